Source: an optimization exercise on an open RTL-to-GDS flow (aim: small area). Production flows keep margins and buffers that such runs may drop.
The RTL was checked by simulation tests, not by an equivalence proof against the original design.
The runs stand in the order in which they began. Some may have run side by side, so a run need not build on the results above it, and the first need not be the original design.
Some runs may be left out. An edit can pass the tests and still lose a function that they never use.
Power is estimated from default activity; no workload was simulated. The flow treats the clock pin as an ideal source, which a real chip does not have.

**constraint.sdc**
```tcl
create_clock -name core_clock -period 25.0 [get_ports {clk}]
set_input_delay 5.0000 -clock core_clock [delete_from_list [all_inputs] [get_ports {clk}]]
set_output_delay 5.0000 -clock core_clock [all_outputs]
set_load 0.01 [all_outputs]
```
**run.sh**
```bash
#!/bin/bash
# synth_recipe.tcl (not shown) runs the flow's synth.tcl, then flattens the netlist and writes it again
# the make line also repeats each setting of config.mk as NAME=value (left out here)
make -C /OpenROAD-flow-scripts/flow DESIGN_CONFIG=/design/flow/config.mk WORK_HOME=/design/flow/orfs CLKGATE_MAP_FILE= SYNTH_SCRIPT=/design/flow/synth_recipe.tcl finish
```
**config.mk**
```make
export PLATFORM = sky130hd
export DESIGN_NAME = pc_decim
export DESIGN_NICKNAME = pc_decim
export VERILOG_FILES = /design/flow/design.v
export SDC_FILE = /design/flow/constraint.sdc
export NUM_CORES = 4
export LEC_CHECK = 0
export CAP_MARGIN = 20
export CORE_MARGIN = 2
export CORE_UTILIZATION = 25
export PLACE_DENSITY = 0.45
export SLEW_MARGIN = 20
```
**design.v**
```verilog
module pc_decim (
    input  wire         clk,
    input  wire         rst,
    input  wire         cfg_we,
    input  wire [1:0]   cfg_ch,
    input  wire [31:0]  cfg_data,
    input  wire         mod_tick,
    input  wire [3:0]   mod_bits,
    output wire [3:0]   pc_valid,
    output wire [3:0]   pc_settled,
    output wire [127:0] pc_word
);
    genvar c;
    generate
        for (c = 0; c < 4; c = c + 1) begin : g_ch
            pc_decim_chan u_chan (
                .clk      (clk),
                .rst      (rst),
                .cfg_we   (cfg_we && (cfg_ch == c)),
                .cfg_data (cfg_data),
                .mod_tick (mod_tick),
                .mod_bit  (mod_bits[c]),
                .valid    (pc_valid[c]),
                .settled  (pc_settled[c]),
                .word     (pc_word[32*c +: 32])
            );
        end
    endgenerate
endmodule
module pc_decim_chan (
    input  wire        clk,
    input  wire        rst,
    input  wire        cfg_we,
    input  wire [31:0] cfg_data,
    input  wire        mod_tick,
    input  wire        mod_bit,
    output reg         valid,
    output reg         settled,
    output reg  [31:0] word
);
    localparam W = 62;    
    reg        en;
    reg        raw, align, ofsbin;
    reg [1:0]  order;     
    reg [3:0]  l2osr;
    wire [1:0] new_order = cfg_data[26:25];
    wire [3:0] new_l2osr = cfg_data[24:21];
    wire       cfg_ok    = (new_order != 2'b11) && (new_l2osr >= 4'd4) && (new_l2osr <= 4'd12);
    wire       restart   = cfg_we && cfg_ok && cfg_data[31] &&
                           (!en || (new_order != order) || (new_l2osr != l2osr));
    reg [W-1:0] integ [0:4];
    reg [W-1:0] dly   [0:4];
    reg [11:0]  phase;         
    reg [2:0]   nsamp;         
    reg         close;         
    wire [2:0]  n_ord = {1'b0, order} + 3'd3;
    reg [W-1:0] integ_nx [0:4];
    integer i;
    always @* begin
        integ_nx[0] = integ[0] + (mod_bit ? {{(W-1){1'b0}}, 1'b1} : {W{1'b1}});
        for (i = 1; i < 5; i = i + 1)
            integ_nx[i] = integ[i] + integ_nx[i-1];
    end
    reg [W-1:0] comb  [0:4];
    reg [W-1:0] tap;
    always @* begin
        case (order)
            2'd0:    tap = integ[2];
            2'd1:    tap = integ[3];
            default: tap = integ[4];
        endcase
        comb[0] = tap - dly[0];
        for (i = 1; i < 5; i = i + 1)
            comb[i] = comb[i-1] - dly[i];
    end
    wire [W-1:0] sum = (order == 2'd0) ? comb[2] :
                       (order == 2'd1) ? comb[3] : comb[4];
    wire [5:0]  nl    = n_ord * l2osr;
    wire [4:0]  r     = (nl > 6'd23) ? 5'd23 : nl[4:0];
    wire [5:0]  shamt = nl - {1'b0, r};
    wire signed [W-1:0] shifted = $signed(sum) >>> shamt;
    wire [31:0] top_r = 32'd1 << r;                        
    wire [31:0] val   = (shifted == {{(W-32){1'b0}}, top_r}) ? (top_r - 32'd1)
                                                            : shifted[31:0];
    wire [31:0] ofs   = val + top_r;
    wire [31:0] sel   = (raw && ofsbin) ? ofs : val;
    wire [31:0] fmt   = (raw && align) ? (sel << (5'd31 - r)) : sel;
    always @(posedge clk) begin
        if (rst) begin
            en      <= 1'b0;
            raw     <= 1'b0;
            align   <= 1'b0;
            ofsbin  <= 1'b0;
            order   <= 2'b01;
            l2osr   <= 4'd8;
            phase   <= 12'd0;
            nsamp   <= 3'd0;
            close   <= 1'b0;
            valid   <= 1'b0;
            settled <= 1'b0;
            word    <= 32'd0;
            for (i = 0; i < 5; i = i + 1) begin
                integ[i] <= {W{1'b0}};
                dly[i]   <= {W{1'b0}};
            end
        end else begin
            valid <= 1'b0;
            close <= 1'b0;
            if (cfg_we && cfg_ok) begin
                en     <= cfg_data[31];
                raw    <= cfg_data[30];
                align  <= cfg_data[29];
                ofsbin <= cfg_data[28];
                order  <= new_order;
                l2osr  <= new_l2osr;
            end
            if (restart) begin
                phase <= 12'd0;
                nsamp <= 3'd0;
                for (i = 0; i < 5; i = i + 1) begin
                    integ[i] <= {W{1'b0}};
                    dly[i]   <= {W{1'b0}};
                end
            end else if (en && mod_tick) begin
                for (i = 0; i < 5; i = i + 1)
                    integ[i] <= integ_nx[i];
                if (phase == (12'd1 << l2osr) - 12'd1) begin
                    phase <= 12'd0;
                    close <= 1'b1;
                end else begin
                    phase <= phase + 12'd1;
                end
            end
            if (close && en) begin
                dly[0] <= tap;
                for (i = 1; i < 5; i = i + 1)
                    dly[i] <= comb[i-1];
                valid   <= 1'b1;
                settled <= (nsamp >= n_ord);
                word    <= fmt;
                if (nsamp != 3'd5)
                    nsamp <= nsamp + 3'd1;
            end
        end
    end
endmodule
```
==> results.py, run 1 <==
metrics = {
    "floorplan": {
        "dieArea_um2": 1100000,
        "rows": 383,
        "die_h_um": 1050,
        "ioPinCount": 178,
        "fp.dieW_um": 1050,
        "core_um2": 1090000,
        "start_util": 0.251,
    },
    "critical_path": {
        "reg2reg_from": "g_ch[2].u_chan.order[1]",
        "cpMaxStageDelayCell": "ha_1",
        "critPathMostFrequentCell": "o21ai_0",
        "worstRegToRegCells": 102,
        "end_kind": "register",
        "worst_ep_required_time_ns": 25.94,
        "crit_end": "g_ch[2].u_chan.word[30]",
        "startpoint_type": "register",
        "crit_buf_inv": 8,
        "critical_path_class": "register to register",
        "crit_path_max_incr_delay_ns": 0.60,
        "r2r_slack_ns": 1.55,
        "rr_endpoint": "g_ch[2].u_chan.word[30]",
        "cp.arrival_ns": 24.39,
        "critical_path.top_delay_family": "compound AO/OA/AOI/OAI gates",
        "critPathMaxFanout": 27,
        "cp-startpoint": "g_ch[2].u_chan.order[1]",
        "path_depth": 102,
    },
    "yosys": {
        "synthTopCellsByArea": "dfxtp_1 20%, ha_1 12%, a21oi_1 8.3%",
        "synth.top_cell.area_share": 0.200,
        "synth_area_um2": 272000,
        "synthCells": 37900,
        "ys_types": 133,
        "syn_avg_cell_area_um2": 7.18,
        "synth_async_sr_flop_share": 0,
        "ys_seq_elements": 2720,
        "synthFlopType": "dfxtp_1",
        "synth_top_cell_by_area": "dfxtp_1",
        "synth_warnings": 5,
        "synth-edff-count": 0,
        "ys_seq_area_frac": 0.200,
    },
    "drt": {
        "drc": 0,
        "finalWirelength_um": 1010000,
        "firstDrtPassIters": 7,
        "route.vias.total": 273000,
        "wl_per_cell_um": 19.3,
        "drt-initial-drc-count": 17900,
        "drtAntennaViolNets": 0,
        "via_per_inst": 5.21,
    },
    "placement": {
        "dp.cells": 51600,
        "place_area_um2": 293000,
        "port_buffers": 155,
        "dp_slack_ns": 0.922,
        "dpl.hpwl_um": 761000,
        "place_congestion": 0.906,
    },
    "grt": {
        "grt_max_degree": 168,
        "grt_antenna_before_repair": 19,
        "grt_usage": 0.175,
        "grt_pass1_wl_um": 1560000,
        "grt_pass1_vias": 262000,
        "grt-ovfl-total": 0,
    },
    "sta": {
        "finalCritPeriodShare": 0.938,
        "finalMaxSlewViolations": 0,
        "tightest_slew_ns": 1.28,
        "hold_ws_ns": 0.452,
        "timing.fmax_mhz": 42.6,
        "final_hold_viol_count": 0,
        "max-slew-margin-rel": 0.143,
        "worst_slack_ns": 1.55,
        "fin_skew_ns": 0.110,
        "setup_viol": 0,
        "min_period_ns": 23.45,
    },
    "clock_tree": {
        "postCtsHoldBufs": 0,
        "htree_levels": 5,
        "numCtsBuffers": 388,
        "max-clock-path-buffers": 5,
        "root_buffer": "clkbuf_16",
        "cts_tree": "done",
        "clk_latency_ns": 1.10,
        "path_clk_slew_ns": 0.06,
        "cts_num_sinks": 2720,
    },
    "final_layout": {
        "nets": 40300,
        "fillers": 118000,
        "drive_above_1_share": 0.0662,
        "syn2layout_area_growth_pct": 12.5,
        "layout_commonest_cell": "nand2_1",
        "fin_area_um2": 307000,
        "most-common-layout-cells": "4,698 x nand2_1, 4,521 x a21oi_1, 3,255 x nor2_1",
        "instances_no_fill": 52400,
    },
    "hold_path": {
        "hold_depth": 2,
        "min_path_type": "register to register",
        "min_from": "g_ch[3].u_chan.dly[4][29]",
    },
    "flow_run": {
        "cap_violations": 0,
    },
    "outcome": {
        "outcome": "no timing/DRC/antenna violations",
    },
}
worst reg2reg max path, delay by kind of cell, from the launching register on:
| kind | cells | cell delay (ns) |
|---|---|---|
| AND/OR/NAND/NOR | 22 | 4.33 |
| flip-flops | 1 | 0.38 |
| multiplexers | 3 | 0.88 |
| AO/OA/AOI/OAI | 55 | 11.69 |
| buffers and inverters | 8 | 1.37 |
| adder cells (fa/ha/maj) | 8 | 3.01 |
| XOR/XNOR | 6 | 1.76 |
flip-flops by register name (all words and copies together) (netlist names), 8 cells and up:
signal	count
g_ch.u_chan.dly	1240
g_ch.u_chan.integ	1240
g_ch.u_chan.l2osr	16
g_ch.u_chan.nsamp	12
g_ch.u_chan.order	8
g_ch.u_chan.phase	48
g_ch.u_chan.word	128
per-stage QoR:
stage | TNS [ns] | util
6_report | 0 | 0.282
5_1_grt | -0.00947 | 0.282
4_1_cts | 0 | 0.281
3_5_place_dp | 0 | 0.270
3_3_place_gp | 0 | 0.270
2_1_floorplan | 0 | -
cell families after synthesis:
| logic type | Yosys count | share of synthesized area |
|---|---|---|
| compound gates | 12700 | 0.304 |
| fa+ha+maj | 2684 | 0.125 |
| other cells | 1 | 0.0000138 |
| mux | 654 | 0.0272 |
| simple gates | 12600 | 0.211 |
| xor+xnor | 2230 | 0.0722 |
| flops | 2720 | 0.200 |
| buf+inv | 4347 | 0.0606 |
per-layer routing:
| layer | wire length [µm] | vias to the layer above | track usage |
|---|---|---|---|
| met2 | 466000 | 5870 | 0.298 |
| met3 | 43700 | 1226 | 0.0181 |
| met1 | 465000 | 129000 | 0.231 |
| met5 | 40 | - | 0 |
| met4 | 34600 | 6 | 0.0551 |
| li1 | - | 136000 | - |
synthesized netlist by cell type, types with 415 or more instances:
master    count
ha_1       2628
nor3_1      780
inv_1      2425
nor2_1     3278
a21oi_1    4531
o21ai_0    1833
nand2_1    4716
clkbuf_1   1618
nand3_1     989
o21a_1      454
a21o_1     1166
xor2_1      647
a211oi_1    415
a22o_1      890
mux2i_1     420
xnor2_1    1573
dfxtp_1    2720
how the worst min path moves through the flow:
stage               slack, ns                           to
global route             0.47  g_ch[0].u_chan.integ[0][58]
detailed placement       0.44    g_ch[1].u_chan.dly[4][60]
CTS                      0.45    g_ch[2].u_chan.dly[3][14]
finish                   0.45    g_ch[3].u_chan.dly[4][29]
floorplan                0.43    g_ch[0].u_chan.dly[3][17]
global placement         0.43     g_ch[1].u_chan.dly[3][4]
cell type report:
type,instances,area [µm²],area share
multi-input cells,30900,203000,0.662
clock inverters,121,1430,0.00467
clock buffers,568,11300,0.0369
repair buffers,1164,9260,0.0302
well taps,14400,18100,0.0589
diodes,9,22.5,0.0000735
inverters,2436,9190,0.0300
flip-flops and latches,2720,54500,0.178
timing repair:
action                     4_1_cts  5_1_grt
setup endpoints to repair        0       41
resized for setup                0      147
setup buffers                    0       14
Power of run 1 is left out: the tool's default activity adds up to more than one toggle a clock period on the data nets, which glitch-free logic cannot reach.
==> inputs of run 2 (changes only) <==
==> design.v (replaced) <==
module pc_decim (
    input  wire         clk,
    input  wire         rst,
    input  wire         cfg_we,
    input  wire [1:0]   cfg_ch,
    input  wire [31:0]  cfg_data,
    input  wire         mod_tick,
    input  wire [3:0]   mod_bits,
    output wire [3:0]   pc_valid,
    output wire [3:0]   pc_settled,
    output wire [127:0] pc_word
);
    reg [1:0] ph;
    always @(posedge clk)
        if (rst) ph <= 2'd0;
        else     ph <= ph + 2'd1;
    wire [1:0] new_order = cfg_data[26:25];
    wire [3:0] new_l2osr = cfg_data[24:21];
    wire       cfg_ok    = (new_order != 2'b11) && (new_l2osr >= 4'd4) && (new_l2osr <= 4'd12);
    wire [2:0] new_n     = {1'b0, new_order} + 3'd3;
    wire [5:0] new_nl    = new_n * new_l2osr;
    wire [5:0] new_s     = (new_nl >= 6'd23) ? (6'd60 - new_nl) : 6'd37;
    wire [15:0] sd   [0:3];
    wire [3:0]  zf, lastb, clsf, rawf, alignf, ofsf;
    wire [1:0]  ordf [0:3];
    wire [3:0]  l2f  [0:3];
    wire [2:0]  nsf  [0:3];
    genvar c;
    generate
        for (c = 0; c < 4; c = c + 1) begin : g_ch
            pc_decim_chan u_chan (
                .clk      (clk),
                .rst      (rst),
                .dig      (ph - c[1:0]),
                .cfg_we   (cfg_we && (cfg_ch == c)),
                .cfg_ok   (cfg_ok),
                .cfg_data (cfg_data),
                .new_s    (new_s),
                .mod_tick (mod_tick),
                .mod_bit  (mod_bits[c]),
                .sd       (sd[c]),
                .zero     (zf[c]),
                .lastbit  (lastb[c]),
                .cls      (clsf[c]),
                .raw      (rawf[c]),
                .align    (alignf[c]),
                .ofsbin   (ofsf[c]),
                .order    (ordf[c]),
                .l2osr    (l2f[c]),
                .nsamp    (nsf[c])
            );
        end
    endgenerate
    wire [1:0]  c2 = ph - 2'd2;
    reg  [10:0] cap;
    always @(posedge clk) cap <= sd[c2][15:5];
    wire [1:0]  f     = ph + 2'd1;
    wire [23:0] t24   = {sd[f][12:0], cap};
    wire [2:0]  n_ord = {1'b0, ordf[f]} + 3'd3;
    wire [5:0]  nl    = n_ord * l2f[f];
    wire        big   = (nl >= 6'd23);
    wire [4:0]  r     = big ? 5'd23 : nl[4:0];
    wire [24:0] oh    = 25'd1 << r;                  
    wire [23:0] msk   = oh[23:0] | (oh[23:0] - 24'd1);  
    wire        clamp = lastb[f] && zf[f] && ((t24 & msk) == oh[23:0]);
    wire [23:0] v     = clamp ? (oh[23:0] - 24'd1) : t24;
    wire        raw   = rawf[f];
    wire [31:0] u     = (raw && ofsf[f]) ? {8'd0, (v ^ oh[23:0]) & msk}
                                         : {{8{v[23]}}, v};
    wire [31:0] fmt   = (raw && alignf[f]) ? (u << (5'd31 - r)) : u;
    reg [31:0] word;
    reg [3:0]  valid;
    reg        settled;
    always @(posedge clk) begin
        if (rst) valid <= 4'd0;
        else     valid <= clsf[f] ? (4'd1 << f) : 4'd0;
        word    <= fmt;
        settled <= (nsf[f] > n_ord);
    end
    assign pc_valid   = valid;
    assign pc_settled = {4{settled}};
    assign pc_word    = {4{word}};
endmodule
module pc_decim_chan (
    input  wire        clk,
    input  wire        rst,
    input  wire [1:0]  dig,         
    input  wire        cfg_we,
    input  wire        cfg_ok,
    input  wire [31:0] cfg_data,
    input  wire [5:0]  new_s,
    input  wire        mod_tick,
    input  wire        mod_bit,
    output wire [15:0] sd,          
    output reg         zero,        
    output reg         lastbit,     
    output reg         cls,         
    output reg         raw,
    output reg         align,
    output reg         ofsbin,
    output reg  [1:0]  order,
    output reg  [3:0]  l2osr,
    output reg  [2:0]  nsamp        
);
    reg        en;
    reg [5:0]  s;
    wire [1:0] new_order = cfg_data[26:25];
    wire [3:0] new_l2osr = cfg_data[24:21];
    wire       restart   = cfg_we && cfg_ok && cfg_data[31] &&
                           (!en || (new_order != order) || (new_l2osr != l2osr));
    always @(posedge clk) begin
        if (rst)
            en <= 1'b0;
        else if (cfg_we && cfg_ok)
            en <= cfg_data[31];
        if (cfg_we && cfg_ok) begin
            raw    <= cfg_data[30];
            align  <= cfg_data[29];
            ofsbin <= cfg_data[28];
            order  <= new_order;
            l2osr  <= new_l2osr;
            s      <= new_s;
        end
    end
    reg  [11:0] phase;
    wire [11:0] pmask = ~(12'hfff << l2osr);
    wire        wlast = &(phase | ~pmask);
    wire        tick  = mod_tick && en && !restart;
    always @(posedge clk) begin
        if (restart) begin
            phase <= 12'd0;
            nsamp <= 3'd0;
        end else if (tick) begin
            phase <= wlast ? 12'd0 : phase + 12'd1;
            if (wlast && nsamp != 3'd6)
                nsamp <= nsamp + 3'd1;
        end
    end
    reg pend, pbit, pcls, clrp, act, clr;
    always @(posedge clk) begin
        if (rst) begin
            pend <= 1'b0;
            clrp <= 1'b0;
            act  <= 1'b0;
            cls  <= 1'b0;
            clr  <= 1'b0;
        end else if (dig == 2'd3) begin
            act     <= pend | tick;
            lastbit <= tick ? mod_bit : pbit;
            cls     <= tick ? wlast : (pend & pcls);
            clr     <= clrp | restart;
            pend    <= 1'b0;
            clrp    <= 1'b0;
        end else begin
            if (tick) begin
                pend <= 1'b1;
                pbit <= mod_bit;
                pcls <= wlast;
            end
            if (restart)
                clrp <= 1'b1;
        end
    end
    reg [63:0] g1, g2, g3, g4, dd, c1, c2, c3, c4;
    wire [15:0] o_g1 = clr ? 16'd0 : g1[15:0];
    wire [15:0] o_g2 = clr ? 16'd0 : g2[15:0];
    wire [15:0] o_g3 = clr ? 16'd0 : g3[15:0];
    wire [15:0] o_g4 = clr ? 16'd0 : g4[15:0];
    wire [15:0] o_dd = clr ? 16'd0 : dd[15:0];
    wire [15:0] o_c1 = clr ? 16'd0 : c1[15:0];
    wire [15:0] o_c2 = clr ? 16'd0 : c2[15:0];
    wire [15:0] o_c3 = clr ? 16'd0 : c3[15:0];
    wire [15:0] o_c4 = clr ? 16'd0 : c4[15:0];
    wire        d0 = (dig == 2'd0);
    wire        eqd = (dig == s[5:4]);
    wire        gtd = (dig > s[5:4]);
    reg  [15:0] inp;
    integer l;
    always @* begin
        for (l = 0; l < 16; l = l + 1)
            inp[l] = act && (lastbit ? (eqd && (l == s[3:0]))
                                     : (gtd || (eqd && (l >= s[3:0]))));
    end
    reg  [8:0] cy;      
    wire [8:0] ci = d0 ? 9'b111100000 : cy;
    wire [16:0] n_g1 = o_g1 + inp + ci[0];
    wire [16:0] n_g2 = o_g2 + (act ? n_g1[15:0] : 16'd0) + ci[1];
    wire [16:0] n_g3 = o_g3 + (act ? n_g2[15:0] : 16'd0) + ci[2];
    wire [16:0] n_g4 = o_g4 + (act ? n_g3[15:0] : 16'd0) + ci[3];
    wire [15:0] tap  = (order == 2'd0) ? n_g2[15:0] :
                       (order == 2'd1) ? n_g3[15:0] : n_g4[15:0];
    wire [16:0] n_dd = o_dd + (act ? tap : 16'd0) + ci[4];
    wire [15:0] m_c1 = ~o_c1, m_c2 = ~o_c2, m_c3 = ~o_c3, m_c4 = ~o_c4;
    wire [16:0] y1   = n_dd[15:0] + m_c1 + ci[5];
    wire [16:0] y2   = y1[15:0] + m_c2 + ci[6];
    wire [16:0] y3   = y2[15:0] + m_c3 + ci[7];
    wire [16:0] y4   = y3[15:0] + m_c4 + ci[8];
    assign sd = (order == 2'd0) ? y2[15:0] :
                (order == 2'd1) ? y3[15:0] : y4[15:0];
    always @(posedge clk) begin
        cy <= {y4[16], y3[16], y2[16], y1[16], n_dd[16], n_g4[16], n_g3[16], n_g2[16], n_g1[16]};
        g1 <= {n_g1[15:0], g1[63:16]};
        g2 <= {n_g2[15:0], g2[63:16]};
        g3 <= {n_g3[15:0], g3[63:16]};
        g4 <= {n_g4[15:0], g4[63:16]};
        dd <= {cls ? 16'd0 : n_dd[15:0], dd[63:16]};
        c1 <= {cls ? n_dd[15:0] : o_c1, c1[63:16]};
        c2 <= {cls ? y1[15:0]   : o_c2, c2[63:16]};
        c3 <= {cls ? y2[15:0]   : o_c3, c3[63:16]};
        c4 <= {cls ? y3[15:0]   : o_c4, c4[63:16]};
        zero <= (d0 | zero) & ((dig == 2'd2) ? (sd[4:0] == 5'd0) : (sd == 16'd0));
    end
endmodule
==> results.py, run 2 <==
metrics = {
    "outcome": {
        "outcome": "no timing/DRC/antenna violations",
    },
    "yosys": {
        "synth_top_cell_by_area": "dfxtp_1",
        "synthTopCellsByCount": "2,478 x dfxtp_1, 726 x nand2_1, 602 x ha_1, 578 x nor2_1, 563 x o21ai_0",
        "ys_types": 109,
        "ys_seq_elements": 2550,
        "synthFlopType": "dfxtp_1",
        "synth-edff-count": 72,
        "synthMostInstantiatedCell": "dfxtp_1",
        "synth.top_cell.area_share": 0.511,
        "synthTopCellsByArea": "dfxtp_1 51%, ha_1 7.8%, xnor2_1 3.3%",
        "synth_warnings": 2,
        "synth_area_um2": 97000,
        "synthCells": 9482,
        "ys_seq_area_frac": 0.534,
        "synth_async_sr_flop_share": 0,
        "syn_avg_cell_area_um2": 10.2,
    },
    "critical_path": {
        "cpMaxStageDelayCell": "mux2i_1",
        "startpoint_type": "register",
        "critPathMostFrequentCell": "ha_1",
        "end_kind": "register",
        "critical_path_class": "register to register",
        "worst_ep_required_time_ns": 25.72,
        "crit_path_max_incr_delay_ns": 0.86,
        "cp.arrival_ns": 19.57,
        "critPathMaxFanout": 23,
    },
    "placement": {
        "dpl.hpwl_um": 177000,
        "place_congestion": 0.860,
        "port_buffers": 155,
    },
    "sta": {
        "timing.fmax_mhz": 53.0,
        "tightest_slew_ns": 1.15,
        "fin_tns_setup_ns": 0,
        "final_hold_viol_count": 0,
        "setup_viol": 0,
        "max-slew-margin-rel": 0.230,
        "finalMaxSlewViolations": 0,
        "finalCritPeriodShare": 0.754,
        "rsz0062_at_grt": "no",
        "min_period_ns": 18.85,
        "fin_skew_ns": 0.0679,
    },
    "final_layout": {
        "most-common-layout-cells": "2,469 x dfxtp_1, 725 x nand2_1, 598 x ha_1",
        "fin_util": 0.294,
        "nets": 10300,
        "layout_commonest_cell": "dfxtp_1",
        "syn2layout_area_growth_pct": 16.9,
        "drive_above_1_share": 0.0679,
        "seq_area_um2": 51800,
        "fillers": 39800,
        "multi_input_area_um2": 41400,
    },
    "clock_tree": {
        "clk_latency_ns": 0.88,
        "cts_resized": 0,
        "max-clock-path-buffers": 4,
        "postCtsHoldBufs": 0,
        "root_buffer": "clkbuf_16",
        "path_clk_slew_ns": 0.07,
        "post-cts-setup-buffer-count": 0,
        "numCtsBuffers": 288,
        "cts_num_sinks": 2550,
        "cts_tree": "done",
        "htree_levels": 5,
    },
    "grt": {
        "grt_antenna_before_repair": 14,
        "grt-ovfl-total": 0,
        "grt_pass1_wl_um": 387000,
        "grt_usage": 0.125,
        "grt_pass1_vias": 65400,
        "grt_max_degree": 98,
    },
    "floorplan": {
        "die_h_um": 627,
        "rows": 228,
        "start_util": 0.251,
        "core_um2": 386000,
        "fp.dieW_um": 627,
        "dieArea_um2": 393000,
        "ioPinCount": 178,
    },
    "flow_run": {
        "cap_violations": 0,
    },
    "drt": {
        "route.vias.total": 64900,
        "drt-initial-drc-count": 3748,
        "wl_per_cell_um": 16.7,
        "drc": 0,
        "finalWirelength_um": 250000,
        "firstDrtPassIters": 6,
        "drtAntennaViolNets": 0,
        "via_per_inst": 4.33,
    },
    "hold_path": {
        "min_path_type": "register to register",
    },
}
## run 2: critical path, delay by kind of cell, from the launching register on
family	cells	cell delay [ns]
compound gates	30	7.51
fa+ha+maj	11	3.94
flops	1	0.50
simple gates	14	2.84
mux	2	1.17
xor+xnor	4	0.96
buf+inv	6	1.65
## run 2: logic make-up after synthesis
| logic type | after synthesis | share of synthesized area |
|---|---|---|
| compound gates | 1989 | 0.130 |
| flops | 2550 | 0.534 |
| simple gates | 2648 | 0.136 |
| buf+inv | 920 | 0.0399 |
| fa+ha+maj | 680 | 0.0937 |
| mux | 189 | 0.0205 |
| xor+xnor | 506 | 0.0461 |
## run 2: final timing paths
path                          from                     to  slack (ns)  cells after the start
max reg2reg                  ph[0]               word[30]        6.15                     67
max                          ph[0]               word[30]        6.15                     67
min          g_ch[1].u_chan.g4[40]  g_ch[1].u_chan.g4[24]        0.30                      0
min reg2reg  g_ch[1].u_chan.g4[40]  g_ch[1].u_chan.g4[24]        0.30                      0
## run 2: metal layers
metal / global-route usage / vias to the layer above / share of wire
met5: 0 / - / 0
met4: 0.0461 / 0 / 0.036
met3: 0.0180 / 454 / 0.041
met2: 0.205 / 1299 / 0.45
met1: 0.167 / 30900 / 0.47
li1: - / 32300 / -
## run 2: cell type report
cell class / instances / area share
inverter: 494 / 0.0164
tap: 5175 / 0.0571
timing repair buffer: 242 / 0.0194
sequential: 2550 / 0.457
multi-input combinational: 6012 / 0.365
antenna: 4 / 0.0000882
clock buffer: 407 / 0.0736
clock inverter: 101 / 0.0118
## run 2: stage by stage
stage / setup slack [ns] / std cells / hold slack [ns] / area, µm²
4_1_cts: 6.08 / 15000 / 0.289 / 113000
3_3_place_gp: 6.31 / 14500 / 0.310 / 104000
2_1_floorplan: 10.84 / 9482 / 0.310 / 97000
3_5_place_dp: 6.23 / 14500 / 0.312 / 104000
5_1_grt: 5.08 / 15000 / 0.301 / 113000
6_report: 6.15 / 15000 / 0.303 / 113000
Power of run 2 is not shown: the default activity estimate is doubtful for this run.
==> inputs of run 3 (changes only) <==
==> design.v (replaced) <==
module pc_decim (
    input  wire         clk,
    input  wire         rst,
    input  wire         cfg_we,
    input  wire [1:0]   cfg_ch,
    input  wire [31:0]  cfg_data,
    input  wire         mod_tick,
    input  wire [3:0]   mod_bits,
    output wire [3:0]   pc_valid,
    output wire [3:0]   pc_settled,
    output wire [127:0] pc_word
);
    reg [1:0] ph;
    always @(posedge clk)
        if (rst) ph <= 2'd0;
        else     ph <= ph + 2'd1;
    wire [1:0] new_order = cfg_data[26:25];
    wire [3:0] new_l2osr = cfg_data[24:21];
    wire       cfg_ok    = (new_order != 2'b11) && (new_l2osr >= 4'd4) && (new_l2osr <= 4'd12);
    wire [2:0] new_n     = {1'b0, new_order} + 3'd3;
    wire [5:0] new_s     = 6'd60 - new_n * new_l2osr;
    wire [15:0] sd   [0:3];
    wire [3:0]  zf, lastb, clsf, rawf, alignf, ofsf;
    wire [1:0]  ordf [0:3];
    wire [5:0]  sf   [0:3];
    wire [2:0]  nsf  [0:3];
    genvar c;
    generate
        for (c = 0; c < 4; c = c + 1) begin : g_ch
            wire [1:0] dg = ph - c;
            pc_decim_chan u_chan (
                .clk      (clk),
                .rst      (rst),
                .dig      (dg),
                .cfg_we   (cfg_we && (cfg_ch == c)),
                .cfg_ok   (cfg_ok),
                .cfg_data (cfg_data),
                .new_s    (new_s),
                .mod_tick (mod_tick),
                .mod_bit  (mod_bits[c]),
                .sd       (sd[c]),
                .zero     (zf[c]),
                .lastbit  (lastb[c]),
                .cls      (clsf[c]),
                .raw      (rawf[c]),
                .align    (alignf[c]),
                .ofsbin   (ofsf[c]),
                .order    (ordf[c]),
                .s        (sf[c]),
                .nsamp    (nsf[c])
            );
            assign pc_valid[c] = clsf[c] && (dg == 2'd3);
        end
    endgenerate
    wire [1:0]  c2 = ph - 2'd2;
    reg  [10:0] cap;
    always @(posedge clk) cap <= sd[c2][15:5];
    wire [1:0]  f     = ph + 2'd1;
    wire [23:0] t24   = {sd[f][12:0], cap};
    wire [5:0]  s_f   = sf[f];
    wire [3:0]  sh    = (s_f > 6'd37) ? (s_f[3:0] - 4'd5) : 4'd0;    
    wire        clamp = lastb[f] && zf[f] && (t24 == 24'h800000);
    wire [23:0] t24c  = clamp ? (24'h7fffff & (24'hffffff << sh)) : t24;
    wire        raw   = rawf[f];
    wire        ofsr  = raw && ofsf[f];
    wire [23:0] x     = {t24c[23] ^ ofsr, t24c[22:0]};
    wire        fill  = !ofsr && x[23];
    wire [47:0] xs    = {{24{fill}}, x} >> sh;
    assign pc_word    = {4{(raw && alignf[f]) ? {x, 8'd0} : {{8{fill}}, xs[23:0]}}};
    assign pc_settled = {4{nsf[f] > ({1'b0, ordf[f]} + 3'd3)}};
endmodule
module pc_decim_chan (
    input  wire        clk,
    input  wire        rst,
    input  wire [1:0]  dig,         
    input  wire        cfg_we,
    input  wire        cfg_ok,
    input  wire [31:0] cfg_data,
    input  wire [5:0]  new_s,
    input  wire        mod_tick,
    input  wire        mod_bit,
    output wire [15:0] sd,          
    output reg         zero,        
    output reg         lastbit,     
    output reg         cls,         
    output reg         raw,
    output reg         align,
    output reg         ofsbin,
    output reg  [1:0]  order,
    output reg  [5:0]  s,           
    output reg  [2:0]  nsamp        
);
    reg        en;
    reg [3:0]  l2osr;
    wire [1:0] new_order = cfg_data[26:25];
    wire [3:0] new_l2osr = cfg_data[24:21];
    wire       restart   = cfg_we && cfg_ok && cfg_data[31] &&
                           (!en || (new_order != order) || (new_l2osr != l2osr));
    always @(posedge clk) begin
        if (rst)
            en <= 1'b0;
        else if (cfg_we && cfg_ok)
            en <= cfg_data[31];
        if (cfg_we && cfg_ok) begin
            raw    <= cfg_data[30];
            align  <= cfg_data[29];
            ofsbin <= cfg_data[28];
            order  <= new_order;
            l2osr  <= new_l2osr;
            s      <= new_s;
        end
    end
    reg  [11:0] phase;
    wire [11:0] pmask = ~(12'hfff << l2osr);
    wire        wlast = &(phase | ~pmask);
    wire        tick  = mod_tick && en && !restart;
    always @(posedge clk) begin
        if (restart) begin
            phase <= 12'd0;
            nsamp <= 3'd0;
        end else if (tick) begin
            phase <= wlast ? 12'd0 : phase + 12'd1;
            if (wlast && nsamp != 3'd6)
                nsamp <= nsamp + 3'd1;
        end
    end
    reg pend, pbit, pcls, clrp, act, clr;
    always @(posedge clk) begin
        if (rst) begin
            pend <= 1'b0;
            clrp <= 1'b0;
            act  <= 1'b0;
            cls  <= 1'b0;
            clr  <= 1'b0;
        end else if (dig == 2'd3) begin
            act     <= pend | tick;
            lastbit <= tick ? mod_bit : pbit;
            cls     <= tick ? wlast : (pend & pcls);
            clr     <= clrp | restart;
            pend    <= 1'b0;
            clrp    <= 1'b0;
        end else begin
            if (tick) begin
                pend <= 1'b1;
                pbit <= mod_bit;
                pcls <= wlast;
            end
            if (restart)
                clrp <= 1'b1;
        end
    end
    reg dump;
    always @(posedge clk)
        if (dig == 2'd3) dump <= cls;
    reg [63:0] g1, g2, g3, g4, dd, nc1, nc2, nc3, nc4;
    wire        z3 = clr || (order == 2'd0);
    wire        z4 = clr || (order != 2'd2);
    wire        o3 = (order == 2'd0);
    wire        o4 = (order != 2'd2);
    wire [15:0] o_g1 = clr ? 16'd0 : g1[15:0];
    wire [15:0] o_g2 = clr ? 16'd0 : g2[15:0];
    wire [15:0] o_g3 = z3  ? 16'd0 : g3[15:0];
    wire [15:0] o_g4 = z4  ? 16'd0 : g4[15:0];
    wire [15:0] o_dd = (clr || dump) ? 16'd0 : dd[15:0];
    wire [15:0] m_c3 = o3 ? 16'hffff : nc3[15:0];
    wire [15:0] m_c4 = o4 ? 16'hffff : nc4[15:0];
    wire        d0  = (dig == 2'd0);
    wire        eqd = (dig == s[5:4]);
    wire        gtd = (dig > s[5:4]);
    reg  [15:0] inp;
    integer l;
    always @* begin
        for (l = 0; l < 16; l = l + 1)
            inp[l] = act && (lastbit ? (eqd && (l == s[3:0]))
                                     : (gtd || (eqd && (l >= s[3:0]))));
    end
    reg  [8:0]  cy;      
    wire [8:0]  ci = d0 ? 9'b111100000 : cy;
    wire [8:0]  co;
    wire [15:0] n_g1, n_g2, n_g3, n_g4, n_dd, y1, y2, y3, y4;
    pc_decim_add u_g1 (.a(o_g1), .b(inp),                .ci(ci[0]), .s(n_g1), .co(co[0]));
    pc_decim_add u_g2 (.a(o_g2), .b(act ? n_g1 : 16'd0), .ci(ci[1]), .s(n_g2), .co(co[1]));
    pc_decim_add u_g3 (.a(o_g3), .b(act ? n_g2 : 16'd0), .ci(ci[2]), .s(n_g3), .co(co[2]));
    pc_decim_add u_g4 (.a(o_g4), .b(act ? n_g3 : 16'd0), .ci(ci[3]), .s(n_g4), .co(co[3]));
    pc_decim_add u_dd (.a(o_dd), .b(act ? n_g4 : 16'd0), .ci(ci[4]), .s(n_dd), .co(co[4]));
    pc_decim_add u_y1 (.a(n_dd), .b(nc1[15:0]),          .ci(ci[5]), .s(y1),   .co(co[5]));
    pc_decim_add u_y2 (.a(y1),   .b(nc2[15:0]),          .ci(ci[6]), .s(y2),   .co(co[6]));
    pc_decim_add u_y3 (.a(y2),   .b(m_c3),               .ci(ci[7]), .s(y3),   .co(co[7]));
    pc_decim_add u_y4 (.a(y3),   .b(m_c4),               .ci(ci[8]), .s(y4),   .co(co[8]));
    assign sd = y4;
    wire [15:0] w_c1 = cls ? ~n_dd : (nc1[15:0] | {16{clr}});
    wire [15:0] w_c2 = cls ? ~y1   : (nc2[15:0] | {16{clr}});
    wire [15:0] w_c3 = cls ? ~y2   : (nc3[15:0] | {16{clr}});
    wire [15:0] w_c4 = cls ? ~y3   : (nc4[15:0] | {16{clr}});
    always @(posedge clk) begin
        cy  <= co;
        g1  <= {n_g1, g1[63:16]};
        g2  <= {n_g2, g2[63:16]};
        g3  <= {n_g3, g3[63:16]};
        g4  <= {n_g4, g4[63:16]};
        dd  <= {n_dd, dd[63:16]};
        nc1 <= {w_c1, nc1[63:16]};
        nc2 <= {w_c2, nc2[63:16]};
        nc3 <= {w_c3, nc3[63:16]};
        nc4 <= {w_c4, nc4[63:16]};
        zero <= (d0 | zero) & ((dig == 2'd2) ? (sd[4:0] == 5'd0) : (sd == 16'd0));
    end
endmodule
module pc_decim_add (
    input  wire [15:0] a,
    input  wire [15:0] b,
    input  wire        ci,
    output wire [15:0] s,
    output wire        co
);
    wire [16:0] c;
    assign c[0] = ci;
    genvar i;
    generate
        for (i = 0; i < 16; i = i + 1) begin : g_bit
            assign s[i]   = a[i] ^ b[i] ^ c[i];
            assign c[i+1] = (a[i] & b[i]) | (c[i] & (a[i] ^ b[i]));
        end
    endgenerate
    assign co = c[16];
endmodule
--- a/config.mk
+++ b/config.mk
@@ -6,7 +6,8 @@
 export NUM_CORES = 4
 export LEC_CHECK = 0
+export ABC_AREA = 1
 export CAP_MARGIN = 20
 export CORE_MARGIN = 2
-export CORE_UTILIZATION = 25
-export PLACE_DENSITY = 0.45
+export CORE_UTILIZATION = 50
+export PLACE_DENSITY = 0.65
 export SLEW_MARGIN = 20
==> results.py, run 3 <==
metrics = {
    "sta": {
        "setup_viol": 0,
        "fin_tns_setup_ns": 0,
        "fin_skew_ns": 0.0617,
        "rsz0062_at_grt": "no",
        "finalCritPeriodShare": 0.914,
        "max-slew-margin-rel": 0.370,
        "tightest_slew_ns": 0.943,
        "min_period_ns": 22.85,
        "final_hold_viol_count": 0,
        "timing.fmax_mhz": 43.8,
        "finalMaxSlewViolations": 0,
    },
    "critical_path": {
        "critPathMaxFanout": 14,
        "critical_path.top_delay_family": "adder cells",
        "end_kind": "output pin",
        "crit_path_max_incr_delay_ns": 0.68,
        "cp.arrival_ns": 17.85,
        "crit_buf_inv": 11,
        "critical_path_class": "register to output pin",
        "startpoint_type": "register",
        "worst_ep_required_time_ns": 20.00,
        "critPathMostFrequentCell": "fa_1",
        "cpMaxStageDelayCell": "dfxtp_1",
    },
    "clock_tree": {
        "path_clk_slew_ns": 0.06,
        "cts_num_sinks": 2517,
        "htree_levels": 4,
        "post-cts-setup-buffer-count": 0,
        "cts_resized": 0,
        "max-clock-path-buffers": 3,
        "clk_latency_ns": 0.87,
        "postCtsHoldBufs": 0,
        "cts_tree": "done",
        "root_buffer": "clkbuf_16",
        "numCtsBuffers": 230,
    },
    "power": {
        "cellLeakagePower_nw": 39.1,
        "irDropWorstVdd_mv": 0.0887,
        "power.density_nw_per_um2": 109,
    },
    "yosys": {
        "ys_seq_elements": 2517,
        "synthTopCellsByArea": "dfxtp_1 61%, fa_1 14%, nand2_1 5.6%",
        "syn_avg_cell_area_um2": 11.6,
        "ys_types": 59,
        "synthTopCellsByCount": "2,441 x dfxtp_1, 1,194 x nand2_1, 913 x inv_1, 578 x fa_1, 351 x nor2_1",
        "synthFlopType": "dfxtp_1",
        "synthMostInstantiatedCell": "dfxtp_1",
        "synth.top_cell.area_share": 0.609,
        "synthCells": 6935,
        "synth-edff-count": 76,
        "synth_area_um2": 80200,
        "synth_top_cell_by_area": "dfxtp_1",
        "synth_warnings": 2,
        "synth_async_sr_flop_share": 0,
        "ys_seq_area_frac": 0.638,
    },
    "drt": {
        "drtAntennaViolNets": 0,
        "route.vias.total": 44500,
        "via_per_inst": 4.76,
        "firstDrtPassIters": 6,
        "wl_per_cell_um": 16.7,
        "finalWirelength_um": 156000,
        "drc": 0,
        "drt-initial-drc-count": 2881,
    },
    "final_layout": {
        "drive_above_1_share": 0.0703,
        "fin_area_um2": 91300,
        "fillers": 12900,
        "most-common-layout-cells": "2,433 x dfxtp_1, 1,194 x nand2_1, 913 x inv_1",
        "layout_commonest_cell": "dfxtp_1",
        "syn2layout_area_growth_pct": 13.8,
        "nets": 7741,
    },
    "floorplan": {
        "ioPinCount": 178,
        "start_util": 0.505,
        "die_h_um": 404,
        "dieArea_um2": 164000,
        "rows": 146,
        "fp.dieW_um": 404,
        "core_um2": 159000,
    },
    "outcome": {
        "outcome": "no timing/DRC/antenna violations",
    },
    "placement": {
        "place_congestion": 0.893,
        "port_buffers": 155,
        "place_area_um2": 83200,
        "dpl.hpwl_um": 107000,
    },
    "grt": {
        "grt_antenna_before_repair": 7,
        "grt_max_degree": 57,
        "grt_pass1_wl_um": 253000,
        "grt_usage": 0.195,
        "grt-ovfl-total": 0,
        "grt_pass1_vias": 46500,
    },
    "hold_path": {
        "min_path_type": "register to register",
    },
    "flow_run": {
        "cap_violations": 0,
    },
}
==> run 3: logic make-up after synthesis <==
family                     after synthesis  share of synthesized area
adders and majority gates              621                      0.151
buffers and inverters                 1227                     0.0631
and+or+nand+nor                       1854                     0.0940
DFF                                   2517                      0.638
AOI/OAI and AO/OA                      695                     0.0517
xor gates and xnor gates                21                    0.00229
==> run 3: cell type report <==
class                           instances  area [µm²]  share of cell area
Clock buffer                          341        6920              0.0758
Tap cell                             2072        2590              0.0284
Antenna cell                            3        7.51           0.0000823
Inverter                              931        3490              0.0383
Clock inverter                         86        1140              0.0125
Timing Repair Buffer                  207        1950              0.0213
Sequential cell                      2517       51200               0.561
Multi-Input combinational cell       3191       24000               0.263
==> run 3: power by group <==
group / leakage [nW] / total, W / switching [W] / internal [W]
clock: 3.95 / 0.00358 / 0.00152 / 0.00207
sequential: 20.6 / 0.00445 / 0.000104 / 0.00434
combinational: 14.5 / 0.00195 / 0.00118 / 0.000765
==> run 3: stage by stage <==
| stage | hold slack, ns | utilization | cells | setup WS, ns | power, W |
|---|---|---|---|---|---|
| after floorplan | 0.310 | - | 6935 | 5.48 | 0.00570 |
| after CTS | 0.272 | 0.575 | 9344 | 1.94 | 0.0101 |
| after detailed placement | 0.312 | 0.524 | 8917 | 2.93 | 0.00646 |
| after global routing | 0.274 | 0.575 | 9345 | 0.989 | 0.0104 |
| after global placement | 0.310 | 0.524 | 8917 | 3.00 | 0.00645 |
| final | 0.282 | 0.575 | 9348 | 2.15 | 0.00998 |
==> run 3: path summary, 6_finish.rpt <==
check	start	cells after the start	slack (ns)	endpoint
worst max-delay path	ph[0]	56	2.15	pc_word[113]
worst min-delay path	g_ch[1].u_chan.g4[52]	0	0.28	g_ch[1].u_chan.g4[36]
worst max register to register	ph[0]	47	9.04	cap[10]
worst min register to register	g_ch[1].u_chan.g4[52]	0	0.28	g_ch[1].u_chan.g4[36]
==> run 3: layer usage <==
metal	track usage	up-vias	part of all wire	wire [µm]
li1	-	21600	-	-
met1	0.278	21700	0.47	73600
met2	0.305	941	0.45	70900
met3	0.0335	280	0.047	7400
met4	0.0625	4	0.026	4110
met5	0	-	0.00017	27
==> run 3: worst reg2reg max path: cells and delay by family, from the launching register on <==
family,cells,cell delay [ns]
buffers and inverters,10,1.09
adders and majority gates,26,12.18
AOI/OAI and AO/OA,4,0.71
DFF,1,0.68
and+or+nand+nor,7,1.15
==> inputs of run 4 (changes only) <==
--- a/config.mk
+++ b/config.mk
@@ -10,4 +10,6 @@
 export CORE_MARGIN = 2
 export CORE_UTILIZATION = 50
+export CTS_BUF_LIST = sky130_fd_sc_hd__clkbuf_4 sky130_fd_sc_hd__clkbuf_8
+export CTS_CLUSTER_SIZE = 30
 export PLACE_DENSITY = 0.65
 export SLEW_MARGIN = 20
==> results.py, run 4 <==
metrics = {
    "grt": {
        "gr-usage-met3": 0.0364,
        "grt_pass1_vias": 47600,
        "grt_max_degree": 57,
        "grt_antenna_before_repair": 9,
        "grt_use_met2": 0.302,
        "grt-ovfl-total": 0,
        "top_usage_layer": "met2",
        "grtUsageMet1": 0.277,
        "grt_usage": 0.196,
        "grt_pass1_wl_um": 255000,
    },
    "drt": {
        "wl_per_cell_um": 16.3,
        "route.vias.total": 45400,
        "drt-initial-drc-count": 2872,
        "finalWirelength_um": 157000,
        "via_per_inst": 4.73,
        "drtAntennaViolNets": 0,
        "drc": 0,
        "firstDrtPassIters": 6,
    },
    "power": {
        "cellLeakagePower_nw": 39.6,
        "power.density_nw_per_um2": 109,
        "finalPower_w": 0.0100,
        "irDropWorstVdd_mv": 0.0740,
    },
    "sta": {
        "setup_viol": 0,
        "finalCritPeriodShare": 0.923,
        "rsz0062_at_grt": "no",
        "final_hold_viol_count": 0,
        "timing.fmax_mhz": 43.3,
        "finalMaxSlewViolations": 0,
        "tightest_slew_ns": 0.936,
        "max-slew-margin-rel": 0.374,
        "fin_skew_ns": 0.108,
        "fin_tns_setup_ns": 0,
        "min_period_ns": 23.07,
    },
    "yosys": {
        "ys_types": 59,
        "synth_area_um2": 80200,
        "yosys.area_share.simple": 0.0940,
        "synthTopCellsByArea": "dfxtp_1 61%, fa_1 14%, nand2_1 5.6%",
        "synth-edff-count": 76,
        "muxShareOfSynthArea": 0,
        "synth_top_cell_by_area": "dfxtp_1",
        "synthCells": 6935,
        "synth_warnings": 2,
        "synth_xor_area_frac": 0.00229,
        "synth_compound_area_frac": 0.0517,
        "synth.top_cell.area_share": 0.609,
        "synth_async_sr_flop_share": 0,
        "yosys.area_share.adder": 0.151,
        "synth_comb_area_leader": "adder cells",
        "synthFlopType": "dfxtp_1",
        "ys_seq_area_frac": 0.638,
        "synthMostInstantiatedCell": "dfxtp_1",
        "ys_seq_elements": 2517,
        "synthTopCellsByCount": "2,441 x dfxtp_1, 1,194 x nand2_1, 913 x inv_1, 578 x fa_1, 351 x nor2_1",
        "syn_avg_cell_area_um2": 11.6,
    },
    "critical_path": {
        "worst_ep_required_time_ns": 20.00,
        "r2r_slack_ns": 9.02,
        "critPathMostFrequentCell": "fa_1",
        "critPathMaxFanout": 14,
        "cp.arrival_ns": 18.07,
        "crit_path_max_incr_delay_ns": 0.68,
        "startpoint_type": "register",
        "critical_path_class": "register to output pin",
        "end_kind": "output pin",
        "cpMaxStageDelayCell": "dfxtp_1",
    },
    "floorplan": {
        "dieArea_um2": 164000,
        "rows": 146,
        "core_um2": 159000,
        "start_util": 0.505,
        "die_h_um": 404,
        "ioPinCount": 178,
        "fp.dieW_um": 404,
    },
    "clock_tree": {
        "clk_latency_ns": 1.06,
        "postCtsHoldBufs": 0,
        "max-clock-path-buffers": 4,
        "cts_resized": 0,
        "post-cts-setup-buffer-count": 0,
        "numCtsBuffers": 391,
        "root_buffer": "clkbuf_8",
        "cts_tree": "done",
        "path_clk_slew_ns": 0.06,
        "cts_num_sinks": 2517,
        "htree_levels": 5,
    },
    "final_layout": {
        "seq_area_um2": 51200,
        "drive_above_1_share": 0.107,
        "fin_area_um2": 91700,
        "multi_input_area_um2": 24000,
        "fin_util": 0.577,
        "syn2layout_area_growth_pct": 14.3,
        "layout_commonest_cell": "dfxtp_1",
        "fillers": 12900,
        "nets": 7902,
        "instances_no_fill": 9609,
        "most-common-layout-cells": "2,433 x dfxtp_1, 1,194 x nand2_1, 913 x inv_1",
    },
    "placement": {
        "place_area_um2": 83200,
        "place_congestion": 0.893,
        "port_buffers": 155,
        "dp.cells": 8917,
        "dpl.hpwl_um": 107000,
    },
    "outcome": {
        "outcome": "no timing/DRC/antenna violations",
    },
    "flow_run": {
        "cap_violations": 0,
    },
    "hold_path": {
        "min_path_type": "register to register",
    },
}
==> run 4: cell counts after synthesis <==
No cell type changed its count.
==> run 4: worst max-delay path: cells and delay by family, from the launching register on <==
family	cells	cell delay [ns]
compound gates	6	1.17
fa+ha+maj	24	11.22
buf+inv	11	1.68
flops	1	0.68
simple gates	15	2.22
==> run 4: path summary, 6_finish.rpt <==
check             cells after the start               endpoint                  start
hold reg to reg                       0  g_ch[2].u_chan.g3[12]  g_ch[2].u_chan.g3[28]
setup reg to reg                     47                cap[10]                  ph[0]
hold / removal                        0  g_ch[2].u_chan.g3[12]  g_ch[2].u_chan.g3[28]
setup / recovery                     56           pc_word[113]                  ph[0]
==> run 4: report_power, final <==
group          leakage, nW  switching [W]  internal, W
Clock                 4.49        0.00151      0.00209
Combinational         14.5        0.00118     0.000766
Sequential            20.6       0.000104      0.00434
==> run 4: through the flow <==
step           hold slack (ns)  setup WS [ns]
3_5_place_dp             0.312           2.93
5_1_grt                  0.247          0.755
4_1_cts                  0.248           1.71
2_1_floorplan            0.310           5.48
6_report                 0.256           1.93
3_3_place_gp             0.310           3.00
==> run 4: logic make-up after synthesis <==
family	count (synthesis)
compound gates	695
xor+xnor	21
fa+ha+maj	621
buf+inv	1227
flops	2517
simple gates	1854
==> run 4: per-layer routing <==
layer | wire length, µm | up-vias
met3 | 8080 | 347
met5 | 27 | -
met2 | 70400 | 1120
met4 | 4530 | 4
li1 | - | 22000
met1 | 73600 | 22000
==> run 4: cell type report <==
cell class,count,area share
Timing Repair Buffer,207,0.0212
Clock inverter,64,0.00725
Antenna cell,9,0.000246
Multi-Input combinational cell,3191,0.262
Tap cell,2072,0.0283
Inverter,931,0.0381
Sequential cell,2517,0.558
Clock buffer,618,0.0848
==> inputs of run 5 (changes only) <==
==> design.v (replaced) <==
module pc_decim (
    input  wire         clk,
    input  wire         rst,
    input  wire         cfg_we,
    input  wire [1:0]   cfg_ch,
    input  wire [31:0]  cfg_data,
    input  wire         mod_tick,
    input  wire [3:0]   mod_bits,
    output wire [3:0]   pc_valid,
    output wire [3:0]   pc_settled,
    output wire [127:0] pc_word
);
    reg [2:0] ph;
    always @(posedge clk)
        if (rst) ph <= 3'd0;
        else     ph <= ph + 3'd1;
    wire [1:0] new_order = cfg_data[26:25];
    wire [3:0] new_l2osr = cfg_data[24:21];
    wire       cfg_ok    = (new_order != 2'b11) && (new_l2osr >= 4'd4) && (new_l2osr <= 4'd12);
    wire [2:0] new_n     = {1'b0, new_order} + 3'd3;
    wire [5:0] new_s     = 6'd60 - new_n * new_l2osr;
    wire [7:0]  sd   [0:3];
    wire [3:0]  zf, lastb, clsf, rawf, alignf, ofsf;
    wire [1:0]  ordf [0:3];
    wire [5:0]  sf   [0:3];
    wire [2:0]  nsf  [0:3];
    genvar c;
    generate
        for (c = 0; c < 4; c = c + 1) begin : g_ch
            wire [2:0] dg = ph - 2 * c;
            pc_decim_chan u_chan (
                .clk      (clk),
                .rst      (rst),
                .dig      (dg),
                .cfg_we   (cfg_we && (cfg_ch == c)),
                .cfg_ok   (cfg_ok),
                .cfg_data (cfg_data),
                .new_s    (new_s),
                .mod_tick (mod_tick),
                .mod_bit  (mod_bits[c]),
                .sd       (sd[c]),
                .zero     (zf[c]),
                .lastbit  (lastb[c]),
                .cls      (clsf[c]),
                .raw      (rawf[c]),
                .align    (alignf[c]),
                .ofsbin   (ofsf[c]),
                .order    (ordf[c]),
                .s        (sf[c]),
                .nsamp    (nsf[c])
            );
            assign pc_valid[c] = clsf[c] && (dg == 3'd7);
        end
    endgenerate
    wire [2:0]  p4 = ph - 3'd4, p5 = ph - 3'd5, p6 = ph - 3'd6, p7 = ph - 3'd7;
    reg  [2:0]  cap4;
    reg  [10:0] cap5;
    reg  [18:0] cap6;
    always @(posedge clk) begin
        cap4 <= sd[p4[2:1]][7:5];
        cap5 <= {sd[p5[2:1]], cap4};
        cap6 <= {sd[p6[2:1]], cap5};
    end
    wire [1:0]  f     = p7[2:1];
    wire [23:0] t24   = {sd[f][4:0], cap6};
    wire [5:0]  s_f   = sf[f];
    wire [3:0]  sh    = (s_f > 6'd37) ? (s_f[3:0] - 4'd5) : 4'd0;    
    wire        clamp = lastb[f] && zf[f] && (t24 == 24'h800000);
    wire [23:0] t24c  = clamp ? (24'h7fffff & (24'hffffff << sh)) : t24;
    wire        raw   = rawf[f];
    wire        ofsr  = raw && ofsf[f];
    wire [23:0] x     = {t24c[23] ^ ofsr, t24c[22:0]};
    wire        fill  = !ofsr && x[23];
    wire [47:0] xs    = {{24{fill}}, x} >> sh;
    assign pc_word    = {4{(raw && alignf[f]) ? {x, 8'd0} : {{8{fill}}, xs[23:0]}}};
    assign pc_settled = {4{nsf[f] > ({1'b0, ordf[f]} + 3'd3)}};
endmodule
module pc_decim_chan (
    input  wire        clk,
    input  wire        rst,
    input  wire [2:0]  dig,         
    input  wire        cfg_we,
    input  wire        cfg_ok,
    input  wire [31:0] cfg_data,
    input  wire [5:0]  new_s,
    input  wire        mod_tick,
    input  wire        mod_bit,
    output wire [7:0]  sd,          
    output reg         zero,        
    output wire        lastbit,     
    output wire        cls,         
    output reg         raw,
    output reg         align,
    output reg         ofsbin,
    output reg  [1:0]  order,
    output reg  [5:0]  s,           
    output reg  [2:0]  nsamp        
);
    reg        en;
    reg [3:0]  l2osr;
    wire [1:0] new_order = cfg_data[26:25];
    wire [3:0] new_l2osr = cfg_data[24:21];
    wire       restart   = cfg_we && cfg_ok && cfg_data[31] &&
                           (!en || (new_order != order) || (new_l2osr != l2osr));
    always @(posedge clk) begin
        if (rst)
            en <= 1'b0;
        else if (cfg_we && cfg_ok)
            en <= cfg_data[31];
        if (cfg_we && cfg_ok) begin
            raw    <= cfg_data[30];
            align  <= cfg_data[29];
            ofsbin <= cfg_data[28];
            order  <= new_order;
            l2osr  <= new_l2osr;
            s      <= new_s;
        end
    end
    reg  [11:0] phase;
    wire [11:0] pmask = ~(12'hfff << l2osr);
    wire        wlast = &(phase | ~pmask);
    wire        tick  = mod_tick && en && !restart;
    always @(posedge clk) begin
        if (restart) begin
            phase <= 12'd0;
            nsamp <= 3'd0;
        end else if (tick) begin
            phase <= wlast ? 12'd0 : phase + 12'd1;
            if (wlast && nsamp != 3'd6)
                nsamp <= nsamp + 3'd1;
        end
    end
    reg v0, b0, k0, v1, b1, k1, clrp;
    reg a1, x1, c1, a2, x2, c2, clr, dump;
    always @(posedge clk) begin
        if (rst) begin
            v0   <= 1'b0;
            v1   <= 1'b0;
            clrp <= 1'b0;
            a1   <= 1'b0;
            a2   <= 1'b0;
            c1   <= 1'b0;
            c2   <= 1'b0;
            clr  <= 1'b0;
        end else if (dig == 3'd7) begin
            a1   <= v0 | tick;
            x1   <= v0 ? b0 : mod_bit;
            c1   <= v0 ? k0 : (tick & wlast);
            a2   <= v0 & (v1 | tick);
            x2   <= v1 ? b1 : mod_bit;
            c2   <= v0 & (v1 ? k1 : (tick & wlast));
            clr  <= clrp | restart;
            dump <= c2;
            v0   <= 1'b0;
            v1   <= 1'b0;
            clrp <= 1'b0;
        end else begin
            if (tick) begin
                if (!v0) begin
                    v0 <= 1'b1;
                    b0 <= mod_bit;
                    k0 <= wlast;
                end else begin
                    v1 <= 1'b1;
                    b1 <= mod_bit;
                    k1 <= wlast;
                end
            end
            if (restart)
                clrp <= 1'b1;
        end
    end
    assign cls     = c1 | c2;
    assign lastbit = c1 ? x1 : x2;
    reg [63:0] g1, g2, g3, g4, dd, nc1, nc2, nc3, nc4;
    wire        o3 = (order == 2'd0);
    wire        o4 = (order != 2'd2);
    wire        z3 = clr || o3;
    wire        z4 = clr || o4;
    wire [7:0]  o_g1 = clr ? 8'd0 : g1[7:0];
    wire [7:0]  o_g2 = clr ? 8'd0 : g2[7:0];
    wire [7:0]  o_g3 = z3  ? 8'd0 : g3[7:0];
    wire [7:0]  o_g4 = z4  ? 8'd0 : g4[7:0];
    wire [7:0]  o_dd = (clr || dump) ? 8'd0 : dd[7:0];
    wire [7:0]  m_c3 = o3 ? 8'hff : nc3[7:0];
    wire [7:0]  m_c4 = o4 ? 8'hff : nc4[7:0];
    wire        d0  = (dig == 3'd0);
    wire        eqd = (dig == s[5:3]);
    wire        gtd = (dig > s[5:3]);
    reg  [7:0]  one, ge;
    integer l;
    always @* begin
        for (l = 0; l < 8; l = l + 1) begin
            one[l] = eqd && (l == s[2:0]);
            ge[l]  = gtd || (eqd && (l >= s[2:0]));
        end
    end
    wire [7:0]  in1 = a1 ? (x1 ? one : ge) : 8'd0;
    wire [7:0]  in2 = a2 ? (x2 ? one : ge) : 8'd0;
    reg  [13:0] cy;      
    wire [13:0] ci = d0 ? 14'b11110000000000 : cy;
    wire [13:0] co;
    wire [7:0]  ga1, ga2, ga3, ga4, da;
    pc_decim_add u_a1 (.a(o_g1), .b(in1),               .ci(ci[0]), .s(ga1), .co(co[0]));
    pc_decim_add u_a2 (.a(o_g2), .b(a1 ? ga1 : 8'd0),   .ci(ci[1]), .s(ga2), .co(co[1]));
    pc_decim_add u_a3 (.a(o_g3), .b(a1 ? ga2 : 8'd0),   .ci(ci[2]), .s(ga3), .co(co[2]));
    pc_decim_add u_a4 (.a(o_g4), .b(a1 ? ga3 : 8'd0),   .ci(ci[3]), .s(ga4), .co(co[3]));
    pc_decim_add u_ad (.a(o_dd), .b(a1 ? ga4 : 8'd0),   .ci(ci[4]), .s(da),  .co(co[4]));
    wire [7:0]  gb1, gb2, gb3, gb4, db;
    pc_decim_add u_b1 (.a(ga1),               .b(in2),              .ci(ci[5]), .s(gb1), .co(co[5]));
    pc_decim_add u_b2 (.a(ga2),               .b(a2 ? gb1 : 8'd0),  .ci(ci[6]), .s(gb2), .co(co[6]));
    pc_decim_add u_b3 (.a(o3 ? 8'd0 : ga3),   .b(a2 ? gb2 : 8'd0),  .ci(ci[7]), .s(gb3), .co(co[7]));
    pc_decim_add u_b4 (.a(o4 ? 8'd0 : ga4),   .b(a2 ? gb3 : 8'd0),  .ci(ci[8]), .s(gb4), .co(co[8]));
    pc_decim_add u_bd (.a(c1 ? 8'd0 : da),    .b(a2 ? gb4 : 8'd0),  .ci(ci[9]), .s(db),  .co(co[9]));
    wire [7:0]  dsum = c1 ? da : db;
    wire [7:0]  y1, y2, y3, y4;
    pc_decim_add u_y1 (.a(dsum), .b(nc1[7:0]), .ci(ci[10]), .s(y1), .co(co[10]));
    pc_decim_add u_y2 (.a(y1),   .b(nc2[7:0]), .ci(ci[11]), .s(y2), .co(co[11]));
    pc_decim_add u_y3 (.a(y2),   .b(m_c3),     .ci(ci[12]), .s(y3), .co(co[12]));
    pc_decim_add u_y4 (.a(y3),   .b(m_c4),     .ci(ci[13]), .s(y4), .co(co[13]));
    assign sd = y4;
    wire [7:0]  w_c1 = cls ? ~dsum : (nc1[7:0] | {8{clr}});
    wire [7:0]  w_c2 = cls ? ~y1   : (nc2[7:0] | {8{clr}});
    wire [7:0]  w_c3 = cls ? ~y2   : (nc3[7:0] | {8{clr}});
    wire [7:0]  w_c4 = cls ? ~y3   : (nc4[7:0] | {8{clr}});
    always @(posedge clk) begin
        cy  <= co;
        g1  <= {gb1, g1[63:8]};
        g2  <= {gb2, g2[63:8]};
        g3  <= {gb3, g3[63:8]};
        g4  <= {gb4, g4[63:8]};
        dd  <= {db,  dd[63:8]};
        nc1 <= {w_c1, nc1[63:8]};
        nc2 <= {w_c2, nc2[63:8]};
        nc3 <= {w_c3, nc3[63:8]};
        nc4 <= {w_c4, nc4[63:8]};
        if (dig <= 3'd4)
            zero <= (d0 | zero) & ((dig == 3'd4) ? (sd[4:0] == 5'd0) : (sd == 8'd0));
    end
endmodule
module pc_decim_add (
    input  wire [7:0] a,
    input  wire [7:0] b,
    input  wire       ci,
    output wire [7:0] s,
    output wire       co
);
    wire [8:0] c;
    assign c[0] = ci;
    genvar i;
    generate
        for (i = 0; i < 8; i = i + 1) begin : g_bit
            assign s[i]   = a[i] ^ b[i] ^ c[i];
            assign c[i+1] = (a[i] & b[i]) | (c[i] & (a[i] ^ b[i]));
        end
    endgenerate
    assign co = c[8];
endmodule
--- a/config.mk
+++ b/config.mk
@@ -10,6 +10,4 @@
 export CORE_MARGIN = 2
 export CORE_UTILIZATION = 50
-export CTS_BUF_LIST = sky130_fd_sc_hd__clkbuf_4 sky130_fd_sc_hd__clkbuf_8
-export CTS_CLUSTER_SIZE = 30
 export PLACE_DENSITY = 0.65
 export SLEW_MARGIN = 20
==> results.py, run 5 <==
metrics = {
    "outcome": {
        "outcome": "no timing/DRC/antenna violations",
    },
    "final_layout": {
        "most-common-layout-cells": "2,492 x dfxtp_1, 1,018 x nand2_1, 778 x inv_1",
        "syn2layout_area_growth_pct": 14.8,
        "instances_no_fill": 8883,
        "drive_above_1_share": 0.0838,
        "nets": 7188,
        "fin_util": 0.578,
        "layout_commonest_cell": "dfxtp_1",
    },
    "sta": {
        "tightest_slew_ns": 1.01,
        "setup_viol": 0,
        "timing.fmax_mhz": 46.7,
        "fin_skew_ns": 0.0680,
        "finalCritPeriodShare": 0.857,
        "min_period_ns": 21.43,
        "fin_tns_setup_ns": 0,
        "finalMaxSlewViolations": 0,
        "final_hold_viol_count": 0,
        "rsz0062_at_grt": "no",
        "hold_ws_ns": 0.276,
        "max-slew-margin-rel": 0.321,
    },
    "clock_tree": {
        "root_buffer": "clkbuf_16",
        "cts_num_sinks": 2584,
        "clk_latency_ns": 0.84,
        "cts_resized": 0,
        "max-clock-path-buffers": 3,
        "htree_levels": 4,
        "numCtsBuffers": 228,
        "path_clk_slew_ns": 0.07,
        "cts_tree": "done",
        "post-cts-setup-buffer-count": 0,
        "postCtsHoldBufs": 0,
    },
    "placement": {
        "dpl.hpwl_um": 103000,
        "port_buffers": 155,
        "dp.cells": 8455,
        "place_congestion": 0.875,
    },
    "yosys": {
        "synthTopCellsByArea": "dfxtp_1 64%, fa_1 12%, nand2_1 4.9%",
        "synth_area_um2": 77600,
        "synth_compound_area_frac": 0.0422,
        "syn_avg_cell_area_um2": 12.0,
        "synth_async_sr_flop_share": 0,
        "synthFlopType": "dfxtp_1",
        "synth.top_cell.area_share": 0.643,
        "synth_comb_area_leader": "adder cells",
        "synth_warnings": 2,
        "ys_types": 61,
        "yosys.area_share.simple": 0.0948,
        "synth_xor_area_frac": 0.00327,
        "synthMostInstantiatedCell": "dfxtp_1",
        "synthTopCellsByCount": "2,492 x dfxtp_1, 1,018 x nand2_1, 778 x inv_1, 450 x fa_1, 306 x nor2_1",
        "synth_top_cell_by_area": "dfxtp_1",
        "yosys.area_share.adder": 0.125,
        "muxShareOfSynthArea": 0,
        "ys_seq_elements": 2584,
        "ys_seq_area_frac": 0.679,
        "synthCells": 6452,
        "synth-edff-count": 92,
    },
    "drt": {
        "drc": 0,
        "firstDrtPassIters": 6,
        "drt-initial-drc-count": 2948,
        "wl_per_cell_um": 16.5,
        "via_per_inst": 4.70,
        "finalWirelength_um": 146000,
        "route.vias.total": 41700,
        "drtAntennaViolNets": 0,
    },
    "floorplan": {
        "fp.dieW_um": 398,
        "core_um2": 154000,
        "dieArea_um2": 158000,
        "rows": 144,
        "die_h_um": 398,
        "start_util": 0.504,
        "ioPinCount": 178,
    },
    "power": {
        "netSwitchingPower_w": 0.00229,
        "power.internal_w": 0.00697,
        "power.density_nw_per_um2": 104,
        "swShare": 0.247,
        "pwr-share-clk": 0.407,
        "cellLeakagePower_nw": 37.2,
        "power_frac_seq": 0.463,
        "combPwrFrac": 0.131,
        "irDropWorstVdd_mv": 0.0842,
    },
    "critical_path": {
        "critPathMaxFanout": 11,
        "end_kind": "output pin",
        "worst_ep_required_time_ns": 20.00,
        "critPathMostFrequentCell": "fa_1",
        "cpMaxStageDelayCell": "nor4_1",
        "startpoint_type": "register",
        "crit_path_max_incr_delay_ns": 0.79,
        "cp.arrival_ns": 16.43,
        "critical_path_class": "register to output pin",
    },
    "grt": {
        "grt_antenna_before_repair": 13,
        "grt_pass1_wl_um": 231000,
        "grt-ovfl-total": 0,
        "grt_pass1_vias": 42200,
        "grt_usage": 0.188,
        "grt_max_degree": 40,
    },
    "flow_run": {
        "cap_violations": 0,
    },
    "hold_path": {
        "min_path_type": "register to register",
    },
}
[run 5: area by class of cell]
class,instances,area [µm²]
clock buffer,299,6470
tap,2044,2560
timing repair buffer,192,1830
inverter,800,3010
sequential,2584,52700
antenna,1,2.50
clock inverter,128,1960
fill,12400,65000
multi-input combinational,2835,20600
[run 5: worst max-delay path: cells and delay by family (launching register included)]
kind                       cells  cell delay (ns)
adders and majority gates     17             8.41
and+or+nand+nor               20             3.68
buffers and inverters          9             1.60
AOI/OAI and AO/OA              6             1.35
DFF                            1             0.52
[run 5: power groups by stage]
| stage | registers (W) | clock network (W) | logic, W |
|---|---|---|---|
| after floorplan | 0.00436 | 0 | 0.000766 |
| after global placement | 0.00437 | 0 | 0.00120 |
| after detailed placement | 0.00438 | 0 | 0.00121 |
| after CTS | 0.00428 | 0.00385 | 0.00122 |
| after global routing | 0.00429 | 0.00402 | 0.00131 |
| final | 0.00428 | 0.00376 | 0.00121 |
[run 5: kinds of logic after synthesis]
kind of cell               count (synthesis)
and+or+nand+nor                         1728
DFF                                     2584
buffers and inverters                   1033
AOI/OAI and AO/OA                        573
adders and majority gates                505
xor gates and xnor gates                  29
[run 5: routing by layer]
metal,GRT usage,routed length [µm],vias up
met5,0,115,-
li1,-,-,20300
met1,0.268,69800,20200
met2,0.287,64400,1005
met3,0.0393,8380,273
met4,0.0582,3640,18
[run 5: stage by stage]
step	instance area (µm²)	power (W)	worst slack (ns)
5_1_grt	89100	0.00962	2.55
4_1_cts	89100	0.00935	3.37
3_3_place_gp	80600	0.00557	4.49
3_5_place_dp	80600	0.00559	4.34
6_report	89100	0.00926	3.57
2_1_floorplan	77600	0.00512	7.49
[run 5: path summary, 6_finish.rpt]
path / slack (ns) / cells after the start / endpoint / from
worst min register to register: 0.28 / 0 / g_ch[0].u_chan.dd[31] / g_ch[0].u_chan.dd[39]
worst max register to register: 10.52 / 42 / g_ch[1].u_chan.zero / ph[2]
worst min-delay path: 0.28 / 0 / g_ch[0].u_chan.dd[31] / g_ch[0].u_chan.dd[39]
worst max-delay path: 3.57 / 52 / pc_word[117] / ph[2]
==> inputs of run 6 (changes only) <==
==> flow/run.sh (new file) <==
#!/bin/bash
set -euo pipefail
export CTS_ARGS="-sink_clustering_enable -repair_clock_nets -dont_use_dummy_load -sink_clustering_size 30 -sink_clustering_max_diameter 100 -buf_list {sky130_fd_sc_hd__clkbuf_16}"
export BUFFER_PORTS_ARGS="-buffer_cell sky130_fd_sc_hd__buf_1"
bash standard.sh > make.log 2>&1
==> standard.sh (new file) <==
#!/bin/bash
# synth_recipe.tcl (not shown) runs the flow's synth.tcl, then flattens the netlist and writes it again
# the make line also repeats each setting of config.mk as NAME=value (left out here)
make -C /OpenROAD-flow-scripts/flow DESIGN_CONFIG=/design/flow/config.mk WORK_HOME=/design/flow/orfs CLKGATE_MAP_FILE= SYNTH_SCRIPT=/design/flow/synth_recipe.tcl "${@:-finish}"
removed: run.sh
==> results.py, run 6 <==
metrics = {
    "critical_path": {
        "critPathMostFrequentCell": "fa_1",
        "crit_path_max_incr_delay_ns": 0.74,
        "worst_ep_required_time_ns": 20.00,
        "r2r_slack_ns": 10.54,
        "critPathMaxFanout": 11,
        "critical_path_class": "register to output pin",
        "cpMaxStageDelayCell": "nor4_1",
        "end_kind": "output pin",
        "startpoint_type": "register",
        "cp.arrival_ns": 16.05,
    },
    "yosys": {
        "synth-edff-count": 92,
        "synth_top_cell_by_area": "dfxtp_1",
        "synthCells": 6452,
        "synthMostInstantiatedCell": "dfxtp_1",
        "synthTopCellsByCount": "2,492 x dfxtp_1, 1,018 x nand2_1, 778 x inv_1, 450 x fa_1, 306 x nor2_1",
        "synth_async_sr_flop_share": 0,
        "ys_types": 61,
        "synth.top_cell.area_share": 0.643,
        "synth_warnings": 2,
        "synthFlopType": "dfxtp_1",
        "synthTopCellsByArea": "dfxtp_1 64%, fa_1 12%, nand2_1 4.9%",
        "syn_avg_cell_area_um2": 12.0,
        "synth_area_um2": 77600,
        "ys_seq_elements": 2584,
        "ys_seq_area_frac": 0.679,
    },
    "drt": {
        "finalWirelength_um": 141000,
        "via_per_inst": 4.74,
        "firstDrtPassIters": 6,
        "drtAntennaViolNets": 0,
        "drc": 0,
        "route.vias.total": 40500,
        "wl_per_cell_um": 16.4,
        "drt-initial-drc-count": 2600,
    },
    "grt": {
        "grt_pass1_vias": 39800,
        "grt_antenna_before_repair": 16,
        "grt_max_degree": 40,
        "grt_usage": 0.179,
        "grt_pass1_wl_um": 220000,
        "grt-ovfl-total": 0,
    },
    "sta": {
        "setup_viol": 0,
        "timing.fmax_mhz": 47.5,
        "finalMaxSlewViolations": 0,
        "rsz0062_at_grt": "no",
        "tightest_slew_ns": 1.11,
        "max-slew-margin-rel": 0.257,
        "finalCritPeriodShare": 0.842,
        "hold_ws_ns": 0.264,
        "final_hold_viol_count": 0,
        "min_period_ns": 21.05,
        "fin_tns_setup_ns": 0,
        "fin_skew_ns": 0.0908,
    },
    "clock_tree": {
        "root_buffer": "clkbuf_16",
        "max-clock-path-buffers": 3,
        "cts_tree": "done",
        "numCtsBuffers": 97,
        "path_clk_slew_ns": 0.11,
        "cts_num_sinks": 2584,
        "postCtsHoldBufs": 0,
        "cts_resized": 0,
        "clk_latency_ns": 0.75,
        "htree_levels": 3,
        "post-cts-setup-buffer-count": 0,
    },
    "floorplan": {
        "start_util": 0.504,
        "dieArea_um2": 158000,
        "rows": 144,
        "core_um2": 154000,
        "fp.dieW_um": 398,
        "die_h_um": 398,
        "ioPinCount": 178,
    },
    "power": {
        "cellLeakagePower_nw": 33.9,
        "swShare": 0.264,
        "power.density_nw_per_um2": 86.4,
        "power.internal_w": 0.00522,
        "irDropWorstVdd_mv": 0.0609,
        "pwr-share-clk": 0.258,
        "finalPower_w": 0.00709,
        "netSwitchingPower_w": 0.00187,
        "power_frac_seq": 0.603,
        "combPwrFrac": 0.139,
    },
    "flow_run": {
        "cap_violations": 0,
    },
    "placement": {
        "port_buffers": 155,
        "place_congestion": 0.896,
        "dpl.hpwl_um": 103000,
    },
    "final_layout": {
        "most-common-layout-cells": "2,492 x dfxtp_1, 1,018 x nand2_1, 778 x inv_1",
        "nets": 7059,
        "layout_commonest_cell": "dfxtp_1",
        "syn2layout_area_growth_pct": 5.86,
        "drive_above_1_share": 0.0419,
        "fillers": 13200,
    },
    "hold_path": {
        "min_path_type": "register to register",
    },
    "outcome": {
        "outcome": "no timing/DRC/antenna violations",
    },
}
-- run 6: cell counts after synthesis --
Identical to the previous run, type by type.
-- run 6: layout make-up --
| type | count | area [µm²] | area share |
|---|---|---|---|
| diodes | 1 | 2.50 | 0.0000305 |
| clock buffers | 97 | 2430 | 0.0296 |
| inverters | 800 | 3010 | 0.0367 |
| multi-input cells | 2835 | 20600 | 0.251 |
| flip-flops and latches | 2584 | 52700 | 0.641 |
| well taps | 2044 | 2560 | 0.0311 |
| repair buffers | 194 | 875 | 0.0107 |
-- run 6: worst max-delay path, delay by kind of cell, from the launching register on --
| kind | cells | cell delay [ns] |
|---|---|---|
| adder cells (fa/ha/maj) | 17 | 8.13 |
| flip-flops | 1 | 0.55 |
| AO/OA/AOI/OAI | 8 | 1.92 |
| AND/OR/NAND/NOR | 17 | 3.42 |
| buffers and inverters | 10 | 1.27 |
-- run 6: per-layer routing --
| layer | part of all wire | routed length [µm] | vias up | global-route usage |
|---|---|---|---|---|
| met5 | 0.0012 | 168 | - | 0 |
| met4 | 0.023 | 3200 | 28 | 0.0423 |
| met3 | 0.053 | 7430 | 219 | 0.0327 |
| met2 | 0.44 | 61400 | 863 | 0.276 |
| met1 | 0.49 | 68500 | 19700 | 0.261 |
| li1 | - | - | 19800 | - |
-- run 6: logic make-up (layout without fill, tap and decap cells) --
logic type / count (synthesis) / in the layout / synth area share
DFF: 2584 / 2584 / 0.679
and+or+nand+nor: 1728 / 1728 / 0.0948
AOI/OAI and AO/OA: 573 / 573 / 0.0422
buffers and inverters: 1033 / 1091 / 0.0559
other: 0 / 1 / 0
xor gates and xnor gates: 29 / 29 / 0.00327
adders and majority gates: 505 / 505 / 0.125
-- run 6: power by group through the flow --
stage	Clock (W)	Combinational, W	Sequential, W
4_1_cts	0.00190	0.000993	0.00428
3_3_place_gp	0	0.000984	0.00437
6_report	0.00183	0.000986	0.00428
3_5_place_dp	0	0.000988	0.00438
2_1_floorplan	0	0.000766	0.00436
5_1_grt	0.00203	0.00109	0.00429
-- run 6: final timing paths --
check | start | to | depth (start not counted)
min reg2reg | g_ch[1].u_chan.nc4[19] | g_ch[1].u_chan.nc4[11] | 0
max reg2reg | ph[1] | g_ch[1].u_chan.zero | 42
max | ph[1] | pc_word[47] | 52
min | g_ch[1].u_chan.nc4[19] | g_ch[1].u_chan.nc4[11] | 0
-- run 6: per-stage QoR --
stage          area (µm²)  utilization  setup slack [ns]  std cells
2_1_floorplan       77600            -              7.49       6452
3_3_place_gp        79700        0.517              4.96       8457
3_5_place_dp        79700        0.517              4.79       8457
4_1_cts             82100        0.533              3.88       8554
5_1_grt             82100        0.533              3.07       8554
6_report            82100        0.533              3.95       8555
==> inputs of run 7 (changes only) <==
==> flow/run.sh (replaced) <==
#!/bin/bash
set -euo pipefail
export CTS_ARGS="-sink_clustering_enable -repair_clock_nets -dont_use_dummy_load -sink_clustering_size 18 -sink_clustering_max_diameter 80 -buf_list {sky130_fd_sc_hd__clkbuf_8}"
export BUFFER_PORTS_ARGS="-buffer_cell sky130_fd_sc_hd__buf_1"
bash standard.sh > make.log 2>&1
==> results.py, run 7 <==
metrics = {
    "floorplan": {
        "rows": 144,
        "fp.dieW_um": 398,
        "start_util": 0.504,
        "die_h_um": 398,
        "dieArea_um2": 158000,
        "ioPinCount": 178,
        "core_um2": 154000,
    },
    "power": {
        "combPwrFrac": 0.141,
        "irDropWorstVdd_mv": 0.0617,
        "swShare": 0.270,
        "power.internal_w": 0.00512,
        "power.density_nw_per_um2": 85.5,
        "finalPower_w": 0.00701,
        "cellLeakagePower_nw": 33.9,
        "power_frac_seq": 0.611,
        "pwr-share-clk": 0.248,
        "netSwitchingPower_w": 0.00189,
    },
    "grt": {
        "grt_max_degree": 40,
        "grt-ovfl-total": 0,
        "grt_antenna_before_repair": 18,
        "grt_pass1_vias": 40300,
        "grt_pass1_wl_um": 222000,
        "grt_usage": 0.181,
    },
    "placement": {
        "place_congestion": 0.896,
        "dpl.hpwl_um": 103000,
        "port_buffers": 155,
        "place_area_um2": 79700,
    },
    "final_layout": {
        "most-common-layout-cells": "2,492 x dfxtp_1, 1,018 x nand2_1, 778 x inv_1",
        "fin_area_um2": 82000,
        "nets": 7128,
        "fin_util": 0.532,
        "syn2layout_area_growth_pct": 5.68,
        "layout_commonest_cell": "dfxtp_1",
        "drive_above_1_share": 0.0520,
    },
    "yosys": {
        "synth_async_sr_flop_share": 0,
        "synth_area_um2": 77600,
        "synth_top_cell_by_area": "dfxtp_1",
        "ys_seq_area_frac": 0.679,
        "synthCells": 6452,
        "synth_warnings": 2,
        "synth-edff-count": 92,
        "ys_seq_elements": 2584,
        "synthMostInstantiatedCell": "dfxtp_1",
        "syn_avg_cell_area_um2": 12.0,
        "ys_types": 61,
        "synthFlopType": "dfxtp_1",
        "synthTopCellsByCount": "2,492 x dfxtp_1, 1,018 x nand2_1, 778 x inv_1, 450 x fa_1, 306 x nor2_1",
        "synthTopCellsByArea": "dfxtp_1 64%, fa_1 12%, nand2_1 4.9%",
        "synth.top_cell.area_share": 0.643,
    },
    "drt": {
        "firstDrtPassIters": 6,
        "drtAntennaViolNets": 0,
        "drt-initial-drc-count": 2561,
        "finalWirelength_um": 142000,
        "drc": 0,
        "wl_met3_um": 7310,
        "via_per_inst": 4.72,
        "dr.max_layer_used": "met5",
        "wl_per_cell_um": 16.4,
        "drt-met1-wl_um": 69500,
        "dr_wl_met2_um": 61800,
        "route.vias.total": 40800,
    },
    "clock_tree": {
        "numCtsBuffers": 166,
        "cts_resized": 0,
        "htree_levels": 4,
        "postCtsHoldBufs": 0,
        "cts_num_sinks": 2584,
        "root_buffer": "clkbuf_8",
        "cts_tree": "done",
        "post-cts-setup-buffer-count": 0,
        "max-clock-path-buffers": 3,
        "clk_latency_ns": 0.90,
        "path_clk_slew_ns": 0.11,
    },
    "critical_path": {
        "critPathMaxFanout": 11,
        "rr_endpoint": "g_ch[1].u_chan.zero",
        "crit_end": "pc_word[47]",
        "reg2reg_from": "ph[1]",
        "crit_path_max_incr_delay_ns": 0.76,
        "end_kind": "output pin",
        "cp-startpoint": "ph[1]",
        "cp.arrival_ns": 16.15,
        "startpoint_type": "register",
        "critPathMostFrequentCell": "fa_1",
        "cpMaxStageDelayCell": "nor4_1",
        "critical_path_class": "register to output pin",
        "worst_ep_required_time_ns": 20.00,
        "worstRegToRegCells": 42,
        "r2r_slack_ns": 10.50,
    },
    "sta": {
        "fin_tns_setup_ns": 0,
        "fin_skew_ns": 0.0955,
        "final_hold_viol_count": 0,
        "setup_viol": 0,
        "finalCritPeriodShare": 0.846,
        "min_period_ns": 21.15,
        "finalMaxSlewViolations": 0,
        "timing.fmax_mhz": 47.3,
        "rsz0062_at_grt": "no",
        "tightest_slew_ns": 1.13,
        "max-slew-margin-rel": 0.240,
    },
    "hold_path": {
        "hold_depth": 0,
        "min_path_type": "register to register",
    },
    "flow_run": {
        "cap_violations": 0,
    },
    "outcome": {
        "outcome": "no timing/DRC/antenna violations",
    },
}
run 7: cell counts after synthesis:
Identical to the previous run, type by type.
run 7: kinds of logic (layout without fill, tap and decap cells):
logic type | Yosys count | count (layout) | synth area share
flops | 2584 | 2584 | 0.679
simple gates | 1728 | 1728 | 0.0948
buf+inv | 1033 | 1160 | 0.0559
compound gates | 573 | 573 | 0.0422
fa+ha+maj | 505 | 505 | 0.125
xor+xnor | 29 | 29 | 0.00327
other cells | 0 | 5 | 0
run 7: worst min-delay path by stage:
stage,start,end,slack (ns)
after floorplan,cap4[0],cap5[0],0.31
after global placement,g_ch[1].u_chan.dd[36],g_ch[1].u_chan.dd[28],0.31
after detailed placement,g_ch[0].u_chan.g2[8],g_ch[0].u_chan.g2[0],0.31
after CTS,g_ch[3].u_chan.g4[8],g_ch[3].u_chan.g4[0],0.27
after global routing,g_ch[3].u_chan.g4[43],g_ch[3].u_chan.g4[35],0.28
final,g_ch[3].u_chan.g4[8],g_ch[3].u_chan.g4[0],0.27
run 7: worst max-delay path: cells and delay by family, from the launching register on:
family          cells  cell delay, ns
fa+ha+maj          17            8.10
simple gates       17            3.43
compound gates      8            1.89
buf+inv            10            1.28
flops               1            0.55
run 7: layout make-up:
class                      count  area [µm²]
multi-input combinational   2835       20600
fill                       13200       72100
tap                         2044        2560
timing repair buffer         194         875
inverter                     800        3010
antenna                        5        12.5
clock buffer                 166        2280
sequential                  2584       52700
run 7: power groups by stage:
stage                     clock [W]  sequential (W)  combinational (W)
after global placement            0         0.00437           0.000984
after floorplan                   0         0.00436           0.000766
final                       0.00174         0.00428           0.000988
after detailed placement          0         0.00438           0.000988
after CTS                   0.00182         0.00428           0.000993
after global routing        0.00196         0.00429            0.00109
run 7: per-layer routing:
layer  vias to the layer above  track usage
met1                     19800        0.262
met5                         -            0
met4                        28       0.0457
met3                       231       0.0376
li1                      19900            -
met2                       832        0.276
run 7: metrics by stage:
stage,worst slack (ns),cells,hold WS (ns)
floorplan,7.49,6452,0.310
global placement,4.96,8457,0.309
global route,2.91,8625,0.284
finish,3.85,8628,0.273
CTS,3.72,8623,0.274
detailed placement,4.79,8457,0.312
==> inputs of run 8 (changes only) <==
--- a/flow/run.sh
+++ b/flow/run.sh
@@ -1,3 +1,10 @@
 #!/bin/bash
+# The standard layout (bash standard.sh, which runs the standard synthesis
+# unchanged) with two changes to how the layout is made:
+#  - clock tree synthesis adds no dummy loads and puts up to 18 flip-flops
+#    within 80 um under each clkbuf_8 leaf buffer;
+#  - every input and output port still gets its own buffer, a buf_1.
+# make's full output goes to make.log here; each tool's log is under
+# orfs/logs/.
 set -euo pipefail
 export CTS_ARGS="-sink_clustering_enable -repair_clock_nets -dont_use_dummy_load -sink_clustering_size 18 -sink_clustering_max_diameter 80 -buf_list {sky130_fd_sc_hd__clkbuf_8}"
==> results.py, run 8 <==
metrics = {
    "power": {
        "power.internal_w": 0.00512,
        "irDropWorstVdd_mv": 0.0617,
        "pwr-share-clk": 0.248,
        "swShare": 0.270,
        "power.density_nw_per_um2": 85.5,
        "cellLeakagePower_nw": 33.9,
        "netSwitchingPower_w": 0.00189,
        "combPwrFrac": 0.141,
        "power_frac_seq": 0.611,
        "finalPower_w": 0.00701,
    },
    "clock_tree": {
        "cts_num_sinks": 2584,
        "postCtsHoldBufs": 0,
        "path_clk_slew_ns": 0.11,
        "cts_tree": "done",
        "numCtsBuffers": 166,
        "htree_levels": 4,
        "cts_resized": 0,
        "post-cts-setup-buffer-count": 0,
        "root_buffer": "clkbuf_8",
        "clk_latency_ns": 0.90,
        "max-clock-path-buffers": 3,
    },
    "yosys": {
        "synth_xor_area_frac": 0.00327,
        "ys_seq_area_frac": 0.679,
        "synth_comb_area_leader": "adder cells",
        "synth_async_sr_flop_share": 0,
        "synth-edff-count": 92,
        "synth_area_um2": 77600,
        "synthFlopType": "dfxtp_1",
        "synthTopCellsByCount": "2,492 x dfxtp_1, 1,018 x nand2_1, 778 x inv_1, 450 x fa_1, 306 x nor2_1",
        "synth.top_cell.area_share": 0.643,
        "ys_types": 61,
        "synthCells": 6452,
        "synth_compound_area_frac": 0.0422,
        "yosys.area_share.simple": 0.0948,
        "muxShareOfSynthArea": 0,
        "ys_seq_elements": 2584,
        "synthTopCellsByArea": "dfxtp_1 64%, fa_1 12%, nand2_1 4.9%",
        "yosys.area_share.adder": 0.125,
        "synth_top_cell_by_area": "dfxtp_1",
        "synth_warnings": 2,
        "syn_avg_cell_area_um2": 12.0,
        "synthMostInstantiatedCell": "dfxtp_1",
    },
    "grt": {
        "grt_use_met2": 0.276,
        "grt_usage": 0.181,
        "grt_pass1_vias": 40300,
        "grt_max_degree": 40,
        "grt_antenna_before_repair": 18,
        "grtUsageMet1": 0.262,
        "grt-ovfl-total": 0,
        "gr-usage-met3": 0.0376,
        "grt_pass1_wl_um": 222000,
        "top_usage_layer": "met2",
    },
    "drt": {
        "drc": 0,
        "via_per_inst": 4.72,
        "wl_per_cell_um": 16.4,
        "finalWirelength_um": 142000,
        "drtAntennaViolNets": 0,
        "drt-initial-drc-count": 2561,
        "route.vias.total": 40800,
        "firstDrtPassIters": 6,
    },
    "floorplan": {
        "die_h_um": 398,
        "start_util": 0.504,
        "ioPinCount": 178,
        "core_um2": 154000,
        "fp.dieW_um": 398,
        "dieArea_um2": 158000,
        "rows": 144,
    },
    "final_layout": {
        "most-common-layout-cells": "2,492 x dfxtp_1, 1,018 x nand2_1, 778 x inv_1",
        "drive_above_1_share": 0.0520,
        "syn2layout_area_growth_pct": 5.68,
        "layout_commonest_cell": "dfxtp_1",
        "instances_no_fill": 8628,
        "fin_area_um2": 82000,
        "nets": 7128,
        "fillers": 13200,
    },
    "critical_path": {
        "rr_endpoint": "g_ch[1].u_chan.zero",
        "critPathMostFrequentCell": "fa_1",
        "reg2reg_from": "ph[1]",
        "cp.arrival_ns": 16.15,
        "startpoint_type": "register",
        "crit_end": "pc_word[47]",
        "critPathMaxFanout": 11,
        "worst_ep_required_time_ns": 20.00,
        "cp-startpoint": "ph[1]",
        "cpMaxStageDelayCell": "nor4_1",
        "worstRegToRegCells": 42,
        "r2r_slack_ns": 10.50,
        "end_kind": "output pin",
        "critical_path_class": "register to output pin",
        "crit_path_max_incr_delay_ns": 0.76,
    },
    "placement": {
        "port_buffers": 155,
        "place_area_um2": 79700,
        "dpl.hpwl_um": 103000,
        "dp.cells": 8457,
        "place_congestion": 0.896,
    },
    "sta": {
        "max-slew-margin-rel": 0.240,
        "hold_ws_ns": 0.273,
        "finalCritPeriodShare": 0.846,
        "final_hold_viol_count": 0,
        "finalMaxSlewViolations": 0,
        "min_period_ns": 21.15,
        "setup_viol": 0,
        "rsz0062_at_grt": "no",
        "tightest_slew_ns": 1.13,
        "timing.fmax_mhz": 47.3,
        "fin_skew_ns": 0.0955,
        "fin_tns_setup_ns": 0,
    },
    "flow_run": {
        "cap_violations": 0,
    },
    "outcome": {
        "outcome": "no timing/DRC/antenna violations",
    },
    "hold_path": {
        "min_from": "g_ch[3].u_chan.g4[8]",
        "min_path_type": "register to register",
    },
}
run 8: final cells by class:
class	count	area, µm²	area share
repair buffers	194	875	0.0107
flip-flops and latches	2584	52700	0.642
inverters	800	3010	0.0367
clock buffers	166	2280	0.0279
well taps	2044	2560	0.0312
diodes	5	12.5	0.000153
multi-input cells	2835	20600	0.251
run 8: cells by family after synthesis:
family	count (synthesis)
adder cells (fa/ha/maj)	505
flip-flops	2584
buffers and inverters	1033
AO/OA/AOI/OAI	573
AND/OR/NAND/NOR	1728
XOR/XNOR	29
run 8: power groups by stage:
| stage | clock [W] | sequential (W) | combinational (W) |
|---|---|---|---|
| after floorplan | 0 | 0.00436 | 0.000766 |
| after detailed placement | 0 | 0.00438 | 0.000988 |
| final | 0.00174 | 0.00428 | 0.000988 |
| after CTS | 0.00182 | 0.00428 | 0.000993 |
| after global routing | 0.00196 | 0.00429 | 0.00109 |
| after global placement | 0 | 0.00437 | 0.000984 |
run 8: per-stage QoR:
| step | util | worst slack [ns] |
|---|---|---|
| 2_1_floorplan | - | 7.49 |
| 3_3_place_gp | 0.517 | 4.96 |
| 3_5_place_dp | 0.517 | 4.79 |
| 4_1_cts | 0.532 | 3.72 |
| 5_1_grt | 0.532 | 2.91 |
| 6_report | 0.532 | 3.85 |
run 8: worst min-delay path by stage:
stage                       endpoint  slack (ns)  cells past startpoint
6_report        g_ch[3].u_chan.g4[0]        0.27                      0
5_1_grt        g_ch[3].u_chan.g4[35]        0.28                      0
4_1_cts         g_ch[3].u_chan.g4[0]        0.27                      0
3_5_place_dp    g_ch[0].u_chan.g2[0]        0.31                      0
3_3_place_gp   g_ch[1].u_chan.dd[28]        0.31                      0
2_1_floorplan                cap5[0]        0.31                      0
run 8: critical path: cells and delay by family (launching register included):
family / cells / cell delay [ns]
flip-flops: 1 / 0.55
AND/OR/NAND/NOR: 17 / 3.43
AO/OA/AOI/OAI: 8 / 1.89
adder cells (fa/ha/maj): 17 / 8.10
buffers and inverters: 10 / 1.28
run 8: layer usage:
metal / share of wire / up-vias
li1: - / 19900
met1: 0.49 / 19800
met2: 0.44 / 832
met3: 0.052 / 231
met4: 0.020 / 28
met5: 0.0012 / -
==> inputs of run 9 (changes only) <==
--- a/design.v
+++ b/design.v
@@ -21,5 +21,5 @@
     wire [5:0] new_s     = 6'd60 - new_n * new_l2osr;
     wire [7:0]  sd   [0:3];
-    wire [3:0]  zf, lastb, clsf, rawf, alignf, ofsf;
+    wire [3:0]  zf, lastb, clsf, alf, ofsf;
     wire [1:0]  ordf [0:3];
     wire [5:0]  sf   [0:3];
@@ -43,7 +43,6 @@
                 .lastbit  (lastb[c]),
                 .cls      (clsf[c]),
-                .raw      (rawf[c]),
-                .align    (alignf[c]),
-                .ofsbin   (ofsf[c]),
+                .m_align  (alf[c]),
+                .m_ofs    (ofsf[c]),
                 .order    (ordf[c]),
                 .s        (sf[c]),
@@ -68,10 +67,9 @@
     wire        clamp = lastb[f] && zf[f] && (t24 == 24'h800000);
     wire [23:0] t24c  = clamp ? (24'h7fffff & (24'hffffff << sh)) : t24;
-    wire        raw   = rawf[f];
-    wire        ofsr  = raw && ofsf[f];
+    wire        ofsr  = ofsf[f];
     wire [23:0] x     = {t24c[23] ^ ofsr, t24c[22:0]};
     wire        fill  = !ofsr && x[23];
     wire [47:0] xs    = {{24{fill}}, x} >> sh;
-    assign pc_word    = {4{(raw && alignf[f]) ? {x, 8'd0} : {{8{fill}}, xs[23:0]}}};
+    assign pc_word    = {4{alf[f] ? {x, 8'd0} : {{8{fill}}, xs[23:0]}}};
     assign pc_settled = {4{nsf[f] > ({1'b0, ordf[f]} + 3'd3)}};
 endmodule
@@ -82,6 +80,6 @@
     input  wire        cfg_we,
     input  wire        cfg_ok,
+    input  wire [5:0]  new_s,
     input  wire [31:0] cfg_data,
-    input  wire [5:0]  new_s,
     input  wire        mod_tick,
     input  wire        mod_bit,
@@ -90,7 +88,6 @@
     output wire        lastbit,     
     output wire        cls,         
-    output reg         raw,
-    output reg         align,
-    output reg         ofsbin,
+    output reg         m_align,     
+    output reg         m_ofs,       
     output reg  [1:0]  order,
     output reg  [5:0]  s,           
@@ -109,7 +106,6 @@
             en <= cfg_data[31];
         if (cfg_we && cfg_ok) begin
-            raw    <= cfg_data[30];
-            align  <= cfg_data[29];
-            ofsbin <= cfg_data[28];
+            m_align <= cfg_data[30] & cfg_data[29];
+            m_ofs   <= cfg_data[30] & cfg_data[28];
             order  <= new_order;
             l2osr  <= new_l2osr;
==> flow/run.sh (replaced) <==
#!/bin/bash
# The standard layout (standard.sh), with these changes to how it is made:
#  - after the standard synthesis (bash standard.sh synth, unchanged), the
#    full adders' polarities are chosen again to need fewer inverters
#    (fapol.py), and the combinational logic between the flip-flops and
#    adders is mapped again for area with ABC (remap.tcl, remap.abc); the
#    flip-flops keep their cells and names;
#  - clock tree synthesis adds no dummy loads and puts up to 18 flip-flops
#    within 80 um under each clkbuf_8 leaf buffer;
#  - every input and output port still gets its own buffer, a buf_1.
# Logs: make's output in synth.log and layout.log, fapol.py's in fapol.log,
# yosys's in remap.log; each ORFS step's log is under orfs/logs/.
set -euo pipefail
here=$(pwd)
res=$here/orfs/results/$FLOW_PLATFORM/pc_decim/base
bash standard.sh synth > synth.log 2>&1
cp $res/1_2_yosys.v $here/standard_1_2_yosys.v
python3 flow/fapol.py $here/standard_1_2_yosys.v $here/fapol.v > fapol.log 2>&1
export REMAP_LIB=$FLOW_HOME/platforms/sky130hd/lib/sky130_fd_sc_hd__tt_025C_1v80.lib
export REMAP_IN=$here/fapol.v
export REMAP_OUT=$here/remap.v
export REMAP_SCRIPT=$here/flow/remap.abc
export REMAP_KEEP="$(grep -oE 'sky130_fd_sc_hd__(df|edf|sdf|fa_|ha_|dl|conb)[a-z0-9_]*' $here/standard_1_2_yosys.v | sort -u | tr '\n' ' ')"
export REMAP_DONT_USE="$(make -s -C $FLOW_HOME DESIGN_CONFIG=$here/config.mk print-DONT_USE_CELLS 2>/dev/null | sed 's/^DONT_USE_CELLS: *//')"
yosys -c flow/remap.tcl > remap.log 2>&1
grep -q "sky130_fd_sc_hd__" remap.v
cp remap.v $res/1_2_yosys.v
rm -f $res/1_synth.odb $res/1_synth.sdc
export CTS_ARGS="-sink_clustering_enable -repair_clock_nets -dont_use_dummy_load -sink_clustering_size 18 -sink_clustering_max_diameter 80 -buf_list {sky130_fd_sc_hd__clkbuf_8}"
export BUFFER_PORTS_ARGS="-buffer_cell sky130_fd_sc_hd__buf_1"
bash standard.sh > layout.log 2>&1
==> flow/fapol.py (new file) <==
#!/usr/bin/env python3
"""Re-choose the polarity of the full adders in a mapped sky130hd netlist.

A full adder is self-dual: FA(~a, ~b, ~c) = (~sum, ~cout).  Yosys's
extract_fa picks each adder's polarity on its own, which leaves many
inverters on adder inputs and outputs.  This script removes every inverter
that only feeds cell pins, then chooses for each fa cell whether it computes
the true or the complemented function so that as few signals as possible are
needed in both polarities, and adds one inverter per signal that still is.
The function of the netlist and all its other cells, flip-flops included, are
unchanged.

usage: fapol.py IN.v OUT.v
"""
import random
import re
import sys

INV_RE = re.compile(r'^sky130_fd_sc_hd__(inv|clkinv)_\d+$')
FA_RE = re.compile(r'^sky130_fd_sc_hd__fa_\d+$')
OUT_PINS = {'X', 'Y', 'Q', 'Q_N', 'SUM', 'COUT', 'HI', 'LO'}
FA_IN = ('A', 'B', 'CIN')
FA_OUT = ('SUM', 'COUT')


def main():
    src, dst = sys.argv[1], sys.argv[2]
    text = open(src).read()
    mods = re.findall(r'\bmodule\b', text)
    assert len(mods) == 1, 'expects one flat module'
    head_end = None
    inst_re = re.compile(r'^  (sky130_fd_sc_hd__\w+) (\S+)\s+\((.*?)\);\n', re.S | re.M)
    insts = []
    for m in inst_re.finditer(text):
        if head_end is None:
            head_end = m.start()
        pins = []
        for pm in re.finditer(r'\.(\w+)\(([^()]*)\)', m.group(3)):
            pins.append([pm.group(1), pm.group(2).strip()])
        insts.append({'type': m.group(1), 'name': m.group(2), 'pins': pins,
                      'span': (m.start(), m.end())})
    assert insts
    tail_start = insts[-1]['span'][1]
    head = text[:head_end]
    tail = text[tail_start:]
    # everything between instances must be blank
    for a, b in zip(insts, insts[1:]):
        assert text[a['span'][1]:b['span'][0]].strip() == '', 'unexpected text between cells'
    assert 'assign' not in head and 'assign' not in tail, 'assign statements not handled'
    assert 'sky130_fd_sc_hd__' not in head + tail, 'cell outside the parsed instances'

    ports = set()
    for m in re.finditer(r'^\s*(input|output|inout)\s+(\[[^\]]*\]\s*)?(\S+)\s*;', head, re.M):
        name = m.group(3)
        rng = m.group(2)
        if rng:
            hi, lo = [int(x) for x in rng.strip()[1:-1].split(':')]
            for i in range(min(hi, lo), max(hi, lo) + 1):
                ports.add('%s[%d]' % (name, i))
        ports.add(name)

    def is_port(n):
        return n in ports or n.startswith("1'b")

    driver = {}      # net -> (inst index, pin)
    sinks = {}       # net -> list of (inst index, pin slot)
    for i, c in enumerate(insts):
        for k, (p, n) in enumerate(c['pins']):
            if p in OUT_PINS:
                assert n not in driver, 'net with two drivers: ' + n
                driver[n] = (i, p)
            else:
                sinks.setdefault(n, []).append((i, k))

    # inverters that can go: output not a port
    removable = set()
    for i, c in enumerate(insts):
        if INV_RE.match(c['type']):
            out = [n for p, n in c['pins'] if p == 'Y'][0]
            if not is_port(out):
                removable.add(i)

    # root and parity of each net, looking through removable inverters
    memo = {}

    def root(n):
        if n in memo:
            return memo[n]
        r, q = n, 0
        seen = 0
        while r in driver and driver[r][0] in removable:
            i = driver[r][0]
            r = [nn for p, nn in insts[i]['pins'] if p == 'A'][0]
            q ^= 1
            seen += 1
            assert seen < 100
        memo[n] = (r, q)
        return memo[n]

    fa = [i for i, c in enumerate(insts) if FA_RE.match(c['type'])]
    fa_idx = {i: j for j, i in enumerate(fa)}
    flip = [0] * len(fa)

    # requirements: for each root, list of (sink fa index or -1, parity)
    reqs = {}
    for i, c in enumerate(insts):
        if i in removable:
            continue
        for k, (p, n) in enumerate(c['pins']):
            if p in OUT_PINS:
                continue
            r, q = root(n)
            reqs.setdefault(r, []).append((fa_idx.get(i, -1), q, i, k))
    # root drivers that are fa outputs
    rdrv = {}
    for r in reqs:
        d = driver.get(r)
        rdrv[r] = fa_idx.get(d[0], -1) if d else -1
        if d and d[0] in removable:
            raise SystemExit('root driven by a removable inverter')

    roots = list(reqs)
    # fa -> roots it touches
    touch = [set() for _ in fa]
    for r in roots:
        if rdrv[r] >= 0:
            touch[rdrv[r]].add(r)
        for s, q, i, k in reqs[r]:
            if s >= 0:
                touch[s].add(r)

    def need_inv(r):
        fd = flip[rdrv[r]] if rdrv[r] >= 0 else 0
        for s, q, i, k in reqs[r]:
            fs = flip[s] if s >= 0 else 0
            if q ^ fs != fd:
                return 1
        return 0

    cur = {r: need_inv(r) for r in roots}
    total = sum(cur.values())
    start = total
    rnd = random.Random(1)

    def try_flip(group):
        nonlocal total
        rs = set()
        for j in group:
            flip[j] ^= 1
            rs |= touch[j]
        new = {r: need_inv(r) for r in rs}
        delta = sum(new.values()) - sum(cur[r] for r in rs)
        return delta, new

    # adders chained through their carries flip together too
    chain_of = list(range(len(fa)))

    def find(x):
        while chain_of[x] != x:
            chain_of[x] = chain_of[chain_of[x]]
            x = chain_of[x]
        return x
    for j, i in enumerate(fa):
        cout = [n for p, n in insts[i]['pins'] if p == 'COUT'][0]
        r, _ = root(cout)
        for s, q, ii, k in reqs.get(r, []):
            if s >= 0:
                chain_of[find(s)] = find(j)
    chains = {}
    for j in range(len(fa)):
        chains.setdefault(find(j), []).append(j)
    groups = [[j] for j in range(len(fa))] + [g for g in chains.values() if len(g) > 1]

    temp = 1.0
    for it in range(40):
        improved = False
        order = list(range(len(groups)))
        rnd.shuffle(order)
        for gi in order:
            g = groups[gi]
            delta, new = try_flip(g)
            if delta < 0 or (delta == 0 and rnd.random() < 0.5) or \
                    (temp > 0.05 and delta > 0 and rnd.random() < pow(2.7, -delta / temp)):
                cur.update(new)
                total += delta
                if delta < 0:
                    improved = True
            else:
                for j in g:
                    flip[j] ^= 1
        temp *= 0.8
        if not improved and temp < 0.05:
            break
    # final greedy descent
    while True:
        improved = False
        for g in groups:
            delta, new = try_flip(g)
            if delta < 0:
                cur.update(new)
                total += delta
                improved = True
            else:
                for j in g:
                    flip[j] ^= 1
        if not improved:
            break
    total = sum(need_inv(r) for r in roots)

    # rewrite connections
    inv_net = {}
    new_cells = []
    new_wires = []

    def inverted(r):
        if r not in inv_net:
            k = len(inv_net)
            net = '_fapol_n%d_' % k
            inv_net[r] = net
            new_wires.append(net)
            new_cells.append('  sky130_fd_sc_hd__inv_1 _fapol_i%d_ (\n    .A(%s),\n    .Y(%s)\n  );\n'
                             % (k, fmt(r), net))
        return inv_net[r]

    def fmt(n):
        return n + ' ' if n.startswith('\\') else n

    for r in roots:
        fd = flip[rdrv[r]] if rdrv[r] >= 0 else 0
        for s, q, i, k in reqs[r]:
            fs = flip[s] if s >= 0 else 0
            insts[i]['pins'][k][1] = r if q ^ fs == fd else inverted(r)

    out = [head]
    for i, c in enumerate(insts):
        if i in removable:
            continue
        pins = ',\n'.join('    .%s(%s)' % (p, fmt(n)) for p, n in c['pins'])
        out.append('  %s %s (\n%s\n  );\n' % (c['type'], c['name'], pins))
    out.extend(new_cells)
    body = ''.join(out)
    decl = ''.join('  wire %s;\n' % w for w in new_wires)
    # declare the new wires right after the module's first declaration block
    idx = body.index(';\n', body.index('module')) + 2
    body = body[:idx] + decl + body[idx:]
    open(dst, 'w').write(body + tail)
    print('fapol: %d full adders, %d flipped, %d inverters removed, %d added (%d before)'
          % (len(fa), sum(flip), len(removable), len(new_cells), start), file=sys.stderr)


if __name__ == '__main__':
    main()
==> flow/remap.abc (new file) <==
strash
dc2
&get -n
&dch -f
&nf -R 1000
&put
strash
&get -n
&dch -f
&nf -R 1000
&put
==> flow/remap.tcl (new file) <==
# Re-map the combinational logic of the standard synthesis's netlist for area.
# Flip-flops, full adders and half adders stay as the cells they are, under
# their names; every other cell is read as its function and mapped again.
set lib $::env(REMAP_LIB)
yosys read_liberty -ignore_miss_func -ignore_miss_dir -ignore_miss_data_latch $lib
yosys read_verilog $::env(REMAP_IN)
yosys hierarchy -top $::env(FLOW_TOP)
set keep {}
foreach c [split $::env(REMAP_KEEP) " "] {
  if {$c ne ""} { lappend keep $c }
}
yosys setattr -mod -set keep_hierarchy 1 {*}$keep
yosys flatten
yosys opt_clean -purge
yosys stat -liberty $lib
set dont {}
foreach c [split $::env(REMAP_DONT_USE) " "] {
  if {$c ne ""} { lappend dont -dont_use $c }
}
yosys abc -liberty $lib {*}$dont -script $::env(REMAP_SCRIPT)
yosys setundef -zero
yosys splitnets
yosys opt_clean -purge
yosys hilomap -singleton -hicell sky130_fd_sc_hd__conb_1 HI -locell sky130_fd_sc_hd__conb_1 LO
yosys insbuf -buf sky130_fd_sc_hd__buf_4 A X
yosys opt_clean -purge
yosys stat -liberty $lib
yosys select $::env(FLOW_TOP)
yosys write_verilog -noattr -noexpr -nohex -nodec -selected $::env(REMAP_OUT)
==> results.py, run 9 <==
metrics = {
    "final_layout": {
        "nets": 6270,
        "most-common-layout-cells": "2,492 x dfxtp_1, 450 x fa_1, 419 x nand2_1",
        "layout_commonest_cell": "dfxtp_1",
        "drive_above_1_share": 0.0393,
        "fin_util": 0.538,
        "syn2layout_area_growth_pct": 6.65,
    },
    "drt": {
        "dr_wl_met2_um": 55200,
        "drt-initial-drc-count": 2253,
        "drtAntennaViolNets": 0,
        "drt-met1-wl_um": 63800,
        "route.vias.total": 37200,
        "wl_per_cell_um": 16.9,
        "finalWirelength_um": 129000,
        "via_per_inst": 4.86,
        "drc": 0,
        "wl_met3_um": 7410,
        "dr.max_layer_used": "met5",
        "firstDrtPassIters": 8,
    },
    "floorplan": {
        "core_um2": 148000,
        "rows": 141,
        "ioPinCount": 178,
        "start_util": 0.505,
        "fp.dieW_um": 391,
        "die_h_um": 391,
        "dieArea_um2": 153000,
    },
    "sta": {
        "fin_tns_setup_ns": 0,
        "min_period_ns": 21.98,
        "final_hold_viol_count": 0,
        "finalMaxSlewViolations": 0,
        "worst_slack_ns": 3.02,
        "finalCritPeriodShare": 0.879,
        "max-slew-margin-rel": 0.321,
        "tightest_slew_ns": 1.02,
        "rsz0062_at_grt": "no",
        "setup_viol": 0,
        "hold_ws_ns": 0.278,
        "fin_skew_ns": 0.0891,
        "timing.fmax_mhz": 45.5,
    },
    "critical_path": {
        "worstRegToRegCells": 34,
        "rr_endpoint": "cap6[18]",
        "reg2reg_from": "ph[1]",
        "worst_ep_required_time_ns": 20.00,
        "critical_path_class": "register to output pin",
        "critPathMostFrequentCell": "fa_1",
        "end_kind": "output pin",
        "critPathMaxFanout": 9,
        "r2r_slack_ns": 10.31,
        "cpMaxStageDelayCell": "fa_1",
        "cp.arrival_ns": 16.98,
        "startpoint_type": "register",
        "crit_path_max_incr_delay_ns": 0.79,
    },
    "outcome": {
        "outcome": "no timing/DRC/antenna violations",
    },
    "grt": {
        "grt_pass1_vias": 37100,
        "grt-ovfl-total": 0,
        "grt_max_degree": 42,
        "grt_usage": 0.172,
        "grt_pass1_wl_um": 205000,
        "grt_antenna_before_repair": 17,
    },
    "yosys": {
        "synth_warnings": 2,
        "synth_area_um2": 74700,
        "synthCells": 5447,
        "syn_avg_cell_area_um2": 13.7,
    },
    "placement": {
        "dp_slack_ns": 4.21,
        "port_buffers": 155,
        "dpl.hpwl_um": 92200,
        "place_congestion": 0.878,
    },
    "clock_tree": {
        "path_clk_slew_ns": 0.11,
        "cts_tree": "done",
        "cts_num_sinks": 2580,
        "cts_resized": 0,
        "postCtsHoldBufs": 0,
        "root_buffer": "clkbuf_8",
        "numCtsBuffers": 163,
        "htree_levels": 4,
        "clk_latency_ns": 0.88,
        "max-clock-path-buffers": 3,
        "post-cts-setup-buffer-count": 0,
    },
    "power": {
        "irDropWorstVdd_mv": 0.0584,
        "power.density_nw_per_um2": 85.0,
        "cellLeakagePower_nw": 29.5,
    },
    "hold_path": {
        "worstHoldEndpoint": "g_ch[3].u_chan.g4[46]",
        "min_from": "g_ch[3].u_chan.g4[54]",
        "hold_depth": 0,
        "min_path_type": "register to register",
    },
    "flow_run": {
        "cap_violations": 0,
    },
}
==> run 9: routing by layer <==
metal	GRT usage	vias up
met5	0	-
met4	0.0446	18
met3	0.0388	214
met2	0.258	823
met1	0.254	18200
li1	-	17900
==> run 9: layout make-up <==
class / instances / area, µm²
fill: 12300 / 68300
sequential: 2580 / 52500
multi-input combinational: 2550 / 20700
tap: 1930 / 2410
clock buffer: 163 / 2240
timing repair buffer: 210 / 996
inverter: 218 / 818
antenna: 5 / 12.5
==> run 9: power by group <==
part | switching, W | internal (W) | total (W)
clock network | 0.00113 | 0.000588 | 0.00172
registers | 0.0000484 | 0.00425 | 0.00430
logic | 0.000519 | 0.000239 | 0.000759
==> run 9: worst max path at each step <==
| stage | from | end | slack (ns) | cells past startpoint |
|---|---|---|---|---|
| floorplan | ph[2] | pc_word[35] | 6.07 | 40 |
| global placement | ph[2] | pc_word[0] | 4.36 | 42 |
| detailed placement | ph[1] | pc_word[0] | 4.21 | 42 |
| CTS | ph[1] | pc_word[0] | 3.17 | 42 |
| global route | ph[2] | pc_word[11] | 2.31 | 44 |
| finish | ph[1] | pc_word[0] | 3.02 | 41 |
==> run 9: critical path: cells and delay by family (launching register included) <==
family          cells  cell delay (ns)
compound gates      8             1.90
simple gates       12             3.23
flops               1             0.56
buf+inv             3             1.07
mux                 2             0.77
fa+ha+maj          16             8.54
==> run 9: metrics by stage <==
step                instance area [µm²]  power, W  instances
floorplan                         74700   0.00493       5447
global placement                  77400   0.00514       7488
detailed placement                77400   0.00514       7488
CTS                               79700   0.00684       7651
global route                      79700   0.00708       7654
finish                            79700   0.00677       7656
==> inputs of run 10 (changes only) <==
--- a/flow/run.sh
+++ b/flow/run.sh
@@ -4,6 +4,6 @@
 #    full adders' polarities are chosen again to need fewer inverters
 #    (fapol.py), and the combinational logic between the flip-flops and
-#    adders is mapped again for area with ABC (remap.tcl, remap.abc); the
-#    flip-flops keep their cells and names;
+#    full adders is mapped again for area with ABC (remap.tcl, remap.abc);
+#    the flip-flops keep their cells and names;
 #  - clock tree synthesis adds no dummy loads and puts up to 18 flip-flops
 #    within 80 um under each clkbuf_8 leaf buffer;
@@ -21,5 +21,5 @@
 export REMAP_OUT=$here/remap.v
 export REMAP_SCRIPT=$here/flow/remap.abc
-export REMAP_KEEP="$(grep -oE 'sky130_fd_sc_hd__(df|edf|sdf|fa_|ha_|dl|conb)[a-z0-9_]*' $here/standard_1_2_yosys.v | sort -u | tr '\n' ' ')"
+export REMAP_KEEP="$(grep -oE 'sky130_fd_sc_hd__(df|edf|sdf|fa_|dl|conb)[a-z0-9_]*' $here/standard_1_2_yosys.v | sort -u | tr '\n' ' ')"
 export REMAP_DONT_USE="$(make -s -C $FLOW_HOME DESIGN_CONFIG=$here/config.mk print-DONT_USE_CELLS 2>/dev/null | sed 's/^DONT_USE_CELLS: *//')"
 yosys -c flow/remap.tcl > remap.log 2>&1
--- a/flow/remap.tcl
+++ b/flow/remap.tcl
@@ -1,5 +1,5 @@
 # Re-map the combinational logic of the standard synthesis's netlist for area.
-# Flip-flops, full adders and half adders stay as the cells they are, under
-# their names; every other cell is read as its function and mapped again.
+# Flip-flops and full adders (the cells REMAP_KEEP names) stay as they are,
+# under their names; every other cell is read as its function and mapped again.
 set lib $::env(REMAP_LIB)
 yosys read_liberty -ignore_miss_func -ignore_miss_dir -ignore_miss_data_latch $lib
==> results.py, run 10 <==
metrics = {
    "outcome": {
        "outcome": "no timing/DRC/antenna violations",
    },
    "placement": {
        "port_buffers": 155,
        "dp.cells": 7458,
        "place_congestion": 0.869,
        "dpl.hpwl_um": 91000,
    },
    "grt": {
        "grt_antenna_before_repair": 13,
        "grt_pass1_vias": 36600,
        "grt_pass1_wl_um": 203000,
        "grt_max_degree": 42,
        "grt_usage": 0.173,
        "grt-ovfl-total": 0,
    },
    "floorplan": {
        "ioPinCount": 178,
        "start_util": 0.502,
        "fp.dieW_um": 389,
        "die_h_um": 389,
        "rows": 141,
        "core_um2": 147000,
        "dieArea_um2": 151000,
    },
    "sta": {
        "final_hold_viol_count": 0,
        "tightest_slew_ns": 1.10,
        "finalCritPeriodShare": 0.865,
        "finalMaxSlewViolations": 0,
        "fin_tns_setup_ns": 0,
        "min_period_ns": 21.62,
        "setup_viol": 0,
        "max-slew-margin-rel": 0.261,
        "fin_skew_ns": 0.0900,
        "timing.fmax_mhz": 46.3,
        "rsz0062_at_grt": "no",
    },
    "final_layout": {
        "nets": 6185,
        "drive_above_1_share": 0.0399,
        "layout_commonest_cell": "dfxtp_1",
        "instances_no_fill": 7625,
        "fin_util": 0.536,
        "syn2layout_area_growth_pct": 6.73,
        "most-common-layout-cells": "2,492 x dfxtp_1, 450 x fa_1, 424 x nand2_1",
    },
    "drt": {
        "firstDrtPassIters": 6,
        "drc": 0,
        "drtAntennaViolNets": 0,
        "via_per_inst": 4.83,
        "route.vias.total": 36800,
        "drt-initial-drc-count": 2295,
        "finalWirelength_um": 128000,
        "wl_per_cell_um": 16.8,
    },
    "power": {
        "irDropWorstVdd_mv": 0.0568,
        "power.internal_w": 0.00502,
        "power_frac_seq": 0.644,
        "swShare": 0.244,
        "pwr-share-clk": 0.259,
        "combPwrFrac": 0.097,
        "netSwitchingPower_w": 0.00162,
        "cellLeakagePower_nw": 29.1,
        "power.density_nw_per_um2": 84.1,
    },
    "hold_path": {
        "worstHoldEndpoint": "g_ch[3].u_chan.dd[21]",
        "min_path_type": "register to register",
        "min_from": "g_ch[3].u_chan.dd[29]",
        "hold_depth": 0,
    },
    "flow_run": {
        "cap_violations": 0,
    },
    "yosys": {
        "synthCells": 5414,
        "synth_warnings": 2,
        "synth_area_um2": 74100,
        "syn_avg_cell_area_um2": 13.7,
    },
    "critical_path": {
        "startpoint_type": "register",
        "critPathMaxFanout": 24,
        "crit_buf_inv": 4,
        "critical_path.top_delay_family": "adder cells",
        "worstRegToRegCells": 37,
        "end_kind": "output pin",
        "reg2reg_from": "ph[2]",
        "crit_path_max_incr_delay_ns": 0.81,
        "cp.arrival_ns": 16.62,
        "rr_endpoint": "g_ch[1].u_chan.zero",
        "critPathMostFrequentCell": "fa_1",
        "worst_ep_required_time_ns": 20.00,
        "r2r_slack_ns": 10.83,
        "cpMaxStageDelayCell": "dfxtp_1",
        "critical_path_class": "register to output pin",
    },
    "clock_tree": {
        "cts_tree": "done",
        "postCtsHoldBufs": 0,
        "cts_resized": 0,
        "clk_latency_ns": 0.91,
        "max-clock-path-buffers": 3,
        "path_clk_slew_ns": 0.10,
        "root_buffer": "clkbuf_8",
        "post-cts-setup-buffer-count": 0,
        "cts_num_sinks": 2580,
        "numCtsBuffers": 163,
        "htree_levels": 4,
    },
}
run 10: cell type report:
class	count	area, µm²
Sequential cell	2580	52500
Timing Repair Buffer	213	1020
Antenna cell	4	10.0
Tap cell	1930	2410
Inverter	191	717
Clock buffer	163	2240
Multi-Input combinational cell	2544	20100
Fill cell	12300	68400
run 10: power groups by stage:
stage	Sequential [W]	Clock [W]	Combinational [W]
floorplan	0.00436	0	0.000477
global placement	0.00437	0	0.000637
detailed placement	0.00437	0	0.000637
CTS	0.00428	0.00180	0.000640
global route	0.00429	0.00194	0.000700
finish	0.00428	0.00172	0.000645
run 10: how the worst max path moves through the flow:
stage	startpoint	to	slack (ns)	depth (start not counted)
2_1_floorplan	ph[1]	pc_word[107]	7.18	44
3_3_place_gp	ph[2]	pc_word[114]	4.49	45
6_report	ph[2]	pc_word[72]	3.38	42
3_5_place_dp	ph[2]	pc_word[50]	4.36	45
4_1_cts	ph[2]	pc_word[50]	3.25	45
5_1_grt	ph[2]	pc_word[114]	2.22	45
run 10: stage by stage:
| stage | setup slack (ns) | area, µm² | total power (W) | hold WS (ns) |
|---|---|---|---|---|
| 3_5_place_dp | 4.36 | 76800 | 0.00501 | 0.312 |
| 2_1_floorplan | 7.18 | 74100 | 0.00483 | 0.310 |
| 3_3_place_gp | 4.49 | 76800 | 0.00501 | 0.310 |
| 5_1_grt | 2.22 | 79000 | 0.00693 | 0.230 |
| 4_1_cts | 3.25 | 79000 | 0.00672 | 0.233 |
| 6_report | 3.38 | 79000 | 0.00664 | 0.240 |
run 10: per-layer routing:
metal,vias up,share of wire,GRT usage
li1,17800,-,-
met1,17900,0.49,0.259
met2,914,0.42,0.251
met3,202,0.063,0.0401
met4,12,0.021,0.0474
met5,-,0.00058,0
==> inputs of run 11 (changes only) <==
--- a/design.v
+++ b/design.v
@@ -92,5 +92,5 @@
     output reg  [1:0]  order,
     output reg  [5:0]  s,           
-    output reg  [2:0]  nsamp        
+    output wire [2:0]  nsamp        
 );
     reg        en;
@@ -113,20 +113,22 @@
         end
     end
-    reg  [11:0] phase;
+    wire        tick  = mod_tick && en && !restart;
+    reg v0, b0, v1, b1, clrp;
+    reg a1, x1, c1, a2, x2, c2, clr, dump;
+    wire n_a1 = v0 | tick;
+    wire n_a2 = v0 & (v1 | tick);
+    reg  [63:0] g1, g2, g3, g4, dd, nc1, nc2, nc3, nc4;
+    wire        fresh = clrp | restart;         
+    wire [11:0] phase = fresh ? 12'd0 : {g4[7:5], g3[7:5], g2[7:5], g1[7:5]};
+    wire [2:0]  ns    = fresh ? 3'd0  : dd[7:5];
     wire [11:0] pmask = ~(12'hfff << l2osr);
-    wire        wlast = &(phase | ~pmask);
-    wire        tick  = mod_tick && en && !restart;
-    always @(posedge clk) begin
-        if (restart) begin
-            phase <= 12'd0;
-            nsamp <= 3'd0;
-        end else if (tick) begin
-            phase <= wlast ? 12'd0 : phase + 12'd1;
-            if (wlast && nsamp != 3'd6)
-                nsamp <= nsamp + 3'd1;
-        end
-    end
-    reg v0, b0, k0, v1, b1, k1, clrp;
-    reg a1, x1, c1, a2, x2, c2, clr, dump;
+    wire        w0    = &(phase | ~pmask);                    
+    wire        w1    = &(phase | ~pmask | 12'd1) & !phase[0];  
+    wire        n_c1  = n_a1 & w0;
+    wire        n_c2  = n_a2 & w1;
+    wire [11:0] n_ph  = n_c1 ? {11'd0, n_a2} :
+                        n_c2 ? 12'd0 : phase + {10'd0, n_a2, n_a1 & !n_a2};
+    wire [2:0]  n_ns  = ((n_c1 | n_c2) && ns != 3'd6) ? ns + 3'd1 : ns;
+    assign nsamp = dd[7:5];
     always @(posedge clk) begin
         if (rst) begin
@@ -140,11 +142,11 @@
             clr  <= 1'b0;
         end else if (dig == 3'd7) begin
-            a1   <= v0 | tick;
+            a1   <= n_a1;
             x1   <= v0 ? b0 : mod_bit;
-            c1   <= v0 ? k0 : (tick & wlast);
-            a2   <= v0 & (v1 | tick);
+            c1   <= n_c1;
+            a2   <= n_a2;
             x2   <= v1 ? b1 : mod_bit;
-            c2   <= v0 & (v1 ? k1 : (tick & wlast));
-            clr  <= clrp | restart;
+            c2   <= n_c2;
+            clr  <= fresh;
             dump <= c2;
             v0   <= 1'b0;
@@ -156,9 +158,7 @@
                     v0 <= 1'b1;
                     b0 <= mod_bit;
-                    k0 <= wlast;
                 end else begin
                     v1 <= 1'b1;
                     b1 <= mod_bit;
-                    k1 <= wlast;
                 end
             end
@@ -169,5 +169,4 @@
     assign cls     = c1 | c2;
     assign lastbit = c1 ? x1 : x2;
-    reg [63:0] g1, g2, g3, g4, dd, nc1, nc2, nc3, nc4;
     wire        o3 = (order == 2'd0);
     wire        o4 = (order != 2'd2);
@@ -182,4 +181,5 @@
     wire [7:0]  m_c4 = o4 ? 8'hff : nc4[7:0];
     wire        d0  = (dig == 3'd0);
+    wire        d7  = (dig == 3'd7);
     wire        eqd = (dig == s[5:3]);
     wire        gtd = (dig > s[5:3]);
@@ -222,9 +222,9 @@
     always @(posedge clk) begin
         cy  <= co;
-        g1  <= {gb1, g1[63:8]};
-        g2  <= {gb2, g2[63:8]};
-        g3  <= {gb3, g3[63:8]};
-        g4  <= {gb4, g4[63:8]};
-        dd  <= {db,  dd[63:8]};
+        g1  <= {d7 ? n_ph[2:0]  : gb1[7:5], gb1[4:0], g1[63:8]};
+        g2  <= {d7 ? n_ph[5:3]  : gb2[7:5], gb2[4:0], g2[63:8]};
+        g3  <= {d7 ? n_ph[8:6]  : gb3[7:5], gb3[4:0], g3[63:8]};
+        g4  <= {d7 ? n_ph[11:9] : gb4[7:5], gb4[4:0], g4[63:8]};
+        dd  <= {d7 ? n_ns       : db[7:5],  db[4:0],  dd[63:8]};
         nc1 <= {w_c1, nc1[63:8]};
         nc2 <= {w_c2, nc2[63:8]};
==> results.py, run 11 <==
metrics = {
    "outcome": {
        "outcome": "no timing/DRC/antenna violations",
    },
    "grt": {
        "grt_pass1_wl_um": 217000,
        "grt_usage": 0.187,
        "grt_max_degree": 39,
        "grt_pass1_vias": 37900,
        "grt-ovfl-total": 0,
        "grt_antenna_before_repair": 7,
    },
    "clock_tree": {
        "clk_latency_ns": 0.93,
        "cts_num_sinks": 2512,
        "numCtsBuffers": 161,
        "post-cts-setup-buffer-count": 0,
        "cts_resized": 0,
        "root_buffer": "clkbuf_8",
        "cts_tree": "done",
        "htree_levels": 4,
        "postCtsHoldBufs": 0,
        "path_clk_slew_ns": 0.11,
        "max-clock-path-buffers": 3,
    },
    "critical_path": {
        "startpoint_type": "register",
        "critical_path_class": "register to output pin",
        "crit_path_max_incr_delay_ns": 0.96,
        "cp.arrival_ns": 16.81,
        "reg2reg_from": "ph[2]",
        "cpMaxStageDelayCell": "a211oi_1",
        "end_kind": "output pin",
        "critPathMaxFanout": 16,
        "critPathMostFrequentCell": "fa_1",
        "cp-startpoint": "ph[2]",
        "worst_ep_required_time_ns": 20.00,
    },
    "placement": {
        "place_congestion": 0.889,
        "dp.cells": 7488,
        "port_buffers": 155,
        "dpl.hpwl_um": 101000,
    },
    "final_layout": {
        "layout_commonest_cell": "dfxtp_1",
        "most-common-layout-cells": "2,432 x dfxtp_1, 454 x fa_1, 433 x nand2_1",
        "fin_util": 0.539,
        "drive_above_1_share": 0.0417,
        "multi_input_area_um2": 21000,
        "nets": 6230,
        "syn2layout_area_growth_pct": 6.84,
        "fillers": 12100,
        "seq_area_um2": 51100,
        "instances_no_fill": 7656,
    },
    "power": {
        "finalPower_w": 0.00649,
        "cellLeakagePower_nw": 28.4,
        "power.density_nw_per_um2": 82.6,
        "irDropWorstVdd_mv": 0.0555,
    },
    "yosys": {
        "synthCells": 5444,
        "synth_area_um2": 73600,
        "syn_avg_cell_area_um2": 13.5,
        "synth_warnings": 2,
    },
    "sta": {
        "final_hold_viol_count": 0,
        "tightest_slew_ns": 1.21,
        "rsz0062_at_grt": "no",
        "finalCritPeriodShare": 0.872,
        "finalMaxSlewViolations": 0,
        "setup_viol": 0,
        "timing.fmax_mhz": 45.9,
        "fin_skew_ns": 0.117,
        "fin_tns_setup_ns": 0,
        "max-slew-margin-rel": 0.187,
        "min_period_ns": 21.81,
    },
    "floorplan": {
        "fp.dieW_um": 388,
        "core_um2": 146000,
        "start_util": 0.504,
        "rows": 140,
        "ioPinCount": 178,
        "die_h_um": 388,
        "dieArea_um2": 150000,
    },
    "drt": {
        "finalWirelength_um": 139000,
        "drt-initial-drc-count": 2285,
        "via_per_inst": 4.95,
        "firstDrtPassIters": 7,
        "drc": 0,
        "route.vias.total": 37900,
        "wl_per_cell_um": 18.2,
        "drtAntennaViolNets": 0,
    },
    "flow_run": {
        "cap_violations": 0,
    },
    "hold_path": {
        "min_path_type": "register to register",
        "min_from": "g_ch[1].u_chan.g4[17]",
    },
}
==> run 11: final timing paths <==
check | to | slack [ns] | cells past startpoint
max reg2reg | g_ch[3].u_chan.zero | 10.99 | 36
max | pc_word[22] | 3.19 | 43
min reg2reg | g_ch[1].u_chan.g4[9] | 0.27 | 0
min | g_ch[1].u_chan.g4[9] | 0.27 | 0
==> run 11: worst max-delay path: cells and delay by family (launching register included) <==
kind	cells	cell delay [ns]
muxes	1	0.30
AOI/OAI and AO/OA	8	3.31
DFF	1	0.72
adders and majority gates	14	7.00
xor gates and xnor gates	1	0.25
buffers and inverters	2	0.68
and+or+nand+nor	17	3.61
==> run 11: report_power, final <==
| group | internal [W] | total (W) | switching (W) |
|---|---|---|---|
| registers | 0.00412 | 0.00417 | 0.0000424 |
| clock network | 0.000580 | 0.00169 | 0.00111 |
| logic | 0.000190 | 0.000632 | 0.000443 |
==> run 11: layer usage <==
| layer | wire length (µm) | track usage |
|---|---|---|
| met5 | 38 | 0 |
| met4 | 4610 | 0.0699 |
| met3 | 7430 | 0.0338 |
| met2 | 60000 | 0.279 |
| met1 | 67400 | 0.273 |
==> run 11: layout make-up <==
class                      instances  share of cell area
antenna                            7            0.000223
clock buffer                     161              0.0282
inverter                         214              0.0102
multi-input combinational       2619               0.267
sequential                      2512               0.650
tap                             1917              0.0305
timing repair buffer             226              0.0142
==> run 11: per-stage QoR <==
stage	setup slack (ns)	cell area, µm²	hold slack (ns)
floorplan	6.27	73600	0.310
global placement	4.52	76400	0.310
detailed placement	4.27	76400	0.312
CTS	3.21	78600	0.261
global route	2.31	78600	0.270
finish	3.19	78600	0.265
==> inputs of run 12 (changes only) <==
--- a/flow/run.sh
+++ b/flow/run.sh
@@ -27,5 +27,5 @@
 cp remap.v $res/1_2_yosys.v
 rm -f $res/1_synth.odb $res/1_synth.sdc
-export CTS_ARGS="-sink_clustering_enable -repair_clock_nets -dont_use_dummy_load -sink_clustering_size 18 -sink_clustering_max_diameter 80 -buf_list {sky130_fd_sc_hd__clkbuf_8}"
+export CTS_ARGS="-sink_clustering_enable -repair_clock_nets -dont_use_dummy_load -sink_clustering_size 10 -sink_clustering_max_diameter 50 -buf_list {sky130_fd_sc_hd__clkbuf_4}"
 export BUFFER_PORTS_ARGS="-buffer_cell sky130_fd_sc_hd__buf_1"
 bash standard.sh > layout.log 2>&1
==> results.py, run 12 <==
metrics = {
    "clock_tree": {
        "max-clock-path-buffers": 4,
        "clk_latency_ns": 1.26,
        "path_clk_slew_ns": 0.11,
        "htree_levels": 5,
        "cts_tree": "done",
        "postCtsHoldBufs": 0,
        "root_buffer": "clkbuf_4",
        "numCtsBuffers": 311,
        "cts_num_sinks": 2512,
        "cts_resized": 0,
        "post-cts-setup-buffer-count": 0,
    },
    "placement": {
        "place_congestion": 0.889,
        "place_area_um2": 76400,
        "dpl.hpwl_um": 101000,
        "port_buffers": 155,
        "dp.cells": 7488,
    },
    "power": {
        "power.density_nw_per_um2": 82.8,
        "finalPower_w": 0.00652,
        "cellLeakagePower_nw": 28.7,
        "irDropWorstVdd_mv": 0.0558,
    },
    "critical_path": {
        "critical_path.top_delay_family": "adder cells",
        "critPathMaxFanout": 16,
        "cpMaxStageDelayCell": "a211oi_1",
        "worst_ep_required_time_ns": 20.00,
        "crit_path_max_incr_delay_ns": 0.87,
        "critPathMostFrequentCell": "fa_1",
        "critical_path_class": "register to output pin",
        "crit_buf_inv": 4,
        "end_kind": "output pin",
        "startpoint_type": "register",
        "cp.arrival_ns": 17.03,
    },
    "hold_path": {
        "min_path_type": "register to register",
    },
    "sta": {
        "final_hold_viol_count": 0,
        "rsz0062_at_grt": "no",
        "fin_tns_setup_ns": 0,
        "finalCritPeriodShare": 0.881,
        "timing.fmax_mhz": 45.4,
        "tightest_slew_ns": 1.10,
        "fin_skew_ns": 0.146,
        "max-slew-margin-rel": 0.265,
        "setup_viol": 0,
        "finalMaxSlewViolations": 0,
        "min_period_ns": 22.03,
    },
    "floorplan": {
        "core_um2": 146000,
        "start_util": 0.504,
        "die_h_um": 388,
        "fp.dieW_um": 388,
        "ioPinCount": 178,
        "dieArea_um2": 150000,
        "rows": 140,
    },
    "yosys": {
        "syn_avg_cell_area_um2": 13.5,
        "synth_area_um2": 73600,
        "synthCells": 5444,
        "synth_warnings": 2,
    },
    "final_layout": {
        "most-common-layout-cells": "2,432 x dfxtp_1, 454 x fa_1, 433 x nand2_1",
        "fin_area_um2": 78700,
        "fillers": 12300,
        "syn2layout_area_growth_pct": 7.02,
        "drive_above_1_share": 0.0661,
        "instances_no_fill": 7812,
        "layout_commonest_cell": "dfxtp_1",
        "nets": 6380,
    },
    "drt": {
        "firstDrtPassIters": 7,
        "finalWirelength_um": 141000,
        "route.vias.total": 38800,
        "via_per_inst": 4.97,
        "drtAntennaViolNets": 0,
        "drc": 0,
        "drt-initial-drc-count": 2558,
        "wl_per_cell_um": 18.0,
    },
    "grt": {
        "grt_max_degree": 39,
        "grt_antenna_before_repair": 10,
        "grt-ovfl-total": 0,
        "grt_pass1_wl_um": 221000,
        "grt_pass1_vias": 39200,
        "grt_usage": 0.190,
    },
    "outcome": {
        "outcome": "no timing/DRC/antenna violations",
    },
    "flow_run": {
        "cap_violations": 0,
    },
}
## run 12: where the power goes
group	total, W	leakage [nW]	switching [W]	internal (W)
Clock	0.00172	1.43	0.00115	0.000576
Combinational	0.000630	6.90	0.000440	0.000190
Sequential	0.00417	20.4	0.0000425	0.00412
Total	0.00652	28.7	0.00163	0.00489
## run 12: area by class of cell
cell class | count | area (µm²) | share of cell area
Multi-Input combinational cell | 2619 | 21000 | 0.266
Clock buffer | 311 | 2330 | 0.0297
Sequential cell | 2512 | 51100 | 0.649
Antenna cell | 13 | 32.5 | 0.000413
Timing Repair Buffer | 226 | 1110 | 0.0141
Inverter | 214 | 803 | 0.0102
Tap cell | 1917 | 2400 | 0.0305
## run 12: stage by stage
step	utilization	setup slack, ns	hold slack, ns
3_3_place_gp	0.523	4.52	0.310
5_1_grt	0.540	1.89	0.255
2_1_floorplan	-	6.27	0.310
4_1_cts	0.539	2.82	0.232
6_report	0.540	2.97	0.257
3_5_place_dp	0.523	4.27	0.312
## run 12: worst paths after layout
| kind | to | start | cells past startpoint | slack [ns] |
|---|---|---|---|---|
| worst max-delay path | pc_word[22] | ph[2] | 45 | 2.97 |
| worst min-delay path | g_ch[1].u_chan.dd[51] | g_ch[1].u_chan.dd[59] | 0 | 0.26 |
| worst max register to register | g_ch[3].u_chan.zero | ph[2] | 36 | 11.00 |
| worst min register to register | g_ch[1].u_chan.dd[51] | g_ch[1].u_chan.dd[59] | 0 | 0.26 |
## run 12: routing by layer
metal | wire length [µm] | part of all wire | global-route usage | vias up
li1 | - | - | - | 18500
met1 | 66600 | 0.47 | 0.272 | 18900
met2 | 60900 | 0.43 | 0.283 | 1160
met3 | 7980 | 0.057 | 0.0364 | 332
met4 | 5380 | 0.038 | 0.0819 | 6
met5 | 37 | 0.00026 | 0 | -
==> inputs of run 13 (changes only) <==
--- a/flow/run.sh
+++ b/flow/run.sh
@@ -27,5 +27,5 @@
 cp remap.v $res/1_2_yosys.v
 rm -f $res/1_synth.odb $res/1_synth.sdc
-export CTS_ARGS="-sink_clustering_enable -repair_clock_nets -dont_use_dummy_load -sink_clustering_size 10 -sink_clustering_max_diameter 50 -buf_list {sky130_fd_sc_hd__clkbuf_4}"
+export CTS_ARGS="-sink_clustering_enable -repair_clock_nets -dont_use_dummy_load -sink_clustering_size 16 -sink_clustering_max_diameter 70 -buf_list {sky130_fd_sc_hd__clkbuf_8}"
 export BUFFER_PORTS_ARGS="-buffer_cell sky130_fd_sc_hd__buf_1"
 bash standard.sh > layout.log 2>&1
==> results.py, run 13 <==
metrics = {
    "outcome": {
        "outcome": "no timing/DRC/antenna violations",
    },
    "clock_tree": {
        "cts_resized": 0,
        "path_clk_slew_ns": 0.10,
        "postCtsHoldBufs": 0,
        "cts_tree": "done",
        "cts_num_sinks": 2512,
        "max-clock-path-buffers": 3,
        "htree_levels": 4,
        "numCtsBuffers": 181,
        "clk_latency_ns": 0.93,
        "root_buffer": "clkbuf_8",
        "post-cts-setup-buffer-count": 0,
    },
    "critical_path": {
        "startpoint_type": "register",
        "critical_path_class": "register to output pin",
        "cpMaxStageDelayCell": "nor4_1",
        "critPathMaxFanout": 16,
        "crit_path_max_incr_delay_ns": 0.87,
        "cp.arrival_ns": 16.75,
        "end_kind": "output pin",
        "worst_ep_required_time_ns": 20.00,
        "worstRegToRegCells": 36,
        "critPathMostFrequentCell": "fa_1",
    },
    "sta": {
        "final_hold_viol_count": 0,
        "rsz0062_at_grt": "no",
        "min_period_ns": 21.75,
        "fin_tns_setup_ns": 0,
        "setup_viol": 0,
        "fin_skew_ns": 0.114,
        "tightest_slew_ns": 1.16,
        "timing.fmax_mhz": 46.0,
        "max-slew-margin-rel": 0.220,
        "finalMaxSlewViolations": 0,
        "finalCritPeriodShare": 0.870,
    },
    "floorplan": {
        "dieArea_um2": 150000,
        "ioPinCount": 178,
        "die_h_um": 388,
        "rows": 140,
        "fp.dieW_um": 388,
        "core_um2": 146000,
        "start_util": 0.504,
    },
    "drt": {
        "drtAntennaViolNets": 0,
        "drc": 0,
        "finalWirelength_um": 139000,
        "drt-initial-drc-count": 2434,
        "firstDrtPassIters": 10,
        "via_per_inst": 4.94,
        "route.vias.total": 37900,
        "wl_per_cell_um": 18.2,
    },
    "power": {
        "pwr-share-clk": 0.269,
        "power.density_nw_per_um2": 83.2,
        "netSwitchingPower_w": 0.00160,
        "power_frac_seq": 0.635,
        "cellLeakagePower_nw": 28.6,
        "swShare": 0.244,
        "power.internal_w": 0.00496,
        "combPwrFrac": 0.096,
        "irDropWorstVdd_mv": 0.0535,
    },
    "grt": {
        "grt_usage": 0.188,
        "grt_pass1_wl_um": 217000,
        "grt_pass1_vias": 38000,
        "grt_antenna_before_repair": 6,
        "grt-ovfl-total": 0,
        "grt_max_degree": 39,
    },
    "placement": {
        "port_buffers": 155,
        "dp.cells": 7488,
        "dpl.hpwl_um": 101000,
        "place_congestion": 0.889,
    },
    "final_layout": {
        "nets": 6250,
        "drive_above_1_share": 0.0450,
        "most-common-layout-cells": "2,432 x dfxtp_1, 454 x fa_1, 433 x nand2_1",
        "fillers": 12200,
        "instances_no_fill": 7675,
        "multi_input_area_um2": 21000,
        "syn2layout_area_growth_pct": 7.21,
        "layout_commonest_cell": "dfxtp_1",
        "seq_area_um2": 51100,
    },
    "yosys": {
        "synthCells": 5444,
        "synth_warnings": 2,
        "synth_area_um2": 73600,
        "syn_avg_cell_area_um2": 13.5,
    },
    "hold_path": {
        "hold_depth": 0,
        "min_path_type": "register to register",
    },
    "flow_run": {
        "cap_violations": 0,
    },
}
[run 13: final timing paths]
path                                             from               endpoint  slack, ns
worst min register to register  g_ch[3].u_chan.g2[48]  g_ch[3].u_chan.g2[40]       0.24
worst max register to register                  ph[2]    g_ch[3].u_chan.zero      10.99
worst min-delay path            g_ch[3].u_chan.g2[48]  g_ch[3].u_chan.g2[40]       0.24
worst max-delay path                            ph[2]            pc_word[22]       3.25
[run 13: final cells by class]
cell class | count | share of cell area
flip-flops and latches | 2512 | 0.648
multi-input cells | 2619 | 0.266
repair buffers | 226 | 0.0141
clock buffers | 181 | 0.0316
inverters | 214 | 0.0102
well taps | 1917 | 0.0304
diodes | 6 | 0.000190
[run 13: worst max-delay path: cells and delay by family (launching register included)]
kind	cells	cell delay, ns
DFF	1	0.73
adders and majority gates	14	7.01
muxes	1	0.29
xor gates and xnor gates	1	0.25
AOI/OAI and AO/OA	8	3.21
buffers and inverters	4	0.90
and+or+nand+nor	17	3.44
[run 13: power by group through the flow]
stage / combinational, W / sequential (W) / clock (W)
3_5_place_dp: 0.000621 / 0.00426 / 0
3_3_place_gp: 0.000620 / 0.00426 / 0
4_1_cts: 0.000624 / 0.00417 / 0.00184
6_report: 0.000630 / 0.00417 / 0.00177
2_1_floorplan: 0.000443 / 0.00424 / 0
5_1_grt: 0.000673 / 0.00418 / 0.00199
[run 13: metrics by stage]
stage,worst slack [ns],hold WS (ns),total power (W),cell area (µm²),util
final,3.25,0.239,0.00656,78900,0.541
after global routing,2.32,0.225,0.00684,78900,0.540
after CTS,3.22,0.228,0.00663,78900,0.540
after global placement,4.52,0.310,0.00488,76400,0.523
after floorplan,6.27,0.310,0.00468,73600,-
after detailed placement,4.27,0.312,0.00488,76400,0.523
[run 13: layer usage]
metal,vias to the layer above,GRT usage,routed length (µm)
met5,-,0,13
met4,2,0.0727,5130
met3,273,0.0344,7980
met2,1009,0.279,59700
met1,18600,0.273,66500
li1,18100,-,-
==> inputs of run 14 (changes only) <==
--- a/config.mk
+++ b/config.mk
@@ -10,4 +10,5 @@
 export CORE_MARGIN = 2
 export CORE_UTILIZATION = 50
+export GPL_TIMING_DRIVEN = 0
 export PLACE_DENSITY = 0.65
 export SLEW_MARGIN = 20
==> results.py, run 14 <==
metrics = {
    "yosys": {
        "synth_area_um2": 73600,
        "syn_avg_cell_area_um2": 13.5,
        "synthCells": 5444,
        "synth_warnings": 2,
    },
    "floorplan": {
        "start_util": 0.504,
        "ioPinCount": 178,
        "dieArea_um2": 150000,
        "core_um2": 146000,
        "die_h_um": 388,
        "rows": 140,
        "fp.dieW_um": 388,
    },
    "clock_tree": {
        "clk_latency_ns": 0.94,
        "max-clock-path-buffers": 3,
        "post-cts-setup-buffer-count": 0,
        "root_buffer": "clkbuf_8",
        "numCtsBuffers": 179,
        "htree_levels": 4,
        "cts_num_sinks": 2512,
        "path_clk_slew_ns": 0.10,
        "cts_resized": 0,
        "cts_tree": "done",
        "postCtsHoldBufs": 0,
    },
    "sta": {
        "setup_viol": 0,
        "min_period_ns": 23.27,
        "timing.fmax_mhz": 43.0,
        "fin_skew_ns": 0.112,
        "finalMaxSlewViolations": 0,
        "tightest_slew_ns": 1.15,
        "fin_tns_setup_ns": 0,
        "max-slew-margin-rel": 0.228,
        "finalCritPeriodShare": 0.931,
        "final_hold_viol_count": 0,
        "rsz0062_at_grt": "no",
    },
    "final_layout": {
        "fillers": 12200,
        "nets": 6295,
        "drive_above_1_share": 0.0583,
        "syn2layout_area_growth_pct": 7.87,
        "most-common-layout-cells": "2,424 x dfxtp_1, 454 x fa_1, 433 x nand2_1",
        "fin_area_um2": 79400,
        "seq_area_um2": 51100,
        "layout_commonest_cell": "dfxtp_1",
        "multi_input_area_um2": 21000,
    },
    "placement": {
        "port_buffers": 155,
        "place_congestion": 0.892,
        "dpl.hpwl_um": 100000,
        "place_area_um2": 76900,
    },
    "power": {
        "cellLeakagePower_nw": 28.8,
        "pwr-share-clk": 0.264,
        "irDropWorstVdd_mv": 0.0623,
        "power.internal_w": 0.00503,
        "power.density_nw_per_um2": 83.9,
        "netSwitchingPower_w": 0.00162,
        "swShare": 0.244,
        "power_frac_seq": 0.626,
        "combPwrFrac": 0.110,
    },
    "critical_path": {
        "critPathMostFrequentCell": "fa_1",
        "cp.arrival_ns": 18.27,
        "cpMaxStageDelayCell": "dfxtp_1",
        "critical_path_class": "register to output pin",
        "crit_path_max_incr_delay_ns": 1.02,
        "critPathMaxFanout": 22,
        "worst_ep_required_time_ns": 20.00,
        "startpoint_type": "register",
        "end_kind": "output pin",
    },
    "grt": {
        "grt_pass1_vias": 38100,
        "grt-ovfl-total": 0,
        "grt_max_degree": 40,
        "grt_usage": 0.187,
        "grt_pass1_wl_um": 217000,
        "grt_antenna_before_repair": 10,
    },
    "drt": {
        "route.vias.total": 37900,
        "finalWirelength_um": 138000,
        "wl_per_cell_um": 17.9,
        "drt-initial-drc-count": 2561,
        "drtAntennaViolNets": 0,
        "drc": 0,
        "firstDrtPassIters": 6,
        "via_per_inst": 4.91,
    },
    "flow_run": {
        "cap_violations": 0,
    },
    "hold_path": {
        "min_path_type": "register to register",
    },
    "outcome": {
        "outcome": "no timing/DRC/antenna violations",
    },
}
-- run 14: final cells by class --
class | instances | share of cell area
clock buffers | 179 | 0.0310
multi-input cells | 2619 | 0.265
diodes | 5 | 0.000158
flip-flops and latches | 2512 | 0.644
plain buffers | 99 | 0.00937
inverters | 214 | 0.0101
well taps | 1917 | 0.0302
repair buffers | 174 | 0.0103
-- run 14: worst max-delay path, delay by kind of cell (launching register included) --
| family | cells | cell delay (ns) |
|---|---|---|
| adders and majority gates | 14 | 7.05 |
| and+or+nand+nor | 17 | 3.82 |
| AOI/OAI and AO/OA | 8 | 3.36 |
| buffers and inverters | 6 | 1.52 |
| DFF | 1 | 1.02 |
| muxes | 1 | 0.35 |
| xor gates and xnor gates | 1 | 0.23 |
-- run 14: metal layers --
layer  global-route usage  wire length (µm)  part of all wire
met5                    0                53           0.00038
met4               0.0611              3920             0.028
met3               0.0385              8510             0.061
met2                0.280             60300              0.44
met1                0.271             65700              0.47
-- run 14: through the flow --
| stage | power [W] | util | cells | hold slack (ns) | worst slack, ns |
|---|---|---|---|---|---|
| 2_1_floorplan | 0.00468 | - | 5444 | 0.310 | 6.27 |
| 3_3_place_gp | 0.00497 | 0.525 | 7516 | 0.310 | 2.30 |
| 3_5_place_dp | 0.00498 | 0.527 | 7534 | 0.312 | 3.04 |
| 4_1_cts | 0.00673 | 0.544 | 7713 | 0.221 | 1.94 |
| 5_1_grt | 0.00694 | 0.544 | 7717 | 0.235 | 0.879 |
| 6_report | 0.00666 | 0.544 | 7719 | 0.232 | 1.73 |
-- run 14: worst paths after layout --
path	cells past startpoint	slack, ns	to	from
setup reg to reg	37	9.86	cap6[18]	ph[1]
hold reg to reg	0	0.23	g_ch[1].u_chan.g4[40]	g_ch[1].u_chan.g4[48]
hold / removal	0	0.23	g_ch[1].u_chan.g4[40]	g_ch[1].u_chan.g4[48]
setup / recovery	47	1.73	pc_word[50]	ph[1]
-- run 14: power by group through the flow --
stage	combinational [W]	clock [W]	sequential, W
finish	0.000735	0.00176	0.00417
CTS	0.000727	0.00184	0.00417
global placement	0.000718	0	0.00426
floorplan	0.000443	0	0.00424
global route	0.000780	0.00198	0.00418
detailed placement	0.000724	0	0.00426
==> inputs of run 15 (changes only) <==
--- a/config.mk
+++ b/config.mk
@@ -9,6 +9,6 @@
 export CAP_MARGIN = 20
 export CORE_MARGIN = 2
-export CORE_UTILIZATION = 50
+export CORE_UTILIZATION = 70
 export GPL_TIMING_DRIVEN = 0
-export PLACE_DENSITY = 0.65
+export PLACE_DENSITY = 0.85
 export SLEW_MARGIN = 20
==> results.py, run 15 <==
metrics = {
    "outcome": {
        "outcome": "no timing/DRC/antenna violations",
    },
    "power": {
        "power.density_nw_per_um2": 84.7,
        "irDropWorstVdd_mv": 0.0729,
        "cellLeakagePower_nw": 28.8,
    },
    "critical_path": {
        "end_kind": "output pin",
        "cp.arrival_ns": 17.75,
        "critical_path.top_delay_family": "adder cells",
        "cpMaxStageDelayCell": "dfxtp_1",
        "startpoint_type": "register",
        "r2r_slack_ns": 10.23,
        "critPathMostFrequentCell": "fa_1",
        "crit_buf_inv": 6,
        "worst_ep_required_time_ns": 20.00,
        "critPathMaxFanout": 22,
        "critical_path_class": "register to output pin",
        "crit_path_max_incr_delay_ns": 0.97,
    },
    "clock_tree": {
        "root_buffer": "clkbuf_8",
        "postCtsHoldBufs": 0,
        "post-cts-setup-buffer-count": 0,
        "cts_tree": "done",
        "cts_resized": 0,
        "path_clk_slew_ns": 0.09,
        "clk_latency_ns": 0.93,
        "numCtsBuffers": 177,
        "max-clock-path-buffers": 3,
        "cts_num_sinks": 2512,
        "htree_levels": 4,
    },
    "final_layout": {
        "most-common-layout-cells": "2,424 x dfxtp_1, 454 x fa_1, 433 x nand2_1",
        "layout_commonest_cell": "dfxtp_1",
        "nets": 6285,
        "syn2layout_area_growth_pct": 6.77,
        "drive_above_1_share": 0.0567,
        "fillers": 6063,
    },
    "drt": {
        "drt-initial-drc-count": 3568,
        "finalWirelength_um": 148000,
        "wl_per_cell_um": 20.7,
        "drtAntennaViolNets": 0,
        "drc": 0,
        "firstDrtPassIters": 8,
        "via_per_inst": 5.48,
        "route.vias.total": 39300,
    },
    "placement": {
        "place_congestion": 0.940,
        "dpl.hpwl_um": 105000,
        "port_buffers": 155,
    },
    "sta": {
        "finalCritPeriodShare": 0.910,
        "fin_tns_setup_ns": 0,
        "tightest_slew_ns": 1.09,
        "final_hold_viol_count": 0,
        "hold_ws_ns": 0.260,
        "setup_viol": 0,
        "rsz0062_at_grt": "no",
        "finalMaxSlewViolations": 0,
        "max-slew-margin-rel": 0.275,
        "min_period_ns": 22.75,
        "timing.fmax_mhz": 44.0,
        "fin_skew_ns": 0.0956,
    },
    "yosys": {
        "syn_avg_cell_area_um2": 13.5,
        "synthCells": 5444,
        "synth_warnings": 2,
        "synth_area_um2": 73600,
    },
    "flow_run": {
        "cap_violations": 0,
    },
    "grt": {
        "grt-ovfl-total": 0,
        "grt_antenna_before_repair": 11,
        "grt_usage": 0.281,
        "grt_pass1_wl_um": 229000,
        "grt_max_degree": 41,
        "grt_pass1_vias": 41000,
    },
    "hold_path": {
        "min_path_type": "register to register",
    },
    "floorplan": {
        "core_um2": 104000,
        "die_h_um": 328,
        "dieArea_um2": 108000,
        "ioPinCount": 178,
        "start_util": 0.708,
        "fp.dieW_um": 328,
        "rows": 118,
    },
}
## run 15: cell type report
class,count,area [µm²],share of cell area
flip-flops and latches,2512,51100,0.651
multi-input cells,2619,21000,0.268
clock buffers,177,2440,0.0310
well taps,1380,1730,0.0220
inverters,214,803,0.0102
plain buffers,99,743,0.00946
repair buffers,166,713,0.00908
diodes,5,12.5,0.000159
## run 15: path summary, 6_finish.rpt
check | startpoint | end | depth (start not counted)
worst max-delay path | ph[1] | pc_word[64] | 46
worst min-delay path | g_ch[3].u_chan.nc4[8] | g_ch[3].u_chan.nc4[0] | 0
worst max register to register | ph[1] | g_ch[3].u_chan.zero | 38
worst min register to register | g_ch[3].u_chan.nc4[8] | g_ch[3].u_chan.nc4[0] | 0
## run 15: power by group
part           internal, W  switching (W)
logic             0.000267       0.000452
clock network     0.000635        0.00113
registers          0.00412      0.0000503
## run 15: metal layers
metal	share of wire	track usage	up-vias
met4	0.039	0.118	14
li1	-	-	18200
met3	0.065	0.0519	366
met5	0.00059	0	-
met1	0.41	0.373	19300
met2	0.48	0.458	1458
## run 15: stage by stage
step | instance area [µm²] | setup WS [ns] | cells | power, W | util
CTS | 78500 | 2.38 | 7167 | 0.00667 | 0.755
finish | 78600 | 2.25 | 7172 | 0.00665 | 0.756
global placement | 75900 | 3.16 | 6979 | 0.00494 | 0.730
floorplan | 73600 | 6.27 | 5444 | 0.00468 | -
global route | 78500 | 1.47 | 7169 | 0.00687 | 0.756
detailed placement | 76100 | 3.47 | 6990 | 0.00497 | 0.732
## run 15: worst register-to-register path, delay by kind of cell (launching register included)
| family | cells | cell delay, ns |
|---|---|---|
| xor+xnor | 1 | 0.27 |
| fa+ha+maj | 17 | 8.73 |
| simple gates | 11 | 2.13 |
| buf+inv | 4 | 0.84 |
| compound gates | 5 | 1.61 |
| flops | 1 | 0.97 |
==> inputs of run 16 (changes only) <==
--- a/flow/run.sh
+++ b/flow/run.sh
@@ -6,6 +6,6 @@
 #    full adders is mapped again for area with ABC (remap.tcl, remap.abc);
 #    the flip-flops keep their cells and names;
-#  - clock tree synthesis adds no dummy loads and puts up to 18 flip-flops
-#    within 80 um under each clkbuf_8 leaf buffer;
+#  - clock tree synthesis adds no dummy loads and puts up to 16 flip-flops
+#    within 70 um under each clkbuf_8 leaf buffer;
 #  - every input and output port still gets its own buffer, a buf_1.
 # Logs: make's output in synth.log and layout.log, fapol.py's in fapol.log,
--- a/config.mk
+++ b/config.mk
@@ -9,6 +9,5 @@
 export CAP_MARGIN = 20
 export CORE_MARGIN = 2
-export CORE_UTILIZATION = 70
-export GPL_TIMING_DRIVEN = 0
-export PLACE_DENSITY = 0.85
+export CORE_UTILIZATION = 50
+export PLACE_DENSITY = 0.65
 export SLEW_MARGIN = 20
==> results.py, run 16 <==
metrics = {
    "floorplan": {
        "ioPinCount": 178,
        "rows": 140,
        "core_um2": 146000,
        "fp.dieW_um": 388,
        "start_util": 0.504,
        "die_h_um": 388,
        "dieArea_um2": 150000,
    },
    "clock_tree": {
        "root_buffer": "clkbuf_8",
        "clk_latency_ns": 0.93,
        "cts_num_sinks": 2512,
        "path_clk_slew_ns": 0.10,
        "max-clock-path-buffers": 3,
        "cts_tree": "done",
        "post-cts-setup-buffer-count": 0,
        "cts_resized": 0,
        "postCtsHoldBufs": 0,
        "htree_levels": 4,
        "numCtsBuffers": 181,
    },
    "critical_path": {
        "startpoint_type": "register",
        "worst_ep_required_time_ns": 20.00,
        "r2r_slack_ns": 10.99,
        "end_kind": "output pin",
        "critPathMostFrequentCell": "fa_1",
        "cp.arrival_ns": 16.75,
        "critical_path_class": "register to output pin",
        "crit_path_max_incr_delay_ns": 0.87,
        "critPathMaxFanout": 16,
        "cpMaxStageDelayCell": "nor4_1",
    },
    "drt": {
        "firstDrtPassIters": 10,
        "wl_per_cell_um": 18.2,
        "drtAntennaViolNets": 0,
        "finalWirelength_um": 139000,
        "drc": 0,
        "route.vias.total": 37900,
        "drt-initial-drc-count": 2434,
        "via_per_inst": 4.94,
    },
    "power": {
        "cellLeakagePower_nw": 28.6,
        "power.density_nw_per_um2": 83.2,
        "finalPower_w": 0.00656,
        "irDropWorstVdd_mv": 0.0535,
    },
    "grt": {
        "grt_usage": 0.188,
        "grt_pass1_wl_um": 217000,
        "grt_pass1_vias": 38000,
        "grt-ovfl-total": 0,
        "grt_antenna_before_repair": 6,
        "grt_max_degree": 39,
    },
    "placement": {
        "port_buffers": 155,
        "dp.cells": 7488,
        "place_congestion": 0.889,
        "dpl.hpwl_um": 101000,
    },
    "sta": {
        "fin_tns_setup_ns": 0,
        "tightest_slew_ns": 1.16,
        "setup_viol": 0,
        "fin_skew_ns": 0.114,
        "max-slew-margin-rel": 0.220,
        "final_hold_viol_count": 0,
        "min_period_ns": 21.75,
        "finalCritPeriodShare": 0.870,
        "finalMaxSlewViolations": 0,
        "rsz0062_at_grt": "no",
        "timing.fmax_mhz": 46.0,
    },
    "final_layout": {
        "nets": 6250,
        "multi_input_area_um2": 21000,
        "instances_no_fill": 7675,
        "layout_commonest_cell": "dfxtp_1",
        "syn2layout_area_growth_pct": 7.21,
        "drive_above_1_share": 0.0450,
        "seq_area_um2": 51100,
        "most-common-layout-cells": "2,432 x dfxtp_1, 454 x fa_1, 433 x nand2_1",
        "fillers": 12200,
    },
    "yosys": {
        "syn_avg_cell_area_um2": 13.5,
        "synth_area_um2": 73600,
        "synth_warnings": 2,
        "synthCells": 5444,
    },
    "hold_path": {
        "min_path_type": "register to register",
    },
    "outcome": {
        "outcome": "no timing/DRC/antenna violations",
    },
    "flow_run": {
        "cap_violations": 0,
    },
}
[run 16: layout make-up]
class | count | share of cell area
sequential | 2512 | 0.648
multi-input combinational | 2619 | 0.266
clock buffer | 181 | 0.0316
tap | 1917 | 0.0304
timing repair buffer | 226 | 0.0141
inverter | 214 | 0.0102
antenna | 6 | 0.000190
[run 16: worst paths after layout]
kind,from,endpoint,cells after the start
max,ph[2],pc_word[22],45
max reg2reg,ph[2],g_ch[3].u_chan.zero,36
min,g_ch[3].u_chan.g2[48],g_ch[3].u_chan.g2[40],0
min reg2reg,g_ch[3].u_chan.g2[48],g_ch[3].u_chan.g2[40],0
[run 16: layer usage]
metal,track usage,up-vias,share of wire
li1,-,18100,-
met1,0.273,18600,0.48
met2,0.279,1009,0.43
met3,0.0344,273,0.057
met4,0.0727,2,0.037
met5,0,-,0.000093
[run 16: power breakdown]
group	internal [W]	switching (W)
combinational	0.000189	0.000441
clock	0.000647	0.00112
sequential	0.00412	0.0000425
total	0.00496	0.00160
[run 16: critical path: cells and delay by family, from the launching register on]
family / cells / cell delay (ns)
AOI/OAI and AO/OA: 8 / 3.21
xor gates and xnor gates: 1 / 0.25
adders and majority gates: 14 / 7.01
buffers and inverters: 4 / 0.90
DFF: 1 / 0.73
muxes: 1 / 0.29
and+or+nand+nor: 17 / 3.44
[run 16: through the flow]
step	instance area [µm²]	worst slack, ns	util	hold WS (ns)
after global placement	76400	4.52	0.523	0.310
after global routing	78900	2.32	0.540	0.225
after floorplan	73600	6.27	-	0.310
final	78900	3.25	0.541	0.239
after detailed placement	76400	4.27	0.523	0.312
after CTS	78900	3.22	0.540	0.228
==> inputs of run 17 (changes only) <==
--- a/config.mk
+++ b/config.mk
@@ -7,7 +7,7 @@
 export LEC_CHECK = 0
 export ABC_AREA = 1
-export CAP_MARGIN = 20
+export CAP_MARGIN = 0
 export CORE_MARGIN = 2
 export CORE_UTILIZATION = 50
 export PLACE_DENSITY = 0.65
-export SLEW_MARGIN = 20
+export SLEW_MARGIN = 0
==> results.py, run 17 <==
metrics = {
    "outcome": {
        "outcome": "no timing/DRC/antenna violations",
    },
    "yosys": {
        "syn_avg_cell_area_um2": 13.5,
        "synthCells": 5444,
        "synth_warnings": 2,
        "synth_area_um2": 73600,
    },
    "critical_path": {
        "critical_path.top_delay_family": "adder cells",
        "cp.arrival_ns": 16.75,
        "crit_buf_inv": 4,
        "critPathMaxFanout": 16,
        "worst_ep_required_time_ns": 20.00,
        "startpoint_type": "register",
        "crit_path_max_incr_delay_ns": 0.91,
        "critPathMostFrequentCell": "fa_1",
        "end_kind": "output pin",
        "critical_path_class": "register to output pin",
        "cpMaxStageDelayCell": "a211oi_1",
    },
    "sta": {
        "final_hold_viol_count": 0,
        "timing.fmax_mhz": 46.0,
        "setup_viol": 0,
        "fin_skew_ns": 0.101,
        "worst_slack_ns": 3.25,
        "min_period_ns": 21.75,
        "finalMaxSlewViolations": 0,
        "max-slew-margin-rel": 0.0874,
        "fin_tns_setup_ns": 0,
        "finalCritPeriodShare": 0.870,
        "rsz0062_at_grt": "no",
        "tightest_slew_ns": 1.37,
    },
    "grt": {
        "grt-ovfl-total": 0,
        "grt_pass1_vias": 38000,
        "grt_usage": 0.187,
        "grt_max_degree": 39,
        "grt_pass1_wl_um": 217000,
        "grt_antenna_before_repair": 9,
    },
    "power": {
        "cellLeakagePower_nw": 28.6,
        "combPwrFrac": 0.096,
        "power.density_nw_per_um2": 83.2,
        "irDropWorstVdd_mv": 0.0547,
        "power_frac_seq": 0.635,
        "swShare": 0.244,
        "pwr-share-clk": 0.269,
        "power.internal_w": 0.00496,
        "netSwitchingPower_w": 0.00160,
    },
    "floorplan": {
        "rows": 140,
        "dieArea_um2": 150000,
        "core_um2": 146000,
        "fp.dieW_um": 388,
        "start_util": 0.504,
        "ioPinCount": 178,
        "die_h_um": 388,
    },
    "clock_tree": {
        "htree_levels": 4,
        "clk_latency_ns": 0.94,
        "cts_num_sinks": 2512,
        "postCtsHoldBufs": 0,
        "post-cts-setup-buffer-count": 0,
        "root_buffer": "clkbuf_8",
        "path_clk_slew_ns": 0.10,
        "max-clock-path-buffers": 3,
        "numCtsBuffers": 180,
        "cts_tree": "done",
        "cts_resized": 0,
    },
    "placement": {
        "place_congestion": 0.889,
        "dpl.hpwl_um": 101000,
        "port_buffers": 155,
        "dp_slack_ns": 4.31,
    },
    "final_layout": {
        "drive_above_1_share": 0.0445,
        "most-common-layout-cells": "2,432 x dfxtp_1, 454 x fa_1, 433 x nand2_1",
        "nets": 6248,
        "layout_commonest_cell": "dfxtp_1",
        "syn2layout_area_growth_pct": 7.18,
    },
    "drt": {
        "finalWirelength_um": 139000,
        "wl_per_cell_um": 18.1,
        "drtAntennaViolNets": 0,
        "via_per_inst": 4.93,
        "route.vias.total": 37900,
        "drt-initial-drc-count": 2515,
        "drc": 0,
        "firstDrtPassIters": 9,
    },
    "hold_path": {
        "min_path_type": "register to register",
    },
    "flow_run": {
        "cap_violations": 0,
    },
}
[run 17: cell type report]
class                           count  area [µm²]
Fill cell                       12200       67100
Sequential cell                  2512       51100
Multi-Input combinational cell   2619       21000
Clock buffer                      180        2480
Tap cell                         1917        2400
Timing Repair Buffer              225        1110
Inverter                          214         803
Antenna cell                        6        15.0
[run 17: per-stage QoR]
step	area (µm²)	hold slack (ns)	std cells	power, W	utilization
finish	78800	0.236	7673	0.00656	0.540
global placement	76400	0.310	7487	0.00488	0.523
global route	78800	0.220	7671	0.00683	0.540
floorplan	73600	0.310	5444	0.00468	-
detailed placement	76400	0.312	7487	0.00488	0.523
CTS	78800	0.230	7667	0.00663	0.540
[run 17: path summary, 6_finish.rpt]
check                         start  cells past startpoint  slack (ns)                     end
min reg2reg  g_ch[0].u_chan.nc4[57]                      0        0.24  g_ch[0].u_chan.nc4[49]
min          g_ch[0].u_chan.nc4[57]                      0        0.24  g_ch[0].u_chan.nc4[49]
max                           ph[2]                     45        3.25             pc_word[22]
max reg2reg                   ph[2]                     36       11.10     g_ch[3].u_chan.zero
[run 17: power by group through the flow]
stage | Combinational, W | Clock, W | Sequential, W
after global placement | 0.000620 | 0 | 0.00426
after CTS | 0.000624 | 0.00184 | 0.00417
final | 0.000630 | 0.00176 | 0.00416
after detailed placement | 0.000621 | 0 | 0.00426
after global routing | 0.000669 | 0.00198 | 0.00418
after floorplan | 0.000443 | 0 | 0.00424
[run 17: per-layer routing]
metal  part of all wire  GRT usage  up-vias
met5            0.00028          0        -
met4              0.031     0.0651        8
met3              0.058     0.0369      263
met2               0.44      0.284      952
met1               0.48      0.269    18600
li1                   -          -    18100
==> inputs of run 18 (changes only) <==
--- a/flow/run.sh
+++ b/flow/run.sh
@@ -28,4 +28,5 @@
 rm -f $res/1_synth.odb $res/1_synth.sdc
 export CTS_ARGS="-sink_clustering_enable -repair_clock_nets -dont_use_dummy_load -sink_clustering_size 16 -sink_clustering_max_diameter 70 -buf_list {sky130_fd_sc_hd__clkbuf_8}"
+export REMOVE_ABC_BUFFERS=1
 export BUFFER_PORTS_ARGS="-buffer_cell sky130_fd_sc_hd__buf_1"
 bash standard.sh > layout.log 2>&1
--- a/config.mk
+++ b/config.mk
@@ -7,7 +7,8 @@
 export LEC_CHECK = 0
 export ABC_AREA = 1
-export CAP_MARGIN = 0
+export CAP_MARGIN = 20
 export CORE_MARGIN = 2
 export CORE_UTILIZATION = 50
+export GPL_TIMING_DRIVEN = 0
 export PLACE_DENSITY = 0.65
-export SLEW_MARGIN = 0
+export SLEW_MARGIN = 20
==> results.py, run 18 <==
metrics = {
    "power": {
        "finalPower_w": 0.00655,
        "power.density_nw_per_um2": 83.3,
        "cellLeakagePower_nw": 28.3,
        "irDropWorstVdd_mv": 0.0607,
    },
    "drt": {
        "drc": 0,
        "route.vias.total": 37500,
        "finalWirelength_um": 138000,
        "firstDrtPassIters": 6,
        "via_per_inst": 4.93,
        "drt-initial-drc-count": 2383,
        "wl_per_cell_um": 18.1,
        "drtAntennaViolNets": 0,
    },
    "clock_tree": {
        "path_clk_slew_ns": 0.09,
        "cts_resized": 0,
        "cts_tree": "done",
        "max-clock-path-buffers": 3,
        "clk_latency_ns": 0.94,
        "postCtsHoldBufs": 0,
        "cts_num_sinks": 2512,
        "root_buffer": "clkbuf_8",
        "htree_levels": 4,
        "numCtsBuffers": 178,
        "post-cts-setup-buffer-count": 0,
    },
    "critical_path": {
        "cpMaxStageDelayCell": "a211oi_1",
        "reg2reg_from": "ph[1]",
        "critPathMostFrequentCell": "fa_1",
        "end_kind": "output pin",
        "cp.arrival_ns": 17.66,
        "critPathMaxFanout": 22,
        "rr_endpoint": "g_ch[3].u_chan.zero",
        "worst_ep_required_time_ns": 20.00,
        "critical_path_class": "register to output pin",
        "startpoint_type": "register",
        "crit_path_max_incr_delay_ns": 0.99,
        "worstRegToRegCells": 36,
        "r2r_slack_ns": 10.29,
    },
    "grt": {
        "grt_antenna_before_repair": 13,
        "grt_pass1_vias": 38000,
        "grt-ovfl-total": 0,
        "grt_max_degree": 40,
        "grt_pass1_wl_um": 217000,
        "grt_usage": 0.186,
    },
    "placement": {
        "dp.cells": 7434,
        "port_buffers": 155,
        "dpl.hpwl_um": 99800,
        "place_congestion": 0.901,
    },
    "yosys": {
        "syn_avg_cell_area_um2": 13.5,
        "synth_area_um2": 73600,
        "synthCells": 5444,
        "synth_warnings": 2,
    },
    "sta": {
        "tightest_slew_ns": 1.13,
        "setup_viol": 0,
        "min_period_ns": 22.66,
        "timing.fmax_mhz": 44.1,
        "hold_ws_ns": 0.261,
        "final_hold_viol_count": 0,
        "max-slew-margin-rel": 0.244,
        "fin_tns_setup_ns": 0,
        "finalCritPeriodShare": 0.907,
        "fin_skew_ns": 0.126,
        "rsz0062_at_grt": "no",
        "finalMaxSlewViolations": 0,
    },
    "floorplan": {
        "core_um2": 146000,
        "ioPinCount": 178,
        "rows": 140,
        "dieArea_um2": 150000,
        "start_util": 0.504,
        "die_h_um": 388,
        "fp.dieW_um": 388,
    },
    "flow_run": {
        "cap_violations": 0,
    },
    "hold_path": {
        "min_path_type": "register to register",
        "worstHoldEndpoint": "g_ch[1].u_chan.nc1[42]",
        "min_from": "g_ch[1].u_chan.nc1[50]",
        "hold_depth": 0,
    },
    "final_layout": {
        "nets": 6193,
        "fin_util": 0.539,
        "layout_commonest_cell": "dfxtp_1",
        "syn2layout_area_growth_pct": 6.84,
        "fillers": 12200,
        "most-common-layout-cells": "2,424 x dfxtp_1, 454 x fa_1, 433 x nand2_1",
        "instances_no_fill": 7616,
        "drive_above_1_share": 0.0420,
    },
    "outcome": {
        "outcome": "no timing/DRC/antenna violations",
    },
}
-- run 18: area by class of cell --
cell class	count	area, µm²	area share
repair buffers	172	816	0.0104
well taps	1917	2400	0.0305
multi-input cells	2619	21000	0.267
clock buffers	178	2450	0.0312
inverters	214	803	0.0102
flip-flops and latches	2512	51100	0.650
diodes	4	10.0	0.000127
-- run 18: worst max-delay path, delay by kind of cell (launching register included) --
family,cells,cell delay (ns)
AO/OA/AOI/OAI,7,3.03
XOR/XNOR,1,0.24
adder cells (fa/ha/maj),14,7.13
buffers and inverters,5,1.20
flip-flops,1,0.94
multiplexers,2,0.49
AND/OR/NAND/NOR,17,3.72
-- run 18: stage by stage --
step | instance area [µm²] | worst slack, ns
detailed placement | 76100 | 3.44
global placement | 75800 | 2.25
CTS | 78600 | 2.35
finish | 78600 | 2.34
global route | 78600 | 1.27
floorplan | 72800 | 6.02
-- run 18: per-layer routing --
metal | up-vias | track usage | part of all wire | wire length [µm]
met5 | - | 0 | 0.00086 | 119
met4 | 18 | 0.0624 | 0.029 | 4040
met3 | 262 | 0.0401 | 0.056 | 7770
met2 | 923 | 0.281 | 0.44 | 60500
met1 | 18400 | 0.267 | 0.48 | 65800
li1 | 18000 | - | - | -
-- run 18: where the power goes --
group          internal, W  switching (W)  leakage, nW
clock network     0.000637        0.00112         1.28
logic             0.000187       0.000438         6.67
registers          0.00412      0.0000452         20.4
-- run 18: worst max-delay path by stage --
stage / startpoint / end / slack (ns)
global route: ph[1] / pc_word[20] / 1.27
detailed placement: ph[1] / pc_word[52] / 3.44
finish: ph[1] / pc_word[48] / 2.34
floorplan: ph[1] / pc_word[35] / 6.02
global placement: ph[1] / pc_word[7] / 2.25
CTS: ph[1] / pc_word[48] / 2.35
==> inputs of run 19 (changes only) <==
--- a/flow/run.sh
+++ b/flow/run.sh
@@ -27,5 +27,5 @@
 cp remap.v $res/1_2_yosys.v
 rm -f $res/1_synth.odb $res/1_synth.sdc
-export CTS_ARGS="-sink_clustering_enable -repair_clock_nets -dont_use_dummy_load -sink_clustering_size 16 -sink_clustering_max_diameter 70 -buf_list {sky130_fd_sc_hd__clkbuf_8}"
+export CTS_ARGS="-sink_clustering_enable -repair_clock_nets -dont_use_dummy_load -sink_clustering_size 10 -sink_clustering_max_diameter 50 -buf_list {sky130_fd_sc_hd__clkbuf_4}"
 export REMOVE_ABC_BUFFERS=1
 export BUFFER_PORTS_ARGS="-buffer_cell sky130_fd_sc_hd__buf_1"
==> results.py, run 19 <==
metrics = {
    "drt": {
        "drc": 0,
        "finalWirelength_um": 140000,
        "drt-initial-drc-count": 2492,
        "route.vias.total": 38500,
        "via_per_inst": 4.96,
        "wl_per_cell_um": 18.0,
        "firstDrtPassIters": 9,
        "drtAntennaViolNets": 0,
    },
    "clock_tree": {
        "postCtsHoldBufs": 0,
        "htree_levels": 5,
        "post-cts-setup-buffer-count": 0,
        "cts_num_sinks": 2512,
        "root_buffer": "clkbuf_4",
        "clk_latency_ns": 1.26,
        "path_clk_slew_ns": 0.12,
        "cts_tree": "done",
        "max-clock-path-buffers": 4,
        "numCtsBuffers": 310,
        "cts_resized": 0,
    },
    "power": {
        "irDropWorstVdd_mv": 0.0582,
        "combPwrFrac": 0.096,
        "netSwitchingPower_w": 0.00163,
        "finalPower_w": 0.00652,
        "power.internal_w": 0.00488,
        "power.density_nw_per_um2": 83.1,
        "power_frac_seq": 0.639,
        "pwr-share-clk": 0.265,
        "cellLeakagePower_nw": 28.5,
        "swShare": 0.251,
    },
    "grt": {
        "grt_antenna_before_repair": 13,
        "grt_usage": 0.189,
        "grt-ovfl-total": 0,
        "grt_pass1_vias": 39200,
        "grt_max_degree": 40,
        "grt_pass1_wl_um": 220000,
    },
    "floorplan": {
        "ioPinCount": 178,
        "dieArea_um2": 150000,
        "rows": 140,
        "die_h_um": 388,
        "fp.dieW_um": 388,
        "core_um2": 146000,
        "start_util": 0.504,
    },
    "critical_path": {
        "worstRegToRegCells": 36,
        "critPathMaxFanout": 22,
        "crit_path_max_incr_delay_ns": 0.96,
        "cpMaxStageDelayCell": "dfxtp_1",
        "end_kind": "output pin",
        "critical_path_class": "register to output pin",
        "critPathMostFrequentCell": "fa_1",
        "worst_ep_required_time_ns": 20.00,
        "startpoint_type": "register",
        "cp.arrival_ns": 18.11,
        "r2r_slack_ns": 10.09,
    },
    "sta": {
        "fin_skew_ns": 0.116,
        "tightest_slew_ns": 1.14,
        "min_period_ns": 23.11,
        "setup_viol": 0,
        "finalMaxSlewViolations": 0,
        "max-slew-margin-rel": 0.239,
        "final_hold_viol_count": 0,
        "finalCritPeriodShare": 0.925,
        "worst_slack_ns": 1.89,
        "rsz0062_at_grt": "no",
        "fin_tns_setup_ns": 0,
        "timing.fmax_mhz": 43.3,
    },
    "final_layout": {
        "syn2layout_area_growth_pct": 6.69,
        "nets": 6325,
        "drive_above_1_share": 0.0637,
        "multi_input_area_um2": 21000,
        "most-common-layout-cells": "2,424 x dfxtp_1, 454 x fa_1, 433 x nand2_1",
        "fillers": 12300,
        "seq_area_um2": 51100,
        "layout_commonest_cell": "dfxtp_1",
    },
    "outcome": {
        "outcome": "no timing/DRC/antenna violations",
    },
    "yosys": {
        "synth_warnings": 2,
        "syn_avg_cell_area_um2": 13.5,
        "synthCells": 5444,
        "synth_area_um2": 73600,
    },
    "placement": {
        "place_congestion": 0.901,
        "port_buffers": 155,
        "dp_slack_ns": 3.44,
        "dpl.hpwl_um": 99800,
    },
    "hold_path": {
        "min_path_type": "register to register",
        "hold_depth": 0,
    },
    "flow_run": {
        "cap_violations": 0,
    },
}
## run 19: cell types whose count changed in the layout (fill, tap and decap cells not counted)
cell / delta
diode_2: +5
clkbuf_8: -178
clkbuf_4: +310
## run 19: metal layers
metal | wire (µm) | GRT usage
met5 | 120 | 0
met4 | 4360 | 0.0721
met3 | 7890 | 0.0427
met2 | 61400 | 0.284
met1 | 65900 | 0.268
## run 19: power groups by stage
| stage | registers (W) | logic (W) | clock network [W] |
|---|---|---|---|
| after global placement | 0.00426 | 0.000615 | 0 |
| after floorplan | 0.00424 | 0.000346 | 0 |
| after global routing | 0.00418 | 0.000667 | 0.00197 |
| after CTS | 0.00417 | 0.000621 | 0.00181 |
| final | 0.00417 | 0.000624 | 0.00173 |
| after detailed placement | 0.00426 | 0.000618 | 0 |
## run 19: metrics by stage
stage	cell area, µm²	utilization	hold slack (ns)	cells
3_5_place_dp	76100	0.522	0.312	7434
4_1_cts	78500	0.538	0.228	7744
3_3_place_gp	75800	0.520	0.309	7417
5_1_grt	78500	0.538	0.227	7751
6_report	78500	0.538	0.242	7753
2_1_floorplan	72800	-	0.310	5345
## run 19: final timing paths
path	startpoint	to
min	g_ch[1].u_chan.nc1[50]	g_ch[1].u_chan.nc1[42]
max	ph[1]	pc_word[48]
max reg2reg	ph[1]	g_ch[3].u_chan.zero
min reg2reg	g_ch[1].u_chan.nc1[50]	g_ch[1].u_chan.nc1[42]
## run 19: cell type report
class,count,area share
Antenna cell,9,0.000287
Clock buffer,310,0.0297
Inverter,214,0.0102
Multi-Input combinational cell,2619,0.268
Sequential cell,2512,0.651
Tap cell,1917,0.0306
Timing Repair Buffer,172,0.0104
## run 19: critical path: cells and delay by family (launching register included)
family	cells	cell delay (ns)
compound gates	7	3.07
xor+xnor	1	0.25
fa+ha+maj	14	7.10
buf+inv	5	1.19
flops	1	0.96
mux	2	0.49
simple gates	17	3.77
==> inputs of run 20 (changes only) <==
--- a/design.v
+++ b/design.v
@@ -178,6 +178,4 @@
     wire [7:0]  o_g4 = z4  ? 8'd0 : g4[7:0];
     wire [7:0]  o_dd = (clr || dump) ? 8'd0 : dd[7:0];
-    wire [7:0]  m_c3 = o3 ? 8'hff : nc3[7:0];
-    wire [7:0]  m_c4 = o4 ? 8'hff : nc4[7:0];
     wire        d0  = (dig == 3'd0);
     wire        d7  = (dig == 3'd7);
@@ -213,11 +211,13 @@
     pc_decim_add u_y1 (.a(dsum), .b(nc1[7:0]), .ci(ci[10]), .s(y1), .co(co[10]));
     pc_decim_add u_y2 (.a(y1),   .b(nc2[7:0]), .ci(ci[11]), .s(y2), .co(co[11]));
-    pc_decim_add u_y3 (.a(y2),   .b(m_c3),     .ci(ci[12]), .s(y3), .co(co[12]));
-    pc_decim_add u_y4 (.a(y3),   .b(m_c4),     .ci(ci[13]), .s(y4), .co(co[13]));
+    pc_decim_add u_y3 (.a(y2),   .b(nc3[7:0]), .ci(ci[12]), .s(y3), .co(co[12]));
+    pc_decim_add u_y4 (.a(y3),   .b(nc4[7:0]), .ci(ci[13]), .s(y4), .co(co[13]));
     assign sd = y4;
-    wire [7:0]  w_c1 = cls ? ~dsum : (nc1[7:0] | {8{clr}});
-    wire [7:0]  w_c2 = cls ? ~y1   : (nc2[7:0] | {8{clr}});
-    wire [7:0]  w_c3 = cls ? ~y2   : (nc3[7:0] | {8{clr}});
-    wire [7:0]  w_c4 = cls ? ~y3   : (nc4[7:0] | {8{clr}});
+    wire        cls3 = cls && !o3;
+    wire        cls4 = cls && !o4;
+    wire [7:0]  w_c1 = cls  ? ~dsum : (nc1[7:0] | {8{clr}});
+    wire [7:0]  w_c2 = cls  ? ~y1   : (nc2[7:0] | {8{clr}});
+    wire [7:0]  w_c3 = cls3 ? ~y2   : (nc3[7:0] | {8{clr}});
+    wire [7:0]  w_c4 = cls4 ? ~y3   : (nc4[7:0] | {8{clr}});
     always @(posedge clk) begin
         cy  <= co;
--- a/flow/run.sh
+++ b/flow/run.sh
@@ -27,5 +27,5 @@
 cp remap.v $res/1_2_yosys.v
 rm -f $res/1_synth.odb $res/1_synth.sdc
-export CTS_ARGS="-sink_clustering_enable -repair_clock_nets -dont_use_dummy_load -sink_clustering_size 10 -sink_clustering_max_diameter 50 -buf_list {sky130_fd_sc_hd__clkbuf_4}"
+export CTS_ARGS="-sink_clustering_enable -repair_clock_nets -dont_use_dummy_load -sink_clustering_size 16 -sink_clustering_max_diameter 70 -buf_list {sky130_fd_sc_hd__clkbuf_8}"
 export REMOVE_ABC_BUFFERS=1
 export BUFFER_PORTS_ARGS="-buffer_cell sky130_fd_sc_hd__buf_1"
==> results.py, run 20 <==
metrics = {
    "critical_path": {
        "rr_endpoint": "g_ch[3].u_chan.zero",
        "critical_path_class": "register to output pin",
        "crit_end": "pc_word[117]",
        "end_kind": "output pin",
        "r2r_slack_ns": 10.27,
        "critPathMostFrequentCell": "fa_1",
        "worst_ep_required_time_ns": 20.00,
        "cpMaxStageDelayCell": "dfxtp_1",
        "cp-startpoint": "ph[1]",
        "reg2reg_from": "ph[1]",
        "crit_path_max_incr_delay_ns": 0.91,
        "startpoint_type": "register",
        "worstRegToRegCells": 38,
        "critPathMaxFanout": 21,
        "cp.arrival_ns": 17.44,
    },
    "placement": {
        "place_congestion": 0.915,
        "dpl.hpwl_um": 98700,
        "port_buffers": 155,
        "place_area_um2": 75700,
    },
    "clock_tree": {
        "root_buffer": "clkbuf_8",
        "cts_tree": "done",
        "post-cts-setup-buffer-count": 0,
        "max-clock-path-buffers": 3,
        "cts_resized": 0,
        "path_clk_slew_ns": 0.10,
        "postCtsHoldBufs": 0,
        "htree_levels": 4,
        "numCtsBuffers": 178,
        "clk_latency_ns": 0.93,
        "cts_num_sinks": 2512,
    },
    "floorplan": {
        "core_um2": 146000,
        "start_util": 0.503,
        "dieArea_um2": 149000,
        "die_h_um": 387,
        "ioPinCount": 178,
        "fp.dieW_um": 387,
        "rows": 140,
    },
    "drt": {
        "drc": 0,
        "via_per_inst": 4.95,
        "wl_per_cell_um": 18.0,
        "finalWirelength_um": 136000,
        "drt-initial-drc-count": 2786,
        "drtAntennaViolNets": 0,
        "route.vias.total": 37500,
        "firstDrtPassIters": 7,
    },
    "sta": {
        "finalCritPeriodShare": 0.897,
        "finalMaxSlewViolations": 0,
        "fin_tns_setup_ns": 0,
        "setup_viol": 0,
        "tightest_slew_ns": 1.16,
        "min_period_ns": 22.44,
        "final_hold_viol_count": 0,
        "timing.fmax_mhz": 44.6,
        "rsz0062_at_grt": "no",
        "max-slew-margin-rel": 0.224,
        "fin_skew_ns": 0.0932,
    },
    "grt": {
        "grt-ovfl-total": 0,
        "grt_pass1_wl_um": 210000,
        "grt_pass1_vias": 37300,
        "grt_antenna_before_repair": 7,
        "grt_usage": 0.183,
        "grt_max_degree": 41,
    },
    "final_layout": {
        "drive_above_1_share": 0.0406,
        "nets": 6145,
        "syn2layout_area_growth_pct": 6.86,
        "most-common-layout-cells": "2,420 x dfxtp_1, 476 x nand2_1, 454 x fa_1",
        "fin_area_um2": 78200,
        "layout_commonest_cell": "dfxtp_1",
        "fillers": 12100,
    },
    "yosys": {
        "synth_area_um2": 73200,
        "synth_warnings": 2,
        "syn_avg_cell_area_um2": 13.6,
        "synthCells": 5396,
    },
    "outcome": {
        "outcome": "no timing/DRC/antenna violations",
    },
    "flow_run": {
        "cap_violations": 0,
    },
    "power": {
        "irDropWorstVdd_mv": 0.0668,
        "cellLeakagePower_nw": 28.3,
        "power.density_nw_per_um2": 81.0,
    },
    "hold_path": {
        "min_path_type": "register to register",
    },
}
-- run 20: cell type report --
cell class / instances / area, µm² / area share
multi-input combinational: 2565 / 20600 / 0.263
inverter: 220 / 826 / 0.0106
tap: 1917 / 2400 / 0.0307
sequential: 2512 / 51100 / 0.653
clock buffer: 178 / 2450 / 0.0313
antenna: 3 / 7.51 / 0.0000960
timing repair buffer: 172 / 822 / 0.0105
-- run 20: how the worst min path moves through the flow --
stage	start	end	depth (start not counted)
2_1_floorplan	cap4[0]	cap5[0]	0
3_3_place_gp	g_ch[2].u_chan.dd[30]	g_ch[2].u_chan.dd[22]	0
3_5_place_dp	g_ch[0].u_chan.dd[12]	g_ch[0].u_chan.dd[4]	0
4_1_cts	g_ch[3].u_chan.nc3[16]	g_ch[3].u_chan.nc3[8]	0
5_1_grt	g_ch[3].u_chan.nc4[28]	g_ch[3].u_chan.nc4[20]	0
6_report	g_ch[3].u_chan.nc4[28]	g_ch[3].u_chan.nc4[20]	0
-- run 20: power by group --
part,internal (W),switching [W],total (W)
logic,0.000129,0.000302,0.000431
registers,0.00411,0.0000390,0.00415
clock network,0.000637,0.00112,0.00175
total,0.00488,0.00146,0.00633
-- run 20: per-stage QoR --
stage	hold slack, ns	instances	util	power [W]	setup WS (ns)
floorplan	0.310	5297	-	0.00447	6.27
global placement	0.310	7369	0.518	0.00466	2.19
detailed placement	0.312	7384	0.520	0.00466	3.64
CTS	0.276	7562	0.537	0.00640	2.62
global route	0.281	7567	0.537	0.00659	1.70
finish	0.279	7567	0.537	0.00633	2.56
-- run 20: metal layers --
metal | track usage | part of all wire | vias up | routed length, µm
met5 | 0 | 0.00025 | - | 34
met4 | 0.0621 | 0.030 | 6 | 4080
met3 | 0.0335 | 0.059 | 266 | 7970
met2 | 0.277 | 0.44 | 1066 | 59300
met1 | 0.265 | 0.47 | 18300 | 64500
li1 | - | - | 17900 | -
-- run 20: critical path, delay by kind of cell, from the launching register on --
kind,cells,cell delay (ns)
AOI/OAI and AO/OA,8,2.69
DFF,1,0.91
adders and majority gates,14,7.11
buffers and inverters,4,1.03
muxes,1,0.35
and+or+nand+nor,17,4.38
==> inputs of run 21 (changes only) <==
--- a/flow/run.sh
+++ b/flow/run.sh
@@ -27,5 +27,5 @@
 cp remap.v $res/1_2_yosys.v
 rm -f $res/1_synth.odb $res/1_synth.sdc
-export CTS_ARGS="-sink_clustering_enable -repair_clock_nets -dont_use_dummy_load -sink_clustering_size 16 -sink_clustering_max_diameter 70 -buf_list {sky130_fd_sc_hd__clkbuf_8}"
+export CTS_ARGS="-sink_clustering_enable -repair_clock_nets -dont_use_dummy_load -sink_clustering_size 9 -sink_clustering_max_diameter 45 -buf_list {sky130_fd_sc_hd__clkbuf_4}"
 export REMOVE_ABC_BUFFERS=1
 export BUFFER_PORTS_ARGS="-buffer_cell sky130_fd_sc_hd__buf_1"
==> results.py, run 21 <==
metrics = {
    "power": {
        "combPwrFrac": 0.067,
        "swShare": 0.235,
        "netSwitchingPower_w": 0.00150,
        "power.internal_w": 0.00487,
        "pwr-share-clk": 0.281,
        "irDropWorstVdd_mv": 0.0542,
        "cellLeakagePower_nw": 28.6,
        "power.density_nw_per_um2": 81.3,
        "power_frac_seq": 0.652,
    },
    "drt": {
        "drc": 0,
        "route.vias.total": 38600,
        "wl_per_cell_um": 17.8,
        "finalWirelength_um": 138000,
        "firstDrtPassIters": 9,
        "via_per_inst": 5.00,
        "drtAntennaViolNets": 0,
        "drt-initial-drc-count": 2672,
    },
    "clock_tree": {
        "postCtsHoldBufs": 0,
        "post-cts-setup-buffer-count": 0,
        "cts_resized": 0,
        "path_clk_slew_ns": 0.09,
        "cts_tree": "done",
        "cts_num_sinks": 2512,
        "clk_latency_ns": 1.28,
        "htree_levels": 5,
        "max-clock-path-buffers": 4,
        "root_buffer": "clkbuf_4",
        "numCtsBuffers": 343,
    },
    "sta": {
        "final_hold_viol_count": 0,
        "finalCritPeriodShare": 0.910,
        "fin_skew_ns": 0.133,
        "min_period_ns": 22.75,
        "rsz0062_at_grt": "no",
        "hold_ws_ns": 0.254,
        "setup_viol": 0,
        "tightest_slew_ns": 1.15,
        "finalMaxSlewViolations": 0,
        "max-slew-margin-rel": 0.235,
        "fin_tns_setup_ns": 0,
        "timing.fmax_mhz": 44.0,
    },
    "final_layout": {
        "nets": 6309,
        "instances_no_fill": 7736,
        "most-common-layout-cells": "2,419 x dfxtp_1, 476 x nand2_1, 454 x fa_1",
        "layout_commonest_cell": "dfxtp_1",
        "fin_area_um2": 78300,
        "seq_area_um2": 51100,
        "drive_above_1_share": 0.0678,
        "fillers": 12200,
        "multi_input_area_um2": 20600,
        "syn2layout_area_growth_pct": 7.02,
        "fin_util": 0.538,
    },
    "floorplan": {
        "dieArea_um2": 149000,
        "die_h_um": 387,
        "rows": 140,
        "fp.dieW_um": 387,
        "start_util": 0.503,
        "core_um2": 146000,
        "ioPinCount": 178,
    },
    "grt": {
        "grt-ovfl-total": 0,
        "grt_pass1_wl_um": 215000,
        "grt_usage": 0.186,
        "grt_pass1_vias": 38900,
        "grt_antenna_before_repair": 8,
        "grt_max_degree": 41,
    },
    "yosys": {
        "syn_avg_cell_area_um2": 13.6,
        "synth_warnings": 2,
        "synthCells": 5396,
        "synth_area_um2": 73200,
    },
    "outcome": {
        "outcome": "no timing/DRC/antenna violations",
    },
    "critical_path": {
        "critPathMaxFanout": 21,
        "worst_ep_required_time_ns": 20.00,
        "critical_path_class": "register to output pin",
        "crit_path_max_incr_delay_ns": 0.93,
        "critPathMostFrequentCell": "fa_1",
        "startpoint_type": "register",
        "cpMaxStageDelayCell": "dfxtp_1",
        "end_kind": "output pin",
        "cp.arrival_ns": 17.75,
    },
    "flow_run": {
        "cap_violations": 0,
    },
    "hold_path": {
        "min_path_type": "register to register",
    },
    "placement": {
        "dpl.hpwl_um": 98700,
        "place_congestion": 0.915,
        "dp.cells": 7384,
        "port_buffers": 155,
        "place_area_um2": 75700,
    },
}
[run 21: cell count changes in the layout (fill, tap and decap cells not counted), sizes merged]
cell and delta:
buf -1, clkbuf +165, diode +5
[run 21: worst paths after layout]
kind                    startpoint                    to  slack [ns]  cells after the start
min          g_ch[3].u_chan.g2[10]  g_ch[3].u_chan.g2[2]        0.25                      0
max reg2reg                  ph[1]   g_ch[3].u_chan.zero       10.22                     36
max                          ph[1]          pc_word[117]        2.25                     44
min reg2reg  g_ch[3].u_chan.g2[10]  g_ch[3].u_chan.g2[2]        0.25                      0
[run 21: power by group through the flow]
stage	combinational (W)	sequential, W	clock [W]
after detailed placement	0.000421	0.00424	0
after CTS	0.000424	0.00415	0.00188
final	0.000430	0.00415	0.00179
after global routing	0.000460	0.00416	0.00204
after global placement	0.000417	0.00424	0
after floorplan	0.000247	0.00423	0
[run 21: layout make-up]
class / count / share of cell area
diodes: 8 / 0.000256
clock buffers: 343 / 0.0329
inverters: 220 / 0.0105
multi-input cells: 2565 / 0.263
flip-flops and latches: 2512 / 0.652
well taps: 1917 / 0.0306
repair buffers: 171 / 0.0103
[run 21: per-layer routing]
layer	global-route usage	wire [µm]	vias to the layer above	share of wire
li1	-	-	18300	-
met1	0.264	64000	18700	0.47
met2	0.280	60600	1258	0.44
met3	0.0375	8430	321	0.061
met4	0.0749	4470	6	0.032
met5	0	34	-	0.00025
[run 21: per-stage QoR]
| step | setup WS [ns] | power [W] |
|---|---|---|
| final | 2.25 | 0.00637 |
| after detailed placement | 3.64 | 0.00466 |
| after global routing | 1.33 | 0.00666 |
| after floorplan | 6.27 | 0.00447 |
| after CTS | 2.21 | 0.00646 |
| after global placement | 2.19 | 0.00466 |
[run 21: critical path, delay by kind of cell (launching register included)]
family	cells	cell delay, ns
mux	1	0.35
compound gates	8	2.67
flops	1	0.93
fa+ha+maj	14	7.10
simple gates	17	4.43
buf+inv	4	1.05
==> inputs of run 22 (changes only) <==
--- a/flow/run.sh
+++ b/flow/run.sh
@@ -27,5 +27,5 @@
 cp remap.v $res/1_2_yosys.v
 rm -f $res/1_synth.odb $res/1_synth.sdc
-export CTS_ARGS="-sink_clustering_enable -repair_clock_nets -dont_use_dummy_load -sink_clustering_size 9 -sink_clustering_max_diameter 45 -buf_list {sky130_fd_sc_hd__clkbuf_4}"
+export CTS_ARGS="-sink_clustering_enable -repair_clock_nets -dont_use_dummy_load -sink_clustering_size 14 -sink_clustering_max_diameter 60 -buf_list {sky130_fd_sc_hd__clkbuf_4 sky130_fd_sc_hd__clkbuf_8}"
 export REMOVE_ABC_BUFFERS=1
 export BUFFER_PORTS_ARGS="-buffer_cell sky130_fd_sc_hd__buf_1"
==> results.py, run 22 <==
metrics = {
    "outcome": {
        "outcome": "no timing/DRC/antenna violations",
    },
    "sta": {
        "fin_tns_setup_ns": 0,
        "fin_skew_ns": 0.151,
        "final_hold_viol_count": 0,
        "timing.fmax_mhz": 44.3,
        "setup_viol": 0,
        "rsz0062_at_grt": "no",
        "tightest_slew_ns": 1.19,
        "finalMaxSlewViolations": 0,
        "min_period_ns": 22.55,
        "max-slew-margin-rel": 0.207,
        "finalCritPeriodShare": 0.902,
        "hold_ws_ns": 0.266,
    },
    "clock_tree": {
        "cts_resized": 0,
        "numCtsBuffers": 209,
        "postCtsHoldBufs": 0,
        "max-clock-path-buffers": 3,
        "path_clk_slew_ns": 0.08,
        "clk_latency_ns": 0.97,
        "htree_levels": 4,
        "root_buffer": "clkbuf_8",
        "cts_num_sinks": 2512,
        "post-cts-setup-buffer-count": 0,
        "cts_tree": "done",
    },
    "grt": {
        "grt_pass1_wl_um": 211000,
        "grt_antenna_before_repair": 8,
        "grt_max_degree": 41,
        "grt-ovfl-total": 0,
        "grt_usage": 0.184,
        "grt_pass1_vias": 37700,
    },
    "floorplan": {
        "fp.dieW_um": 387,
        "ioPinCount": 178,
        "rows": 140,
        "start_util": 0.503,
        "die_h_um": 387,
        "core_um2": 146000,
        "dieArea_um2": 149000,
    },
    "power": {
        "cellLeakagePower_nw": 28.5,
        "irDropWorstVdd_mv": 0.0592,
        "power.density_nw_per_um2": 82.2,
    },
    "critical_path": {
        "worst_ep_required_time_ns": 20.00,
        "cpMaxStageDelayCell": "dfxtp_1",
        "critical_path_class": "register to output pin",
        "crit_path_max_incr_delay_ns": 1.10,
        "end_kind": "output pin",
        "startpoint_type": "register",
        "critPathMostFrequentCell": "fa_1",
        "r2r_slack_ns": 10.10,
        "cp.arrival_ns": 17.55,
        "critPathMaxFanout": 28,
        "crit_buf_inv": 4,
        "critical_path.top_delay_family": "adder cells",
    },
    "drt": {
        "wl_per_cell_um": 18.0,
        "drt-initial-drc-count": 2668,
        "route.vias.total": 37800,
        "via_per_inst": 4.97,
        "finalWirelength_um": 136000,
        "firstDrtPassIters": 9,
        "drt-met1-wl_um": 64600,
        "drc": 0,
        "wl_met3_um": 8160,
        "dr_wl_met2_um": 59500,
        "drtAntennaViolNets": 0,
        "dr.max_layer_used": "met5",
    },
    "final_layout": {
        "most-common-layout-cells": "2,420 x dfxtp_1, 476 x nand2_1, 454 x fa_1",
        "nets": 6175,
        "syn2layout_area_growth_pct": 7.42,
        "fin_area_um2": 78600,
        "drive_above_1_share": 0.0456,
        "fillers": 12100,
        "layout_commonest_cell": "dfxtp_1",
    },
    "placement": {
        "place_area_um2": 75700,
        "dpl.hpwl_um": 98700,
        "port_buffers": 155,
        "place_congestion": 0.915,
    },
    "yosys": {
        "synthCells": 5396,
        "syn_avg_cell_area_um2": 13.6,
        "synth_area_um2": 73200,
        "synth_warnings": 2,
    },
    "flow_run": {
        "cap_violations": 0,
    },
    "hold_path": {
        "min_path_type": "register to register",
    },
}
[run 22: path summary, 6_finish.rpt]
check                   startpoint                    end  cells past startpoint
max                          ph[2]            pc_word[85]                     44
max reg2reg                  ph[2]    g_ch[3].u_chan.zero                     38
min reg2reg  g_ch[2].u_chan.g4[62]  g_ch[2].u_chan.g4[54]                      0
min          g_ch[2].u_chan.g4[62]  g_ch[2].u_chan.g4[54]                      0
[run 22: area by class of cell]
type	instances	area, µm²	share of cell area
clock buffers	209	2880	0.0366
inverters	220	826	0.0105
diodes	3	7.51	0.0000955
repair buffers	171	807	0.0103
flip-flops and latches	2512	51100	0.650
well taps	1917	2400	0.0305
multi-input cells	2565	20600	0.262
[run 22: through the flow]
step	setup WS (ns)	total power (W)	cells	utilization
4_1_cts	2.67	0.00653	7593	0.540
3_5_place_dp	3.64	0.00466	7384	0.520
3_3_place_gp	2.19	0.00466	7369	0.518
2_1_floorplan	6.27	0.00447	5297	-
5_1_grt	1.66	0.00672	7597	0.540
6_report	2.45	0.00646	7597	0.540
[run 22: where the power goes]
part / internal (W) / switching [W]
combinational: 0.000129 / 0.000301
clock: 0.000742 / 0.00114
sequential: 0.00411 / 0.0000394
[run 22: routing by layer]
metal / GRT usage / vias up
li1: - / 17900
met1: 0.264 / 18500
met2: 0.278 / 1097
met3: 0.0356 / 286
met4: 0.0650 / 6
met5: 0 / -

==> port drivers added, routing unchanged <==
In the flow no input, the clock included, has a driving cell. The finished layouts below were timed again as built, in two steps. Step 1 sets driving cells, clkbuf_16 on the clock port and buf_2 on the other inputs (assumed; they add their load-dependent delay and slew). Step 2, shift: input delay + t, output delay - t, t = (earliest + latest rising clock arrival at the registers) / 2. This alone moves slack from input paths to output paths. a / b / c = no drivers / after step 1 / after step 2; a / b = the first two.
run | shift t [ns] | setup slack, ns | worst setup path after step 2
run 1 | 1.191 | 1.548 / 1.548 / 1.548 | register to register
run 2 | 0.957 | 6.147 / 6.147 / 6.147 | register to register
run 3 | 0.924 | 2.151 / 2.071 / 2.995 | register to output
run 4 | 1.086 | 1.930 / 1.853 / 2.939 | register to output
run 5 | 0.886 | 3.570 / 3.493 / 4.379 | register to output
run 6 | 0.776 | 3.950 / 3.874 / 4.651 | register to output
run 7 | 0.925 | 3.847 / 3.770 / 4.695 | register to output
run 8 | 0.925 | 3.847 / 3.770 / 4.695 | register to output
run 9 | 0.915 | 3.018 / 2.944 / 3.859 | register to output
run 10 | 0.953 | 3.380 / 3.308 / 4.261 | register to output
run 11 | 0.939 | 3.192 / 3.127 / 4.066 | register to output
run 12 | 1.244 | 2.975 / 2.905 / 4.149 | register to output
run 13 | 0.938 | 3.254 / 3.183 / 4.121 | register to output
run 14 | 0.944 | 1.729 / 1.656 / 2.600 | register to output
run 15 | 0.948 | 2.248 / 2.175 / 3.124 | register to output
run 16 | 0.938 | 3.254 / 3.183 / 4.121 | register to output
run 17 | 0.956 | 3.248 / 3.176 / 4.133 | register to output
run 18 | 0.952 | 2.336 / 2.264 / 3.215 | register to output
run 19 | 1.274 | 1.886 / 1.814 / 3.088 | register to output
run 20 | 0.957 | 2.563 / 2.490 / 3.447 | register to output
run 21 | 1.286 | 2.248 / 2.175 / 3.460 | register to output
run 22 | 0.967 | 2.447 / 2.373 / 3.340 | register to output
After both steps setup and hold are still met in every run listed.
